From an optimization exercise on the open Yosys and OpenROAD flow, aimed at small area and a short achievable clock period; shortcuts taken in it are not production practice. The RTL was checked by simulation tests, not by an equivalence proof against the original design. The runs stand in the order in which they began. Some may have run side by side, so a run need not build on the results above it, and the first need not be the original design. The series may have gaps, and a smaller design here may also do less where the tests do not look.

--- flow/config.mk ---
export PLATFORM = sky130hd
export DESIGN_NAME = crc_units
export DESIGN_NICKNAME = crc_units
export VERILOG_FILES = /design/flow/design.v
export SDC_FILE = /design/flow/constraint.sdc
export NUM_CORES = 4
export LEC_CHECK = 0
export CAP_MARGIN = 20
export CORE_MARGIN = 2
export CORE_UTILIZATION = 25
export PLACE_DENSITY = 0.4
export SLEW_MARGIN = 20
--- flow/constraint.sdc ---
create_clock -name core_clock -period 70.0 [get_ports {clk}]
set_input_delay 14.0000 -clock core_clock [delete_from_list [all_inputs] [get_ports {clk}]]
set_output_delay 14.0000 -clock core_clock [all_outputs]
set_load 0.01 [all_outputs]
--- flow/design.v ---
module crc_engine (
    input  wire [31:0] crc_in,
    input  wire [31:0] data,
    input  wire [1:0]  nbytes,    
    input  wire [31:0] poly,
    input  wire [4:0]  wm1,
    input  wire        refin,
    output wire [31:0] crc_out
);
    wire [4:0]  sh = ~wm1;              
    wire [31:0] p  = poly << sh;
    reg  [31:0] c, c8, c16;
    reg  [7:0]  b;
    reg         fb;
    integer     i, j;
    always @* begin
        c = crc_in << sh;
        c8 = 32'd0; c16 = 32'd0;
        for (i = 0; i < 4; i = i + 1) begin
            for (j = 0; j < 8; j = j + 1)
                b[j] = refin ? data[8*i + 7 - j] : data[8*i + j];
            for (j = 7; j >= 0; j = j - 1) begin
                fb = c[31] ^ b[j];
                c  = (c << 1) ^ (fb ? p : 32'd0);
            end
            if (i == 0) c8 = c;
            if (i == 1) c16 = c;
        end
    end
    wire [31:0] c_sel = (nbytes == 2'd0) ? c8 : (nbytes == 2'd1) ? c16 : c;
    assign crc_out = c_sel >> sh;
endmodule
module crc_unit (
    input  wire        clk,
    input  wire        rst_n,
    input  wire        wr_cfg,
    input  wire        wr_poly,
    input  wire        wr_init,
    input  wire        wr_xorout,
    input  wire        wr_val,
    input  wire        wr_ctrl,
    input  wire        wr_data,      
    input  wire [1:0]  data_size,    
    input  wire [31:0] wdata,
    output wire [31:0] cfg_rd,
    output wire [31:0] poly_rd,
    output wire [31:0] init_rd,
    output wire [31:0] xorout_rd,
    output wire [31:0] val_rd,
    output wire [31:0] res_rd,
    output wire        en
);
    reg        cfg_en, cfg_refin, cfg_refout;
    reg [4:0]  cfg_wm1;
    reg [31:0] poly, init, xorout, val;
    wire [31:0] mask = 32'hFFFF_FFFF >> (5'd31 - cfg_wm1);
    wire [31:0] crc_next;
    crc_engine u_engine (
        .crc_in (val),
        .data   (wdata),
        .nbytes (data_size),
        .poly   (poly),
        .wm1    (cfg_wm1),
        .refin  (cfg_refin),
        .crc_out(crc_next)
    );
    always @(posedge clk) begin
        if (!rst_n) begin
            cfg_en     <= 1'b0;
            cfg_refin  <= 1'b1;
            cfg_refout <= 1'b1;
            cfg_wm1    <= 5'd31;
            poly       <= 32'h04C1_1DB7;
            init       <= 32'hFFFF_FFFF;
            xorout     <= 32'hFFFF_FFFF;
            val        <= 32'hFFFF_FFFF;
        end else begin
            if (wr_cfg) begin
                cfg_en     <= wdata[31];
                cfg_refin  <= wdata[30];
                cfg_refout <= wdata[29];
                cfg_wm1    <= wdata[4:0];
            end
            if (wr_poly)   poly   <= wdata & mask;
            if (wr_init)   init   <= wdata & mask;
            if (wr_xorout) xorout <= wdata & mask;
            if (wr_val)
                val <= wdata & mask;
            else if (wr_ctrl && wdata[0])
                val <= init & mask;
            else if (wr_data)
                val <= crc_next;
        end
    end
    reg [31:0] val_rev;
    integer k;
    always @* begin
        for (k = 0; k < 32; k = k + 1)
            val_rev[k] = val[31 - k];
    end
    wire [31:0] val_m   = val & mask;
    wire [31:0] refl    = val_rev >> (5'd31 - cfg_wm1);
    wire [31:0] res     = ((cfg_refout ? refl : val_m) ^ xorout) & mask;
    assign cfg_rd    = {cfg_en, cfg_refin, cfg_refout, 24'd0, cfg_wm1};
    assign poly_rd   = poly & mask;
    assign init_rd   = init & mask;
    assign xorout_rd = xorout & mask;
    assign val_rd    = val_m;
    assign res_rd    = res;
    assign en        = cfg_en;
endmodule
module crc_units (
    input  wire        clk,
    input  wire        rst_n,
    input  wire        req_valid,
    input  wire        req_write,
    input  wire [15:0] req_addr,     
    input  wire [1:0]  req_size,     
    input  wire [31:0] req_wdata,
    output reg         rsp_valid,
    output reg         rsp_err,
    output reg  [31:0] rsp_rdata
);
    localparam R_CFG = 4'h0, R_POLY = 4'h1, R_INIT = 4'h2, R_XOROUT = 4'h3,
               R_VAL = 4'h4, R_RES  = 4'h5, R_CTRL = 4'h6, R_DATA8  = 4'h7,
               R_DATA16 = 4'h8, R_DATA32 = 4'h9;
    wire       in_block  = (req_addr[15:8] == 8'd0);
    wire [1:0] unit      = req_addr[7:6];
    wire [3:0] reg_idx   = req_addr[5:2];
    wire       reg_ok    = (reg_idx <= R_DATA32);
    wire       size_ok   = (req_size == 2'd2) && (req_addr[1:0] == 2'b00);
    wire       is_data   = (reg_idx == R_DATA8) || (reg_idx == R_DATA16) ||
                           (reg_idx == R_DATA32);
    wire [3:0] unit_en;
    wire addr_ok  = in_block && reg_ok && size_ok;
    wire data_err = req_write && is_data && !unit_en[unit];
    wire err      = !addr_ok || data_err;
    wire do_write = req_valid && req_write && !err;
    wire [1:0] data_size = (reg_idx == R_DATA8)  ? 2'd0 :
                           (reg_idx == R_DATA16) ? 2'd1 : 2'd2;
    wire [31:0] cfg_rd   [0:3];
    wire [31:0] poly_rd  [0:3];
    wire [31:0] init_rd  [0:3];
    wire [31:0] xorout_rd[0:3];
    wire [31:0] val_rd   [0:3];
    wire [31:0] res_rd   [0:3];
    genvar g;
    generate
        for (g = 0; g < 4; g = g + 1) begin : g_unit
            wire sel = do_write && (unit == g);
            crc_unit u_unit (
                .clk      (clk),
                .rst_n    (rst_n),
                .wr_cfg   (sel && reg_idx == R_CFG),
                .wr_poly  (sel && reg_idx == R_POLY),
                .wr_init  (sel && reg_idx == R_INIT),
                .wr_xorout(sel && reg_idx == R_XOROUT),
                .wr_val   (sel && reg_idx == R_VAL),
                .wr_ctrl  (sel && reg_idx == R_CTRL),
                .wr_data  (sel && is_data),
                .data_size(data_size),
                .wdata    (req_wdata),
                .cfg_rd   (cfg_rd[g]),
                .poly_rd  (poly_rd[g]),
                .init_rd  (init_rd[g]),
                .xorout_rd(xorout_rd[g]),
                .val_rd   (val_rd[g]),
                .res_rd   (res_rd[g]),
                .en       (unit_en[g])
            );
        end
    endgenerate
    reg [31:0] rd;
    always @* begin
        case (reg_idx)
            R_CFG:    rd = cfg_rd[unit];
            R_POLY:   rd = poly_rd[unit];
            R_INIT:   rd = init_rd[unit];
            R_XOROUT: rd = xorout_rd[unit];
            R_VAL:    rd = val_rd[unit];
            R_RES:    rd = res_rd[unit];
            default:  rd = 32'd0;    
        endcase
    end
    always @(posedge clk) begin
        if (!rst_n) begin
            rsp_valid <= 1'b0;
            rsp_err   <= 1'b0;
            rsp_rdata <= 32'd0;
        end else begin
            rsp_valid <= req_valid;
            rsp_err   <= req_valid && err;
            rsp_rdata <= (req_valid && !req_write && !err) ? rd : 32'd0;
        end
    end
endmodule
--- flow/run.sh ---
#!/bin/bash
# synth_recipe.tcl (not shown) runs the flow's synth.tcl, then flattens the netlist and writes it again
# the make line also repeats each setting of config.mk as NAME=value (left out here)
make -C /OpenROAD-flow-scripts/flow DESIGN_CONFIG=/design/flow/config.mk WORK_HOME=/design/flow/orfs CLKGATE_MAP_FILE= SYNTH_SCRIPT=/design/flow/synth_recipe.tcl finish
==> results of run 1 <==
cell families (layout without fill, tap and decap cells):
logic type	count (synthesis)	after routing	synth area share, %
xor+xnor	3586	3586	23.7
flops	578	578	8.36
simple gates	7823	7823	23.8
compound gates	5719	5719	27.8
mux	1047	1047	9.88
buf+inv	2104	1140	6.45
other cells	0	80	0
registers in the layout, summed over array words and instances, names as in the netlist:
name                      flops
g_unit.u_unit.poly          128
g_unit.u_unit.xorout        128
g_unit.u_unit.cfg_refout      4
rsp_err                       1
g_unit.u_unit.cfg_refin       4
rsp_valid                     1
g_unit.u_unit.init          128
g_unit.u_unit.cfg_wm1        20
rsp_rdata                    32
g_unit.u_unit.val           128
g_unit.u_unit.cfg_en          4
through the flow:
stage / hold WS (ps) / setup WS [ps] / utilization, % / instance area (um^2) / instances
after detailed placement: 471 / 32160 / 26.7 / 148000 / 27028
after global placement: 459 / 31940 / 26.7 / 147000 / 27022
after global routing: 503 / 31250 / 27.3 / 151000 / 27202
after CTS: 485 / 32820 / 27.3 / 150000 / 27177
final: 485 / 32080 / 27.3 / 151000 / 27260
after floorplan: 429 / 40960 / - / 138000 / 20857
layer usage:
metal | GRT usage [%] | up-vias | share of wire, %
met2 | 47.5 | 10989 | 41
met5 | 0 | - | 0.026
met1 | 44.4 | 83202 | 42
met4 | 18.7 | 38 | 6.7
met3 | 7.94 | 2124 | 11
li1 | - | 72340 | -
final timing paths:
kind         slack, ps  cells after the start                                     start                                     end
max reg2reg      43560                     68  g_unit[0].u_unit.cfg_wm1[0]$_SDFFE_PN1P_    g_unit[0].u_unit.val[4]$_SDFFE_PN1P_
min reg2reg        480                      2    g_unit[2].u_unit.init[26]$_SDFFE_PN1P_  g_unit[2].u_unit.init[26]$_SDFFE_PN1P_
min                480                      2    g_unit[2].u_unit.init[26]$_SDFFE_PN1P_  g_unit[2].u_unit.init[26]$_SDFFE_PN1P_
max              32080                     65                              req_wdata[1]    g_unit[0].u_unit.val[4]$_SDFFE_PN1P_
area by class of cell:
cell class / count / share of cell area (%)
Clock inverter: 40 / 0.364
Sequential cell: 578 / 7.73
Antenna cell: 80 / 0.133
Tap cell: 7287 / 6.05
Multi-Input combinational cell: 18175 / 79.3
Inverter: 62 / 0.158
Clock buffer: 109 / 1.52
Timing Repair Buffer: 929 / 4.76
critical path: cells and delay by family:
family                 cells  cell delay, ps
multiplexers               4            1960
AND/OR/NAND/NOR           21            8250
AO/OA/AOI/OAI             21            8020
buffers and inverters     11            3880
XOR/XNOR                   8            2180
cells in the mapped netlist, types with 178 or more instances:
master,count,area (um^2)
a22oi_1,245,1840
a211oi_1,222,1670
o211ai_1,525,3940
a21oi_1,1320,6610
mux4_2,233,5250
nor3_1,382,1910
mux2i_1,626,6270
nor2_1,3694,13900
o22ai_1,550,3440
clkbuf_1,1422,5340
o21ai_0,1021,5110
buf_1,330,1240
dfxtp_1,578,11600
mux2_2,178,2000
xor2_1,362,3170
nand3_1,433,2170
a221oi_1,188,1650
nand2_1,2423,9090
a31oi_1,183,1140
xnor2_1,3114,27300
==> summary.txt, run 1 <==
* Area delta synth->final at 8.96%
* Register area share after synthesis at 8.36%
* Vias in the first global route at 152068
* WP data required at 70570 ps
* Antenna-violating nets left at 0
* Final hold violations at 0
* Share of layout cells above drive strength 1 at 9.77%
* H-tree depth at 3
* Top_reg_cell synth: dfxtp_1
* Nets at 19881
* Io pins at 88
* Commonest non-fill, non-tap cell in the layout: nor2_1
* Worst Skew at 72.6 ps
* #FFs+latches synth at 578
* Pins Over Slew Limit at 0
* # fillers at 61640
* Mapped Area at 138000 um^2
* Clk buf depth at 3
* Overflow after GRT at 0
* WS Path Type: input port to flip-flop
* Max_cap viols at 0
* PortBufs at 87
* FFs w/ async S/R, synth at 0%
* CP Capture Type: flip-flop
* Cts bufs inserted at 81
* Die Height at 748 um
* Syn Area/Cell at 6.63 um^2
* Gr usage total at 32.9%
* DIE WIDTH at 748 um
* Clock slew at reported path FFs at 60 ps
* Multi-input logic area at 120000 um^2
* DIE AREA at 559000 um^2
* Worst-Skew Late Latency at 770 ps
* DRT Pass-1 Iters at 9
* Fmax at 0.0264 GHz
* Drt drc at 0
* Slowest CP cell: a221oi_1
* Post-Synthesis Cells at 20857
* Synthesis Warnings at 3
* Post-synth EDFFs at 0
* Status: finished clean
* 1st-iter DRT viols at 26871
* Vias per cell at 6.19
* CTS tree: done
* First-pass GRT wire length at 1330 mm
* Clock sink total at 578
* Final setup TNS at 0 ps
* Hold_buf cts at 0
* Max-Slew Margin vs Limit at 12.1%
* Crit start category: input port
* DR WL/cell at 35.7 um
* Largest stage delay on the critical path at 1020 ps
* Hold Path Class: flip-flop to flip-flop
* Initial Utilization at 25.1%
* Half-perimeter wire length after placement at 732 mm
* Commonest non-fill, non-tap cells in the layout: 3653 x nor2_1, 3066 x xnor2_1, 2408 x nand2_1
* Fin crit share at 54.2%
* FF+latch area at 11700 um^2
* Slew @ Worst Pin at 1300 ps
* Post-CTS Resized at 0
* Pin count of the biggest net entering global routing at 123
* Crit path DAT at 38490 ps
* Yosys cell types at 150
* Final setup vio count at 0
* Core area at 552000 um^2
* DR vias at 168693
* RSZ-0062 raised after global routing: false
* Minimum clock period at 37920 ps
* Root buf cell: clkbuf_16
* Crit path max fanout at 38
* Most frequent CP cell: buf_4
* Rows at 273
* Initial antenna violation count at 109
* # Post-CTS Setup Buffers at 0
* Routed WL at 974 mm
* GP Congestion at 1.05
Power of run 1 is not shown: default switching activity piles up to over one toggle a cycle in this logic, so the estimate is an artifact.
==> run 2, diff against run 1 <==
==> flow/design.v (replaced) <==
module crc_engine (
    input  wire [31:0] crc_in,    
    input  wire [31:0] c_top,     
    input  wire [31:0] p_top,     
    input  wire [31:0] poly,      
    input  wire [31:0] mask,
    input  wire [31:0] data,
    input  wire [1:0]  nbytes,    
    input  wire        refin,
    output wire [31:0] crc_out
);
    reg [31:0] m;
    integer i, j, t, i0;
    always @* begin
        for (i0 = 0; i0 < 4; i0 = i0 + 1)
            for (t = 0; t < 8; t = t + 1)
                m[8*i0 + t] = refin ? data[8*i0 + t] : data[8*i0 + 7 - t];
    end
    reg [31:0] fb;
    reg        s;
    always @* begin
        for (i = 0; i < 32; i = i + 1) begin
            s = c_top[31-i] ^ m[i];
            for (j = 0; j < i; j = j + 1)
                s = s ^ (fb[j] & p_top[32-i+j]);
            fb[i] = s;
        end
    end
    reg [31:0] q, cs;
    integer i1;
    always @* begin
        q  = 32'd0;
        cs = 32'd0;
        case (nbytes)
            2'd0: begin
                for (i1 = 0; i1 < 8; i1 = i1 + 1) q[i1] = fb[7-i1];
                cs = crc_in << 8;
            end
            2'd1: begin
                for (i1 = 0; i1 < 16; i1 = i1 + 1) q[i1] = fb[15-i1];
                cs = crc_in << 16;
            end
            default: begin
                for (i1 = 0; i1 < 32; i1 = i1 + 1) q[i1] = fb[31-i1];
                cs = 32'd0;
            end
        endcase
    end
    reg [31:0] pr;
    reg        s2;
    integer    i2, j2;
    always @* begin
        for (i2 = 0; i2 < 32; i2 = i2 + 1) begin
            s2 = 1'b0;
            for (j2 = 0; j2 <= i2; j2 = j2 + 1)
                s2 = s2 ^ (q[j2] & poly[i2-j2]);
            pr[i2] = s2;
        end
    end
    assign crc_out = (cs ^ pr) & mask;
endmodule
module crc_units (
    input  wire        clk,
    input  wire        rst_n,
    input  wire        req_valid,
    input  wire        req_write,
    input  wire [15:0] req_addr,
    input  wire [1:0]  req_size,
    input  wire [31:0] req_wdata,
    output wire        rsp_valid,
    output wire        rsp_err,
    output wire [31:0] rsp_rdata
);
    reg        q_rst, q_valid, q_write, q_ok;
    reg [1:0]  q_unit;
    reg [3:0]  q_idx;
    reg [31:0] q_wdata;
    always @(posedge clk) begin
        q_rst   <= !rst_n;
        q_valid <= req_valid && rst_n;
        q_write <= req_write;
        q_ok    <= (req_addr[15:8] == 8'd0) && (req_addr[5:2] <= 4'd9) &&
                   (req_size == 2'd2) && (req_addr[1:0] == 2'b00);
        q_unit  <= req_addr[7:6];
        q_idx   <= req_addr[5:2];
        q_wdata <= req_wdata;
    end
    reg        cfg_en    [0:3];
    reg        cfg_refin [0:3];
    reg        cfg_refout[0:3];
    reg [4:0]  cfg_wm1   [0:3];
    reg [31:0] poly      [0:3];
    reg [31:0] init      [0:3];
    reg [31:0] xorout    [0:3];
    reg [31:0] val       [0:3];
    wire        s_en     = cfg_en[q_unit];
    wire        s_refin  = cfg_refin[q_unit];
    wire        s_refout = cfg_refout[q_unit];
    wire [4:0]  s_wm1    = cfg_wm1[q_unit];
    wire [31:0] s_poly   = poly[q_unit];
    wire [31:0] s_init   = init[q_unit];
    wire [31:0] s_xorout = xorout[q_unit];
    wire [31:0] s_val    = val[q_unit];
    wire [4:0]  sh    = ~s_wm1;                     
    wire [31:0] mask  = 32'hFFFF_FFFF >> sh;
    wire [31:0] c_top = s_val << sh;
    wire [31:0] p_top = s_poly << sh;
    wire is_data = (q_idx == 4'd7) || (q_idx == 4'd8) || (q_idx == 4'd9);
    wire err     = !q_ok || (q_write && is_data && !s_en);
    wire wen     = q_valid && q_write && !err;
    wire [31:0] crc_next;
    crc_engine u_engine (
        .crc_in (s_val),
        .c_top  (c_top),
        .p_top  (p_top),
        .poly   (s_poly),
        .mask   (mask),
        .data   (q_wdata),
        .nbytes (q_idx[1:0] + 2'd1),    
        .refin  (s_refin),
        .crc_out(crc_next)
    );
    reg [31:0] refl;
    integer k;
    always @* begin
        for (k = 0; k < 32; k = k + 1)
            refl[k] = c_top[31 - k];
    end
    wire [31:0] res = ((s_refout ? refl : s_val) ^ s_xorout) & mask;
    reg [31:0] rd;
    always @* begin
        case (q_idx)
            4'd0:    rd = {s_en, s_refin, s_refout, 24'd0, s_wm1};
            4'd1:    rd = s_poly & mask;
            4'd2:    rd = s_init & mask;
            4'd3:    rd = s_xorout & mask;
            4'd4:    rd = s_val & mask;
            4'd5:    rd = res;
            default: rd = 32'd0;
        endcase
    end
    assign rsp_valid = q_valid;
    assign rsp_err   = err;
    assign rsp_rdata = (q_write || !q_ok) ? 32'd0 : rd;
    wire [31:0] mw    = q_wdata & mask;
    wire [31:0] val_d = (q_idx == 4'd4) ? mw :
                        (q_idx == 4'd6) ? (s_init & mask) : crc_next;
    wire        val_w = (q_idx == 4'd4) || (q_idx == 4'd6 && q_wdata[0]) || is_data;
    genvar g;
    generate
        for (g = 0; g < 4; g = g + 1) begin : g_unit
            wire sel = wen && (q_unit == g);
            always @(posedge clk) begin
                if (q_rst) begin
                    cfg_en[g]     <= 1'b0;
                    cfg_refin[g]  <= 1'b1;
                    cfg_refout[g] <= 1'b1;
                    cfg_wm1[g]    <= 5'd31;
                    poly[g]       <= 32'h04C1_1DB7;
                    init[g]       <= 32'hFFFF_FFFF;
                    xorout[g]     <= 32'hFFFF_FFFF;
                    val[g]        <= 32'hFFFF_FFFF;
                end else if (sel) begin
                    if (q_idx == 4'd0) begin
                        cfg_en[g]     <= q_wdata[31];
                        cfg_refin[g]  <= q_wdata[30];
                        cfg_refout[g] <= q_wdata[29];
                        cfg_wm1[g]    <= q_wdata[4:0];
                    end
                    if (q_idx == 4'd1) poly[g]   <= mw;
                    if (q_idx == 4'd2) init[g]   <= mw;
                    if (q_idx == 4'd3) xorout[g] <= mw;
                    if (val_w)         val[g]    <= val_d;
                end
            end
        end
    endgenerate
endmodule
==> run 2 against run 1 <==
Still clean. Count of clock-buffer cells in the layout is 9 lower. Global-route usage is 8.9 points lower. Cell area is 62% lower. Register-to-register slack better by 3800 ps. Critical endpoint is now val[2][24]$_SDFFE_PP1P_.
==> summary.txt, run 2 <==
* Status: finished clean
* Io pins at 88
* 1st-iter DRT viols at 6041
* Top_reg_cell synth: dfxtp_1
* Most frequent CP cell: buf_4
* CP Capture Type: flip-flop
* Synthesis Warnings at 10
* # fillers at 21805
* Crit path max fanout at 56
* Count leader, synth: nand2_1
* WP data required at 70520 ps
* CTS tree: done
* Drt drc at 0
* DR vias at 51974
* DIE WIDTH at 456 um
* Root buf cell: clkbuf_16
* Largest family of logic cells by synthesized area: compound AO/OA/AOI/OAI gates
* Cts bufs inserted at 68
* Rows at 165
* Vias in the first global route at 48844
* DR WL/cell at 28.3 um
* Commonest non-fill, non-tap cell in the layout: nand2_1
* Max_cap viols at 0
* Fmax at 0.0442 GHz
* # Post-CTS Setup Buffers at 0
* PortBufs at 87
* WS Path Type: flip-flop to flip-flop
* Clk buf depth at 3
* Commonest non-fill, non-tap cells in the layout: 1091 x nand2_1, 816 x xnor2_1, 685 x nor2_1
* FFs w/ async S/R, synth at 0%
* Met3 wire len at 18.8 mm
* Core area at 203000 um^2
* Initial antenna violation count at 7
* H-tree depth at 3
* Fin crit share at 32.3%
* DIE AREA at 208000 um^2
* Routed WL at 259 mm
* Post-CTS Resized at 0
* Hold Path Class: flip-flop to flip-flop
* Multiplexer share of the synthesized area at 12.2%
* Worst-Skew Late Latency at 660 ps
* Multi-input logic area at 36900 um^2
* Vias per cell at 5.67
* Half-perimeter wire length after placement at 184 mm
* Area contributors post-synth: dfxtp_1 23%, xnor2_1 14%, nand2_1 8.1%, mux4_2 6.5%, nor2_1 5.1%
* Largest stage delay on the critical path at 910 ps
* Compound-cell area share of the yosys netlist at 24.8%
* Yosys cell types at 119
* Crit path DAT at 23140 ps
* Post-synth top cells: 1107 x nand2_1, 822 x xnor2_1, 690 x nor2_1
* Hold_buf cts at 0
* Post-synth EDFFs at 0
* Register area share after synthesis at 23.0%
* Area delta synth->final at 11.3%
* Area share of fa/ha/maj cells after synthesis at 0.147%
* Overflow after GRT at 0
* GP Congestion at 0.966
* Share of layout cells above drive strength 1 at 10.4%
* Pins Over Slew Limit at 0
* Final hold violations at 0
* Final setup TNS at 0 ps
* Post-Synthesis Cells at 6711
* FF+latch area at 11700 um^2
* Clock slew at reported path FFs at 70 ps
* Wire length on met1 at 110 mm
* Simple-Gate Fraction of Synth Area at 18.3%
* Crit start category: flip-flop
* Top cell type by total area after synthesis: dfxtp_1
* Slowest CP cell: mux4_4
* Clock sink total at 586
* Post-synthesis xor/xnor area fraction at 16.2%
* Die Height at 456 um
* Pin count of the biggest net entering global routing at 195
* #FFs+latches synth at 586
* Initial Utilization at 25.2%
* RSZ-0062 raised after global routing: false
* Synth top area share at 23.0%
* First-pass GRT wire length at 373 mm
* Met2 wire len at 115 mm
* Final setup vio count at 0
* DRT Pass-1 Iters at 10
* Max-Slew Margin vs Limit at 22.5%
* Minimum clock period at 22620 ps
* Gr usage total at 24.0%
* Mapped Area at 51000 um^2
* Slew @ Worst Pin at 1160 ps
* Antenna-violating nets left at 0
* Syn Area/Cell at 7.60 um^2
* Nets at 6493
* Highest metal used: met5
* Worst Skew at 28.2 ps
==> run 2: layout make-up <==
| type | count | area share (%) |
|---|---|---|
| clock inverters | 22 | 0.568 |
| clock buffers | 100 | 3.45 |
| inverters | 11 | 0.0859 |
| flip-flops and latches | 586 | 20.7 |
| multi-input cells | 5462 | 64.9 |
| repair buffers | 304 | 4.42 |
| diodes | 2 | 0.00881 |
| well taps | 2672 | 5.88 |
==> run 2: final timing paths <==
kind,slack [ps],startpoint,depth (start not counted),end
setup reg to reg,47380,q_unit[1]$_DFF_P_,55,val[2][24]$_SDFFE_PP1P_
setup / recovery,47380,q_unit[1]$_DFF_P_,55,val[2][24]$_SDFFE_PP1P_
hold / removal,460,val[3][11]$_SDFFE_PP1P_,2,val[3][11]$_SDFFE_PP1P_
hold reg to reg,460,val[3][11]$_SDFFE_PP1P_,2,val[3][11]$_SDFFE_PP1P_
==> run 2: logic make-up (layout without fill, tap and decap cells) <==
group,Yosys count,after routing
flops,586,586
fa+ha+maj,6,6
mux,429,429
other cells,0,2
xor+xnor,921,921
simple gates,2220,2220
compound gates,1886,1886
buf+inv,663,437
==> run 2: metal layers <==
| layer | up-vias | global-route usage [%] |
|---|---|---|
| met5 | - | 0 |
| met4 | 2 | 12.4 |
| met3 | 582 | 3.26 |
| met2 | 2458 | 37.9 |
| met1 | 25412 | 31.8 |
| li1 | 23520 | - |
==> run 2: worst max-delay path: cells and delay by family, from the launching register on <==
kind	cells	cell delay, ps
buf+inv	5	2640
mux	6	2440
xor+xnor	6	2250
compound gates	19	6520
simple gates	19	7590
flops	1	780
==> run 2: per-stage QoR <==
| step | worst slack (ps) | cell area, um^2 | std cells | hold WS [ps] | util [%] |
|---|---|---|---|---|---|
| floorplan | 50380 | 51000 | 6711 | 433 | - |
| global placement | 48140 | 54500 | 9031 | 441 | 26.9 |
| detailed placement | 47930 | 54500 | 9035 | 452 | 26.9 |
| CTS | 47720 | 56800 | 9157 | 466 | 28.1 |
| global route | 45830 | 56800 | 9158 | 482 | 28.1 |
| finish | 47380 | 56800 | 9159 | 465 | 28.1 |
Power of run 2 is not shown: the default activity estimate is doubtful for this run.
==> run 3, diff against run 2 <==
==> flow/flow/run.sh (new file) <==
#!/bin/bash
# Standard ORFS layout, with timing repair aimed at a setup slack margin so
# that the resizer works on the achieved period (the SDC is unchanged).
set -euo pipefail
MARGIN=$(cat flow/margin.txt)
bash standard.sh SETUP_SLACK_MARGIN=$MARGIN finish > flow_make.log 2>&1
==> flow/flow/margin.txt (new file) <==
53
==> flow/standard.sh (new file) <==
#!/bin/bash
# synth_recipe.tcl (not shown) runs the flow's synth.tcl, then flattens the netlist and writes it again
# the make line also repeats each setting of config.mk as NAME=value (left out here)
make -C /OpenROAD-flow-scripts/flow DESIGN_CONFIG=/design/flow/config.mk WORK_HOME=/design/flow/orfs CLKGATE_MAP_FILE= SYNTH_SCRIPT=/design/flow/synth_recipe.tcl "${@:-finish}"
removed: flow/run.sh
==> run 3 against run 2 <==
Register-to-register slack better by 6000 ps. Setup slack better by 3800 ps. Count of clock-buffer cells in the layout is 1 lower. Highest routed layer unchanged. Clock skew is 17 ps higher. Synthesized cell count stayed put. Still clean on timing, DRC and antenna.
==> summary.txt, run 3 <==
* Status: finished clean
* Pins Over Slew Limit at 0
* RSZ-0062 raised after global routing: true
* Reg-to-Reg End: val[3][7]$_SDFFE_PP1P_
* Worst r2r src: q_unit[0]$_DFF_P_
* Hold_buf cts at 0
* Share of layout cells above drive strength 1 at 19.9%
* Commonest non-fill, non-tap cells in the layout: 1071 x nand2_1, 786 x xnor2_1, 639 x nor2_1
* Slew @ Worst Pin at 1350 ps
* DIE AREA at 208000 um^2
* Crit path max fanout at 7
* Hold Path Class: flip-flop to flip-flop
* Half-perimeter wire length after placement at 181 mm
* WP data required at 56000 ps
* Register area share after synthesis at 23.0%
* CTS tree: done
* Initial Utilization at 25.2%
* Count leader, synth: nand2_1
* Crit. Startpoint: q_unit[0]$_DFF_P_
* Gr usage total at 25.0%
* Root buf cell: clkbuf_16
* PortBufs at 87
* Top_reg_cell synth: dfxtp_1
* H-tree depth at 3
* Core area at 203000 um^2
* Fin crit share at 26.9%
* R2R Setup Slk at 53330 ps
* Top cell type by total area after synthesis: dfxtp_1
* Die Height at 456 um
* Post-synth top cells: 1107 x nand2_1, 822 x xnor2_1, 690 x nor2_1
* Clock slew at reported path FFs at 60 ps
* Pin count of the biggest net entering global routing at 211
* Worst Skew at 45.6 ps
* #FFs+latches synth at 586
* Nets at 6793
* Hold wc startpoint: val[0][11]$_SDFFE_PP1P_
* Crit path DAT at 4810 ps
* DR WL/cell at 29.4 um
* Initial antenna violation count at 12
* First-pass GRT wire length at 386 mm
* Drt drc at 0
* Post-Synthesis Cells at 6711
* DR vias at 54513
* GP Congestion at 0.949
* Post-synth EDFFs at 0
* Routed WL at 278 mm
* Minimum clock period at 18810 ps
* Area contributors post-synth: dfxtp_1 23%, xnor2_1 14%, nand2_1 8.1%, mux4_2 6.5%, nor2_1 5.1%
* Area delta synth->final at 23.5%
* Syn Area/Cell at 7.60 um^2
* Commonest non-fill, non-tap cell in the layout: nand2_1
* Final hold violations at 0
* Mapped Area at 51000 um^2
* DIE WIDTH at 456 um
* Vias in the first global route at 49777
* Max-Slew Margin vs Limit at 9.58%
* FFs w/ async S/R, synth at 0%
* FF-to-FF path depth at 62
* Max_cap viols at 0
* Fmax at 0.0532 GHz
* Final setup vio count at 0
* Vias per cell at 5.77
* Clock sink total at 586
* Final setup TNS at 0 ps
* CP Capture Type: primary output
* DRT Pass-1 Iters at 8
* Worst setup path endpoint: rsp_rdata[3]
* Yosys cell types at 119
* Io pins at 88
* Overflow after GRT at 0
* WS Path Type: flip-flop to primary output
* # fillers at 21431
* Clk buf depth at 3
* Antenna-violating nets left at 0
* Synth top area share at 23.0%
* Rows at 165
* Crit start category: flip-flop
* 1st-iter DRT viols at 7104
* Cts bufs inserted at 67
* Synthesis Warnings at 10
* Worst-Skew Late Latency at 660 ps
run 3: how the worst min path moves through the flow:
stage	to	slack [ps]	depth (start not counted)
final	val[0][11]$_SDFFE_PP1P_	470	2
after global routing	val[3][31]$_SDFFE_PP1P_	490	2
after CTS	val[3][15]$_SDFFE_PP1P_	460	2
after detailed placement	val[3][15]$_SDFFE_PP1P_	450	2
after global placement	val[0][20]$_SDFFE_PP1P_	440	2
after floorplan	val[2][11]$_SDFFE_PP1P_	430	2
run 3: kinds of logic after synthesis:
family	after synthesis	share of synthesized area (%)
DFF	586	23.0
muxes	429	12.2
AOI/OAI and AO/OA	1886	24.8
and+or+nand+nor	2220	18.3
buffers and inverters	663	5.26
xor gates and xnor gates	921	16.2
adders and majority gates	6	0.147
run 3: routing by layer:
layer  part of all wire [%]  vias to the layer above  GRT usage (%)
li1                       -                    24192              -
met1                     41                    26759           32.8
met2                     44                     2838           39.3
met3                    7.8                      706           3.58
met4                    6.6                       18           13.7
met5                  0.049                        -              0
run 3: layout make-up:
type / instances / area (um^2) / share of cell area (%)
Antenna cell: 2 / 5.00 / 0.00794
Tap cell: 2672 / 3340 / 5.30
Timing Repair Buffer: 593 / 5860 / 9.30
Multi-Input combinational cell: 5474 / 39900 / 63.3
Inverter: 11 / 48.8 / 0.0774
Clock inverter: 18 / 219 / 0.347
Clock buffer: 99 / 1930 / 3.06
Sequential cell: 586 / 11700 / 18.6
run 3: what timing repair did:
item | CTS | global route
resized for setup | 458 | 322
cloned | 19 | 18
setup buffers | 141 | 143
pin swaps | 100 | 143
endpoints found under the setup margin | 160 | 160
run 3: metrics by stage:
step	hold WS, ps	setup WS, ps	cells	instance area [um^2]	utilization [%]
floorplan	433	52700	6711	51500	-
global placement	442	46560	9015	54600	26.9
detailed placement	448	46210	9015	54600	26.9
CTS	462	51200	9292	59900	29.6
global route	488	51090	9453	63000	31.1
finish	467	51190	9455	63000	31.1
run 3: worst max-delay path, stage by stage (launching register included):
cell and delay (ps):
dfxtp_4 390, buf_16 140, buf_16 120, buf_16 130, buf_16 160, buf_16 140
mux4_2 640, mux2_2 370, nor2_1 290, a2111o_1 160, nand4_1 220, mux2i_2 280
xnor2_1 140, nand2_1 100, a31oi_4 280, a21oi_2 90, nor2_1 200, clkdlybuf4s15_2 260
Power of run 3 is not shown: the default activity estimate is doubtful for this run.
==> run 4, diff against run 3 <==
==> flow/design.v (replaced) <==
module crc_engine (
    input  wire [31:0] crc_in,    
    input  wire [31:0] c_top,     
    input  wire [31:0] p_top,     
    input  wire [31:0] poly,      
    input  wire [31:0] mask,
    input  wire [31:0] data,
    input  wire [1:0]  nbytes,    
    input  wire        refin,
    output wire [31:0] crc_out
);
    reg [31:0] m;
    integer i0, t;
    always @* begin
        for (i0 = 0; i0 < 4; i0 = i0 + 1)
            for (t = 0; t < 8; t = t + 1)
                m[8*i0 + t] = refin ? data[8*i0 + t] : data[8*i0 + 7 - t];
    end
    wire [31:0] a, x;
    genvar gi;
    generate
        for (gi = 0; gi < 32; gi = gi + 1) begin : g_ax
            if (gi == 0) begin : g_a0
                assign a[0] = 1'b1;
            end else begin : g_an
                assign a[gi] = p_top[32 - gi];
            end
            assign x[gi] = c_top[31 - gi] ^ m[gi];
        end
    endgenerate
    reg [31:0] b;
    reg        s1;
    integer    n1, i1;
    always @* begin
        b = 32'd0;
        b[0] = 1'b1;
        for (n1 = 1; n1 < 32; n1 = n1 + 1) begin
            s1 = 1'b0;
            for (i1 = 0; 2 * i1 <= n1; i1 = i1 + 1)
                s1 = s1 ^ (b[i1] & a[n1 - 2 * i1]);
            b[n1] = s1;
        end
    end
    reg [31:0] fb;
    reg        s2;
    integer    n2, i2;
    always @* begin
        for (n2 = 0; n2 < 32; n2 = n2 + 1) begin
            s2 = 1'b0;
            for (i2 = 0; i2 <= n2; i2 = i2 + 1)
                s2 = s2 ^ (x[i2] & b[n2 - i2]);
            fb[n2] = s2;
        end
    end
    reg [31:0] q, cs;
    integer i3;
    always @* begin
        q  = 32'd0;
        cs = 32'd0;
        case (nbytes)
            2'd0: begin
                for (i3 = 0; i3 < 8; i3 = i3 + 1) q[i3] = fb[7-i3];
                cs = crc_in << 8;
            end
            2'd1: begin
                for (i3 = 0; i3 < 16; i3 = i3 + 1) q[i3] = fb[15-i3];
                cs = crc_in << 16;
            end
            default: begin
                for (i3 = 0; i3 < 32; i3 = i3 + 1) q[i3] = fb[31-i3];
                cs = 32'd0;
            end
        endcase
    end
    reg [31:0] pr;
    reg        s4;
    integer    n4, i4;
    always @* begin
        for (n4 = 0; n4 < 32; n4 = n4 + 1) begin
            s4 = 1'b0;
            for (i4 = 0; i4 <= n4; i4 = i4 + 1)
                s4 = s4 ^ (q[i4] & poly[n4 - i4]);
            pr[n4] = s4;
        end
    end
    assign crc_out = (cs ^ pr) & mask;
endmodule
module crc_units (
    input  wire        clk,
    input  wire        rst_n,
    input  wire        req_valid,
    input  wire        req_write,
    input  wire [15:0] req_addr,
    input  wire [1:0]  req_size,
    input  wire [31:0] req_wdata,
    output wire        rsp_valid,
    output wire        rsp_err,
    output wire [31:0] rsp_rdata
);
    wire [3:0] a_idx  = req_addr[5:2];
    wire       a_ok   = (req_addr[15:8] == 8'd0) && (a_idx <= 4'd9) &&
                        (req_size == 2'd2) && (req_addr[1:0] == 2'b00);
    wire       a_data = (a_idx == 4'd7) || (a_idx == 4'd8) || (a_idx == 4'd9);
    reg        q_rst, q_valid, q_ok, q_wr, q_dw;
    reg [5:0]  q_rsel;      
    reg [1:0]  q_unit;
    reg [3:0]  q_idx;
    reg [31:0] q_wdata;
    always @(posedge clk) begin
        q_rst   <= !rst_n;
        q_valid <= req_valid && rst_n;
        q_ok    <= a_ok;
        q_wr    <= req_valid && rst_n && req_write && a_ok;
        q_dw    <= req_write && a_ok && a_data;
        q_rsel  <= (!req_write && a_ok && a_idx <= 4'd5) ? 6'd1 << a_idx : 6'd0;
        q_unit  <= req_addr[7:6];
        q_idx   <= a_idx;
        q_wdata <= req_wdata;
    end
    reg        cfg_en    [0:3];
    reg        cfg_refin [0:3];
    reg        cfg_refout[0:3];
    reg [4:0]  cfg_wm1   [0:3];
    reg [31:0] poly      [0:3];
    reg [31:0] init      [0:3];
    reg [31:0] xorout    [0:3];
    reg [31:0] val       [0:3];
    wire        s_en     = cfg_en[q_unit];
    wire        s_refin  = cfg_refin[q_unit];
    wire        s_refout = cfg_refout[q_unit];
    wire [4:0]  s_wm1    = cfg_wm1[q_unit];
    wire [31:0] s_poly   = poly[q_unit];
    wire [31:0] s_init   = init[q_unit];
    wire [31:0] s_xorout = xorout[q_unit];
    wire [31:0] s_val    = val[q_unit];
    wire [4:0]  sh    = ~s_wm1;                     
    wire [31:0] mask  = 32'hFFFF_FFFF >> sh;
    wire [31:0] c_top = s_val << sh;
    wire [31:0] p_top = s_poly << sh;
    wire err = !q_ok || (q_dw && !s_en);
    wire wen = q_wr && (!q_dw || s_en);
    wire [31:0] crc_next;
    crc_engine u_engine (
        .crc_in (s_val),
        .c_top  (c_top),
        .p_top  (p_top),
        .poly   (s_poly),
        .mask   (mask),
        .data   (q_wdata),
        .nbytes (q_idx[1:0] + 2'd1),    
        .refin  (s_refin),
        .crc_out(crc_next)
    );
    reg [31:0] refl;
    integer k;
    always @* begin
        for (k = 0; k < 32; k = k + 1)
            refl[k] = c_top[31 - k];
    end
    wire [31:0] res = ((s_refout ? refl : s_val) ^ s_xorout) & mask;
    wire [31:0] rd = ({32{q_rsel[0]}} & {s_en, s_refin, s_refout, 24'd0, s_wm1}) |
                     ({32{q_rsel[1]}} & s_poly   & mask) |
                     ({32{q_rsel[2]}} & s_init   & mask) |
                     ({32{q_rsel[3]}} & s_xorout & mask) |
                     ({32{q_rsel[4]}} & s_val    & mask) |
                     ({32{q_rsel[5]}} & res);
    assign rsp_valid = q_valid;
    assign rsp_err   = err;
    assign rsp_rdata = rd;
    wire [31:0] mw      = q_wdata & mask;
    wire [31:0] d_poly  = q_rst ? 32'h04C1_1DB7 : mw;
    wire [31:0] d_ones  = q_rst ? 32'hFFFF_FFFF : mw;
    wire [31:0] d_val   = q_rst ? 32'hFFFF_FFFF :
                          (q_idx == 4'd4) ? mw :
                          (q_idx == 4'd6) ? (s_init & mask) : crc_next;
    wire [7:0]  d_cfg   = q_rst ? 8'b0111_1111 :    
                          {q_wdata[31:29], q_wdata[4:0]};
    wire        val_w   = (q_idx == 4'd4) || (q_idx == 4'd6 && q_wdata[0]) ||
                          (q_idx == 4'd7) || (q_idx == 4'd8) || (q_idx == 4'd9);
    genvar g;
    generate
        for (g = 0; g < 4; g = g + 1) begin : g_unit
            wire sel = wen && (q_unit == g);
            always @(posedge clk) begin
                if (q_rst || (sel && q_idx == 4'd0))
                    {cfg_en[g], cfg_refin[g], cfg_refout[g], cfg_wm1[g]} <= d_cfg;
                if (q_rst || (sel && q_idx == 4'd1)) poly[g]   <= d_poly;
                if (q_rst || (sel && q_idx == 4'd2)) init[g]   <= d_ones;
                if (q_rst || (sel && q_idx == 4'd3)) xorout[g] <= d_ones;
                if (q_rst || (sel && val_w))         val[g]    <= d_val;
            end
        end
    endgenerate
endmodule
==> flow/run.sh (new file) <==
#!/bin/bash
# synth_recipe.tcl (not shown) runs the flow's synth.tcl, then flattens the netlist and writes it again
# the make line also repeats each setting of config.mk as NAME=value (left out here)
make -C /OpenROAD-flow-scripts/flow DESIGN_CONFIG=/design/flow/config.mk WORK_HOME=/design/flow/orfs CLKGATE_MAP_FILE= SYNTH_SCRIPT=/design/flow/synth_recipe.tcl finish
removed: flow/flow/run.sh
removed: flow/flow/margin.txt
removed: flow/standard.sh
==> run 4 against run 3 <==
Critical endpoint unchanged. Routed wire length down 15%. Setup slack worse by 2300 ps. Flip-flop and latch count is 7 higher. Cell area decreased by 11%. Maximum frequency shrank 11%. Largest cell class unchanged. Final cell count down 19%. Synthesized area is 2.6% lower. Non-clock buffer count decreased by 305.
==> summary.txt, run 4 <==
* Drt drc at 0
* Slowest CP cell: buf_4
* Overflow after GRT at 0
* Cts bufs inserted at 58
* Crit path max-delay family: buffers and inverters
* Max-Slew Margin vs Limit at 20.2%
* First-pass GRT wire length at 329 mm
* Area contributors post-synth: edfxtp_1 33%, xnor2_1 14%, mux4_2 6.8%, xnor3_1 6.0%, nand2_1 5.8%
* Half-perimeter wire length after placement at 166 mm
* Minimum clock period at 21130 ps
* Pin count of the biggest net entering global routing at 64
* Io pins at 88
* Pins Over Slew Limit at 0
* CTS tree: done
* Count leader, synth: xnor2_1
* Slew @ Worst Pin at 1190 ps
* Register area share after synthesis at 34.8%
* Rows at 163
* Fmax at 0.0473 GHz
* Core area at 197000 um^2
* Largest stage delay on the critical path at 810 ps
* Syn Area/Cell at 9.94 um^2
* Clock slew at reported path FFs at 70 ps
* Post-synth EDFFs at 544
* Root buf cell: clkbuf_16
* GRT Max-Usage Layer: met2
* Post-Synthesis Cells at 5004
* Vias per cell at 5.25
* WS Path Type: flip-flop to primary output
* Area delta synth->final at 12.4%
* Top cell type by total area after synthesis: edfxtp_1
* Initial antenna violation count at 14
* Fin crit share at 30.2%
* Final hold violations at 0
* Routed WL at 238 mm
* Met2 Use GR at 37.0%
* H-tree depth at 2
* # Post-CTS Setup Buffers at 0
* Die Height at 450 um
* Crit start category: flip-flop
* DR vias at 40001
* Worst-Skew Late Latency at 680 ps
* Top_reg_cell synth: edfxtp_1
* DR WL/cell at 31.2 um
* Yosys cell types at 110
* WP data required at 56000 ps
* Met1 Track Usage GR at 31.5%
* 1st-iter DRT viols at 4516
* DRT Pass-1 Iters at 6
* Initial Utilization at 25.2%
* Clock sink total at 593
* Worst Skew at 73.1 ps
* Nets at 5005
* Gr usage total at 22.8%
* Clk buf depth at 3
* DIE WIDTH at 450 um
* GP Congestion at 0.956
* Final setup TNS at 0 ps
* RSZ-0062 raised after global routing: false
* PortBufs at 87
* Status: finished clean
* Critical-path cell list: buf_4 -> buf_4 -> mux4_2 -> mux2i_1 -> mux4_2 -> mux2i_1 -> a221oi_1 -> a21oi_1 -> xor2_1 -> a21oi_1 -> o21ai_0 -> clkdlybuf4s50_1
* Mapped Area at 49700 um^2
* Post-synth top cells: 814 x xnor2_1, 764 x nand2_1, 564 x nor2_1
* DIE AREA at 203000 um^2
* CP Capture Type: primary output
* Post-CTS Resized at 0
* #FFs+latches synth at 593
* Synthesis Warnings at 10
* Hold_buf cts at 0
* Share of layout cells above drive strength 1 at 12.1%
* FFs w/ async S/R, synth at 0%
* Max_cap viols at 0
* Crit path max fanout at 48
* Fin area at 55900 um^2
* WP buf/inv at 3
* Commonest non-fill, non-tap cells in the layout: 788 x xnor2_1, 764 x nand2_1, 564 x nor2_1
* Cell area after placement at 54100 um^2
* Vias in the first global route at 38835
* Final setup vio count at 0
* Antenna-violating nets left at 0
* Commonest non-fill, non-tap cell in the layout: xnor2_1
* Met3 usage at 2.77%
* Crit path DAT at 7130 ps
* Hold Path Class: flip-flop to flip-flop
* Synth top area share at 32.8%
==> run 4: cell types whose count changed after synthesis, moves of 59 or more <==
cell / delta
o21ai_1: -95
a21oi_1: -316
a22oi_1: +59
clkbuf_1: -270
xnor3_1: +125
o211ai_1: -317
o21ai_0: -167
xor2_1: +103
edfxtp_1: +544
nor2_1: -126
dfxtp_1: -537
nand2_1: -343
o22ai_1: -96
==> run 4: cell families (layout without fill, tap and decap cells) <==
group,Yosys count,in the layout,synth area share (%)
AO/OA/AOI/OAI,711,711,10.1
XOR/XNOR,1151,1151,24.5
adder cells (fa/ha/maj),11,11,0.277
buffers and inverters,442,421,3.94
flip-flops,593,593,34.8
multiplexers,387,387,11.7
other,0,2,0
AND/OR/NAND/NOR,1709,1709,14.7
==> run 4: layer usage <==
metal	share of wire, %	vias to the layer above
met1	44	20554
met2	46	1610
li1	-	17503
met3	6.1	324
met4	3.5	10
met5	0.025	-
==> run 4: worst reg2reg max path: cells and delay by family, from the launching register on <==
kind                       cells  cell delay, ps
xor gates and xnor gates      14            5260
buffers and inverters          7            3210
muxes                          3            1970
and+or+nand+nor                5            1060
AOI/OAI and AO/OA              2             830
DFF                            1             690
adders and majority gates      1             660
==> run 4: path summary, 6_finish.rpt <==
| kind | startpoint | to | slack [ps] | cells past startpoint |
|---|---|---|---|---|
| setup / recovery | q_unit[0]$_DFF_P_ | rsp_rdata[3] | 48870 | 12 |
| hold / removal | q_wdata[9]$_DFF_P_ | poly[1][9]$_DFFE_PP_ | 820 | 2 |
| hold reg to reg | q_wdata[9]$_DFF_P_ | poly[1][9]$_DFFE_PP_ | 820 | 2 |
| setup reg to reg | q_unit[0]$_DFF_P_ | val[0][29]$_DFFE_PP_ | 55970 | 32 |
==> run 4: cell type report <==
cell class	count	area, um^2
Timing Repair Buffer	288	2380
Sequential cell	593	17300
Fill cell	20659	142000
Multi-Input combinational cell	3969	31000
Clock buffer	71	1540
Tap cell	2640	3300
Clock inverter	32	268
Antenna cell	2	5.00
Inverter	30	115
==> run 4: through the flow <==
stage                     util, %  hold slack (ps)  worst slack, ps  cells
final                        28.3              819            48870   7625
after global routing         28.3              842            48700   7623
after CTS                    28.3              807            48810   7623
after detailed placement     27.4              796            49470   7520
after global placement       27.4              770            49510   7520
after floorplan                 -              565            52230   5004
Power of run 4 is left out: the tool's default activity adds up to more than one toggle a clock period on the data nets, which glitch-free logic cannot reach.
==> run 5, diff against run 4 <==
==> flow/design.v (replaced) <==
module crc_engine (
    input  wire [31:0] crc_in,    
    input  wire [31:0] c_top,     
    input  wire [31:0] p_top,     
    input  wire [31:0] poly,      
    input  wire [31:0] mask,
    input  wire [31:0] data,
    input  wire [1:0]  nbytes,    
    input  wire        refin,
    output wire [31:0] crc_out
);
    reg [31:0] m;
    integer i0, t;
    always @* begin
        for (i0 = 0; i0 < 4; i0 = i0 + 1)
            for (t = 0; t < 8; t = t + 1)
                m[8*i0 + t] = refin ? data[8*i0 + t] : data[8*i0 + 7 - t];
    end
    wire [31:0] a, x;
    genvar gi;
    generate
        for (gi = 0; gi < 32; gi = gi + 1) begin : g_ax
            if (gi == 0) begin : g_a0
                assign a[0] = 1'b1;
            end else begin : g_an
                assign a[gi] = p_top[32 - gi];
            end
            assign x[gi] = c_top[31 - gi] ^ m[gi];
        end
    endgenerate
    reg [31:0] b;
    reg        s1;
    integer    n1, i1;
    always @* begin
        b = 32'd0;
        b[0] = 1'b1;
        for (n1 = 1; n1 < 32; n1 = n1 + 1) begin
            s1 = 1'b0;
            for (i1 = 0; 2 * i1 <= n1; i1 = i1 + 1)
                s1 = s1 ^ (b[i1] & a[n1 - 2 * i1]);
            b[n1] = s1;
        end
    end
    reg [31:0] fb;
    reg        s2;
    integer    n2, i2;
    always @* begin
        for (n2 = 0; n2 < 32; n2 = n2 + 1) begin
            s2 = 1'b0;
            for (i2 = 0; i2 <= n2; i2 = i2 + 1)
                s2 = s2 ^ (x[i2] & b[n2 - i2]);
            fb[n2] = s2;
        end
    end
    reg [31:0] q, cs;
    integer i3;
    always @* begin
        q  = 32'd0;
        cs = 32'd0;
        case (nbytes)
            2'd0: begin
                for (i3 = 0; i3 < 8; i3 = i3 + 1) q[i3] = fb[7-i3];
                cs = crc_in << 8;
            end
            2'd1: begin
                for (i3 = 0; i3 < 16; i3 = i3 + 1) q[i3] = fb[15-i3];
                cs = crc_in << 16;
            end
            default: begin
                for (i3 = 0; i3 < 32; i3 = i3 + 1) q[i3] = fb[31-i3];
                cs = 32'd0;
            end
        endcase
    end
    reg [31:0] pr;
    reg        s4;
    integer    n4, i4;
    always @* begin
        for (n4 = 0; n4 < 32; n4 = n4 + 1) begin
            s4 = 1'b0;
            for (i4 = 0; i4 <= n4; i4 = i4 + 1)
                s4 = s4 ^ (q[i4] & poly[n4 - i4]);
            pr[n4] = s4;
        end
    end
    assign crc_out = (cs ^ pr) & mask;
endmodule
module crc_units (
    input  wire        clk,
    input  wire        rst_n,
    input  wire        req_valid,
    input  wire        req_write,
    input  wire [15:0] req_addr,     
    input  wire [1:0]  req_size,     
    input  wire [31:0] req_wdata,
    output reg         rsp_valid,
    output reg         rsp_err,
    output reg  [31:0] rsp_rdata
);
    reg        cfg_en    [0:3];
    reg        cfg_refin [0:3];
    reg        cfg_refout[0:3];
    reg [4:0]  cfg_wm1   [0:3];
    reg [31:0] poly      [0:3];
    reg [31:0] init      [0:3];
    reg [31:0] xorout    [0:3];
    reg [31:0] val       [0:3];
    reg        p_v;
    reg [1:0]  p_u;
    reg [1:0]  p_n;      
    reg [31:0] p_d;
    wire [4:0]  e_sh   = ~cfg_wm1[p_u];                  
    wire [31:0] e_val  = val[p_u];
    wire [31:0] e_poly = poly[p_u];
    wire [31:0] e_mask = 32'hFFFF_FFFF >> e_sh;
    wire [31:0] e_res;
    crc_engine u_engine (
        .crc_in (e_val),
        .c_top  (e_val << e_sh),
        .p_top  (e_poly << e_sh),
        .poly   (e_poly),
        .mask   (e_mask),
        .data   (p_d),
        .nbytes (p_n),
        .refin  (cfg_refin[p_u]),
        .crc_out(e_res)
    );
    wire [1:0] u       = req_addr[7:6];
    wire [3:0] idx     = req_addr[5:2];
    wire       ok      = (req_addr[15:8] == 8'd0) && (idx <= 4'd9) &&
                         (req_size == 2'd2) && (req_addr[1:0] == 2'b00);
    wire       is_data = (idx == 4'd7) || (idx == 4'd8) || (idx == 4'd9);
    wire        s_en     = cfg_en[u];
    wire        s_refin  = cfg_refin[u];
    wire        s_refout = cfg_refout[u];
    wire [4:0]  s_wm1    = cfg_wm1[u];
    wire [31:0] s_poly   = poly[u];
    wire [31:0] s_init   = init[u];
    wire [31:0] s_xorout = xorout[u];
    wire        hit      = p_v && (p_u == u);
    wire [31:0] s_val    = hit ? e_res : val[u];         
    wire [4:0]  s_sh   = ~s_wm1;
    wire [31:0] s_mask = 32'hFFFF_FFFF >> s_sh;
    wire err = !ok || (req_write && is_data && !s_en);
    wire wen = req_valid && req_write && !err;
    wire [31:0] c_top = s_val << s_sh;
    reg  [31:0] refl;
    integer k;
    always @* begin
        for (k = 0; k < 32; k = k + 1)
            refl[k] = c_top[31 - k];
    end
    wire [31:0] res = ((s_refout ? refl : s_val) ^ s_xorout) & s_mask;
    reg [31:0] rd;
    always @* begin
        case (idx)
            4'd0:    rd = {s_en, s_refin, s_refout, 24'd0, s_wm1};
            4'd1:    rd = s_poly & s_mask;
            4'd2:    rd = s_init & s_mask;
            4'd3:    rd = s_xorout & s_mask;
            4'd4:    rd = s_val & s_mask;
            4'd5:    rd = res;
            default: rd = 32'd0;    
        endcase
    end
    always @(posedge clk) begin
        rsp_valid <= rst_n && req_valid;
        rsp_err   <= err;
        rsp_rdata <= (req_write || !ok) ? 32'd0 : rd;
    end
    always @(posedge clk) begin
        p_v <= rst_n && wen && is_data;
        p_u <= u;
        p_n <= idx[1:0] + 2'd1;     
        p_d <= req_wdata;
    end
    wire        rst    = !rst_n;
    wire [31:0] mw     = req_wdata & s_mask;
    wire [31:0] d_poly = rst ? 32'h04C1_1DB7 : mw;
    wire [31:0] d_ones = rst ? 32'hFFFF_FFFF : mw;
    wire [31:0] d_vwr  = rst ? 32'hFFFF_FFFF :
                         (idx == 4'd4) ? mw : (s_init & s_mask);
    wire [7:0]  d_cfg  = rst ? 8'b0111_1111 :    
                         {req_wdata[31:29], req_wdata[4:0]};
    wire        val_wr = (idx == 4'd4) || (idx == 4'd6 && req_wdata[0]);
    genvar g;
    generate
        for (g = 0; g < 4; g = g + 1) begin : g_unit
            wire sel  = wen && (u == g);
            wire vwr  = rst || (sel && val_wr);
            wire vcom = p_v && (p_u == g);
            always @(posedge clk) begin
                if (rst || (sel && idx == 4'd0))
                    {cfg_en[g], cfg_refin[g], cfg_refout[g], cfg_wm1[g]} <= d_cfg;
                if (rst || (sel && idx == 4'd1)) poly[g]   <= d_poly;
                if (rst || (sel && idx == 4'd2)) init[g]   <= d_ones;
                if (rst || (sel && idx == 4'd3)) xorout[g] <= d_ones;
                if (vwr || vcom)                 val[g]    <= vwr ? d_vwr : e_res;
            end
        end
    endgenerate
endmodule
==> run 5 against run 4 <==
Cell area is 15% higher. Maximum frequency is 16% higher. First-iteration DRC count grew 28%. Sequential share of layout area fell by 3.3 points. Flip-flop and latch count up 22. Critical path depth is 2 higher. Final cell count grew 17%. Clock skew down 43 ps. Global-route usage grew 2.0 points. Critical path type is now input port to flip-flop. Largest cell class unchanged. Highest routed layer unchanged.
==> summary.txt, run 5 <==
* Die Height at 483 um
* Final setup vio count at 0
* Fin crit share at 26.0%
* Post-CTS Resized at 0
* Pin count of the biggest net entering global routing at 123
* Minimum clock period at 18170 ps
* Core area at 227000 um^2
* Final setup TNS at 0 ps
* Top cell type by total area after synthesis: edfxtp_1
* Status: finished clean
* Hold path endpoint: rsp_err$_DFF_P_
* Register area share after synthesis at 31.0%
* Cell area after placement at 61900 um^2
* Rows at 175
* Hold wc startpoint: cfg_en[3]$_DFFE_PP_
* Initial antenna violation count at 19
* Vias in the first global route at 47083
* GP Congestion at 0.954
* DIE WIDTH at 483 um
* Io pins at 88
* Top_reg_cell synth: edfxtp_1
* Worst Skew at 29.7 ps
* Synthesis Warnings at 18
* Syn Area/Cell at 9.63 um^2
* Fmax at 0.0550 GHz
* RSZ-0062 raised after global routing: false
* DR vias at 49403
* Hold Path Class: flip-flop to flip-flop
* Overflow after GRT at 0
* Slew @ Worst Pin at 1270 ps
* Max-Slew Margin vs Limit at 14.6%
* R2R Setup Slk at 54790 ps
* FFs w/ async S/R, synth at 0%
* Clock sink total at 615
* Core Util, Final at 28.2%
* Root buf cell: clkbuf_16
* Post-synth top cells: 1008 x nor2_1, 647 x nand2_1, 621 x xnor2_1
* Antenna-violating nets left at 0
* # Post-CTS Setup Buffers at 0
* Area delta synth->final at 12.1%
* CTS tree: done
* Worst r2r src: p_u[0]$_DFF_P_
* Max_cap viols at 0
* H-tree depth at 3
* Hold_buf cts at 0
* Cts bufs inserted at 69
* Share of layout cells above drive strength 1 at 13.9%
* Crit path max fanout at 43
* 1st-iter DRT viols at 5773
* Commonest non-fill, non-tap cell in the layout: nor2_1
* Fin area at 64200 um^2
* First-pass GRT wire length at 406 mm
* DR WL/cell at 33.2 um
* Post-Synthesis Cells at 5943
* Initial Utilization at 25.2%
* Synth top area share at 28.5%
* WP data required at 70500 ps
* CP Capture Type: flip-flop
* Routed WL at 296 mm
* Drt drc at 0
* Crit start category: input port
* Worst-Skew Late Latency at 690 ps
* Vias per cell at 5.54
* Yosys cell types at 116
* WS Path Type: input port to flip-flop
* Half-perimeter wire length after placement at 212 mm
* DIE AREA at 233000 um^2
* Pins Over Slew Limit at 0
* Area contributors post-synth: edfxtp_1 29%, xnor2_1 9.5%, xnor3_1 8.7%, mux4_2 8.2%, nor2_1 6.6%
* Post-synth EDFFs at 544
* Clock slew at reported path FFs at 60 ps
* Highest metal used: met5
* Count leader, synth: nor2_1
* Nets at 5907
* Hold path depth at 2
* FF-to-FF path depth at 34
* PortBufs at 87
* Met3 wire len at 21.4 mm
* Final hold violations at 0
* Commonest non-fill, non-tap cells in the layout: 1003 x nor2_1, 646 x nand2_1, 605 x xnor2_1
* DRT Pass-1 Iters at 6
* Mapped Area at 57300 um^2
* Crit path DAT at 18670 ps
* Fin Hold WS at 763 ps
* Wire length on met1 at 126 mm
* #FFs+latches synth at 615
* Gr usage total at 24.8%
* Met2 wire len at 134 mm
* Reg-to-Reg End: rsp_rdata[2]$_SDFF_PP0_
* Clk buf depth at 3
## run 5: per-stage QoR
step | setup WS [ps] | instances
5_1_grt | 51710 | 8906
3_5_place_dp | 51170 | 8781
2_1_floorplan | 50350 | 5943
4_1_cts | 51870 | 8906
6_report | 51830 | 8914
3_3_place_gp | 51210 | 8781
## run 5: logic make-up after synthesis
group	share of synthesized area (%)
xor gates and xnor gates	21.8
buffers and inverters	4.22
muxes	14.2
and+or+nand+nor	15.3
DFF	31.0
AOI/OAI and AO/OA	13.2
adders and majority gates	0.219
## run 5: area by class of cell
cell class | instances | area [um^2]
inverters | 33 | 124
fillers | 23766 | 163000
repair buffers | 321 | 2690
clock inverters | 39 | 397
flip-flops and latches | 615 | 17800
well taps | 3009 | 3760
clock buffers | 86 | 1830
multi-input cells | 4803 | 37600
diodes | 8 | 20.0
## run 5: worst max-delay path, stage by stage
cell      delay, ps
buf_8           300
buf_4           730
mux4_2          650
nand2_1         100
inv_1            60
a31oi_1         550
mux2i_1         340
a21boi_1        300
nand2_1          80
a31oi_1         570
o22ai_1         310
xor2_1          210
a221oi_1        260
a211oi_1         90
## run 5: worst max-delay path by stage
stage                startpoint                        to  slack [ps]  cells after the start
floorplan           req_addr[6]      init[1][0]$_DFFE_PP_       50350                      9
global placement    req_addr[7]  rsp_rdata[21]$_SDFF_PP0_       51210                     14
detailed placement  req_addr[7]  rsp_rdata[21]$_SDFF_PP0_       51170                     14
CTS                 req_addr[7]  rsp_rdata[21]$_SDFF_PP0_       51870                     14
global route        req_addr[7]  rsp_rdata[21]$_SDFF_PP0_       51710                     14
finish              req_addr[7]  rsp_rdata[21]$_SDFF_PP0_       51830                     14
## run 5: routing by layer
layer	vias up	track usage, %
li1	21207	-
met5	-	0
met4	12	11.3
met2	2507	39.1
met1	25177	33.3
met3	500	3.66
Power of run 5 is left out for the same reason.
==> run 6, diff against run 5 <==
--- a/flow/design.v
+++ b/flow/design.v
@@ -106,9 +106,10 @@
     reg [31:0] xorout    [0:3];
     reg [31:0] val       [0:3];
     reg        p_v;
+    reg        p_dat;    
     reg [1:0]  p_u;
     reg [1:0]  p_n;      
-    reg [31:0] p_d;
+    reg [31:0] p_d;      
     wire [4:0]  e_sh   = ~cfg_wm1[p_u];                  
     wire [31:0] e_val  = val[p_u];
     wire [31:0] e_poly = poly[p_u];
@@ -125,6 +126,7 @@
         .refin  (cfg_refin[p_u]),
         .crc_out(e_res)
     );
+    wire [31:0] p_new = p_dat ? e_res : (p_d & e_mask);
     wire [1:0] u       = req_addr[7:6];
     wire [3:0] idx     = req_addr[5:2];
     wire       ok      = (req_addr[15:8] == 8'd0) && (idx <= 4'd9) &&
@@ -138,7 +140,7 @@
     wire [31:0] s_init   = init[u];
     wire [31:0] s_xorout = xorout[u];
     wire        hit      = p_v && (p_u == u);
-    wire [31:0] s_val    = hit ? e_res : val[u];         
+    wire [31:0] s_val    = hit ? p_new : val[u];         
     wire [4:0]  s_sh   = ~s_wm1;
     wire [31:0] s_mask = 32'hFFFF_FFFF >> s_sh;
     wire err = !ok || (req_write && is_data && !s_en);
@@ -168,34 +170,32 @@
         rsp_err   <= err;
         rsp_rdata <= (req_write || !ok) ? 32'd0 : rd;
     end
+    wire val_wr = (idx == 4'd4) || (idx == 4'd6 && req_wdata[0]);
     always @(posedge clk) begin
-        p_v <= rst_n && wen && is_data;
-        p_u <= u;
-        p_n <= idx[1:0] + 2'd1;     
-        p_d <= req_wdata;
+        p_v   <= rst_n && wen && (is_data || val_wr);
+        p_dat <= is_data;
+        p_u   <= u;
+        p_n   <= idx[1:0] + 2'd1;     
+        p_d   <= (idx == 4'd6) ? s_init : req_wdata;
     end
     wire        rst    = !rst_n;
     wire [31:0] mw     = req_wdata & s_mask;
     wire [31:0] d_poly = rst ? 32'h04C1_1DB7 : mw;
     wire [31:0] d_ones = rst ? 32'hFFFF_FFFF : mw;
-    wire [31:0] d_vwr  = rst ? 32'hFFFF_FFFF :
-                         (idx == 4'd4) ? mw : (s_init & s_mask);
+    wire [31:0] d_val  = rst ? 32'hFFFF_FFFF : p_new;
     wire [7:0]  d_cfg  = rst ? 8'b0111_1111 :    
                          {req_wdata[31:29], req_wdata[4:0]};
-    wire        val_wr = (idx == 4'd4) || (idx == 4'd6 && req_wdata[0]);
     genvar g;
     generate
         for (g = 0; g < 4; g = g + 1) begin : g_unit
-            wire sel  = wen && (u == g);
-            wire vwr  = rst || (sel && val_wr);
-            wire vcom = p_v && (p_u == g);
+            wire sel = wen && (u == g);
             always @(posedge clk) begin
                 if (rst || (sel && idx == 4'd0))
                     {cfg_en[g], cfg_refin[g], cfg_refout[g], cfg_wm1[g]} <= d_cfg;
                 if (rst || (sel && idx == 4'd1)) poly[g]   <= d_poly;
                 if (rst || (sel && idx == 4'd2)) init[g]   <= d_ones;
                 if (rst || (sel && idx == 4'd3)) xorout[g] <= d_ones;
-                if (vwr || vcom)                 val[g]    <= vwr ? d_vwr : e_res;
+                if (rst || (p_v && p_u == g))    val[g]    <= d_val;
             end
         end
     endgenerate
==> flow/flow/run.sh (new file) <==
#!/bin/bash
# Standard ORFS layout, with timing repair aimed at a setup slack margin so
# that the resizer works on the achieved period (the SDC is unchanged).
set -euo pipefail
MARGIN=$(cat flow/margin.txt)
bash standard.sh SETUP_SLACK_MARGIN=$MARGIN finish > flow_make.log 2>&1
==> flow/flow/margin.txt (new file) <==
54
==> flow/standard.sh (new file) <==
#!/bin/bash
# synth_recipe.tcl (not shown) runs the flow's synth.tcl, then flattens the netlist and writes it again
# the make line also repeats each setting of config.mk as NAME=value (left out here)
make -C /OpenROAD-flow-scripts/flow DESIGN_CONFIG=/design/flow/config.mk WORK_HOME=/design/flow/orfs CLKGATE_MAP_FILE= SYNTH_SCRIPT=/design/flow/synth_recipe.tcl "${@:-finish}"
removed: flow/run.sh
==> run 6 against run 5 <==
Flip-flop and latch count up 1. Critical path type unchanged. Setup slack improved by 1700 ps. Routed wire length down 5.8%. Register-to-register slack worse by 600 ps. Global-route usage decreased by 0.79 points. Clock skew rose by 11 ps. Sequential share of layout area down 0.43 points. Non-clock buffer count up 128. Count of clock-buffer cells in the layout grew 5. Synthesized cell count fell by 6.0%. Largest cell class unchanged.
==> summary.txt, run 6 <==
* DIE AREA at 224000 um^2
* Die Height at 473 um
* Clk buf depth at 3
* Initial antenna violation count at 6
* Worst-Skew Late Latency at 670 ps
* Clock slew at reported path FFs at 70 ps
* Mapped Area at 55000 um^2
* Fmax at 0.0606 GHz
* FF-to-FF path depth at 42
* Initial Utilization at 25.1%
* Commonest non-fill, non-tap cell in the layout: nor2_1
* Fin crit share at 23.6%
* H-tree depth at 3
* Area delta synth->final at 18.6%
* Final setup TNS at 0 ps
* Yosys cell types at 122
* Final setup vio count at 0
* Pins Over Slew Limit at 0
* Multi-input logic area at 36800 um^2
* Post-Synthesis Cells at 5585
* Syn Area/Cell at 9.85 um^2
* Hold wc startpoint: cfg_en[1]$_DFFE_PP_
* # fillers at 22732
* Vias per cell at 5.52
* Nets at 5721
* Antenna-violating nets left at 0
* Pin count of the biggest net entering global routing at 122
* Clock sink total at 616
* Half-perimeter wire length after placement at 193 mm
* First-pass GRT wire length at 381 mm
* DIE WIDTH at 473 um
* 1st-iter DRT viols at 5873
* Area contributors post-synth: edfxtp_1 30%, xnor2_1 11%, mux4_2 8.6%, xnor3_1 6.8%, nor2_1 5.0%
* Drt drc at 0
* R2R Setup Slk at 54190 ps
* Status: finished clean
* Hold_buf cts at 0
* WS Path Type: input port to flip-flop
* Top_reg_cell synth: edfxtp_1
* FFs w/ async S/R, synth at 0%
* DRT Pass-1 Iters at 6
* Overflow after GRT at 0
* Hold path endpoint: rsp_rdata[31]$_SDFF_PP0_
* Rows at 172
* GP Congestion at 0.937
* Root buf cell: clkbuf_16
* Core area at 219000 um^2
* Synth top area share at 29.7%
* Max_cap viols at 0
* Synthesis Warnings at 18
* CTS tree: done
* Worst Skew at 40.3 ps
* Max-Slew Margin vs Limit at 27.3%
* Slew @ Worst Pin at 1080 ps
* Gr usage total at 24.0%
* Crit path max fanout at 8
* Routed WL at 279 mm
* RSZ-0062 raised after global routing: true
* WP data required at 70530 ps
* Vias in the first global route at 45545
* Hold path depth at 3
* #FFs+latches synth at 616
* PortBufs at 87
* Minimum clock period at 16510 ps
* Crit path DAT at 17030 ps
* Count leader, synth: nor2_1
* Final hold violations at 0
* Hold Path Class: flip-flop to flip-flop
* DR vias at 47346
* Reg-to-Reg End: rsp_rdata[5]$_SDFF_PP0_
* Top cell type by total area after synthesis: edfxtp_1
* CP Capture Type: flip-flop
* Worst r2r src: p_u[1]$_DFF_P_
* Io pins at 88
* Share of layout cells above drive strength 1 at 19.8%
* DR WL/cell at 32.5 um
* Commonest non-fill, non-tap cells in the layout: 711 x nor2_1, 706 x xnor2_1, 697 x nand2_1
* FF+latch area at 17800 um^2
* Post-synth EDFFs at 544
* Cts bufs inserted at 67
* Crit start category: input port
* Register area share after synthesis at 32.3%
* Post-synth top cells: 730 x nor2_1, 720 x nand2_1, 720 x xnor2_1
==> run 6: changes by cell type after synthesis, sizes merged, moves of 19 or more <==
cell    previous run  this run
nand2            650       724
a31oi            102        30
nor2            1014       738
xnor2            633       731
o22ai             89        64
clkbuf           287       239
a211oi           129       101
xor2             167       186
xnor3            223       171
a21oi            245       189
==> run 6: logic make-up after synthesis <==
| kind of cell | Yosys count | share of synthesized area, % |
|---|---|---|
| AOI/OAI and AO/OA | 981 | 12.1 |
| xor gates and xnor gates | 1098 | 22.2 |
| adders and majority gates | 9 | 0.205 |
| buffers and inverters | 485 | 4.03 |
| DFF | 616 | 32.3 |
| muxes | 526 | 14.6 |
| and+or+nand+nor | 1870 | 14.5 |
==> run 6: how the worst max path moves through the flow <==
| stage | from | endpoint | slack [ps] | cells past startpoint |
|---|---|---|---|---|
| after floorplan | req_addr[7] | init[0][0]$_DFFE_PP_ | 53260 | 11 |
| after global routing | req_addr[6] | rsp_rdata[15]$_SDFF_PP0_ | 53440 | 16 |
| after detailed placement | req_addr[6] | rsp_rdata[29]$_SDFF_PP0_ | 51350 | 12 |
| after CTS | req_addr[7] | rsp_rdata[12]$_SDFF_PP0_ | 53600 | 13 |
| after global placement | req_addr[6] | rsp_rdata[29]$_SDFF_PP0_ | 51300 | 12 |
| final | req_addr[6] | rsp_rdata[5]$_SDFF_PP0_ | 53490 | 18 |
==> run 6: what timing repair did <==
| item | CTS | global route |
|---|---|---|
| gates resized for setup | 225 | 150 |
| gates cloned | 16 | 12 |
| setup endpoints to repair | 882 | 572 |
| setup buffers | 76 | 39 |
| pin swaps | 51 | 72 |
==> run 6: final cells by class <==
type | count | area share [%]
Clock inverter | 31 | 0.533
Antenna cell | 1 | 0.00383
Sequential cell | 616 | 27.3
Inverter | 39 | 0.232
Tap cell | 2871 | 5.50
Clock buffer | 91 | 2.90
Timing Repair Buffer | 449 | 7.13
Multi-Input combinational cell | 4485 | 56.4
==> run 6: worst max-delay path, cell delays in order <==
cell,delay [ps]
clkbuf_16,150
xnor2_4,210
nand3_4,180
buf_6,180
buf_16,140
nor4b_4,300
a221oi_4,50
buf_6,150
mux2_4,290
nor2_4,140
buf_4,130
a221oi_4,60
o21ai_2,140
o2bb2ai_1,80
a221oi_2,320
xor2_1,110
a221oi_1,300
nor2_1,70
==> run 6: per-stage QoR <==
stage	cells	hold slack (ps)	setup slack [ps]	utilization (%)	cell area [um^2]
after floorplan	5585	670	53260	-	55800
after global placement	8317	744	51300	27.3	59800
after detailed placement	8317	760	51350	27.3	59800
after CTS	8531	767	53600	29.2	64000
after global routing	8582	818	53440	29.8	65300
final	8583	754	53490	29.8	65300
==> run 6: routing by layer <==
metal / track usage (%) / up-vias / share of wire (%)
met5: 0 / - / 0.0043
met4: 10.3 / 2 / 5.2
met3: 2.96 / 495 / 6.8
met2: 38.7 / 2468 / 46
met1: 32.2 / 24107 / 42
li1: - / 20274 / -
Power of run 6 is left out for the same reason.
==> run 7, diff against run 6 <==
--- a/flow/design.v
+++ b/flow/design.v
@@ -1,14 +1,16 @@
 module crc_engine (
     input  wire [31:0] crc_in,    
-    input  wire [31:0] c_top,     
-    input  wire [31:0] p_top,     
     input  wire [31:0] poly,      
-    input  wire [31:0] mask,
+    input  wire [4:0]  wm1,       
     input  wire [31:0] data,
     input  wire [1:0]  nbytes,    
     input  wire        refin,
     output wire [31:0] crc_out
 );
+    wire [4:0]  sh    = ~wm1;                  
+    wire [31:0] mask  = 32'hFFFF_FFFF >> sh;
+    wire [31:0] c_top = crc_in << sh;
+    wire [31:0] p_top = poly << sh;
     reg [31:0] m;
     integer i0, t;
     always @* begin
@@ -28,59 +30,79 @@
             assign x[gi] = c_top[31 - gi] ^ m[gi];
         end
     endgenerate
-    reg [31:0] b;
+    reg [15:0] b;
     reg        s1;
     integer    n1, i1;
     always @* begin
-        b = 32'd0;
+        b = 16'd0;
         b[0] = 1'b1;
-        for (n1 = 1; n1 < 32; n1 = n1 + 1) begin
+        for (n1 = 1; n1 < 16; n1 = n1 + 1) begin
             s1 = 1'b0;
             for (i1 = 0; 2 * i1 <= n1; i1 = i1 + 1)
                 s1 = s1 ^ (b[i1] & a[n1 - 2 * i1]);
             b[n1] = s1;
         end
     end
-    reg [31:0] fb;
+    reg [15:0] f0;
     reg        s2;
     integer    n2, i2;
     always @* begin
-        for (n2 = 0; n2 < 32; n2 = n2 + 1) begin
+        for (n2 = 0; n2 < 16; n2 = n2 + 1) begin
             s2 = 1'b0;
             for (i2 = 0; i2 <= n2; i2 = i2 + 1)
                 s2 = s2 ^ (x[i2] & b[n2 - i2]);
-            fb[n2] = s2;
-        end
-    end
+            f0[n2] = s2;
+        end
+    end
+    reg [15:0] y1, f1;
+    reg        s3, s4;
+    integer    n3, i3, n4, i4;
+    always @* begin
+        for (n3 = 0; n3 < 16; n3 = n3 + 1) begin
+            s3 = x[16 + n3];
+            for (i3 = 0; i3 < 16; i3 = i3 + 1)
+                s3 = s3 ^ (f0[i3] & a[16 + n3 - i3]);
+            y1[n3] = s3;
+        end
+    end
+    always @* begin
+        for (n4 = 0; n4 < 16; n4 = n4 + 1) begin
+            s4 = 1'b0;
+            for (i4 = 0; i4 <= n4; i4 = i4 + 1)
+                s4 = s4 ^ (y1[i4] & b[n4 - i4]);
+            f1[n4] = s4;
+        end
+    end
+    wire [31:0] fb = {f1, f0};
     reg [31:0] q, cs;
-    integer i3;
+    integer i5;
     always @* begin
         q  = 32'd0;
         cs = 32'd0;
         case (nbytes)
             2'd0: begin
-                for (i3 = 0; i3 < 8; i3 = i3 + 1) q[i3] = fb[7-i3];
+                for (i5 = 0; i5 < 8; i5 = i5 + 1) q[i5] = fb[7-i5];
                 cs = crc_in << 8;
             end
             2'd1: begin
-                for (i3 = 0; i3 < 16; i3 = i3 + 1) q[i3] = fb[15-i3];
+                for (i5 = 0; i5 < 16; i5 = i5 + 1) q[i5] = fb[15-i5];
                 cs = crc_in << 16;
             end
             default: begin
-                for (i3 = 0; i3 < 32; i3 = i3 + 1) q[i3] = fb[31-i3];
+                for (i5 = 0; i5 < 32; i5 = i5 + 1) q[i5] = fb[31-i5];
                 cs = 32'd0;
             end
         endcase
     end
     reg [31:0] pr;
-    reg        s4;
-    integer    n4, i4;
-    always @* begin
-        for (n4 = 0; n4 < 32; n4 = n4 + 1) begin
-            s4 = 1'b0;
-            for (i4 = 0; i4 <= n4; i4 = i4 + 1)
-                s4 = s4 ^ (q[i4] & poly[n4 - i4]);
-            pr[n4] = s4;
+    reg        s6;
+    integer    n6, i6;
+    always @* begin
+        for (n6 = 0; n6 < 32; n6 = n6 + 1) begin
+            s6 = 1'b0;
+            for (i6 = 0; i6 <= n6; i6 = i6 + 1)
+                s6 = s6 ^ (q[i6] & poly[n6 - i6]);
+            pr[n6] = s6;
         end
     end
     assign crc_out = (cs ^ pr) & mask;
@@ -110,23 +132,21 @@
     reg [1:0]  p_u;
     reg [1:0]  p_n;      
     reg [31:0] p_d;      
-    wire [4:0]  e_sh   = ~cfg_wm1[p_u];                  
-    wire [31:0] e_val  = val[p_u];
-    wire [31:0] e_poly = poly[p_u];
-    wire [31:0] e_mask = 32'hFFFF_FFFF >> e_sh;
+    reg [31:0] p_val;    
+    reg [31:0] p_poly;
+    reg [4:0]  p_wm1;
+    reg        p_refin;
     wire [31:0] e_res;
     crc_engine u_engine (
-        .crc_in (e_val),
-        .c_top  (e_val << e_sh),
-        .p_top  (e_poly << e_sh),
-        .poly   (e_poly),
-        .mask   (e_mask),
+        .crc_in (p_val),
+        .poly   (p_poly),
+        .wm1    (p_wm1),
         .data   (p_d),
         .nbytes (p_n),
-        .refin  (cfg_refin[p_u]),
+        .refin  (p_refin),
         .crc_out(e_res)
     );
-    wire [31:0] p_new = p_dat ? e_res : (p_d & e_mask);
+    wire [31:0] p_new = p_dat ? e_res : p_d;
     wire [1:0] u       = req_addr[7:6];
     wire [3:0] idx     = req_addr[5:2];
     wire       ok      = (req_addr[15:8] == 8'd0) && (idx <= 4'd9) &&
@@ -172,11 +192,15 @@
     end
     wire val_wr = (idx == 4'd4) || (idx == 4'd6 && req_wdata[0]);
     always @(posedge clk) begin
-        p_v   <= rst_n && wen && (is_data || val_wr);
-        p_dat <= is_data;
-        p_u   <= u;
-        p_n   <= idx[1:0] + 2'd1;     
-        p_d   <= (idx == 4'd6) ? s_init : req_wdata;
+        p_v     <= rst_n && wen && (is_data || val_wr);
+        p_dat   <= is_data;
+        p_u     <= u;
+        p_n     <= idx[1:0] + 2'd1;     
+        p_d     <= is_data ? req_wdata : ((idx == 4'd6) ? s_init : req_wdata) & s_mask;
+        p_val   <= s_val;
+        p_poly  <= s_poly;
+        p_wm1   <= s_wm1;
+        p_refin <= s_refin;
     end
     wire        rst    = !rst_n;
     wire [31:0] mw     = req_wdata & s_mask;
==> flow/run.sh (new file) <==
#!/bin/bash
# synth_recipe.tcl (not shown) runs the flow's synth.tcl, then flattens the netlist and writes it again
# the make line also repeats each setting of config.mk as NAME=value (left out here)
make -C /OpenROAD-flow-scripts/flow DESIGN_CONFIG=/design/flow/config.mk WORK_HOME=/design/flow/orfs CLKGATE_MAP_FILE= SYNTH_SCRIPT=/design/flow/synth_recipe.tcl finish
--- a/flow/config.mk
+++ b/flow/config.mk
@@ -10,3 +10,4 @@
 export CORE_UTILIZATION = 25
 export PLACE_DENSITY = 0.4
 export SLEW_MARGIN = 20
+export SYNTH_HIERARCHICAL = 1
removed: flow/flow/run.sh
removed: flow/flow/margin.txt
removed: flow/standard.sh
==> run 7 against run 6 <==
Maximum frequency shrank 9.2%. Hold slack lost 160 ps. Synthesized cell count shrank 9.6%. Count of clock-buffer cells in the layout shrank 1. Global-route usage shrank 2.5 points. First-iteration DRC count shrank 26%. Register-to-register slack gained 200 ps. Largest cell class unchanged. Highest routed layer unchanged.
==> summary.txt, run 7 <==
* Clk buf depth at 3
* Commonest non-fill, non-tap cells in the layout: 994 x nand2_1, 616 x xnor2_1, 544 x edfxtp_1
* FF+latch area at 19200 um^2
* Post-Synthesis Cells at 5051
* Post-synth EDFFs at 544
* Crit path max-delay family: buffers and inverters
* Register area share after synthesis at 37.2%
* Core Util, Final at 28.4%
* Final setup margin at 51820 ps
* Synthesis Warnings at 16
* Reg-to-Reg End: rsp_rdata[5]$_SDFF_PP0_
* Top_reg_cell synth: edfxtp_1
* Crit path DAT at 18690 ps
* PortBufs at 87
* First-pass GRT wire length at 325 mm
* Area delta synth->final at 12.6%
* Crit path max fanout at 61
* Post-synth top cells: 994 x nand2_1, 621 x xnor2_1, 544 x edfxtp_1
* #FFs+latches synth at 686
* CTS tree: done
* Hold_buf cts at 0
* Yosys cell types at 103
* Commonest non-fill, non-tap cell in the layout: nand2_1
* Syn Area/Cell at 10.2 um^2
* Root buf cell: clkbuf_16
* Multi-input logic area at 30600 um^2
* DRT Pass-1 Iters at 9
* H-tree depth at 3
* Final setup vio count at 0
* Area contributors post-synth: edfxtp_1 32%, xnor2_1 11%, mux4_2 9.2%, nand2_1 7.2%, xnor3_1 6.2%
* Share of layout cells above drive strength 1 at 13.4%
* Final hold violations at 0
* Max_cap viols at 0
* CP Capture Type: flip-flop
* Status: finished clean
* Clock slew at reported path FFs at 60 ps
* Routed WL at 232 mm
* FF-to-FF path depth at 41
* Worst setup path endpoint: rsp_rdata[1]$_SDFF_PP0_
* Slowest CP cell: buf_4
* Overflow after GRT at 0
* Hold Path Class: flip-flop to flip-flop
* 1st-iter DRT viols at 4352
* Clock sink total at 686
* R2R Setup Slk at 54390 ps
* Vias in the first global route at 39356
* Antenna-violating nets left at 0
* Worst Skew at 21.0 ps
* Fmax at 0.0550 GHz
* WP buf/inv at 3
* Max-Slew Margin vs Limit at 18.8%
* Minimum clock period at 18180 ps
* DIE WIDTH at 458 um
* Post-CTS Resized at 0
* Mapped Area at 51600 um^2
* DIE AREA at 210000 um^2
* Top cell type by total area after synthesis: edfxtp_1
* Half-perimeter wire length after placement at 169 mm
* Largest stage delay on the critical path at 770 ps
* Io pins at 88
* WS Path Type: input port to flip-flop
* GP Congestion at 0.937
* Final setup TNS at 0 ps
* Slew @ Worst Pin at 1200 ps
* DR WL/cell at 30.0 um
* Nets at 5043
* Place WS at 51150 ps
* Initial antenna violation count at 8
* Crit. Startpoint: req_addr[6]
* Cts bufs inserted at 77
* Die Height at 458 um
* Pin count of the biggest net entering global routing at 63
* Gr usage total at 21.5%
* # Post-CTS Setup Buffers at 0
* Critical-path cell list: clkbuf_8 -> buf_4 -> xor2_1 -> nor3_2 -> buf_4 -> o21ai_1 -> mux2i_1 -> mux2i_1 -> a22oi_1 -> and2_1 -> o221a_2 -> o21ai_0 -> a21oi_1
* Crit start category: input port
* WP depth at 13
* Worst r2r src: p_wm1[1]$_DFF_P_
* Initial Utilization at 25.2%
* Vias per cell at 5.25
* # fillers at 21222
* Drt drc at 0
* Rows at 166
* Core area at 205000 um^2
* Count leader, synth: nand2_1
* WP data required at 70520 ps
* Pins Over Slew Limit at 0
* FFs w/ async S/R, synth at 0%
* DR vias at 40569
* RSZ-0062 raised after global routing: false
* Synth top area share at 31.7%
* Fin crit share at 26.0%
* Worst-Skew Late Latency at 650 ps
-- run 7: cell count changes after synthesis, moves of 51 or more --
cell / before / now
a211oi_1: 90 / 34
a21oi_1: 186 / 135
dfxtp_1: 72 / 142
nand2_1: 720 / 994
nor2_1: 730 / 375
xnor2_1: 720 / 621
-- run 7: final cells by class --
type | instances | area share [%]
Clock buffer | 90 | 3.46
Timing Repair Buffer | 260 | 3.75
Sequential cell | 686 | 33.1
Inverter | 46 | 0.306
Multi-Input combinational cell | 3908 | 52.7
Antenna cell | 2 | 0.00862
Clock inverter | 52 | 0.933
Tap cell | 2688 | 5.79
-- run 7: worst min-delay path by stage --
stage | from | to | slack [ps] | cells past startpoint
after floorplan | poly[1][0]$_DFFE_PP_ | p_poly[0]$_DFF_P_ | 550 | 1
after CTS | poly[1][19]$_DFFE_PP_ | p_poly[19]$_DFF_P_ | 600 | 1
after global routing | poly[2][19]$_DFFE_PP_ | p_poly[19]$_DFF_P_ | 620 | 1
after detailed placement | poly[1][19]$_DFFE_PP_ | p_poly[19]$_DFF_P_ | 580 | 1
after global placement | poly[1][19]$_DFFE_PP_ | p_poly[19]$_DFF_P_ | 580 | 1
final | poly[3][19]$_DFFE_PP_ | p_poly[19]$_DFF_P_ | 600 | 1
-- run 7: stage by stage --
step           cell area, um^2  cells  hold WS (ps)
6_report                 58100   7732           596
4_1_cts                  58100   7730           597
5_1_grt                  58100   7730           619
3_5_place_dp             55500   7588           585
2_1_floorplan            51600   5051           547
3_3_place_gp             55500   7588           584
-- run 7: kinds of logic after synthesis --
logic type                 share of synthesized area (%)
and+or+nand+nor                                     14.3
xor gates and xnor gates                            19.6
AOI/OAI and AO/OA                                   10.1
DFF                                                 37.2
muxes                                               14.5
buffers and inverters                               4.09
adders and majority gates                          0.243
-- run 7: metal layers --
layer / share of wire (%) / vias up / global-route usage, % / wire (um)
li1: - / 17888 / - / -
met1: 42 / 20693 / 28.2 / 97600
met2: 48 / 1653 / 36.2 / 112000
met3: 5.3 / 331 / 2.32 / 12300
met4: 4.2 / 4 / 8.30 / 9840
met5: 0.0091 / - / 0 / 21
-- run 7: per-module statistics from Yosys, one instance, submodules excluded --
module      cell area [um^2]  cells  times used  flip-flops and latches
crc_units              29300   1954           1                     686
crc_engine             22300   3097           1                       0
-- run 7: worst register-to-register path: cells and delay by family (launching register included) --
kind / cells / cell delay (ps)
flip-flops: 1 / 610
AO/OA/AOI/OAI: 8 / 2760
multiplexers: 4 / 1710
AND/OR/NAND/NOR: 9 / 2120
XOR/XNOR: 12 / 5200
buffers and inverters: 7 / 2660
adder cells (fa/ha/maj): 1 / 410
Power of run 7 is left out for the same reason.
==> run 8: too many edits to list; what changed since run 7 <==
flow/design.v: 226 -> 2454 lines; modules unchanged: 1
  crc_ax2: new, 3 lines
  crc_a2: new, 3 lines
  crc_x2: new, 3 lines
  crc_engine: edited, 109 -> 2328 lines, shown in part
==> module crc_ax2 as of run 8 <==
module crc_ax2 (input wire a0, input wire b0, input wire a1, input wire b1, output wire y);
    assign y = (a0 & b0) ^ (a1 & b1);
endmodule
==> module crc_a2 as of run 8 <==
module crc_a2 (input wire a, input wire b, output wire y);
    assign y = a & b;
endmodule
==> module crc_x2 as of run 8 <==
module crc_x2 (input wire a, input wire b, output wire y);
    assign y = a ^ b;
endmodule
==> module crc_engine as of run 8, first 61 of 2328 lines <==
module crc_engine (
    input  wire [31:0] crc_in,    
    input  wire [31:0] poly,      
    input  wire [4:0]  wm1,       
    input  wire [31:0] data,
    input  wire [1:0]  nbytes,    
    input  wire        refin,
    output wire [31:0] crc_out
);
    wire [4:0]  sh    = ~wm1;                  
    wire [31:0] mask  = 32'hFFFF_FFFF >> sh;
    wire [31:0] c_top = crc_in << sh;
    wire [31:0] p_top = poly << sh;
    reg [31:0] m;
    integer i0, t;
    always @* begin
        for (i0 = 0; i0 < 4; i0 = i0 + 1)
            for (t = 0; t < 8; t = t + 1)
                m[8*i0 + t] = refin ? data[8*i0 + t] : data[8*i0 + 7 - t];
    end
    wire [31:0] a, x;
    assign a[0] = 1'b1;
    genvar gi;
    generate
        for (gi = 0; gi < 32; gi = gi + 1) begin : g_ax
            if (gi > 0) begin : g_an
                assign a[gi] = p_top[32 - gi];
            end
            assign x[gi] = c_top[31 - gi] ^ m[gi];
        end
    endgenerate
    wire [15:0] b, f0, y1, f1;
    wire [31:0] pr;
    assign b[0] = 1'b1;
    wire [31:0] fb = {f1, f0};
    reg [31:0] q, cs;
    integer i5;
    always @* begin
        q  = 32'd0;
        cs = 32'd0;
        case (nbytes)
            2'd0: begin
                for (i5 = 0; i5 < 8; i5 = i5 + 1) q[i5] = fb[7-i5];
                cs = crc_in << 8;
            end
            2'd1: begin
                for (i5 = 0; i5 < 16; i5 = i5 + 1) q[i5] = fb[15-i5];
                cs = crc_in << 16;
            end
            default: begin
                for (i5 = 0; i5 < 32; i5 = i5 + 1) q[i5] = fb[31-i5];
                cs = 32'd0;
            end
        endcase
    end
    assign b[1] = a[1];
    wire w1;
    crc_a2 u_0 (.a(b[1]), .b(1'b1), .y(w1));
    wire w2;
    crc_x2 u_1 (.a(w1), .b(a[2]), .y(w2));
    assign b[2] = w2;
==> run 8 against run 7 <==
Still clean on timing, DRC and antenna. Maximum frequency is 0.79% lower. Final cell count shrank 4.6%. Routed wire length shrank 15%.
==> summary.txt, run 8 <==
* Nets at 4874
* Crit start category: input port
* Hold Path Class: flip-flop to flip-flop
* Commonest non-fill, non-tap cells in the layout: 1328 x nand2_1, 1075 x xor2_1, 544 x edfxtp_1
* Register area share after synthesis at 40.5%
* Io pins at 88
* FFs w/ async S/R, synth at 0%
* Worst Skew at 38.1 ps
* H-tree depth at 3
* Hold_buf cts at 0
* Final hold violations at 0
* Met2 Use GR at 32.8%
* Max-Slew Margin vs Limit at 17.0%
* DRT Pass-1 Iters at 8
* Multi-input logic area at 27500 um^2
* Clk buf depth at 3
* Max_cap viols at 0
* Antenna-violating nets left at 0
* Clock sink total at 686
* Final setup TNS at 0 ps
* Post-synth top cells: 1328 x nand2_1, 1084 x xor2_1, 544 x edfxtp_1
* Drt drc at 0
* Area delta synth->final at 15.7%
* DR vias at 36798
* Met1 Track Usage GR at 27.0%
* 1st-iter DRT viols at 3692
* # Post-CTS Setup Buffers at 0
* WS Path Type: input port to flip-flop
* Initial Utilization at 25.2%
* FF+latch area at 19200 um^2
* Crit path DAT at 18840 ps
* Worst-Skew Late Latency at 670 ps
* Count leader, synth: nand2_1
* CP Capture Type: flip-flop
* Commonest non-fill, non-tap cell in the layout: nand2_1
* Crit path max fanout at 48
* Top_reg_cell synth: edfxtp_1
* Area contributors post-synth: edfxtp_1 34%, xor2_1 20%, nand2_1 11%, mux4_2 9.5%, dfxtp_1 6.0%
* Met3 usage at 2.97%
* Synth top area share at 34.5%
* CTS tree: done
* Pin count of the biggest net entering global routing at 104
* Die Height at 439 um
* Slew @ Worst Pin at 1230 ps
* Fin crit share at 26.2%
* Post-Synthesis Cells at 4654
* Final setup vio count at 0
* First-pass GRT wire length at 282 mm
* Post-synth EDFFs at 544
* Synthesis Warnings at 16
* Share of layout cells above drive strength 1 at 13.1%
* Mapped Area at 47400 um^2
* Minimum clock period at 18320 ps
* DR WL/cell at 26.8 um
* WP data required at 70520 ps
* Post-CTS Resized at 0
* Pins Over Slew Limit at 0
* Vias per cell at 4.99
* Yosys cell types at 82
* GRT Max-Usage Layer: met2
* # fillers at 19494
* Fmax at 0.0546 GHz
* Initial antenna violation count at 12
* Half-perimeter wire length after placement at 140 mm
* Clock slew at reported path FFs at 60 ps
* Vias in the first global route at 36199
* Top cell type by total area after synthesis: edfxtp_1
* Rows at 159
* Core area at 188000 um^2
* DIE AREA at 193000 um^2
* Syn Area/Cell at 10.2 um^2
* Root buf cell: clkbuf_16
* GP Congestion at 0.953
* Status: finished clean
* Overflow after GRT at 0
* Cts bufs inserted at 77
* Routed WL at 198 mm
* #FFs+latches synth at 686
* DIE WIDTH at 439 um
* RSZ-0062 raised after global routing: false
* PortBufs at 87
* Gr usage total at 20.0%
[run 8: changes by cell type after synthesis, moves of 41 or more]
cell,previous run,this run
a21oi_1,135,80
xnor2_1,621,40
xor2_1,148,1084
nor2_1,375,159
nor2b_1,72,6
mux2i_1,186,145
clkbuf_1,215,92
xnor3_1,143,0
nand2_1,994,1328
buf_2,90,45
[run 8: layout make-up]
| type | count | area share (%) |
|---|---|---|
| multi-input cells | 3757 | 50.2 |
| flip-flops and latches | 686 | 35.0 |
| well taps | 2495 | 5.69 |
| repair buffers | 259 | 4.00 |
| clock buffers | 97 | 3.80 |
| clock inverters | 43 | 1.03 |
| inverters | 35 | 0.240 |
| diodes | 6 | 0.0274 |
[run 8: final timing paths]
kind / startpoint / endpoint / slack, ps / depth (start not counted)
setup / recovery: req_addr[6] / rsp_rdata[14]$_SDFF_PP0_ / 51680 / 13
hold / removal: poly[3][10]$_DFFE_PP_ / p_poly[10]$_DFF_P_ / 620 / 1
setup reg to reg: p_wm1[1]$_DFF_P_ / rsp_rdata[0]$_SDFF_PP0_ / 53090 / 57
hold reg to reg: poly[3][10]$_DFFE_PP_ / p_poly[10]$_DFF_P_ / 620 / 1
[run 8: kinds of logic (layout without fill, tap and decap cells)]
group | after synthesis | after routing | synth area share (%)
fa+ha+maj | 4 | 4 | 0.106
flops | 686 | 686 | 40.5
simple gates | 1688 | 1688 | 14.3
compound gates | 508 | 508 | 7.11
buf+inv | 217 | 434 | 2.23
other cells | 1 | 13 | 0.00791
xor+xnor | 1126 | 1126 | 20.9
mux | 424 | 424 | 14.9
[run 8: worst max-delay path, stage by stage]
cell	delay [ps]
clkbuf_8	510
mux2_4	350
o21ai_2	560
inv_2	370
or4_1	910
o22ai_1	300
nor2_1	140
o21ai_0	310
o22ai_1	160
nor3_1	360
mux2_2	390
a221oi_1	310
nor3_1	100
[run 8: stage by stage]
stage	area [um^2]	worst slack (ps)	util [%]	hold WS, ps	std cells
floorplan	47400	51300	-	547	4660
global placement	52200	51150	27.8	597	7232
detailed placement	52200	51060	27.8	601	7232
CTS	54800	51770	29.2	623	7372
global route	54800	51460	29.2	639	7372
finish	54800	51680	29.2	619	7378
[run 8: modules after synthesis, one instance, submodules excluded]
module	flops+latches	cells	cell area [um^2]	copies in the design
crc_a2	0	1	6.26	40
crc_ax2	0	3	16.3	520
crc_engine	0	608	4980	1
crc_units	686	1918	29100	1
crc_x2	0	1	8.76	528
[run 8: metal layers]
metal,routed length [um],up-vias
li1,-,16615
met1,87000,18652
met2,93000,1249
met3,11100,272
met4,6670,10
met5,71,-
Power of run 8 is left out for the same reason.
==> run 9, diff against run 8 <==
==> flow/flow/run.sh (new file) <==
#!/bin/bash
# Standard ORFS layout, with timing repair aimed at a setup slack margin so
# that the resizer works on the achieved period (the SDC is unchanged).
set -euo pipefail
MARGIN=$(cat flow/margin.txt)
bash standard.sh SETUP_SLACK_MARGIN=$MARGIN finish > flow_make.log 2>&1
==> flow/flow/margin.txt (new file) <==
54
==> flow/standard.sh (new file) <==
#!/bin/bash
# synth_recipe.tcl (not shown) runs the flow's synth.tcl, then flattens the netlist and writes it again
# the make line also repeats each setting of config.mk as NAME=value (left out here)
make -C /OpenROAD-flow-scripts/flow DESIGN_CONFIG=/design/flow/config.mk WORK_HOME=/design/flow/orfs CLKGATE_MAP_FILE= SYNTH_SCRIPT=/design/flow/synth_recipe.tcl "${@:-finish}"
--- a/flow/config.mk
+++ b/flow/config.mk
@@ -7,7 +7,7 @@
 export LEC_CHECK = 0
 export CAP_MARGIN = 20
 export CORE_MARGIN = 2
-export CORE_UTILIZATION = 25
-export PLACE_DENSITY = 0.4
+export CORE_UTILIZATION = 40
+export PLACE_DENSITY = 0.6
 export SLEW_MARGIN = 20
 export SYNTH_HIERARCHICAL = 1
removed: flow/run.sh
==> run 9 against run 8 <==
Final cell count down 12%. Utilization up 18 points. Critical path depth down 1. Non-clock buffer count up 59. Maximum frequency up 11%. Synthesized cell count unchanged. Critical endpoint is now rsp_rdata[2]$_SDFF_PP0_. Die area down 37%. Largest cell class unchanged. Clock skew up 7.9 ps.
==> summary.txt, run 9 <==
* Status: finished clean
* Cell area after placement at 51000 um^2
* Final setup TNS at 0 ps
* Core area at 118000 um^2
* Register area share after synthesis at 40.5%
* Slew @ Worst Pin at 1240 ps
* Top_reg_cell synth: edfxtp_1
* Gr usage total at 29.4%
* FFs w/ async S/R, synth at 0%
* Multi-input logic area at 28700 um^2
* DR WL/cell at 28.1 um
* Commonest non-fill, non-tap cells in the layout: 1304 x nand2_1, 1076 x xor2_1, 544 x edfxtp_1
* # fillers at 10854
* Initial Utilization at 40.2%
* RSZ-0062 raised after global routing: true
* Cts bufs inserted at 72
* WS Path Type: input port to flip-flop
* Final setup margin at 53510 ps
* Pin count of the biggest net entering global routing at 67
* Worst Skew at 46.0 ps
* Fmax at 0.0606 GHz
* Syn Area/Cell at 10.2 um^2
* Commonest non-fill, non-tap cell in the layout: nand2_1
* DR vias at 38504
* CTS tree: done
* Final hold violations at 0
* Share of layout cells above drive strength 1 at 17.6%
* Max_cap viols at 0
* Clk buf depth at 3
* Die Height at 348 um
* Minimum clock period at 16490 ps
* Vias in the first global route at 36417
* Worst-Skew Late Latency at 650 ps
* CP Capture Type: flip-flop
* Synth top area share at 34.5%
* Count leader, synth: nand2_1
* Crit start category: input port
* Post-synth EDFFs at 544
* Vias per cell at 5.95
* Place WS at 51300 ps
* Synthesis Warnings at 16
* Top cell type by total area after synthesis: edfxtp_1
* PortBufs at 87
* GP Congestion at 0.994
* Clock sink total at 686
* Clock slew at reported path FFs at 70 ps
* Rows at 126
* Pins Over Slew Limit at 0
* Area delta synth->final at 17.5%
* Area contributors post-synth: edfxtp_1 34%, xor2_1 20%, nand2_1 11%, mux4_2 9.5%, dfxtp_1 6.0%
* First-pass GRT wire length at 263 mm
* DRT Pass-1 Iters at 6
* FF+latch area at 19200 um^2
* Max-Slew Margin vs Limit at 16.6%
* Post-Synthesis Cells at 4654
* DIE WIDTH at 348 um
* Crit path max fanout at 28
* Half-perimeter wire length after placement at 125 mm
* Nets at 4934
* Hold Path Class: flip-flop to flip-flop
* Crit path DAT at 17000 ps
* Final setup vio count at 0
* Drt drc at 0
* Overflow after GRT at 0
* Root buf cell: clkbuf_16
* DIE AREA at 121000 um^2
* Io pins at 88
* Yosys cell types at 82
* Mapped Area at 47400 um^2
* Fin crit share at 23.6%
* Antenna-violating nets left at 0
* Fin area at 55700 um^2
* Routed WL at 182 mm
* 1st-iter DRT viols at 4375
* Post-synth top cells: 1328 x nand2_1, 1084 x xor2_1, 544 x edfxtp_1
* Initial antenna violation count at 22
* #FFs+latches synth at 686
* H-tree depth at 3
* WP data required at 70510 ps
-- run 9: cell counts after synthesis --
No cell type changed its count.
-- run 9: path summary, 6_finish.rpt --
path	from	to	slack (ps)	cells after the start
setup / recovery	req_addr[6]	rsp_rdata[2]$_SDFF_PP0_	53510	12
hold / removal	poly[0][0]$_DFFE_PP_	p_poly[0]$_DFF_P_	640	1
setup reg to reg	p_wm1[1]$_DFF_P_	rsp_rdata[2]$_SDFF_PP0_	54610	58
hold reg to reg	poly[0][0]$_DFFE_PP_	p_poly[0]$_DFF_P_	640	1
-- run 9: cell families (layout without fill, tap and decap cells) --
family | count (synthesis) | after routing | synth area share (%)
and+or+nand+nor | 1688 | 1692 | 14.3
xor gates and xnor gates | 1126 | 1126 | 20.9
DFF | 686 | 686 | 40.5
AOI/OAI and AO/OA | 508 | 509 | 7.11
muxes | 424 | 424 | 14.9
buffers and inverters | 217 | 484 | 2.23
adders and majority gates | 4 | 4 | 0.106
other | 1 | 12 | 0.00791
-- run 9: what timing repair did --
item | CTS | global route
cloned | 23 | 1
hold buffers | 0 | 0
pin swaps | 44 | 51
setup endpoints to repair | 822 | 625
setup buffers | 49 | 26
resized for setup | 165 | 104
-- run 9: layout make-up --
cell class	instances	area share [%]
inverters	35	0.276
clock buffers	91	3.59
flip-flops and latches	686	34.5
repair inverters	1	0.0112
repair buffers	318	5.92
multi-input cells	3762	51.6
well taps	1536	3.45
clock inverters	39	0.687
diodes	5	0.0225
-- run 9: Yosys stat by module, one instance, submodules excluded --
| module | cells inside | flip-flops and latches |
|---|---|---|
| crc_units | 1918 | 686 |
| crc_x2 | 1 | 0 |
| crc_a2 | 1 | 0 |
| crc_ax2 | 3 | 0 |
| crc_engine | 608 | 0 |
-- run 9: critical path: stages --
cell and delay, ps:
clkbuf_8 190, mux2_2 380, o21ai_4 130, buf_6 290, inv_4 240, nand2_8 210
nor3_1 120, a222oi_1 560, o221ai_1 280, xor2_1 190, a221oi_1 260, o31ai_1 100
-- run 9: metal layers --
layer  wire length (um)  track usage, %
met4               7610            10.8
met1              72900            39.6
met2              83300            46.6
met5                118               0
met3              18100            6.50
-- run 9: stage by stage --
| stage | util (%) | hold WS, ps | instances |
|---|---|---|---|
| global placement | 43.3 | 628 | 6239 |
| finish | 47.3 | 636 | 6473 |
| detailed placement | 43.3 | 631 | 6239 |
| CTS | 46.7 | 645 | 6441 |
| floorplan | - | 547 | 4660 |
| global route | 47.3 | 653 | 6468 |
Power of run 9 is left out for the same reason.
==> run 10, diff against run 9 <==
--- a/flow/design.v
+++ b/flow/design.v
@@ -9,33 +9,21 @@
 endmodule
 module crc_engine (
     input  wire [31:0] crc_in,    
+    input  wire [31:0] x,         
     input  wire [31:0] poly,      
     input  wire [4:0]  wm1,       
-    input  wire [31:0] data,
     input  wire [1:0]  nbytes,    
-    input  wire        refin,
     output wire [31:0] crc_out
 );
     wire [4:0]  sh    = ~wm1;                  
     wire [31:0] mask  = 32'hFFFF_FFFF >> sh;
-    wire [31:0] c_top = crc_in << sh;
     wire [31:0] p_top = poly << sh;
-    reg [31:0] m;
-    integer i0, t;
-    always @* begin
-        for (i0 = 0; i0 < 4; i0 = i0 + 1)
-            for (t = 0; t < 8; t = t + 1)
-                m[8*i0 + t] = refin ? data[8*i0 + t] : data[8*i0 + 7 - t];
-    end
-    wire [31:0] a, x;
+    wire [31:0] a;
     assign a[0] = 1'b1;
     genvar gi;
     generate
-        for (gi = 0; gi < 32; gi = gi + 1) begin : g_ax
-            if (gi > 0) begin : g_an
-                assign a[gi] = p_top[32 - gi];
-            end
-            assign x[gi] = c_top[31 - gi] ^ m[gi];
+        for (gi = 1; gi < 32; gi = gi + 1) begin : g_a
+            assign a[gi] = p_top[32 - gi];
         end
     endgenerate
     wire [15:0] b, f0, y1, f1;
@@ -2363,15 +2351,14 @@
     reg [31:0] p_val;    
     reg [31:0] p_poly;
     reg [4:0]  p_wm1;
-    reg        p_refin;
+    reg [31:0] p_x;      
     wire [31:0] e_res;
     crc_engine u_engine (
         .crc_in (p_val),
+        .x      (p_x),
         .poly   (p_poly),
         .wm1    (p_wm1),
-        .data   (p_d),
         .nbytes (p_n),
-        .refin  (p_refin),
         .crc_out(e_res)
     );
     wire [31:0] p_new = p_dat ? e_res : p_d;
@@ -2401,6 +2388,13 @@
             refl[k] = c_top[31 - k];
     end
     wire [31:0] res = ((s_refout ? refl : s_val) ^ s_xorout) & s_mask;
+    reg [31:0] m;
+    integer i0, t;
+    always @* begin
+        for (i0 = 0; i0 < 4; i0 = i0 + 1)
+            for (t = 0; t < 8; t = t + 1)
+                m[8*i0 + t] = s_refin ? req_wdata[8*i0 + t] : req_wdata[8*i0 + 7 - t];
+    end
     reg [31:0] rd;
     always @* begin
         case (idx)
@@ -2428,7 +2422,7 @@
         p_val   <= s_val;
         p_poly  <= s_poly;
         p_wm1   <= s_wm1;
-        p_refin <= s_refin;
+        p_x     <= refl ^ m;
     end
     wire        rst    = !rst_n;
     wire [31:0] mw     = req_wdata & s_mask;
==> flow/run.sh (new file) <==
#!/bin/bash
# synth_recipe.tcl (not shown) runs the flow's synth.tcl, then flattens the netlist and writes it again
# the make line also repeats each setting of config.mk as NAME=value (left out here)
make -C /OpenROAD-flow-scripts/flow DESIGN_CONFIG=/design/flow/config.mk WORK_HOME=/design/flow/orfs CLKGATE_MAP_FILE= SYNTH_SCRIPT=/design/flow/synth_recipe.tcl finish
--- a/flow/config.mk
+++ b/flow/config.mk
@@ -7,7 +7,7 @@
 export LEC_CHECK = 0
 export CAP_MARGIN = 20
 export CORE_MARGIN = 2
-export CORE_UTILIZATION = 40
-export PLACE_DENSITY = 0.6
+export CORE_UTILIZATION = 25
+export PLACE_DENSITY = 0.4
 export SLEW_MARGIN = 20
 export SYNTH_HIERARCHICAL = 1
removed: flow/flow/run.sh
removed: flow/flow/margin.txt
removed: flow/standard.sh
==> run 10 against run 9 <==
Flip-flop and latch count is 23 higher. Via count is 6.0% lower. Count of clock-buffer cells in the layout is 14 higher. Critical path depth stayed put. Cell area is 3.1% lower. First-iteration DRC count is 24% lower. Clock skew is 14 ps lower. Die area is 57% higher. Global-route usage is 9.4 points lower. Synthesized cell count is 0.80% lower. Non-clock buffer count is 77 lower. Hold slack better by 36 ps. Critical endpoint is now rsp_rdata[31]$_SDFF_PP0_. Largest cell class unchanged.
==> summary.txt, run 10 <==
* Hold_buf cts at 0
* Initial antenna violation count at 9
* WP buf/inv at 4
* Root buf cell: clkbuf_16
* Fin crit share at 25.9%
* Worst Skew at 31.8 ps
* Commonest non-fill, non-tap cells in the layout: 1306 x nand2_1, 1074 x xor2_1, 544 x edfxtp_1
* Critical-path cell list: buf_8 -> buf_4 -> mux2_2 -> buf_4 -> inv_2 -> nand2_1 -> nor2_1 -> nand2_1 -> o21ai_0 -> xor2_1 -> a21oi_1 -> o32ai_1
* GP Congestion at 0.955
* DR vias at 36206
* Area delta synth->final at 15.5%
* Commonest non-fill, non-tap cell in the layout: nand2_1
* Gr usage total at 20.1%
* Initial Utilization at 25.2%
* Clock sink total at 709
* Core Util, Final at 29.1%
* Fmax at 0.0551 GHz
* Core area at 186000 um^2
* Slew @ Worst Pin at 1190 ps
* First-pass GRT wire length at 278 mm
* PortBufs at 87
* Vias per cell at 4.95
* Syn Area/Cell at 10.1 um^2
* Final hold violations at 0
* Rows at 158
* Clk buf depth at 3
* Io pins at 88
* Final setup vio count at 0
* # Post-CTS Setup Buffers at 0
* Status: finished clean
* Number of instances in the placed design at 7166
* DIE WIDTH at 436 um
* R2R Setup Slk at 53230 ps
* Max_cap viols at 0
* Worst r2r src: p_wm1[0]$_DFF_P_
* Nets at 4825
* Crit start category: input port
* Post-Layout Cell Count at 7316
* Mapped Area at 46700 um^2
* Crit path max fanout at 39
* CP Capture Type: flip-flop
* H-tree depth at 3
* Hold path depth at 1
* Synthesis Warnings at 16
* RSZ-0062 raised after global routing: false
* Crit path DAT at 18660 ps
* Routed WL at 196 mm
* Largest stage delay on the critical path at 800 ps
* Overflow after GRT at 0
* Antenna-violating nets left at 0
* Pin count of the biggest net entering global routing at 69
* DIE AREA at 190000 um^2
* Crit. Startpoint: req_addr[7]
* Vias in the first global route at 35150
* Drt drc at 0
* Cts bufs inserted at 79
* Fin Hold WS at 672 ps
* WP depth at 12
* WP data required at 70510 ps
* Worst-Skew Late Latency at 690 ps
* Post-Synthesis Cells at 4617
* 1st-iter DRT viols at 3335
* DRT Pass-1 Iters at 9
* Final setup TNS at 0 ps
* Post-CTS Resized at 0
* Share of layout cells above drive strength 1 at 11.2%
* FF-to-FF path depth at 56
* Worst setup path endpoint: rsp_rdata[31]$_SDFF_PP0_
* Slowest CP cell: nor2_1
* Crit path max-delay family: buffers and inverters
* Minimum clock period at 18150 ps
* Max-Slew Margin vs Limit at 20.0%
* CTS tree: done
* Die Height at 436 um
* DR WL/cell at 26.8 um
* Clock slew at reported path FFs at 60 ps
* Half-perimeter wire length after placement at 141 mm
* Hold wc startpoint: poly[1][18]$_DFFE_PP_
* Pins Over Slew Limit at 0
* Reg-to-Reg End: rsp_rdata[2]$_SDFF_PP0_
* Hold Path Class: flip-flop to flip-flop
* WS Path Type: input port to flip-flop
-- run 10: area by class of cell --
type / instances / area, um^2
Tap cell: 2480 / 3100
Clock inverter: 41 / 457
Inverter: 40 / 153
Antenna cell: 4 / 10.0
Fill cell: 19185 / 132000
Timing Repair Buffer: 241 / 2030
Multi-Input combinational cell: 3696 / 26500
Sequential cell: 709 / 19600
Clock buffer: 105 / 2130
-- run 10: metal layers --
metal  wire length (um)  vias to the layer above  global-route usage, %
met2              91200                     1207                   32.7
met1              86100                    18265                   27.2
met5                 50                        -                      0
met4               8360                        8                   7.61
met3              10500                      280                   2.44
li1                   -                    16446                      -
-- run 10: per-stage QoR --
step / worst slack [ps] / instance area [um^2]
3_3_place_gp: 51110 / 51400
3_5_place_dp: 51030 / 51400
6_report: 51850 / 54000
4_1_cts: 51750 / 54000
2_1_floorplan: 51240 / 46800
5_1_grt: 51600 / 54000
-- run 10: worst reg2reg max path: cells and delay by family, from the launching register on --
kind | cells | cell delay [ps]
simple gates | 13 | 2490
mux | 4 | 1650
xor+xnor | 26 | 7090
buf+inv | 6 | 2420
compound gates | 7 | 2280
flops | 1 | 780
-- run 10: worst min-delay path by stage --
stage,endpoint,slack (ps)
floorplan,p_poly[12]$_DFF_P_,550
global placement,p_poly[13]$_DFF_P_,660
global route,p_poly[18]$_DFF_P_,690
finish,p_poly[18]$_DFF_P_,670
CTS,val[3][30]$_DFFE_PP_,670
detailed placement,val[2][30]$_DFFE_PP_,660
Power of run 10 is left out for the same reason.
==> run 11, diff against run 10 <==
--- a/flow/design.v
+++ b/flow/design.v
@@ -2347,7 +2347,6 @@
     reg        p_dat;    
     reg [1:0]  p_u;
     reg [1:0]  p_n;      
-    reg [31:0] p_d;      
     reg [31:0] p_val;    
     reg [31:0] p_poly;
     reg [4:0]  p_wm1;
@@ -2361,7 +2360,7 @@
         .nbytes (p_n),
         .crc_out(e_res)
     );
-    wire [31:0] p_new = p_dat ? e_res : p_d;
+    wire [31:0] p_new = p_dat ? e_res : p_x;
     wire [1:0] u       = req_addr[7:6];
     wire [3:0] idx     = req_addr[5:2];
     wire       ok      = (req_addr[15:8] == 8'd0) && (idx <= 4'd9) &&
@@ -2418,11 +2417,10 @@
         p_dat   <= is_data;
         p_u     <= u;
         p_n     <= idx[1:0] + 2'd1;     
-        p_d     <= is_data ? req_wdata : ((idx == 4'd6) ? s_init : req_wdata) & s_mask;
         p_val   <= s_val;
         p_poly  <= s_poly;
         p_wm1   <= s_wm1;
-        p_x     <= refl ^ m;
+        p_x     <= is_data ? refl ^ m : ((idx == 4'd6) ? s_init : req_wdata) & s_mask;
     end
     wire        rst    = !rst_n;
     wire [31:0] mw     = req_wdata & s_mask;
--- a/flow/config.mk
+++ b/flow/config.mk
@@ -7,7 +7,7 @@
 export LEC_CHECK = 0
 export CAP_MARGIN = 20
 export CORE_MARGIN = 2
-export CORE_UTILIZATION = 25
-export PLACE_DENSITY = 0.4
+export CORE_UTILIZATION = 40
+export PLACE_DENSITY = 0.6
 export SLEW_MARGIN = 20
 export SYNTH_HIERARCHICAL = 1
==> run 11 against run 10 <==
Still clean. Synthesized area fell by 0.41%. Setup slack gained 320 ps. Global-route usage up 8.1 points. Clock skew shrank 1.8 ps. Flip-flop and latch count down 32. Via count increased by 3.7%. Critical path depth is 2 lower. Sequential share of layout area is 0.057 points higher. Register-to-register slack improved by 640 ps.
==> summary.txt, run 11 <==
* Mapped Area at 46500 um^2
* Clock sink total at 677
* Slew @ Worst Pin at 1280 ps
* Area delta synth->final at 12.0%
* Max-Slew Margin vs Limit at 13.5%
* DR vias at 37533
* Share of layout cells above drive strength 1 at 11.3%
* Nets at 4820
* Commonest non-fill, non-tap cells in the layout: 1254 x nand2_1, 1071 x xor2_1, 544 x edfxtp_1
* # fillers at 10873
* Io pins at 88
* Core area at 116000 um^2
* WS Path Type: input port to flip-flop
* Worst-Skew Late Latency at 630 ps
* Pins Over Slew Limit at 0
* CTS tree: done
* Synthesis Warnings at 16
* Hold path endpoint: p_poly[20]$_DFF_P_
* Cts bufs inserted at 69
* Worst r2r src: p_wm1[0]$_DFF_P_
* Overflow after GRT at 0
* DRT Pass-1 Iters at 7
* Half-perimeter wire length after placement at 119 mm
* Worst Skew at 30.0 ps
* Routed WL at 173 mm
* 1st-iter DRT viols at 4495
* R2R Setup Slk at 53870 ps
* FF+latch area at 19000 um^2
* Crit path DAT at 18280 ps
* Final hold violations at 0
* Initial antenna violation count at 13
* Vias in the first global route at 35004
* CP Capture Type: flip-flop
* Drt drc at 0
* DIE WIDTH at 345 um
* Commonest non-fill, non-tap cell in the layout: nand2_1
* Fmax at 0.0561 GHz
* Clock slew at reported path FFs at 60 ps
* Critical-path cell list: clkbuf_8 -> mux2_4 -> inv_2 -> nand4_1 -> o22ai_1 -> nor2_1 -> mux4_2 -> a21boi_0 -> o21ai_0 -> a2111oi_0
* Clk buf depth at 3
* Post-Synthesis Cells at 4619
* Max_cap viols at 0
* Final setup vio count at 0
* Reg-to-Reg End: rsp_rdata[7]$_SDFF_PP0_
* Crit path max fanout at 69
* # Post-CTS Setup Buffers at 0
* Initial Utilization at 40.2%
* Minimum clock period at 17830 ps
* Syn Area/Cell at 10.1 um^2
* First-pass GRT wire length at 252 mm
* DR WL/cell at 27.3 um
* PortBufs at 87
* Slowest CP cell: nand4_1
* Hold wc startpoint: poly[0][20]$_DFFE_PP_
* Vias per cell at 5.92
* Hold path depth at 1
* Gr usage total at 28.2%
* Largest stage delay on the critical path at 650 ps
* FF-to-FF path depth at 58
* Post-CTS Resized at 0
* Final setup TNS at 0 ps
* Fin crit share at 25.5%
* Root buf cell: clkbuf_16
* DIE AREA at 119000 um^2
* GP Congestion at 1.02
* WP data required at 70450 ps
* Crit start category: input port
* Multi-input logic area at 26800 um^2
* H-tree depth at 3
* Status: finished clean
* Hold Path Class: flip-flop to flip-flop
* Die Height at 345 um
* Hold_buf cts at 0
* Antenna-violating nets left at 0
* Pin count of the biggest net entering global routing at 74
* Rows at 125
* RSZ-0062 raised after global routing: false
[run 11: changes by cell type in the layout (fill, tap and decap cells not counted), sizes merged, moves of 16 or more]
cell    before   now
a221oi      23    39
dfxtp      165   133
nand2     1306  1254
a32o        22     1
nand3       32    67
o21ai      151   175
[run 11: how the worst max path moves through the flow]
| stage | startpoint | to | slack [ps] | cells past startpoint |
|---|---|---|---|---|
| after floorplan | req_addr[7] | init[2][0]$_DFFE_PP_ | 51030 | 11 |
| after global placement | req_addr[6] | rsp_rdata[1]$_SDFF_PP0_ | 51680 | 11 |
| after detailed placement | req_addr[7] | rsp_rdata[1]$_SDFF_PP0_ | 51630 | 10 |
| after CTS | req_addr[6] | rsp_rdata[1]$_SDFF_PP0_ | 52270 | 11 |
| after global routing | req_addr[6] | rsp_rdata[17]$_SDFF_PP0_ | 51810 | 11 |
| final | req_addr[7] | rsp_rdata[17]$_SDFF_PP0_ | 52170 | 10 |
[run 11: routing by layer]
metal  up-vias  wire [um]  track usage, %
met5         -        133               0
met3       342      15700            5.34
met1     18644      72500            39.4
met2      1968      77500            43.4
met4        20       7400            10.9
li1      16559          -               -
[run 11: cell type report]
cell class                 instances  area share [%]
multi-input combinational       3732            51.5
sequential                       677            36.4
timing repair buffer             246            3.98
clock buffer                      90            3.66
tap                             1524            3.66
clock inverter                    31           0.506
inverter                          36           0.269
antenna                            4          0.0192
[run 11: critical path: cells and delay by family]
family          cells  cell delay [ps]
mux                 2              990
compound gates      4             1390
buf+inv             2             1040
simple gates        2              780
[run 11: through the flow]
stage | setup slack [ps] | std cells | util [%] | hold WS, ps | instance area [um^2]
floorplan | 51030 | 4625 | - | 547 | 46600
global route | 51810 | 6336 | 45.0 | 607 | 52100
global placement | 51680 | 6214 | 43.2 | 584 | 49900
CTS | 52270 | 6335 | 45.0 | 601 | 52100
detailed placement | 51630 | 6214 | 43.2 | 593 | 50000
finish | 52170 | 6340 | 45.0 | 608 | 52100
Power of run 11 is left out for the same reason.
==> run 12, diff against run 11 <==
==> flow/flow/run.sh (new file) <==
#!/bin/bash
# Standard ORFS layout, with timing repair aimed at a setup slack margin so
# that the resizer works on the achieved period (the SDC is unchanged).
set -euo pipefail
MARGIN=$(cat flow/margin.txt)
bash standard.sh SETUP_SLACK_MARGIN=$MARGIN finish > flow_make.log 2>&1
==> flow/flow/margin.txt (new file) <==
53
==> flow/standard.sh (new file) <==
#!/bin/bash
# synth_recipe.tcl (not shown) runs the flow's synth.tcl, then flattens the netlist and writes it again
# the make line also repeats each setting of config.mk as NAME=value (left out here)
make -C /OpenROAD-flow-scripts/flow DESIGN_CONFIG=/design/flow/config.mk WORK_HOME=/design/flow/orfs CLKGATE_MAP_FILE= SYNTH_SCRIPT=/design/flow/synth_recipe.tcl "${@:-finish}"
removed: flow/run.sh
==> run 12 against run 11 <==
First-iteration DRC count grew 6.7%. Synthesized area is the same. Utilization grew 0.52 points. Count of clock-buffer cells in the layout shrank 9. Register-to-register slack gained 80 ps. Maximum frequency grew 5.1%. Hold slack lost 7.3 ps. Clock skew grew 23 ps. Via count grew 1.1%. Sequential share of layout area shrank 0.41 points. Cell area grew 1.1%. Flip-flop and latch count is the same. Critical endpoint is now rsp_rdata[1]$_SDFF_PP0_.
==> summary.txt, run 12 <==
* Status: finished clean
* Fmax at 0.0589 GHz
* R2R Setup Slk at 53950 ps
* Commonest non-fill, non-tap cells in the layout: 1252 x nand2_1, 1071 x xor2_1, 544 x edfxtp_1
* Crit start category: input port
* GP Congestion at 1.03
* Pins Over Slew Limit at 0
* Initial Utilization at 40.2%
* Clock slew at reported path FFs at 70 ps
* Final setup TNS at 0 ps
* Crit path max fanout at 68
* Hold Path Class: flip-flop to flip-flop
* WP data required at 70530 ps
* Commonest non-fill, non-tap cell in the layout: nand2_1
* Fin area at 52700 um^2
* Worst r2r src: p_wm1[0]$_DFF_P_
* Initial antenna violation count at 12
* Vias per cell at 5.97
* FF-to-FF path depth at 54
* DIE WIDTH at 345 um
* Pin count of the biggest net entering global routing at 79
* First-pass GRT wire length at 253 mm
* Share of layout cells above drive strength 1 at 12.2%
* Slowest CP cell: mux4_2
* Antenna-violating nets left at 0
* Largest stage delay on the critical path at 610 ps
* DRT Pass-1 Iters at 9
* Final hold violations at 0
* CTS tree: done
* DIE AREA at 119000 um^2
* Gr usage total at 28.4%
* Post-Layout Cell Count at 6352
* Post-Synthesis Cells at 4619
* Mapped Area at 46500 um^2
* Cts bufs inserted at 72
* Crit. Startpoint: req_addr[7]
* 1st-iter DRT viols at 4795
* Area delta synth->final at 13.3%
* Reg-to-Reg End: rsp_rdata[4]$_SDFF_PP0_
* Fin crit share at 24.2%
* Fin Hold WS at 600 ps
* Crit path DAT at 17500 ps
* Clock sink total at 677
* Slew @ Worst Pin at 1280 ps
* CP Capture Type: flip-flop
* Max-Slew Margin vs Limit at 13.7%
* Die Height at 345 um
* Routed WL at 175 mm
* Max_cap viols at 0
* Half-perimeter wire length after placement at 122 mm
* Final setup vio count at 0
* H-tree depth at 3
* DR vias at 37948
* Nets at 4824
* Minimum clock period at 16970 ps
* Vias in the first global route at 35090
* Overflow after GRT at 0
* Drt drc at 0
* Clk buf depth at 3
* PortBufs at 87
* Synthesis Warnings at 16
* Hold wc startpoint: poly[0][23]$_DFFE_PP_
* # fillers at 10754
* Io pins at 88
* Syn Area/Cell at 10.1 um^2
* DR WL/cell at 27.6 um
* Critical-path cell list: buf_16 -> mux2_4 -> clkinv_8 -> mux4_1 -> o22ai_1 -> nor2_1 -> mux4_2 -> and2_4 -> or4b_1 -> and4_1
* WS Path Type: input port to flip-flop
* Root buf cell: clkbuf_16
* Worst Skew at 53.3 ps
* Worst-Skew Late Latency at 640 ps
* Cell area after placement at 49900 um^2
* Rows at 125
* Worst setup path endpoint: rsp_rdata[1]$_SDFF_PP0_
* Hold_buf cts at 0
* RSZ-0062 raised after global routing: true
* Core area at 116000 um^2
* Number of instances in the placed design at 6208
run 12: layout make-up:
class                           instances  area [um^2]  share of cell area [%]
Clock buffer                           81         1880                    3.56
Clock inverter                         49          527                   0.999
Inverter                               36          150                   0.285
Sequential cell                       677        19000                    36.0
Multi-Input combinational cell       3732        27000                    51.1
Antenna cell                            6         15.0                  0.0285
Timing Repair Buffer                  247         2310                    4.37
Tap cell                             1524         1910                    3.62
run 12: worst min-delay path by stage:
stage                         end  depth (start not counted)  slack [ps]
2_1_floorplan   p_poly[0]$_DFF_P_                          1         550
3_3_place_gp    p_poly[0]$_DFF_P_                          1         580
3_5_place_dp   p_poly[23]$_DFF_P_                          1         590
4_1_cts        p_poly[23]$_DFF_P_                          1         600
5_1_grt        p_poly[23]$_DFF_P_                          1         620
6_report       p_poly[23]$_DFF_P_                          1         600
run 12: timing repair:
action / in CTS / in global routing
setup buffers: 3 / 3
endpoints found under the setup margin: 622 / 460
pin swaps: 1 / 1
gates cloned: 1 / 1
resized for setup: 46 / 36
run 12: through the flow:
step	utilization [%]	setup slack, ps
finish	45.6	53030
global route	45.6	52930
CTS	45.4	52960
detailed placement	43.1	51340
global placement	43.1	51370
floorplan	-	52730
run 12: routing by layer:
metal | share of wire (%) | track usage (%)
met1 | 42 | 39.6
met2 | 44 | 43.8
met3 | 9.0 | 4.43
met4 | 5.0 | 12.1
met5 | 0.021 | 0
run 12: worst max-delay path: cells and delay by family:
kind | cells | cell delay, ps
AO/OA/AOI/OAI | 1 | 330
buffers and inverters | 2 | 590
multiplexers | 3 | 1450
AND/OR/NAND/NOR | 4 | 1040
Power of run 12 is left out for the same reason.
==> run 13, diff against run 12 <==
==> flow/flow/margin.txt (replaced) <==
53.5
==> run 13 against run 12 <==
Still clean. Clock skew is 18 ps lower. First-iteration DRC count is 6.4% lower. Utilization is 0.51 points higher. Critical path type unchanged. Largest cell class unchanged.
==> summary.txt, run 13 <==
* Antenna-violating nets left at 0
* Final setup vio count at 0
* Max-Slew Margin vs Limit at 28.7%
* Gr usage total at 28.8%
* Clock slew at reported path FFs at 60 ps
* Worst r2r src: p_wm1[0]$_DFF_P_
* Crit start category: input port
* Routed WL at 177 mm
* Max_cap viols at 0
* DIE AREA at 119000 um^2
* Crit path DAT at 17050 ps
* Hold path depth at 1
* Final hold violations at 0
* CP Capture Type: flip-flop
* DRT Pass-1 Iters at 8
* Drt drc at 0
* Slowest CP cell: a22oi_2
* Vias per cell at 5.99
* Core area at 116000 um^2
* Syn Area/Cell at 10.1 um^2
* WP buf/inv at 3
* Io pins at 88
* Slew @ Worst Pin at 1060 ps
* Overflow after GRT at 0
* DR WL/cell at 27.7 um
* Fmax at 0.0606 GHz
* Hold Path Class: flip-flop to flip-flop
* Multi-input logic area at 27200 um^2
* Final setup TNS at 0 ps
* Root buf cell: clkbuf_16
* Worst Skew at 35.6 ps
* GP Congestion at 1.04
* Largest stage delay on the critical path at 530 ps
* Hold path endpoint: p_poly[29]$_DFF_P_
* R2R Setup Slk at 54370 ps
* Area delta synth->final at 14.6%
* Status: finished clean
* WS Path Type: input port to flip-flop
* Worst-Skew Late Latency at 650 ps
* Hold wc startpoint: poly[1][29]$_DFFE_PP_
* Pins Over Slew Limit at 0
* CTS tree: done
* Critical-path cell list: clkbuf_16 -> mux2i_1 -> mux2_4 -> buf_12 -> inv_8 -> mux2_2 -> a22oi_2 -> o32ai_1 -> o21ai_1 -> o2111ai_2 -> xor2_1 -> a21oi_1
* Reg-to-Reg End: p_x[5]$_DFF_P_
* Share of layout cells above drive strength 1 at 13.9%
* Vias in the first global route at 36185
* Cts bufs inserted at 70
* FF+latch area at 19000 um^2
* Pin count of the biggest net entering global routing at 69
* Rows at 125
* # fillers at 10859
* Crit path max fanout at 12
* First-pass GRT wire length at 257 mm
* Half-perimeter wire length after placement at 121 mm
* DR vias at 38287
* Clk buf depth at 3
* 1st-iter DRT viols at 4488
* Mapped Area at 46500 um^2
* Clock sink total at 677
* PortBufs at 87
* Hold_buf cts at 0
* Crit path max-delay family: compound AO/OA/AOI/OAI gates
* Synthesis Warnings at 16
* Initial antenna violation count at 11
* Minimum clock period at 16490 ps
* Initial Utilization at 40.2%
* Nets at 4868
* Post-Synthesis Cells at 4619
* Die Height at 345 um
* FF-to-FF path depth at 55
* Fin crit share at 23.6%
* H-tree depth at 3
* WP data required at 70550 ps
* DIE WIDTH at 345 um
* RSZ-0062 raised after global routing: true
* Commonest non-fill, non-tap cells in the layout: 1248 x nand2_1, 1072 x xor2_1, 544 x edfxtp_1
* Commonest non-fill, non-tap cell in the layout: nand2_1
==> run 13: cell type report <==
class                           count  share of cell area [%]
Multi-Input combinational cell   3732                    51.1
Sequential cell                   677                    35.6
Timing Repair Buffer              288                    5.14
Tap cell                         1524                    3.58
Clock buffer                       84                    3.42
Clock inverter                     44                   0.711
Inverter                           36                   0.333
Timing Repair inverter              5                   0.101
Antenna cell                        5                  0.0235
==> run 13: per-stage QoR <==
stage | hold WS (ps) | util, % | worst slack, ps | area, um^2 | cells
floorplan | 547 | - | 53080 | 46900 | 4625
detailed placement | 595 | 43.2 | 51610 | 50000 | 6216
CTS | 597 | 45.7 | 53470 | 52900 | 6367
finish | 590 | 46.1 | 53510 | 53300 | 6395
global placement | 588 | 43.2 | 51670 | 50000 | 6216
global route | 610 | 46.1 | 53470 | 53300 | 6390
==> run 13: per-layer routing <==
| layer | track usage, % | wire length [um] |
|---|---|---|
| met3 | 5.19 | 16700 |
| met4 | 12.8 | 8800 |
| met5 | 0 | 22 |
| met1 | 39.9 | 73000 |
| met2 | 44.1 | 78400 |
==> run 13: worst register-to-register path: cells and delay by family, from the launching register on <==
family | cells | cell delay (ps)
XOR/XNOR | 27 | 7200
multiplexers | 3 | 1170
flip-flops | 1 | 740
AND/OR/NAND/NOR | 11 | 1970
buffers and inverters | 6 | 2400
AO/OA/AOI/OAI | 8 | 2010
==> run 13: how the worst max path moves through the flow <==
stage	start	end	slack (ps)	cells past startpoint
2_1_floorplan	rst_n	val[0][0]$_DFFE_PP_	53080	3
3_3_place_gp	req_addr[6]	rsp_rdata[1]$_SDFF_PP0_	51670	14
3_5_place_dp	req_addr[6]	rsp_rdata[1]$_SDFF_PP0_	51610	14
4_1_cts	req_addr[2]	poly[0][21]$_DFFE_PP_	53470	12
5_1_grt	req_addr[6]	rsp_rdata[1]$_SDFF_PP0_	53470	12
6_report	req_addr[6]	p_x[2]$_DFF_P_	53510	12
==> run 13: repair_timing <==
action                     4_1_cts  5_1_grt
gates cloned                     6        5
gates resized for setup         91       46
setup endpoints to repair      834      410
pin swaps                        4       12
setup buffers                   17       17
Power of run 13 is left out for the same reason.
==> run 14, diff against run 13 <==
==> flow/flow/margin.txt (replaced) <==
54
==> run 14 against run 13 <==
Count of clock-buffer cells in the layout increased by 4. Clock skew increased by 3.5 ps. Critical path type unchanged. Utilization increased by 3.7 points. Global-route usage increased by 1.2 points. Still clean. Synthesized area unchanged. Final cell count increased by 2.9%.
==> summary.txt, run 14 <==
* Status: finished clean
* Number of instances in the placed design at 6207
* Initial Utilization at 40.2%
* Initial antenna violation count at 10
* Core area at 116000 um^2
* DRT Pass-1 Iters at 10
* Largest stage delay on the critical path at 600 ps
* DR WL/cell at 29.0 um
* PortBufs at 87
* Clk buf depth at 3
* Cts bufs inserted at 68
* Rows at 125
* Vias in the first global route at 36794
* Commonest non-fill, non-tap cell in the layout: nand2_1
* WS Path Type: input port to flip-flop
* WP data required at 70550 ps
* Met2 Use GR at 46.1%
* CP Capture Type: flip-flop
* Post-Layout Cell Count at 6578
* H-tree depth at 3
* Pin count of the biggest net entering global routing at 69
* Final hold violations at 0
* Clock sink total at 677
* Drt drc at 0
* Critical-path cell list: clkbuf_16 -> buf_16 -> buf_16 -> mux4_2 -> mux2_4 -> o22ai_2 -> nor2_2 -> mux4_2 -> and2_4 -> or4b_1 -> and4_1
* Hold_buf cts at 0
* DIE WIDTH at 345 um
* Place WS at 51430 ps
* Crit path max-delay family: multiplexers
* Clock slew at reported path FFs at 70 ps
* DIE AREA at 119000 um^2
* Crit start category: input port
* Final setup margin at 53600 ps
* Slowest CP cell: mux4_2
* Syn Area/Cell at 10.1 um^2
* Mapped Area at 46500 um^2
* Area delta synth->final at 23.8%
* 1st-iter DRT viols at 4984
* Antenna-violating nets left at 0
* Pins Over Slew Limit at 0
* GP Congestion at 1.02
* Share of layout cells above drive strength 1 at 20.5%
* Met1 Track Usage GR at 40.2%
* Final setup vio count at 0
* First-pass GRT wire length at 265 mm
* Max-Slew Margin vs Limit at 26.0%
* Gr usage total at 30.1%
* Final setup TNS at 0 ps
* GRT Max-Usage Layer: met2
* DR vias at 39840
* Fin crit share at 23.4%
* Hold Path Class: flip-flop to flip-flop
* Slew @ Worst Pin at 1080 ps
* RSZ-0062 raised after global routing: true
* Half-perimeter wire length after placement at 121 mm
* Routed WL at 191 mm
* CTS tree: done
* Met3 usage at 6.07%
* Crit path DAT at 16950 ps
* Io pins at 88
* Vias per cell at 6.06
* Minimum clock period at 16400 ps
* Die Height at 345 um
* Synthesis Warnings at 16
* Post-Synthesis Cells at 4619
* Worst-Skew Late Latency at 660 ps
* Root buf cell: clkbuf_16
* Max_cap viols at 0
* WP buf/inv at 3
* Nets at 5051
* Crit path max fanout at 8
* Fmax at 0.0610 GHz
* Worst Skew at 39.1 ps
* Commonest non-fill, non-tap cells in the layout: 1236 x nand2_1, 1072 x xor2_1, 544 x edfxtp_1
* Overflow after GRT at 0
==> run 14: cell types whose count changed in the layout (fill, tap and decap cells not counted), moves of 13 or more <==
cell	delta
o22ai_4	+17
o21ai_1	+16
o21ai_2	+14
o21ai_0	-41
clkdlybuf4s50_1	-13
nor2_2	+14
buf_4	+75
clkbuf_16	+15
o22ai_1	-19
buf_6	+35
buf_12	+36
nor2_1	-19
buf_16	+18
==> run 14: per-layer routing <==
metal  routed length (um)  up-vias
li1                     -    17064
met1                73600    19609
met2                84100     2583
met3                19700      576
met4                13600        8
met5                   56        -
==> run 14: per-stage QoR <==
stage | utilization (%) | area, um^2 | hold WS [ps]
2_1_floorplan | - | 47500 | 547
3_3_place_gp | 43.5 | 50400 | 583
3_5_place_dp | 43.5 | 50400 | 586
4_1_cts | 48.3 | 55800 | 601
5_1_grt | 49.8 | 57600 | 615
6_report | 49.8 | 57600 | 601
==> run 14: worst paths after layout <==
path	end	start	cells after the start	slack, ps
setup / recovery	rsp_rdata[1]$_SDFF_PP0_	req_addr[6]	11	53600
hold / removal	p_poly[21]$_DFF_P_	poly[1][21]$_DFFE_PP_	1	600
setup reg to reg	rsp_rdata[1]$_SDFF_PP0_	p_wm1[0]$_DFF_P_	56	54410
hold reg to reg	p_poly[21]$_DFF_P_	poly[1][21]$_DFFE_PP_	1	600
==> run 14: final cells by class <==
type | instances | area [um^2]
timing repair inverter | 6 | 97.6
timing repair buffer | 470 | 5390
multi-input combinational | 3734 | 28800
fill | 10320 | 58100
clock buffer | 88 | 1820
sequential | 677 | 19000
tap | 1524 | 1910
antenna | 6 | 15.0
inverter | 36 | 200
clock inverter | 37 | 413
==> run 14: repair_timing <==
| action | 4_1_cts | 5_1_grt |
|---|---|---|
| setup endpoints to repair | 868 | 526 |
| pin swaps | 100 | 83 |
| cloned | 28 | 23 |
| setup buffers | 133 | 56 |
| gates resized for setup | 353 | 158 |
==> run 14: worst register-to-register path: cells and delay by family, from the launching register on <==
kind | cells | cell delay [ps]
buf+inv | 6 | 2420
simple gates | 11 | 2090
mux | 3 | 1300
xor+xnor | 27 | 7110
compound gates | 9 | 1890
flops | 1 | 680
Power of run 14 is left out for the same reason.
==> run 15, diff against run 14 <==
==> flow/flow/run.sh (replaced) <==
#!/bin/bash
# Standard ORFS layout (standard.sh, standard synthesis), with
# timing repair aimed at a setup slack margin so that the resizer works on
# the achieved period (the SDC is unchanged), and ports buffered with
# buf_2 instead of the default buffer cell.
set -euo pipefail
MARGIN=$(cat flow/margin.txt)
bash standard.sh SETUP_SLACK_MARGIN=$MARGIN \
    "BUFFER_PORTS_ARGS=-buffer_cell sky130_fd_sc_hd__buf_2" finish > flow_make.log 2>&1
==> flow/flow/margin.txt (replaced) <==
53.5
==> run 15 against run 14 <==
Flip-flop and latch count unchanged. Synthesized area unchanged. Sequential share of layout area up 3.1 points. Register-to-register slack worse by 170 ps.
==> summary.txt, run 15 <==
* Final hold violations at 0
* Overflow after GRT at 0
* Fmax at 0.0605 GHz
* Crit path max fanout at 34
* Worst-Skew Late Latency at 640 ps
* PortBufs at 87
* Crit path DAT at 17060 ps
* Io pins at 88
* Crit start category: input port
* Clock slew at reported path FFs at 60 ps
* WP data required at 70520 ps
* Fin crit share at 23.6%
* Clock sink total at 677
* DRT Pass-1 Iters at 6
* Nets at 4845
* Routed WL at 176 mm
* Gr usage total at 28.8%
* Worst Skew at 28.9 ps
* Pin count of the biggest net entering global routing at 69
* DIE AREA at 119000 um^2
* Core area at 116000 um^2
* WP buf/inv at 3
* Die Height at 345 um
* Crit path max-delay family: multiplexers
* Hold_buf cts at 0
* Syn Area/Cell at 10.1 um^2
* Post-Synthesis Cells at 4619
* Critical-path cell list: buf_16 -> mux2i_1 -> mux2_4 -> inv_16 -> mux2_2 -> a22oi_4 -> nand2_2 -> mux4_2 -> buf_4 -> a21boi_0 -> o21ai_0 -> a2111oi_2
* Commonest non-fill, non-tap cell in the layout: nand2_1
* Largest stage delay on the critical path at 530 ps
* Half-perimeter wire length after placement at 121 mm
* Cts bufs inserted at 70
* Initial Utilization at 40.2%
* WS Path Type: input port to flip-flop
* Initial antenna violation count at 18
* Commonest non-fill, non-tap cells in the layout: 1249 x nand2_1, 1071 x xor2_1, 544 x edfxtp_1
* RSZ-0062 raised after global routing: true
* Slowest CP cell: mux4_2
* DIE WIDTH at 345 um
* Final setup TNS at 0 ps
* Slew @ Worst Pin at 1110 ps
* Drt drc at 0
* Antenna-violating nets left at 0
* Vias in the first global route at 35783
* CP Capture Type: flip-flop
* Status: finished clean
* Final setup vio count at 0
* # fillers at 10855
* DR vias at 37984
* Minimum clock period at 16540 ps
* GP Congestion at 1.03
* Synthesis Warnings at 16
* Max_cap viols at 0
* H-tree depth at 3
* First-pass GRT wire length at 256 mm
* Hold Path Class: flip-flop to flip-flop
* Rows at 125
* Max-Slew Margin vs Limit at 25.8%
* Area delta synth->final at 13.3%
* Pins Over Slew Limit at 0
* Vias per cell at 5.96
* Clk buf depth at 3
* Share of layout cells above drive strength 1 at 15.2%
* 1st-iter DRT viols at 4344
* DR WL/cell at 27.7 um
* Mapped Area at 46500 um^2
* CTS tree: done
* Root buf cell: clkbuf_16
==> run 15: metal layers <==
layer	global-route usage (%)	routed length (um)	share of wire [%]	vias to the layer above
met5	0	120	0.068	-
li1	-	-	-	16624
met3	5.58	15600	8.9	412
met4	13.5	9560	5.4	18
met2	43.4	77000	44	1968
met1	39.9	74000	42	18962
==> run 15: worst paths after layout <==
path | startpoint | to | slack [ps] | cells after the start
worst min register to register | poly[1][20]$_DFFE_PP_ | p_poly[20]$_DFF_P_ | 600 | 1
worst max register to register | p_wm1[0]$_DFF_P_ | rsp_rdata[1]$_SDFF_PP0_ | 54240 | 55
worst min-delay path | poly[1][20]$_DFFE_PP_ | p_poly[20]$_DFF_P_ | 600 | 1
worst max-delay path | req_addr[6] | rsp_rdata[17]$_SDFF_PP0_ | 53460 | 12
==> run 15: cell type report <==
class                   count  area [um^2]  area share [%]
multi-input cells        3734        27300            51.7
repair inverters            1         8.76          0.0166
inverters                  36          156           0.297
diodes                      8         20.0          0.0380
clock inverters            38          463           0.878
clock buffers              89         1880            3.57
well taps                1524         1910            3.62
flip-flops and latches    677        19000            36.1
repair buffers            267         2020            3.83
==> run 15: repair_timing <==
item,4_1_cts,5_1_grt
pin swaps,2,8
endpoints found under the setup margin,720,388
hold endpoints to repair,0,0
setup buffers,8,8
gates resized for setup,59,47
gates cloned,4,1
==> run 15: metrics by stage <==
stage | std cells | util, % | instance area (um^2) | setup WS (ps) | hold WS [ps]
after floorplan | 4625 | - | 46900 | 53080 | 547
after global placement | 6218 | 42.9 | 49600 | 51680 | 590
after detailed placement | 6218 | 42.9 | 49600 | 51700 | 596
after CTS | 6357 | 45.3 | 52400 | 53470 | 616
after global routing | 6366 | 45.5 | 52700 | 53390 | 621
final | 6374 | 45.5 | 52700 | 53460 | 600
Power of run 15 is left out for the same reason.
==> run 16, diff against run 15 <==
--- a/flow/config.mk
+++ b/flow/config.mk
@@ -11,3 +11,4 @@
 export PLACE_DENSITY = 0.6
 export SLEW_MARGIN = 20
 export SYNTH_HIERARCHICAL = 1
+export TNS_END_PERCENT = 0
==> run 16 against run 15 <==
First-iteration DRC count is 3.4% higher. Maximum frequency down 0.91%. Global-route usage is 0.26 points higher. Critical path depth down 2. Final cell count about the same. Routed wire length is 1.4% higher. Largest cell class unchanged. Critical endpoint is now rsp_rdata[8]$_SDFF_PP0_. Synthesized cell count unchanged. Count of clock-buffer cells in the layout down 1. Hold slack better by 0.54 ps. Via count increased by 0.71%. Register-to-register slack got worse by 240 ps.
==> summary.txt, run 16 <==
* 1st-iter DRT viols at 4490
* Max-Slew Margin vs Limit at 11.3%
* Cts bufs inserted at 70
* FF+latch area at 19000 um^2
* CTS tree: done
* Max_cap viols at 0
* Die Height at 345 um
* DRT Pass-1 Iters at 7
* Half-perimeter wire length after placement at 120 mm
* WP data required at 70520 ps
* Routed WL at 179 mm
* RSZ-0062 raised after global routing: true
* Nets at 4846
* Pins Over Slew Limit at 0
* Worst-Skew Late Latency at 640 ps
* Multi-input logic area at 27100 um^2
* # fillers at 10830
* Overflow after GRT at 0
* PortBufs at 87
* Rows at 125
* Synthesis Warnings at 16
* Root buf cell: clkbuf_16
* Crit path max fanout at 29
* DR vias at 38252
* Worst Skew at 32.1 ps
* Status: finished clean
* Vias per cell at 6.00
* Io pins at 88
* GP Congestion at 1.02
* Gr usage total at 29.1%
* CP Capture Type: flip-flop
* Antenna-violating nets left at 0
* Core Util, Final at 45.5%
* WS Path Type: input port to flip-flop
* DR WL/cell at 28.1 um
* Commonest non-fill, non-tap cell in the layout: nand2_1
* Final setup TNS at 0 ps
* Post-Synthesis Cells at 4619
* Clock sink total at 677
* Commonest non-fill, non-tap cells in the layout: 1251 x nand2_1, 1070 x xor2_1, 544 x edfxtp_1
* Slew @ Worst Pin at 1320 ps
* Crit start category: input port
* Vias in the first global route at 35591
* H-tree depth at 3
* Core area at 116000 um^2
* Drt drc at 0
* Hold Path Class: flip-flop to flip-flop
* DIE AREA at 119000 um^2
* Clock slew at reported path FFs at 70 ps
* Hold_buf cts at 0
* Pin count of the biggest net entering global routing at 69
* DIE WIDTH at 345 um
* Final hold violations at 0
* Crit path DAT at 17220 ps
* Clk buf depth at 3
* Area delta synth->final at 13.2%
* Syn Area/Cell at 10.1 um^2
* Mapped Area at 46500 um^2
* First-pass GRT wire length at 257 mm
* Minimum clock period at 16690 ps
* Final setup vio count at 0
* Share of layout cells above drive strength 1 at 14.5%
* Fmax at 0.0599 GHz
* Initial Utilization at 40.2%
* Fin crit share at 23.8%
* Initial antenna violation count at 18
## run 16: cell type report
cell class	count	share of cell area, %
multi-input combinational	3733	51.4
tap	1524	3.62
timing repair buffer	267	4.00
inverter	36	0.318
timing repair inverter	3	0.0499
clock inverter	42	0.917
sequential	677	36.1
clock buffer	88	3.59
antenna	3	0.0143
## run 16: worst max-delay path, cell delays in order
cell and delay, ps:
buf_16 190, buf_16 180, xnor2_2 110, buf_4 320
nand3_4 330, o21ai_0 1120, nor2_1 130, a41oi_1 500
xnor2_1 190, o22ai_1 110
## run 16: stage by stage
| step | cells | hold WS (ps) | setup slack, ps | area, um^2 |
|---|---|---|---|---|
| floorplan | 4625 | 547 | 53080 | 46700 |
| global placement | 6209 | 578 | 51010 | 49500 |
| detailed placement | 6209 | 583 | 51000 | 49500 |
| CTS | 6359 | 598 | 53360 | 52500 |
| global route | 6370 | 608 | 53270 | 52700 |
| finish | 6373 | 601 | 53310 | 52700 |
## run 16: worst paths after layout
path,startpoint,endpoint,slack (ps),cells past startpoint
setup / recovery,req_addr[7],rsp_rdata[8]$_SDFF_PP0_,53310,10
hold / removal,poly[1][12]$_DFFE_PP_,p_poly[12]$_DFF_P_,600,1
setup reg to reg,p_wm1[0]$_DFF_P_,rsp_rdata[11]$_SDFF_PP0_,54000,55
hold reg to reg,poly[1][12]$_DFFE_PP_,p_poly[12]$_DFF_P_,600,1
## run 16: repair_timing
action	4_1_cts	5_1_grt
gates resized for setup	49	22
cloned	11	2
setup buffers	9	9
pin swaps	2	4
setup endpoints to repair	858	568
## run 16: per-layer routing
layer  part of all wire, %  wire (um)  track usage (%)
met2                    44      79300             44.7
met3                    10      18200             5.88
met4                   5.0       8880             12.5
met5                 0.083        149                0
met1                    40      72300             39.8
Power of run 16 is left out for the same reason.
## Run 17: large edit since run 16, in outline
flow/design.v: 2446 -> 2390 lines; modules unchanged: 4
  crc_engine: edited, 2316 -> 2260 lines, shown in part
==> module crc_engine, changes in run 17, first 40 of 2774 lines <==
@@ -457,1103 +457,1087 @@
     crc_x2 u_191 (.a(w191), .b(x[15]), .y(w192));
     assign f0[15] = w192;
     wire w193;
-    crc_ax2 u_192 (.a0(f0[0]), .b0(a[16]), .a1(f0[1]), .b1(a[15]), .y(w193));
+    crc_x2 u_192 (.a(f0[0]), .b(f0[8]), .y(w193));
     wire w194;
-    crc_ax2 u_193 (.a0(f0[2]), .b0(a[14]), .a1(f0[3]), .b1(a[13]), .y(w194));
+    crc_x2 u_193 (.a(f0[1]), .b(f0[9]), .y(w194));
     wire w195;
-    crc_ax2 u_194 (.a0(f0[4]), .b0(a[12]), .a1(f0[5]), .b1(a[11]), .y(w195));
+    crc_x2 u_194 (.a(f0[2]), .b(f0[10]), .y(w195));
     wire w196;
-    crc_ax2 u_195 (.a0(f0[6]), .b0(a[10]), .a1(f0[7]), .b1(a[9]), .y(w196));
+    crc_x2 u_195 (.a(f0[3]), .b(f0[11]), .y(w196));
     wire w197;
-    crc_ax2 u_196 (.a0(f0[8]), .b0(a[8]), .a1(f0[9]), .b1(a[7]), .y(w197));
+    crc_x2 u_196 (.a(f0[4]), .b(f0[12]), .y(w197));
     wire w198;
-    crc_ax2 u_197 (.a0(f0[10]), .b0(a[6]), .a1(f0[11]), .b1(a[5]), .y(w198));
+    crc_x2 u_197 (.a(f0[5]), .b(f0[13]), .y(w198));
     wire w199;
-    crc_ax2 u_198 (.a0(f0[12]), .b0(a[4]), .a1(f0[13]), .b1(a[3]), .y(w199));
+    crc_x2 u_198 (.a(f0[6]), .b(f0[14]), .y(w199));
     wire w200;
-    crc_ax2 u_199 (.a0(f0[14]), .b0(a[2]), .a1(f0[15]), .b1(a[1]), .y(w200));
+    crc_x2 u_199 (.a(f0[7]), .b(f0[15]), .y(w200));
     wire w201;
-    crc_x2 u_200 (.a(w193), .b(w194), .y(w201));
+    crc_x2 u_200 (.a(a[1]), .b(a[9]), .y(w201));
     wire w202;
-    crc_x2 u_201 (.a(w195), .b(w196), .y(w202));
+    crc_x2 u_201 (.a(a[2]), .b(a[10]), .y(w202));
     wire w203;
-    crc_x2 u_202 (.a(w197), .b(w198), .y(w203));
+    crc_x2 u_202 (.a(a[3]), .b(a[11]), .y(w203));
     wire w204;
-    crc_x2 u_203 (.a(w199), .b(w200), .y(w204));
+    crc_x2 u_203 (.a(a[4]), .b(a[12]), .y(w204));
     wire w205;
--- a/flow/config.mk
+++ b/flow/config.mk
@@ -11,4 +11,3 @@
 export PLACE_DENSITY = 0.6
 export SLEW_MARGIN = 20
 export SYNTH_HIERARCHICAL = 1
-export TNS_END_PERCENT = 0
==> run 17 against run 16 <==
Setup slack gained 120 ps. Die area shrank 1.6%. Flip-flop and latch count is the same. Maximum frequency grew 0.74%. Critical path type unchanged. Largest cell class unchanged.
==> summary.txt, run 17 <==
* Syn Area/Cell at 10.3 um^2
* Commonest non-fill, non-tap cell in the layout: nand2_1
* DIE WIDTH at 342 um
* Reg-to-Reg End: rsp_rdata[15]$_SDFF_PP0_
* DR WL/cell at 28.8 um
* Share of layout cells above drive strength 1 at 16.2%
* Clock sink total at 677
* Hold path endpoint: p_poly[5]$_DFF_P_
* Vias per cell at 5.97
* DR vias at 36997
* Fmax at 0.0603 GHz
* Hold wc startpoint: poly[0][5]$_DFFE_PP_
* Post-Synthesis Cells at 4455
* Max_cap viols at 0
* Nets at 4680
* Cts bufs inserted at 67
* Half-perimeter wire length after placement at 126 mm
* WP data required at 70530 ps
* Largest stage delay on the critical path at 560 ps
* Minimum clock period at 16570 ps
* Routed WL at 178 mm
* First-pass GRT wire length at 256 mm
* Overflow after GRT at 0
* Final setup vio count at 0
* Hold path depth at 1
* Crit path max fanout at 34
* Mapped Area at 45800 um^2
* Multi-input logic area at 26700 um^2
* Area delta synth->final at 13.8%
* Hold Path Class: flip-flop to flip-flop
* RSZ-0062 raised after global routing: true
* FF+latch area at 19000 um^2
* H-tree depth at 3
* Vias in the first global route at 35204
* Initial antenna violation count at 18
* Final setup TNS at 0 ps
* Clk buf depth at 3
* Initial Utilization at 40.2%
* Pin count of the biggest net entering global routing at 60
* Worst Skew at 31.2 ps
* Slew @ Worst Pin at 1220 ps
* Worst r2r src: p_wm1[0]$_DFF_P_
* DIE AREA at 117000 um^2
* Commonest non-fill, non-tap cells in the layout: 1113 x nand2_1, 1018 x xor2_1, 544 x edfxtp_1
* Root buf cell: clkbuf_16
* Status: finished clean
* CTS tree: done
* Antenna-violating nets left at 0
* # fillers at 10587
* FF-to-FF path depth at 59
* WP buf/inv at 2
* Synthesis Warnings at 16
* Critical-path cell list: clkbuf_16 -> mux2_4 -> inv_16 -> mux4_1 -> o22ai_2 -> nor2_4 -> mux4_2 -> and2_4 -> or4b_1 -> and4_1
* PortBufs at 87
* Slowest CP cell: mux4_2
* R2R Setup Slk at 54160 ps
* Io pins at 88
* Drt drc at 0
* 1st-iter DRT viols at 4778
* Final hold violations at 0
* Gr usage total at 29.8%
* Crit path DAT at 17100 ps
* Worst-Skew Late Latency at 650 ps
* Pins Over Slew Limit at 0
* DRT Pass-1 Iters at 6
* Rows at 124
* Die Height at 342 um
* CP Capture Type: flip-flop
* Crit start category: input port
* WS Path Type: input port to flip-flop
* Crit path max-delay family: multiplexers
* Clock slew at reported path FFs at 60 ps
* Max-Slew Margin vs Limit at 17.8%
* Fin crit share at 23.7%
* Core area at 114000 um^2
* GP Congestion at 1.03
run 17: worst max-delay path by stage:
| stage | startpoint | end | slack, ps | cells past startpoint |
|---|---|---|---|---|
| detailed placement | req_addr[6] | rsp_rdata[1]$_SDFF_PP0_ | 51250 | 11 |
| global route | req_addr[7] | rsp_rdata[1]$_SDFF_PP0_ | 53400 | 10 |
| finish | req_addr[7] | rsp_rdata[1]$_SDFF_PP0_ | 53430 | 10 |
| global placement | req_addr[6] | rsp_rdata[19]$_SDFF_PP0_ | 51260 | 12 |
| floorplan | rst_n | val[0][0]$_DFFE_PP_ | 53080 | 3 |
| CTS | req_addr[6] | rsp_rdata[1]$_SDFF_PP0_ | 53380 | 11 |
run 17: metrics by stage:
step           hold WS, ps  instances  utilization [%]  setup WS (ps)  cell area (um^2)
3_3_place_gp           574       6022             42.7          51260             48700
5_1_grt                609       6188             45.7          53400             52100
6_report               591       6195             45.7          53430             52100
3_5_place_dp           579       6022             42.7          51250             48700
4_1_cts                592       6172             45.2          53380             51500
2_1_floorplan          547       4461                -          53080             46100
run 17: layout make-up:
cell class / count / share of cell area (%)
Multi-Input combinational cell: 3568 / 51.2
Clock inverter: 33 / 0.603
Inverter: 36 / 0.315
Tap cell: 1512 / 3.63
Timing Repair Buffer: 271 / 4.28
Clock buffer: 90 / 3.44
Antenna cell: 7 / 0.0336
Sequential cell: 677 / 36.5
Timing Repair inverter: 1 / 0.0168
run 17: timing repair:
action / 4_1_cts / 5_1_grt
gates cloned: 6 / 3
gates resized for setup: 89 / 88
pin swaps: 12 / 12
setup buffers: 21 / 12
endpoints found under the setup margin: 345 / 432
hold buffers: 0 / 0
run 17: per-layer routing:
metal	part of all wire, %	track usage [%]	up-vias
li1	-	-	16093
met1	41	40.8	18448
met2	45	46.2	2042
met3	9.3	5.35	412
met4	4.8	12.9	2
met5	0.0067	0	-
Power of run 17 is left out for the same reason.
==> run 18, diff against run 17 <==
--- a/flow/config.mk
+++ b/flow/config.mk
@@ -7,7 +7,7 @@
 export LEC_CHECK = 0
 export CAP_MARGIN = 20
 export CORE_MARGIN = 2
-export CORE_UTILIZATION = 40
-export PLACE_DENSITY = 0.6
+export CORE_UTILIZATION = 50
+export PLACE_DENSITY = 0.7
 export SLEW_MARGIN = 20
 export SYNTH_HIERARCHICAL = 1
==> run 18 against run 17 <==
Synthesized area did not move. Utilization rose by 12 points. Register-to-register slack improved by 30 ps. Routed wire length fell by 2.1%. Synthesized cell count did not move. Critical path depth rose by 1. Clock skew rose by 12 ps. Final cell count fell by 5.2%. First-iteration DRC count rose by 17%. Global-route usage rose by 6.6 points. Critical endpoint unchanged.
==> summary.txt, run 18 <==
* Final setup TNS at 0 ps
* Hold Path Class: flip-flop to flip-flop
* Status: finished clean
* DR WL/cell at 29.7 um
* PortBufs at 87
* Crit start category: input port
* Clock slew at reported path FFs at 70 ps
* Overflow after GRT at 0
* Area delta synth->final at 13.5%
* First-pass GRT wire length at 250 mm
* Post-Layout Cell Count at 5874
* Commonest non-fill, non-tap cells in the layout: 1112 x nand2_1, 1010 x xor2_1, 544 x edfxtp_1
* Core Util, Final at 57.4%
* # fillers at 7582
* Slew @ Worst Pin at 1180 ps
* Clk buf depth at 3
* Crit path max fanout at 33
* Pins Over Slew Limit at 0
* Half-perimeter wire length after placement at 122 mm
* Crit path DAT at 17210 ps
* H-tree depth at 3
* Routed WL at 175 mm
* Minimum clock period at 16680 ps
* DIE AREA at 94000 um^2
* Max-Slew Margin vs Limit at 21.3%
* Mapped Area at 45800 um^2
* WP data required at 70530 ps
* GP Congestion at 1.00
* Commonest non-fill, non-tap cell in the layout: nand2_1
* Post-Synthesis Cells at 4455
* Max_cap viols at 0
* CP Capture Type: flip-flop
* Cts bufs inserted at 66
* Rows at 110
* CTS tree: done
* DR vias at 37763
* Nets at 4693
* DIE WIDTH at 307 um
* Final hold violations at 0
* Syn Area/Cell at 10.3 um^2
* Antenna-violating nets left at 0
* Worst-Skew Late Latency at 650 ps
* Gr usage total at 36.3%
* Worst Skew at 42.9 ps
* Share of layout cells above drive strength 1 at 16.4%
* Vias per cell at 6.43
* Pin count of the biggest net entering global routing at 69
* DRT Pass-1 Iters at 7
* Vias in the first global route at 34770
* Final setup vio count at 0
* Fin crit share at 23.8%
* Synthesis Warnings at 16
* Die Height at 307 um
* Clock sink total at 677
* WS Path Type: input port to flip-flop
* Io pins at 88
* Initial Utilization at 50.6%
* Number of instances in the placed design at 5687
* Hold_buf cts at 0
* RSZ-0062 raised after global routing: true
* Drt drc at 0
* Root buf cell: clkbuf_16
* Initial antenna violation count at 18
* 1st-iter DRT viols at 5603
* Core area at 90400 um^2
* Fmax at 0.0600 GHz
-- run 18: final cells by class --
cell class	count	area, um^2	area share, %
Inverter	36	173	0.332
Sequential cell	677	19000	36.6
Timing Repair inverter	2	17.5	0.0337
Tap cell	1176	1470	2.83
Clock buffer	75	1710	3.29
Timing Repair Buffer	282	2300	4.43
Antenna cell	12	30.0	0.0578
Multi-Input combinational cell	3570	26700	51.5
Clock inverter	44	495	0.954
-- run 18: worst paths after layout --
kind / cells past startpoint / end / slack, ps / startpoint
max: 11 / rsp_rdata[1]$_SDFF_PP0_ / 53320 / req_addr[2]
min: 1 / p_poly[29]$_DFF_P_ / 630 / poly[0][29]$_DFFE_PP_
max reg2reg: 54 / rsp_rdata[1]$_SDFF_PP0_ / 54190 / p_wm1[0]$_DFF_P_
min reg2reg: 1 / p_poly[29]$_DFF_P_ / 630 / poly[0][29]$_DFFE_PP_
-- run 18: what timing repair did --
item                       in CTS  in global routing
setup endpoints to repair     633                399
pin swaps                      15                 11
setup buffers                  30                 12
gates cloned                    9                  3
gates resized for setup        85                 76
hold endpoints to repair        0                  0
-- run 18: worst max-delay path, stage by stage --
cell and delay, ps:
buf_2 130, inv_1 190, ha_2 370, nor3b_2 310, buf_12 280, nor4_2 80
buf_4 330, a221oi_1 580, o2111a_1 340, or4b_1 430, and4_1 150
-- run 18: stage by stage --
step,hold WS (ps),cell area [um^2],setup WS (ps)
2_1_floorplan,547,46100,53080
5_1_grt,648,51900,53330
3_5_place_dp,608,48200,51070
6_report,627,51900,53320
3_3_place_gp,586,48200,51000
4_1_cts,621,51300,53490
-- run 18: metal layers --
layer  track usage (%)  wire [um]
met4              15.3       8640
met3              9.02      20400
met5                 0         81
met1              48.4      66600
met2              56.7      79000
Power of run 18 is left out for the same reason.
==> run 19, diff against run 18 <==
==> flow/flow/margin.txt (replaced) <==
53.7
--- a/flow/config.mk
+++ b/flow/config.mk
@@ -7,7 +7,7 @@
 export LEC_CHECK = 0
 export CAP_MARGIN = 20
 export CORE_MARGIN = 2
-export CORE_UTILIZATION = 50
-export PLACE_DENSITY = 0.7
+export CORE_UTILIZATION = 40
+export PLACE_DENSITY = 0.6
 export SLEW_MARGIN = 20
 export SYNTH_HIERARCHICAL = 1
==> run 19 against run 18 <==
Still clean on timing, DRC and antenna. Flip-flop and latch count is the same. Sequential share of layout area shrank 0.99 points. Non-clock buffer count grew 44. Final cell count grew 6.4%. Synthesized cell count is the same. Synthesized area is the same. Via count grew 0.19%. Clock skew shrank 15 ps.
==> summary.txt, run 19 <==
* Status: finished clean
* Initial antenna violation count at 18
* WS Path Type: input port to flip-flop
* Io pins at 88
* Crit path DAT at 17010 ps
* R2R Setup Slk at 54400 ps
* DIE WIDTH at 342 um
* Half-perimeter wire length after placement at 128 mm
* Met2 wire len at 81.7 mm
* Clk buf depth at 3
* Core area at 114000 um^2
* Worst Skew at 27.5 ps
* Initial Utilization at 40.2%
* DIE AREA at 117000 um^2
* Minimum clock period at 16480 ps
* Final setup TNS at 0 ps
* Wire length on met1 at 73.0 mm
* DRT Pass-1 Iters at 6
* Final hold violations at 0
* Antenna-violating nets left at 0
* H-tree depth at 3
* Crit. Startpoint: req_addr[7]
* Clock sink total at 677
* WP data required at 70520 ps
* Number of instances in the placed design at 6029
* Cts bufs inserted at 66
* Area delta synth->final at 16.7%
* Drt drc at 0
* Hold_buf cts at 0
* Nets at 4740
* DR vias at 37835
* Highest metal used: met5
* DR WL/cell at 29.4 um
* Hold wc startpoint: poly[1][3]$_DFFE_PP_
* Hold Path Class: flip-flop to flip-flop
* Most frequent CP cell: buf_4
* Slew @ Worst Pin at 1210 ps
* Critical-path cell list: buf_16 -> buf_4 -> mux2_4 -> inv_12 -> buf_4 -> nand4_1 -> buf_4 -> o22ai_4 -> nor2_2 -> mux4_2 -> and2_4 -> or4b_1 -> and4_1
* Vias per cell at 6.06
* Overflow after GRT at 0
* Max-Slew Margin vs Limit at 18.7%
* Crit start category: input port
* PortBufs at 87
* Gr usage total at 30.6%
* # fillers at 10555
* Post-Layout Cell Count at 6248
* Worst-Skew Late Latency at 630 ps
* Pin count of the biggest net entering global routing at 69
* Commonest non-fill, non-tap cells in the layout: 1114 x nand2_1, 1010 x xor2_1, 544 x edfxtp_1
* Rows at 124
* Clock slew at reported path FFs at 70 ps
* Fin crit share at 23.5%
* Slowest CP cell: mux4_2
* Share of layout cells above drive strength 1 at 18.5%
* RSZ-0062 raised after global routing: true
* Pins Over Slew Limit at 0
* Mapped Area at 45800 um^2
* Met3 wire len at 18.3 mm
* CP Capture Type: flip-flop
* Max_cap viols at 0
* Crit path max fanout at 13
* GP Congestion at 1.04
* Root buf cell: clkbuf_16
* Post-Synthesis Cells at 4455
* 1st-iter DRT viols at 4744
* Synthesis Warnings at 16
* CTS tree: done
* Commonest non-fill, non-tap cell in the layout: nand2_1
* Final setup vio count at 0
* Largest stage delay on the critical path at 520 ps
* Die Height at 342 um
* Syn Area/Cell at 10.3 um^2
* First-pass GRT wire length at 261 mm
* Worst r2r src: p_wm1[0]$_DFF_P_
* Routed WL at 183 mm
* Fmax at 0.0607 GHz
* Vias in the first global route at 35251
run 19: critical path, delay by kind of cell:
family / cells / cell delay (ps)
compound gates: 1 / 290
simple gates: 5 / 1000
buf+inv: 5 / 760
mux: 2 / 910
run 19: worst paths after layout:
path / endpoint / cells past startpoint
setup / recovery: rsp_rdata[1]$_SDFF_PP0_ / 13
hold / removal: p_poly[3]$_DFF_P_ / 1
setup reg to reg: rsp_rdata[1]$_SDFF_PP0_ / 54
hold reg to reg: p_poly[3]$_DFF_P_ / 1
run 19: metal layers:
layer / vias to the layer above / track usage, %
met1: 18844 / 40.9
met5: - / 0
met4: 8 / 14.0
met3: 483 / 6.53
li1: 16245 / -
met2: 2255 / 47.5
run 19: what timing repair did:
item | CTS | global route
gates resized for setup | 145 | 105
endpoints found under the setup margin | 860 | 466
setup buffers | 50 | 31
cloned | 13 | 3
pin swaps | 24 | 21
run 19: stage by stage:
step / worst slack, ps / hold slack, ps / cell area (um^2) / util, %
final: 53520 / 670 / 53400 / 46.9
after global routing: 53520 / 670 / 53400 / 46.9
after CTS: 53600 / 650 / 52500 / 46.1
after detailed placement: 51420 / 631 / 48900 / 42.9
after global placement: 51450 / 629 / 48900 / 42.9
after floorplan: 53250 / 547 / 46300 / -
run 19: area by class of cell:
cell class	count	area, um^2	area share, %
diodes	6	15.0	0.0281
clock buffers	80	1790	3.35
clock inverters	36	503	0.942
inverters	36	171	0.321
multi-input cells	3570	27200	50.9
flip-flops and latches	677	19000	35.6
well taps	1512	1890	3.54
repair buffers	326	2770	5.19
repair inverters	5	62.6	0.117
Power of run 19 is left out for the same reason.
==> run 20, diff against run 19 <==
--- a/flow/design.v
+++ b/flow/design.v
@@ -2277,7 +2277,7 @@
     input  wire [31:0] req_wdata,
     output reg         rsp_valid,
     output reg         rsp_err,
-    output reg  [31:0] rsp_rdata
+    output wire [31:0] rsp_rdata
 );
     reg        cfg_en    [0:3];
     reg        cfg_refin [0:3];
@@ -2350,11 +2350,15 @@
             default: rd = 32'd0;    
         endcase
     end
+    reg        rsp_zero;
+    reg [31:0] rsp_rd;
     always @(posedge clk) begin
         rsp_valid <= rst_n && req_valid;
         rsp_err   <= err;
-        rsp_rdata <= (req_write || !ok) ? 32'd0 : rd;
+        rsp_zero  <= req_write || !ok;
+        rsp_rd    <= rd;
     end
+    assign rsp_rdata = rsp_zero ? 32'd0 : rsp_rd;
     wire val_wr = (idx == 4'd4) || (idx == 4'd6 && req_wdata[0]);
     always @(posedge clk) begin
         p_v     <= rst_n && wen && (is_data || val_wr);
==> flow/flow/margin.txt (replaced) <==
53.5
==> run 20 against run 19 <==
Maximum frequency fell by 0.11%. Count of clock-buffer cells in the layout rose by 18. Synthesized cell count rose by 0.22%. Cell area fell by 1.4%.
==> summary.txt, run 20 <==
* CTS tree: done
* Fmax at 0.0606 GHz
* Crit start category: input port
* Initial Utilization at 40.2%
* Worst-Skew Late Latency at 650 ps
* WS Path Type: input port to flip-flop
* Io pins at 88
* RSZ-0062 raised after global routing: true
* Met3 usage at 5.99%
* PortBufs at 87
* Final hold violations at 0
* Fin crit share at 23.6%
* Met1 Track Usage GR at 41.0%
* Vias per cell at 5.96
* Slew @ Worst Pin at 1360 ps
* CP Capture Type: flip-flop
* Initial antenna violation count at 13
* Routed WL at 177 mm
* DIE AREA at 117000 um^2
* Post-Synthesis Cells at 4465
* Commonest non-fill, non-tap cells in the layout: 1124 x nand2_1, 1030 x xor2_1, 544 x edfxtp_1
* Share of layout cells above drive strength 1 at 16.6%
* Core area at 114000 um^2
* Final setup vio count at 0
* Largest stage delay on the critical path at 490 ps
* Clock sink total at 678
* Nets at 4694
* Area delta synth->final at 14.7%
* Clock slew at reported path FFs at 60 ps
* DIE WIDTH at 343 um
* FF-to-FF path depth at 58
* Hold Path Class: flip-flop to flip-flop
* 1st-iter DRT viols at 4915
* Worst Skew at 38.0 ps
* Critical-path cell list: clkbuf_16 -> buf_16 -> xor2_4 -> buf_12 -> buf_4 -> nor4_1 -> a21oi_1 -> mux2_2 -> mux2i_1 -> a21bo_1 -> o221ai_4 -> or4b_1 -> nand3_1
* Overflow after GRT at 0
* Met2 Use GR at 43.9%
* Crit path max fanout at 16
* WP buf/inv at 4
* Rows at 124
* DR vias at 37030
* Clk buf depth at 3
* Final setup TNS at 0 ps
* First-pass GRT wire length at 251 mm
* R2R Setup Slk at 54230 ps
* Vias in the first global route at 34147
* Half-perimeter wire length after placement at 122 mm
* Pins Over Slew Limit at 0
* H-tree depth at 3
* Synthesis Warnings at 16
* GP Congestion at 0.988
* Crit path max-delay family: simple AND/OR/NAND/NOR gates
* DRT Pass-1 Iters at 6
* Place WS at 51160 ps
* Gr usage total at 29.4%
* Crit path DAT at 17090 ps
* Root buf cell: clkbuf_16
* Max-Slew Margin vs Limit at 8.19%
* Hold path depth at 1
* Commonest non-fill, non-tap cell in the layout: nand2_1
* Slowest CP cell: or4b_1
* Syn Area/Cell at 10.3 um^2
* Antenna-violating nets left at 0
* Max_cap viols at 0
* Die Height at 343 um
* Cts bufs inserted at 73
* Drt drc at 0
* Minimum clock period at 16500 ps
* DR WL/cell at 28.5 um
* WP data required at 70590 ps
* Core Util, Final at 46.1%
* Pin count of the biggest net entering global routing at 68
* Mapped Area at 45900 um^2
* GRT Max-Usage Layer: met2
* WP depth at 13
* Status: finished clean
* Final setup margin at 53500 ps
[run 20: area by class of cell]
type	count	area, um^2
inverters	29	131
well taps	1512	1890
clock inverters	33	423
flip-flops and latches	678	19000
multi-input cells	3583	27000
repair inverters	1	8.76
fillers	10562	61400
diodes	8	20.0
repair buffers	270	2150
clock buffers	98	1990
[run 20: repair_timing]
action | 4_1_cts | 5_1_grt
endpoints found under the setup margin | 489 | 329
resized for setup | 93 | 65
pin swaps | 7 | 11
setup buffers | 15 | 27
gates cloned | 13 | 2
hold buffers | 0 | 0
[run 20: routing by layer]
| metal | up-vias | wire length, um | part of all wire, % |
|---|---|---|---|
| met1 | 18480 | 72700 | 41 |
| met4 | 8 | 9760 | 5.5 |
| met5 | - | 58 | 0.033 |
| met3 | 416 | 18100 | 10 |
| li1 | 16037 | - | - |
| met2 | 2089 | 76600 | 43 |
[run 20: path summary, 6_finish.rpt]
kind	from	end
worst min-delay path	poly[1][21]$_DFFE_PP_	p_poly[21]$_DFF_P_
worst max-delay path	req_addr[6]	rsp_rd[5]$_DFF_P_
worst min register to register	poly[1][21]$_DFFE_PP_	p_poly[21]$_DFF_P_
worst max register to register	p_wm1[0]$_DFF_P_	rsp_rd[2]$_DFF_P_
[run 20: through the flow]
step	std cells	instance area (um^2)	hold slack, ps
2_1_floorplan	4471	46300	552
3_3_place_gp	6016	48700	565
3_5_place_dp	6016	48700	570
4_1_cts	6175	52000	594
5_1_grt	6205	52600	617
6_report	6212	52600	594
Power of run 20 is left out for the same reason.
==> run 21, diff against run 20 <==
--- a/flow/design.v
+++ b/flow/design.v
@@ -2267,6 +2267,52 @@
     assign pr[31] = w1060;
     assign crc_out = (cs ^ pr) & mask;
 endmodule
+module crc_read (
+    input  wire [3:0]  idx,       
+    input  wire [31:0] wdata,
+    input  wire        en,        
+    input  wire        refin,     
+    input  wire        refout,
+    input  wire [4:0]  wm1,
+    input  wire [31:0] poly,
+    input  wire [31:0] init,
+    input  wire [31:0] xorout,
+    input  wire [31:0] val,
+    output wire [31:0] mask,      
+    output reg  [31:0] rd,
+    output wire [31:0] x_d        
+);
+    wire [4:0]  sh    = ~wm1;                   
+    assign      mask  = 32'hFFFF_FFFF >> sh;
+    wire [31:0] c_top = val << sh;
+    reg  [31:0] refl;
+    integer k;
+    always @* begin
+        for (k = 0; k < 32; k = k + 1)
+            refl[k] = c_top[31 - k];
+    end
+    wire [31:0] res = ((refout ? refl : val) ^ xorout) & mask;
+    reg [31:0] m;
+    integer i0, t;
+    always @* begin
+        for (i0 = 0; i0 < 4; i0 = i0 + 1)
+            for (t = 0; t < 8; t = t + 1)
+                m[8*i0 + t] = refin ? wdata[8*i0 + t] : wdata[8*i0 + 7 - t];
+    end
+    wire is_data = (idx == 4'd7) || (idx == 4'd8) || (idx == 4'd9);
+    assign x_d = is_data ? refl ^ m : ((idx == 4'd6) ? init : wdata) & mask;
+    always @* begin
+        case (idx)
+            4'd0:    rd = {en, refin, refout, 24'd0, wm1};
+            4'd1:    rd = poly & mask;
+            4'd2:    rd = init & mask;
+            4'd3:    rd = xorout & mask;
+            4'd4:    rd = val & mask;
+            4'd5:    rd = res;
+            default: rd = 32'd0;    
+        endcase
+    end
+endmodule
 module crc_units (
     input  wire        clk,
     input  wire        rst_n,
@@ -2277,7 +2323,7 @@
     input  wire [31:0] req_wdata,
     output reg         rsp_valid,
     output reg         rsp_err,
-    output wire [31:0] rsp_rdata
+    output reg  [31:0] rsp_rdata
 );
     reg        cfg_en    [0:3];
     reg        cfg_refin [0:3];
@@ -2319,46 +2365,30 @@
     wire [31:0] s_xorout = xorout[u];
     wire        hit      = p_v && (p_u == u);
     wire [31:0] s_val    = hit ? p_new : val[u];         
-    wire [4:0]  s_sh   = ~s_wm1;
-    wire [31:0] s_mask = 32'hFFFF_FFFF >> s_sh;
+    wire [31:0] s_mask;
     wire err = !ok || (req_write && is_data && !s_en);
     wire wen = req_valid && req_write && !err;
-    wire [31:0] c_top = s_val << s_sh;
-    reg  [31:0] refl;
-    integer k;
-    always @* begin
-        for (k = 0; k < 32; k = k + 1)
-            refl[k] = c_top[31 - k];
-    end
-    wire [31:0] res = ((s_refout ? refl : s_val) ^ s_xorout) & s_mask;
-    reg [31:0] m;
-    integer i0, t;
-    always @* begin
-        for (i0 = 0; i0 < 4; i0 = i0 + 1)
-            for (t = 0; t < 8; t = t + 1)
-                m[8*i0 + t] = s_refin ? req_wdata[8*i0 + t] : req_wdata[8*i0 + 7 - t];
-    end
-    reg [31:0] rd;
-    always @* begin
-        case (idx)
-            4'd0:    rd = {s_en, s_refin, s_refout, 24'd0, s_wm1};
-            4'd1:    rd = s_poly & s_mask;
-            4'd2:    rd = s_init & s_mask;
-            4'd3:    rd = s_xorout & s_mask;
-            4'd4:    rd = s_val & s_mask;
-            4'd5:    rd = res;
-            default: rd = 32'd0;    
-        endcase
-    end
-    reg        rsp_zero;
-    reg [31:0] rsp_rd;
+    wire [31:0] rd, x_d;
+    crc_read u_read (
+        .idx     (idx),
+        .wdata   (req_wdata),
+        .en      (s_en),
+        .refin   (s_refin),
+        .refout  (s_refout),
+        .wm1     (s_wm1),
+        .poly    (s_poly),
+        .init    (s_init),
+        .xorout  (s_xorout),
+        .val     (s_val),
+        .mask    (s_mask),
+        .rd      (rd),
+        .x_d     (x_d)
+    );
     always @(posedge clk) begin
         rsp_valid <= rst_n && req_valid;
         rsp_err   <= err;
-        rsp_zero  <= req_write || !ok;
-        rsp_rd    <= rd;
+        rsp_rdata <= (req_write || !ok) ? 32'd0 : rd;
     end
-    assign rsp_rdata = rsp_zero ? 32'd0 : rsp_rd;
     wire val_wr = (idx == 4'd4) || (idx == 4'd6 && req_wdata[0]);
     always @(posedge clk) begin
         p_v     <= rst_n && wen && (is_data || val_wr);
@@ -2368,7 +2398,7 @@
         p_val   <= s_val;
         p_poly  <= s_poly;
         p_wm1   <= s_wm1;
-        p_x     <= is_data ? refl ^ m : ((idx == 4'd6) ? s_init : req_wdata) & s_mask;
+        p_x     <= x_d;
     end
     wire        rst    = !rst_n;
     wire [31:0] mw     = req_wdata & s_mask;
==> run 21 against run 20 <==
Critical path type unchanged. Count of clock-buffer cells in the layout is 11 lower. Utilization is 0.14 points higher. Critical path depth stayed put. Final cell count is 2.1% lower. Hold slack better by 17 ps. Clock skew is 5.0 ps lower. Setup slack better by 5.6 ps. Still clean on timing, DRC and antenna. Flip-flop and latch count is 1 lower. Synthesized cell count is 2.9% lower. Non-clock buffer count is 12 higher. Critical endpoint is now rsp_rdata[30]$_SDFF_PP0_. Cell area is 1.2% lower. Highest routed layer unchanged.
==> summary.txt, run 21 <==
* Highest metal used: met5
* H-tree depth at 3
* Antenna-violating nets left at 0
* Met2 wire len at 74.7 mm
* Max-Slew Margin vs Limit at 24.1%
* Fin crit share at 23.6%
* Routed WL at 168 mm
* Io pins at 88
* Crit path max fanout at 36
* Commonest non-fill, non-tap cell in the layout: nand2_1
* Root buf cell: clkbuf_16
* 1st-iter DRT viols at 4456
* RSZ-0062 raised after global routing: true
* Final hold violations at 0
* Slew @ Worst Pin at 1130 ps
* DR WL/cell at 27.6 um
* Half-perimeter wire length after placement at 115 mm
* Nets at 4580
* Hold_buf cts at 0
* Die Height at 340 um
* Pins Over Slew Limit at 0
* Vias in the first global route at 32974
* Drt drc at 0
* PortBufs at 87
* Hold Path Class: flip-flop to flip-flop
* Gr usage total at 27.9%
* First-pass GRT wire length at 240 mm
* Wire length on met1 at 68.1 mm
* Crit path DAT at 17010 ps
* DRT Pass-1 Iters at 7
* Final setup TNS at 0 ps
* Reg-to-Reg End: rsp_rdata[0]$_SDFF_PP0_
* Commonest non-fill, non-tap cells in the layout: 1175 x nand2_1, 1009 x xor2_1, 544 x edfxtp_1
* Post-Layout Cell Count at 6079
* Max_cap viols at 0
* GP Congestion at 1.03
* Worst r2r src: p_wm1[0]$_DFF_P_
* Initial Utilization at 40.3%
* Share of layout cells above drive strength 1 at 16.8%
* Minimum clock period at 16500 ps
* WP data required at 70510 ps
* Post-Synthesis Cells at 4336
* Final setup vio count at 0
* Status: finished clean
* WS Path Type: input port to flip-flop
* R2R Setup Slk at 54120 ps
* Clock slew at reported path FFs at 70 ps
* Core area at 112000 um^2
* Number of instances in the placed design at 5876
* Crit. Startpoint: req_addr[6]
* Pin count of the biggest net entering global routing at 69
* Mapped Area at 45300 um^2
* Worst-Skew Late Latency at 630 ps
* DR vias at 35599
* Worst setup path endpoint: rsp_rdata[30]$_SDFF_PP0_
* Met3 wire len at 17.7 mm
* Syn Area/Cell at 10.4 um^2
* Clk buf depth at 3
* Vias per cell at 5.86
* Clock sink total at 677
* Area delta synth->final at 14.9%
* Initial antenna violation count at 11
* Hold path depth at 1
* Worst Skew at 33.0 ps
* CP Capture Type: flip-flop
* CTS tree: done
* FF-to-FF path depth at 57
* Fmax at 0.0606 GHz
* Crit start category: input port
* DIE AREA at 116000 um^2
* DIE WIDTH at 340 um
* Rows at 123
* Overflow after GRT at 0
* Cts bufs inserted at 68
* Synthesis Warnings at 17
## run 21: through the flow
| stage | hold slack, ps | instance area (um^2) | worst slack [ps] | util, % |
|---|---|---|---|---|
| floorplan | 544 | 45400 | 53220 | - |
| global placement | 588 | 48000 | 51180 | 42.7 |
| detailed placement | 600 | 48000 | 51250 | 42.7 |
| CTS | 607 | 50900 | 53480 | 45.3 |
| global route | 618 | 52000 | 53460 | 46.3 |
| finish | 611 | 52000 | 53500 | 46.3 |
## run 21: worst max-delay path, cell delays in order
cell and delay (ps):
buf_16 160, buf_12 150, mux4_2 520, buf_8 230, and2_1 300, nand2_2 220, clkinv_4 190, and3_1 250
mux2i_1 200, xnor2_1 90, a221oi_1 350, o31ai_1 120, and2_1 150
## run 21: per-layer routing
layer,vias to the layer above,GRT usage [%]
li1,15488,-
met1,17672,38.7
met2,2089,42.8
met3,340,5.69
met4,10,10.8
met5,-,0
## run 21: how the worst min path moves through the flow
| stage | from | end |
|---|---|---|
| after floorplan | poly[2][12]$_DFFE_PP_ | p_poly[12]$_DFF_P_ |
| after global placement | poly[0][13]$_DFFE_PP_ | p_poly[13]$_DFF_P_ |
| after detailed placement | poly[3][13]$_DFFE_PP_ | p_poly[13]$_DFF_P_ |
| after CTS | poly[3][13]$_DFFE_PP_ | p_poly[13]$_DFF_P_ |
| after global routing | poly[3][13]$_DFFE_PP_ | p_poly[13]$_DFF_P_ |
| final | poly[3][13]$_DFFE_PP_ | p_poly[13]$_DFF_P_ |
## run 21: cell type report
cell class                      instances  area (um^2)
Inverter                               32          139
Antenna cell                            4         10.0
Sequential cell                       677        19000
Clock inverter                         37          358
Clock buffer                           87         1820
Multi-Input combinational cell       3459        26400
Tap cell                             1500         1880
Timing Repair Buffer                  282         2420
Fill cell                           10387        60400
Timing Repair inverter                  1         5.00
## run 21: timing repair
| item | CTS | global route |
|---|---|---|
| setup buffers | 15 | 39 |
| gates cloned | 9 | 11 |
| setup endpoints to repair | 412 | 63 |
| pin swaps | 2 | 23 |
| resized for setup | 90 | 110 |
Power of run 21 is left out for the same reason.
==> run 22, diff against run 21 <==
--- a/flow/config.mk
+++ b/flow/config.mk
@@ -8,6 +8,7 @@
 export CAP_MARGIN = 20
 export CORE_MARGIN = 2
 export CORE_UTILIZATION = 40
+export CTS_BUF_LIST = sky130_fd_sc_hd__clkbuf_8 sky130_fd_sc_hd__clkbuf_16
 export PLACE_DENSITY = 0.6
 export SLEW_MARGIN = 20
 export SYNTH_HIERARCHICAL = 1
==> run 22 against run 21 <==
Flip-flop and latch count unchanged. Cell area fell by 0.11%. Global-route usage is the same. Synthesized area stayed put. Hold slack got worse by 0.63 ps. Register-to-register slack better by 130 ps. Critical path depth rose by 1. Still clean. Routed wire length about the same. Non-clock buffer count is 1 higher.
==> summary.txt, run 22 <==
* Status: finished clean
* Hold path endpoint: p_poly[13]$_DFF_P_
* R2R Setup Slk at 54250 ps
* Mapped Area at 45300 um^2
* Final setup TNS at 0 ps
* Number of instances in the placed design at 5876
* Initial antenna violation count at 11
* Drt drc at 0
* Crit start category: input port
* Synthesis Warnings at 17
* CTS tree: done
* Hold path depth at 1
* DR WL/cell at 27.6 um
* Rows at 123
* CP Capture Type: flip-flop
* Worst Skew at 30.5 ps
* Vias per cell at 5.87
* Hold Path Class: flip-flop to flip-flop
* Commonest non-fill, non-tap cell in the layout: nand2_1
* Crit path max fanout at 11
* Antenna-violating nets left at 0
* Clock slew at reported path FFs at 70 ps
* DIE AREA at 116000 um^2
* Core area at 112000 um^2
* Die Height at 340 um
* Initial Utilization at 40.3%
* Clock sink total at 677
* Commonest non-fill, non-tap cells in the layout: 1176 x nand2_1, 1009 x xor2_1, 544 x edfxtp_1
* Io pins at 88
* RSZ-0062 raised after global routing: true
* Worst-Skew Late Latency at 630 ps
* Final setup vio count at 0
* First-pass GRT wire length at 240 mm
* WS Path Type: input port to flip-flop
* 1st-iter DRT viols at 4381
* Worst r2r src: p_wm1[0]$_DFF_P_
* Core Util, Final at 46.2%
* Hold_buf cts at 0
* Max-Slew Margin vs Limit at 21.7%
* Max_cap viols at 0
* Final setup margin at 53480 ps
* Gr usage total at 27.9%
* Minimum clock period at 16520 ps
* Nets at 4581
* WP data required at 70530 ps
* Half-perimeter wire length after placement at 115 mm
* Crit path DAT at 17050 ps
* Vias in the first global route at 32983
* Pin count of the biggest net entering global routing at 69
* GP Congestion at 1.03
* Routed WL at 168 mm
* H-tree depth at 3
* Slew @ Worst Pin at 1170 ps
* Root buf cell: clkbuf_16
* Post-Synthesis Cells at 4336
* Reg-to-Reg End: rsp_rdata[0]$_SDFF_PP0_
* Area delta synth->final at 14.7%
* Overflow after GRT at 0
* Post-Layout Cell Count at 6079
* Final hold violations at 0
* Clk buf depth at 3
* Hold wc startpoint: poly[2][13]$_DFFE_PP_
* Share of layout cells above drive strength 1 at 16.8%
* Pins Over Slew Limit at 0
* DR vias at 35688
* Place WS at 51250 ps
* FF-to-FF path depth at 59
* DIE WIDTH at 340 um
* PortBufs at 87
* Syn Area/Cell at 10.4 um^2
* Fin crit share at 23.6%
* Cts bufs inserted at 68
* DRT Pass-1 Iters at 5
* Fmax at 0.0605 GHz
run 22: repair_timing:
action	CTS	global route
setup buffers	15	40
pin swaps	2	8
cloned	9	11
setup endpoints to repair	412	63
gates resized for setup	90	99
run 22: cell type report:
class                   count  area [um^2]
clock inverters            54          422
clock buffers              70         1750
repair inverters            1         5.00
repair buffers            283         2390
diodes                      3         7.51
multi-input cells        3459        26300
flip-flops and latches    677        19000
well taps                1500         1880
inverters                  32          139
fillers                 10416        60400
run 22: worst max path at each step:
stage / to / start / cells after the start / slack [ps]
final: rsp_rdata[0]$_SDFF_PP0_ / req_addr[6] / 14 / 53480
after global routing: rsp_rdata[10]$_SDFF_PP0_ / req_addr[7] / 14 / 53450
after CTS: rsp_rdata[1]$_SDFF_PP0_ / req_addr[6] / 13 / 53480
after detailed placement: rsp_rdata[6]$_SDFF_PP0_ / req_addr[7] / 11 / 51250
after global placement: rsp_rdata[6]$_SDFF_PP0_ / req_addr[7] / 11 / 51180
after floorplan: rsp_rdata[0]$_SDFF_PP0_ / req_addr[6] / 13 / 53220
run 22: routing by layer:
layer / share of wire (%) / up-vias / global-route usage, %
li1: - / 15490 / -
met1: 41 / 17820 / 38.7
met4: 4.2 / 10 / 10.8
met3: 10 / 325 / 5.69
met2: 45 / 2043 / 42.8
met5: 0.036 / - / 0
run 22: worst max-delay path: stages:
cell and delay (ps):
buf_16 170, buf_16 160, buf_4 140, mux4_2 630
nand2_1 110, o21ai_1 180, mux2i_2 360, o221ai_4 160
buf_4 190, nor3_4 210, a221oi_4 70, xor2_1 170
a221o_1 330, and2_1 140
run 22: metrics by stage:
| step | hold slack [ps] | cell area, um^2 |
|---|---|---|
| global placement | 588 | 48000 |
| CTS | 608 | 50900 |
| finish | 611 | 51900 |
| floorplan | 544 | 45400 |
| detailed placement | 600 | 48000 |
| global route | 619 | 51900 |
Power of run 22 is left out for the same reason.
==> run 23, diff against run 22 <==
--- a/flow/design.v
+++ b/flow/design.v
@@ -2278,12 +2278,11 @@
     input  wire [31:0] init,
     input  wire [31:0] xorout,
     input  wire [31:0] val,
-    output wire [31:0] mask,      
+    input  wire [31:0] mask,      
     output reg  [31:0] rd,
     output wire [31:0] x_d        
 );
     wire [4:0]  sh    = ~wm1;                   
-    assign      mask  = 32'hFFFF_FFFF >> sh;
     wire [31:0] c_top = val << sh;
     reg  [31:0] refl;
     integer k;
@@ -2365,7 +2364,14 @@
     wire [31:0] s_xorout = xorout[u];
     wire        hit      = p_v && (p_u == u);
     wire [31:0] s_val    = hit ? p_new : val[u];         
-    wire [31:0] s_mask;
+    wire [31:0] mask_u [0:3];
+    genvar gm;
+    generate
+        for (gm = 0; gm < 4; gm = gm + 1) begin : g_mask
+            assign mask_u[gm] = 32'hFFFF_FFFF >> ~cfg_wm1[gm];
+        end
+    endgenerate
+    wire [31:0] s_mask = mask_u[u];
     wire err = !ok || (req_write && is_data && !s_en);
     wire wen = req_valid && req_write && !err;
     wire [31:0] rd, x_d;
--- a/flow/config.mk
+++ b/flow/config.mk
@@ -8,7 +8,6 @@
 export CAP_MARGIN = 20
 export CORE_MARGIN = 2
 export CORE_UTILIZATION = 40
-export CTS_BUF_LIST = sky130_fd_sc_hd__clkbuf_8 sky130_fd_sc_hd__clkbuf_16
 export PLACE_DENSITY = 0.6
 export SLEW_MARGIN = 20
 export SYNTH_HIERARCHICAL = 1
==> run 23 against run 22 <==
Final cell count down 0.84%. Utilization is 0.43 points lower. Non-clock buffer count is 37 lower. Register-to-register slack gained 60 ps. Synthesized cell count shrank 0.44%. Largest cell class unchanged. Routed wire length fell by 4.4%. Global-route usage shrank 1.0 points. Via count is 1.9% lower. Synthesized area decreased by 0.12%. First-iteration DRC count shrank 5.0%. Critical path depth fell by 2.
==> summary.txt, run 23 <==
* Commonest non-fill, non-tap cells in the layout: 1143 x nand2_1, 1021 x xor2_1, 544 x edfxtp_1
* Vias in the first global route at 33042
* Initial Utilization at 40.2%
* Die Height at 340 um
* DR vias at 35020
* Area delta synth->final at 13.8%
* Mapped Area at 45200 um^2
* Status: finished clean
* Routed WL at 160 mm
* Hold path endpoint: p_poly[3]$_DFF_P_
* First-pass GRT wire length at 231 mm
* Fin crit share at 23.6%
* Critical-path cell list: buf_16 -> xnor2_4 -> nand3_4 -> clkbuf_16 -> o21ai_2 -> mux4_2 -> mux2i_1 -> a21oi_1 -> o21ai_1 -> or4_1 -> nand3_1 -> and2_1
* Max-Slew Margin vs Limit at 26.2%
* Root buf cell: clkbuf_16
* Overflow after GRT at 0
* Reg-to-Reg End: rsp_rdata[13]$_SDFF_PP0_
* DR WL/cell at 26.6 um
* Share of layout cells above drive strength 1 at 15.5%
* Fin Hold WS at 608 ps
* Pin count of the biggest net entering global routing at 90
* Slew @ Worst Pin at 1100 ps
* Crit path DAT at 17100 ps
* Worst Skew at 39.8 ps
* WS Path Type: input port to flip-flop
* Post-Synthesis Cells at 4317
* Crit start category: input port
* Core area at 112000 um^2
* Clk buf depth at 3
* H-tree depth at 3
* WP data required at 70580 ps
* Core Util, Final at 45.8%
* Hold path depth at 1
* Drt drc at 0
* R2R Setup Slk at 54310 ps
* FF-to-FF path depth at 60
* Syn Area/Cell at 10.5 um^2
* Synthesis Warnings at 17
* Hold wc startpoint: poly[2][3]$_DFFE_PP_
* Minimum clock period at 16530 ps
* WP buf/inv at 2
* Gr usage total at 26.9%
* Worst r2r src: p_wm1[0]$_DFF_P_
* CTS tree: done
* Cts bufs inserted at 68
* GP Congestion at 0.961
* Hold_buf cts at 0
* Io pins at 88
* Half-perimeter wire length after placement at 110 mm
* Antenna-violating nets left at 0
* Hold Path Class: flip-flop to flip-flop
* DRT Pass-1 Iters at 6
* 1st-iter DRT viols at 4162
* Final setup vio count at 0
* Vias per cell at 5.81
* Final hold violations at 0
* RSZ-0062 raised after global routing: true
* Worst-Skew Late Latency at 630 ps
* Nets at 4528
* Slowest CP cell: o21ai_2
* DIE WIDTH at 340 um
* Crit path max fanout at 16
* Clock slew at reported path FFs at 60 ps
* Rows at 123
* Crit path max-delay family: compound AO/OA/AOI/OAI gates
* Commonest non-fill, non-tap cell in the layout: nand2_1
* Initial antenna violation count at 16
* Clock sink total at 677
* Largest stage delay on the critical path at 570 ps
* Pins Over Slew Limit at 0
* DIE AREA at 116000 um^2
* Fmax at 0.0605 GHz
* Max_cap viols at 0
* Fin area at 51500 um^2
* Final setup TNS at 0 ps
* Cell area after placement at 48300 um^2
* CP Capture Type: flip-flop
* PortBufs at 87
[run 23: layout make-up]
class	instances	area (um^2)
inverter	26	106
clock buffer	89	1880
fill	10431	60900
sequential	677	19000
clock inverter	37	513
tap	1500	1880
multi-input combinational	3450	26200
antenna	3	7.51
timing repair buffer	246	1900
[run 23: how the worst max path moves through the flow]
stage | from | end | slack [ps] | cells after the start
after floorplan | req_addr[7] | init[2][0]$_DFFE_PP_ | 53090 | 5
after global placement | req_addr[6] | rsp_rdata[12]$_SDFF_PP0_ | 51840 | 11
after detailed placement | req_addr[6] | rsp_rdata[12]$_SDFF_PP0_ | 51690 | 11
after CTS | req_addr[6] | rsp_rdata[14]$_SDFF_PP0_ | 53510 | 12
after global routing | req_addr[6] | rsp_rdata[13]$_SDFF_PP0_ | 53460 | 11
final | req_addr[6] | rsp_rdata[2]$_SDFF_PP0_ | 53470 | 12
[run 23: repair_timing]
action | CTS | global route
setup buffers | 1 | 12
gates resized for setup | 27 | 45
cloned | 3 | 6
pin swaps | 1 | 9
setup endpoints to repair | 280 | 301
[run 23: routing by layer]
metal / global-route usage [%] / part of all wire, % / vias up
met5: 0 / 0.051 / -
met4: 9.88 / 4.1 / 14
met3: 4.71 / 9.1 / 308
met2: 42.1 / 45 / 1757
met1: 37.3 / 41 / 17528
li1: - / - / 15413
[run 23: metrics by stage]
stage | std cells | setup slack (ps)
after global routing | 6026 | 53460
after global placement | 5876 | 51840
after detailed placement | 5876 | 51690
final | 6028 | 53470
after floorplan | 4324 | 53090
after CTS | 6006 | 53510
[run 23: worst register-to-register path: cells and delay by family (launching register included)]
| family | cells | cell delay [ps] |
|---|---|---|
| AND/OR/NAND/NOR | 9 | 1230 |
| flip-flops | 1 | 320 |
| XOR/XNOR | 32 | 8130 |
| AO/OA/AOI/OAI | 7 | 1170 |
| multiplexers | 6 | 2730 |
| buffers and inverters | 6 | 1980 |
Power of run 23 is left out for the same reason.
==> run 24, diff against run 23 <==
==> flow/run.sh (new file) <==
#!/bin/bash
# synth_recipe.tcl (not shown) runs the flow's synth.tcl, then flattens the netlist and writes it again
# the make line also repeats each setting of config.mk as NAME=value (left out here)
make -C /OpenROAD-flow-scripts/flow DESIGN_CONFIG=/design/flow/config.mk WORK_HOME=/design/flow/orfs CLKGATE_MAP_FILE= SYNTH_SCRIPT=/design/flow/synth_recipe.tcl finish
removed: flow/flow/run.sh
removed: flow/flow/margin.txt
removed: flow/standard.sh
==> run 24 against run 23 <==
Maximum frequency decreased by 8.2%. First-iteration DRC count decreased by 4.0%. Clock skew decreased by 12 ps.
==> summary.txt, run 24 <==
* Synthesis Warnings at 17
* Nets at 4524
* Clock sink total at 677
* Commonest non-fill, non-tap cells in the layout: 1146 x nand2_1, 1035 x xor2_1, 544 x edfxtp_1
* Core area at 112000 um^2
* Io pins at 88
* Initial Utilization at 40.2%
* Post-CTS Resized at 0
* Most frequent CP cell: buf_4
* DR vias at 34929
* Initial antenna violation count at 7
* Fin crit share at 25.7%
* Crit path DAT at 18560 ps
* Minimum clock period at 18000 ps
* Share of layout cells above drive strength 1 at 11.9%
* Slew @ Worst Pin at 1310 ps
* Drt drc at 0
* H-tree depth at 3
* Max_cap viols at 0
* CTS tree: done
* Half-perimeter wire length after placement at 113 mm
* FF-to-FF path depth at 60
* First-pass GRT wire length at 237 mm
* DIE AREA at 116000 um^2
* RSZ-0062 raised after global routing: false
* # fillers at 10510
* Pin count of the biggest net entering global routing at 68
* Routed WL at 163 mm
* Hold path depth at 1
* Vias per cell at 5.81
* Area delta synth->final at 12.6%
* Fmax at 0.0555 GHz
* # Post-CTS Setup Buffers at 0
* CP Capture Type: flip-flop
* Hold Path Class: flip-flop to flip-flop
* Gr usage total at 27.6%
* Clock slew at reported path FFs at 60 ps
* DIE WIDTH at 340 um
* Vias in the first global route at 33235
* Mapped Area at 45200 um^2
* Crit path max fanout at 48
* Slowest CP cell: clkinv_1
* 1st-iter DRT viols at 3996
* Die Height at 340 um
* Commonest non-fill, non-tap cell in the layout: nand2_1
* WP data required at 70560 ps
* Overflow after GRT at 0
* Root buf cell: clkbuf_16
* Worst Skew at 27.6 ps
* Final setup vio count at 0
* Final hold violations at 0
* Status: finished clean
* Final setup TNS at 0 ps
* DR WL/cell at 27.2 um
* Worst-Skew Late Latency at 620 ps
* Syn Area/Cell at 10.5 um^2
* Pins Over Slew Limit at 0
* GP Congestion at 0.974
* Hold_buf cts at 0
* Post-Synthesis Cells at 4317
* Largest stage delay on the critical path at 700 ps
* Rows at 123
* DRT Pass-1 Iters at 6
* Clk buf depth at 3
* Antenna-violating nets left at 0
* Crit start category: input port
* PortBufs at 87
* WS Path Type: input port to flip-flop
* Cts bufs inserted at 69
* Critical-path cell list: buf_6 -> buf_4 -> mux2_2 -> clkinv_1 -> buf_4 -> nand2_1 -> nor2_1 -> a22oi_1 -> o211ai_1 -> or3_1 -> nand3_1 -> and2_1
* Max-Slew Margin vs Limit at 11.6%
## run 24: worst paths after layout
kind	end	startpoint	slack, ps
min reg2reg	p_poly[15]$_DFF_P_	poly[2][15]$_DFFE_PP_	640
min	p_poly[15]$_DFF_P_	poly[2][15]$_DFFE_PP_	640
max reg2reg	rsp_rdata[12]$_SDFF_PP0_	p_wm1[0]$_DFF_P_	52330
max	rsp_rdata[4]$_SDFF_PP0_	req_addr[7]	52000
## run 24: final cells by class
class	instances	area, um^2	area share (%)
timing repair buffer	241	2030	3.99
inverter	26	97.6	0.192
clock inverter	35	367	0.720
sequential	677	19000	37.3
multi-input combinational	3450	25700	50.5
tap	1500	1880	3.69
antenna	1	2.50	0.00492
clock buffer	86	1820	3.58
## run 24: layer usage
metal,wire [um],track usage (%),share of wire (%),vias to the layer above
met2,74700,43.5,46,1763
met5,0,0,0,-
met4,7650,11.8,4.7,0
met1,66200,37.8,40,17474
li1,-,-,-,15387
met3,14900,4.55,9.1,305
## run 24: critical path: cells and delay by family
| kind | cells | cell delay [ps] |
|---|---|---|
| AOI/OAI and AO/OA | 2 | 550 |
| buffers and inverters | 4 | 2240 |
| muxes | 1 | 480 |
| and+or+nand+nor | 5 | 1190 |
## run 24: per-stage QoR
stage	util [%]	setup WS [ps]	std cells	instance area [um^2]	hold slack (ps)
2_1_floorplan	-	52010	4324	45200	552
3_3_place_gp	43.3	51500	5892	48700	614
3_5_place_dp	43.3	51430	5892	48700	618
4_1_cts	45.3	52040	6013	50900	632
5_1_grt	45.3	51330	6015	50900	646
6_report	45.3	52000	6016	50900	637
Power of run 24 is left out for the same reason.

afterwards: timing with drivers on the ports:
No port has a modelled driver above. Below, the same layouts with a new extraction and two added sets of constraints. Step 1 (the two cells are an assumption about what drives the block):
set clk [get_ports {clk}]
set_driving_cell -lib_cell sky130_fd_sc_hd__clkbuf_16 $clk
set_driving_cell -lib_cell sky130_fd_sc_hd__buf_2 [delete_from_list [all_inputs] $clk]
Step 2 also shifts input and output timing later by t, the mid clock arrival at the registers, as if the neighbouring blocks saw the same clock. Slacks: no drivers / after step 1 / after step 2; pairs: no drivers / after step 1.
| run | t, ns | setup slack, ns | worst slew at a driven data input, ns | cell pins on the clock port's net |
|---|---|---|---|---|
| run 1 | 0.827 | 32.077 / 32.151 / 31.325 | 0.18 | 1 |
| run 2 | 0.712 | 47.377 / 47.377 / 47.377 | 0.06 | 1 |
| run 3 | 0.696 | 51.187 / 51.124 / 51.820 | 0.06 | 1 |
| run 4 | 0.709 | 48.873 / 48.812 / 49.521 | 0.07 | 1 |
| run 5 | 0.752 | 51.832 / 51.836 / 51.084 | 0.07 | 1 |
| run 6 | 0.721 | 53.490 / 53.318 / 52.597 | 0.33 | 1 |
| run 7 | 0.706 | 51.825 / 51.857 / 51.151 | 0.07 | 1 |
| run 8 | 0.723 | 51.680 / 51.660 / 50.937 | 0.09 | 1 |
| run 9 | 0.692 | 53.510 / 53.291 / 52.600 | 0.28 | 1 |
| run 10 | 0.743 | 51.848 / 51.839 / 51.096 | 0.11 | 1 |
| run 11 | 0.683 | 52.168 / 52.199 / 51.516 | 0.07 | 1 |
| run 12 | 0.685 | 53.025 / 53.003 / 52.318 | 0.13 | 1 |
| run 13 | 0.695 | 53.506 / 53.401 / 52.706 | 0.18 | 1 |
| run 14 | 0.712 | 53.599 / 53.378 / 52.666 | 0.28 | 1 |
| run 15 | 0.692 | 53.458 / 53.333 / 52.642 | 0.20 | 1 |
| run 16 | 0.696 | 53.307 / 53.116 / 52.420 | 0.28 | 1 |
| run 17 | 0.694 | 53.430 / 53.241 / 52.547 | 0.24 | 1 |
| run 18 | 0.687 | 53.324 / 53.321 / 52.634 | 0.16 | 1 |
| run 19 | 0.678 | 53.516 / 53.251 / 52.573 | 0.37 | 1 |
| run 20 | 0.702 | 53.498 / 53.362 / 52.660 | 0.31 | 1 |
| run 21 | 0.678 | 53.503 / 53.274 / 52.595 | 0.32 | 1 |
| run 22 | 0.675 | 53.476 / 53.242 / 52.567 | 0.32 | 1 |
| run 23 | 0.678 | 53.471 / 53.314 / 52.636 | 0.27 | 1 |
| run 24 | 0.671 | 51.996 / 51.936 / 51.266 | 0.14 | 1 |
After both steps setup and hold are still met in every run listed. For run 19, which loses most, drivers alone change the setup slack by -0.265 ns; drivers and shift together by -0.943 ns.
